This design comes from an exercise in tuning for small area, a short achievable clock period and few clock cycles per item on the open sky130 flow, not from production work.
Only simulation tests tie the RTL to the original design; equivalence was not proved.
Order is by start time. A run may have started before the one above it ended, and the first run may already hold edits.
Not every run is shown, and edits may drop behaviour that the tests do not exercise.
Power figures rest on the tool's default switching activity, not on a simulated workload.

==> flow/design.v <==
module lath_ecc (
    input  wire         clk,
    input  wire         rst,           
    input  wire         in_valid,
    output wire         in_ready,
    input  wire [383:0] in_line,
    output reg          out_valid,
    input  wire         out_ready,
    output reg  [255:0] out_data,      
    output reg  [7:0]   out_poison,    
    output reg  [3:0]   out_corr,      
    output reg  [3:0]   out_ue,        
    output reg  [3:0]   out_prd,       
    output reg  [2:0]   out_die,       
    output reg          out_retire,    
    output reg          out_dual,      
    output reg          out_ue_alarm,  
    input  wire [15:0]  limit,         
    input  wire         win_clear,
    input  wire         cnt_clear,
    output wire         busy,
    output reg          erasure,
    output reg  [2:0]   retired,
    output reg  [23:0]  consec,        
    output reg  [95:0]  win_count,     
    output reg  [95:0]  corr_count,    
    output reg  [15:0]  ue_count,
    output reg  [15:0]  prd_count,
    output reg  [3:0]   ue_run
);
    localparam [15:0] POISON0 = 16'h5A5A;
    localparam [15:0] POISON1 = 16'hA5A5;
    function [15:0] mul_a;
        input [15:0] v;
        begin
            mul_a = {v[14:0], 1'b0} ^ (v[15] ? 16'h100B : 16'h0000);
        end
    endfunction
    localparam [1:0] C_CLEAN = 2'd0, C_LOC = 2'd1, C_UE = 2'd2, C_PRD = 2'd3;
    wire [1:0]  cls   [0:3];    
    wire [2:0]  ldie  [0:3];    
    wire [63:0] fixed [0:3];    
    wire [63:0] raw   [0:3];    
    genvar b;
    generate
        for (b = 0; b < 4; b = b + 1) begin : g_beat
            wire [15:0] r0 = (erasure && retired == 3'd0) ? 16'h0 : in_line[96*b +  0 +: 16];
            wire [15:0] r1 = (erasure && retired == 3'd1) ? 16'h0 : in_line[96*b + 16 +: 16];
            wire [15:0] r2 = (erasure && retired == 3'd2) ? 16'h0 : in_line[96*b + 32 +: 16];
            wire [15:0] r3 = (erasure && retired == 3'd3) ? 16'h0 : in_line[96*b + 48 +: 16];
            wire [15:0] r4 = (erasure && retired == 3'd4) ? 16'h0 : in_line[96*b + 64 +: 16];
            wire [15:0] r5 = (erasure && retired == 3'd5) ? 16'h0 : in_line[96*b + 80 +: 16];
            wire [15:0] a1r1 = mul_a(r1);
            wire [15:0] a2r2 = mul_a(mul_a(r2));
            wire [15:0] a3r3 = mul_a(mul_a(mul_a(r3)));
            wire [15:0] s0 = r0 ^ r1 ^ r2 ^ r3 ^ r4;
            wire [15:0] s1 = r0 ^ a1r1 ^ a2r2 ^ a3r3 ^ r5;
            wire [15:0] a1s0 = mul_a(s0);
            wire [15:0] a2s0 = mul_a(a1s0);
            wire [15:0] a3s0 = mul_a(a2s0);
            wire [15:0] p0  = s0 ^ POISON0;
            wire [15:0] a1p = mul_a(p0);
            wire [15:0] a2p = mul_a(a1p);
            wire [15:0] a3p = mul_a(a2p);
            wire [15:0] q1  = s1 ^ POISON1;
            reg [1:0]  c;
            reg [2:0]  d;
            reg [63:0] f;
            always @(*) begin
                c = C_UE;
                d = 3'd7;
                f = {r3, r2, r1, r0};
                if (!erasure) begin
                    if (s0 == 16'h0 && s1 == 16'h0) begin
                        c = C_CLEAN;
                    end else if (s0 == POISON0 && s1 == POISON1) begin
                        c = C_PRD;
                    end else if (s0 != 16'h0 && s1 == s0) begin
                        c = C_LOC; d = 3'd0; f[15:0]  = r0 ^ s0;
                    end else if (s0 != 16'h0 && s1 == a1s0) begin
                        c = C_LOC; d = 3'd1; f[31:16] = r1 ^ s0;
                    end else if (s0 != 16'h0 && s1 == a2s0) begin
                        c = C_LOC; d = 3'd2; f[47:32] = r2 ^ s0;
                    end else if (s0 != 16'h0 && s1 == a3s0) begin
                        c = C_LOC; d = 3'd3; f[63:48] = r3 ^ s0;
                    end else if (s0 != 16'h0 && s1 == 16'h0) begin
                        c = C_LOC; d = 3'd4;
                    end else if (s0 == 16'h0 && s1 != 16'h0) begin
                        c = C_LOC; d = 3'd5;
                    end
                end else begin
                    case (retired)
                        3'd0: begin
                            if (s1 == s0) begin c = C_CLEAN; f[15:0] = s0; end
                            else if (q1 == p0) c = C_PRD;
                        end
                        3'd1: begin
                            if (s1 == a1s0) begin c = C_CLEAN; f[31:16] = s0; end
                            else if (q1 == a1p) c = C_PRD;
                        end
                        3'd2: begin
                            if (s1 == a2s0) begin c = C_CLEAN; f[47:32] = s0; end
                            else if (q1 == a2p) c = C_PRD;
                        end
                        3'd3: begin
                            if (s1 == a3s0) begin c = C_CLEAN; f[63:48] = s0; end
                            else if (q1 == a3p) c = C_PRD;
                        end
                        3'd4: begin
                            if (s1 == 16'h0) c = C_CLEAN;
                            else if (s1 == POISON1) c = C_PRD;
                        end
                        default: begin
                            if (s0 == 16'h0) c = C_CLEAN;
                            else if (s0 == POISON0) c = C_PRD;
                        end
                    endcase
                end
            end
            assign cls[b]   = c;
            assign ldie[b]  = d;
            assign fixed[b] = f;
            assign raw[b]   = {r3, r2, r1, r0};
        end
    endgenerate
    reg  [1:0]   fcls [0:3];
    reg  [255:0] n_data;
    reg  [7:0]   n_poison;
    reg  [3:0]   n_corr, n_ue, n_prd;
    reg  [2:0]   n_die;
    reg          n_retire, n_dual, n_alarm;
    reg          n_erasure;
    reg  [2:0]   n_retired;
    reg  [3:0]   n_consec [0:5];
    reg  [15:0]  n_win    [0:5];
    reg  [15:0]  n_corrc  [0:5];
    reg  [15:0]  n_uec, n_prdc;
    reg  [3:0]   n_run;
    reg          two_dies;
    reg  [2:0]   first_die;
    reg  [5:0]   meets;
    reg  [2:0]   meet_die;
    integer      i, k, nm;
    always @(*) begin
        two_dies  = 1'b0;
        first_die = 3'd7;
        for (i = 0; i < 4; i = i + 1) begin
            if (cls[i] == C_LOC) begin
                if (first_die == 3'd7)
                    first_die = ldie[i];
                else if (ldie[i] != first_die)
                    two_dies = 1'b1;
            end
        end
        for (i = 0; i < 4; i = i + 1)
            fcls[i] = (two_dies && cls[i] == C_LOC) ? C_UE : cls[i];
        n_erasure = erasure;
        n_retired = retired;
        for (k = 0; k < 6; k = k + 1) begin
            n_consec[k] = consec[4*k +: 4];
            n_win[k]    = win_count[16*k +: 16];
            n_corrc[k]  = corr_count[16*k +: 16];
        end
        n_uec   = ue_count;
        n_prdc  = prd_count;
        n_run   = ue_run;
        n_alarm = 1'b0;
        n_die   = two_dies ? 3'd7 : first_die;
        for (i = 0; i < 4; i = i + 1) begin
            n_corr[i] = (fcls[i] == C_LOC);
            n_ue[i]   = (fcls[i] == C_UE);
            n_prd[i]  = (fcls[i] == C_PRD);
            if (fcls[i] == C_UE || fcls[i] == C_PRD) begin
                n_data[64*i +: 64]  = raw[i];
                n_poison[2*i +: 2]  = 2'b11;
            end else begin
                n_data[64*i +: 64]  = fixed[i];
                n_poison[2*i +: 2]  = 2'b00;
            end
            case (fcls[i])
                C_CLEAN: begin
                    n_run = 4'd0;
                    if (!erasure)
                        for (k = 0; k < 6; k = k + 1)
                            n_consec[k] = 4'd0;
                end
                C_LOC: begin
                    n_run = 4'd0;
                    for (k = 0; k < 6; k = k + 1) begin
                        if (ldie[i] == k[2:0]) begin
                            if (n_consec[k] != 4'd8)     n_consec[k] = n_consec[k] + 4'd1;
                            if (n_win[k]   != 16'hFFFF)  n_win[k]    = n_win[k] + 16'd1;
                            if (n_corrc[k] != 16'hFFFF)  n_corrc[k]  = n_corrc[k] + 16'd1;
                        end else begin
                            n_consec[k] = 4'd0;
                        end
                    end
                end
                C_UE: begin
                    if (n_uec != 16'hFFFF) n_uec = n_uec + 16'd1;
                    if (n_run != 4'd15)    n_run = n_run + 4'd1;
                    if (n_run == 4'd8)     n_alarm = 1'b1;
                end
                default: begin
                    if (n_prdc != 16'hFFFF) n_prdc = n_prdc + 16'd1;
                end
            endcase
        end
        nm       = 0;
        meet_die = 3'd7;
        for (k = 0; k < 6; k = k + 1) begin
            meets[k] = (n_consec[k] == 4'd8) ||
                       (limit != 16'h0 && n_win[k] >= limit);
            if (meets[k]) begin
                nm       = nm + 1;
                meet_die = k[2:0];
            end
        end
        n_retire = 1'b0;
        n_dual   = 1'b0;
        if (!erasure) begin
            if (nm == 1) begin
                n_retire  = 1'b1;
                n_erasure = 1'b1;
                n_retired = meet_die;
            end else if (nm > 1) begin
                n_dual = 1'b1;
            end
        end
    end
    assign in_ready = !out_valid || out_ready;
    assign busy     = out_valid;
    wire accept = in_valid && in_ready;
    always @(posedge clk) begin
        if (rst) begin
            out_valid    <= 1'b0;
            out_data     <= 256'h0;
            out_poison   <= 8'h0;
            out_corr     <= 4'h0;
            out_ue       <= 4'h0;
            out_prd      <= 4'h0;
            out_die      <= 3'd7;
            out_retire   <= 1'b0;
            out_dual     <= 1'b0;
            out_ue_alarm <= 1'b0;
            erasure      <= 1'b0;
            retired      <= 3'd7;
            consec       <= 24'h0;
            win_count    <= 96'h0;
            corr_count   <= 96'h0;
            ue_count     <= 16'h0;
            prd_count    <= 16'h0;
            ue_run       <= 4'h0;
        end else begin
            if (accept) begin
                out_valid    <= 1'b1;
                out_data     <= n_data;
                out_poison   <= n_poison;
                out_corr     <= n_corr;
                out_ue       <= n_ue;
                out_prd      <= n_prd;
                out_die      <= n_die;
                out_retire   <= n_retire;
                out_dual     <= n_dual;
                out_ue_alarm <= n_alarm;
                erasure      <= n_erasure;
                retired      <= n_retired;
                for (k = 0; k < 6; k = k + 1) begin
                    consec[4*k +: 4]      <= n_consec[k];
                    win_count[16*k +: 16] <= n_win[k];
                    corr_count[16*k +: 16] <= n_corrc[k];
                end
                ue_count     <= n_uec;
                prd_count    <= n_prdc;
                ue_run       <= n_run;
            end else begin
                if (out_ready)
                    out_valid <= 1'b0;
                if (win_clear)
                    win_count <= 96'h0;
                if (cnt_clear) begin
                    corr_count <= 96'h0;
                    ue_count   <= 16'h0;
                    prd_count  <= 16'h0;
                end
            end
        end
    end
endmodule
==> flow/run.sh <==
#!/bin/bash
# synth_recipe.tcl (not shown) runs the flow's synth.tcl, then flattens the netlist and writes it again
# the make line also repeats each setting of config.mk as NAME=value (left out here)
make -C /OpenROAD-flow-scripts/flow DESIGN_CONFIG=/design/flow/config.mk WORK_HOME=/design/flow/orfs CLKGATE_MAP_FILE= SYNTH_SCRIPT=/design/flow/synth_recipe.tcl finish
==> flow/config.mk <==
export PLATFORM = sky130hd
export DESIGN_NAME = lath_ecc
export DESIGN_NICKNAME = lath_ecc
export VERILOG_FILES = /design/flow/design.v
export SDC_FILE = /design/flow/constraint.sdc
export NUM_CORES = 8
export LEC_CHECK = 0
export CAP_MARGIN = 20
export CORE_MARGIN = 2
export CORE_UTILIZATION = 40
export SLEW_MARGIN = 20
==> flow/constraint.sdc <==
create_clock -name core_clock -period 26.0 [get_ports {clk}]
set_input_delay 5.2000 -clock core_clock [delete_from_list [all_inputs] [get_ports {clk}]]
set_output_delay 5.2000 -clock core_clock [all_outputs]
set_load 0.01 [all_outputs]
==> summary.md, run 1 <==
| Metric | Value |
|---|---|
| TritonCTS clock tree | built |
| Syn Nets | 13.6k |
| Synth unique cells | 139 |
| DRC errors left | 0 |
| Number of global-route vias before repair | 101k |
| Final Max Tran Viols | 0 |
| Via count | 112k |
| Logic pwr share | 59.6% |
| Setup violations, final | 0 |
| Clk sinks | 535 |
| Worst hold path type | flip-flop to flip-flop |
| Die X | 474 um |
| Critical path's slowest cell | clkdlybuf4s50_1 |
| # resized after CTS | 0 |
| Net Sw Frac | 50.5% |
| Die Span Y | 474 um |
| Max clock buf depth | 3 |
| CTS hold repair buffers | 0 |
| H-tree depth | 3 |
| Worst-skew pair later-pin latency | 800 ps |
| Placed cell area | 99700 um^2 |
| NetSw | 2690 uW |
| Setup TNS | 0 ps |
| CTS root buffer | clkbuf_16 |
| Main synth FF type | dfxtp_1 |
| Final hold vios | 0 |
| Critical path class | primary input to flip-flop |
| Crit Path Max Fanout | 16 |
| Internal | 2630 uW |
| Synth Cell Area | 88400 um^2 |
| Largest net degree at the start of global routing | 148 |
| Fin util | 46.8% |
| Share of flip-flops with an asynchronous set or reset | 0% |
| Worst slew margin | 9.79% |
| Initial antenna violation count | 124 |
| Initial DRC Count | 15.2k |
| Worst slew pin tran | 1350 ps |
| Initial core utilization | 40.2% |
| Clock transition at path regs | 60 ps |
| Setup ws final | 2050 ps |
| Setup crit end kind | flip-flop |
| #FFs+latches synth | 535 |
| Sequential group share of total power | 18.0% |
| Number of iterations in the first detailed-routing pass | 9 |
| Avg Inst Size Synth | 6.83 um^2 |
| Register area share after synthesis | 12.1% |
| Worst hold endpoint | out_data[91]$_SDFFE_PP0P_ |
| RSZ-0062 raised after global routing | false |
| Clock share of power | 22.5% |
| Yosys Warn Count | 5 |
| Leakage | 0.0364 uW |
| Die ar. | 225000 um^2 |
| Setup repair bufs after CTS | 0 |
| Reg2reg start | retired[2]$_SDFFE_PP1P_ |
| Most frequent cells in the layout | nand2_1, nor2_1, clkdlybuf4s50_1, a21oi_1, o21ai_0 |
| Num ports | 947 |
| Row cnt | 172 |
| Vias per cell | 6.84 |
| # nets final | 13.9k |
| Cell area power density | 51.8 nW/um^2 |
| PortBufs | 946 |
| Status | timing/DRC/antenna clean |
| Core ar. | 220000 um^2 |
| Routability cong. | 1.08 |
| Slowest stage delay, CP | 770 ps |
| Grt total ovfl | 0 |
| Number of synthesized flops with an enable pin | 0 |
| IR drop worst, VDD | 0.0531 mV |
| Cells after synthesis | 12.9k |
| Worst Hold Path Cells | 2 |
| Max-cap check violation count | 0 |
| Fmax | 0.0418 GHz |
| Routed WL | 530000 um |
| Post-route ant nets | 0 |
| Area Overhead vs Synth | 16.3% |
| Design Area, Final | 103000 um^2 |
| Skew final | 61.3 ps |
| Commonest non-fill, non-tap cell in the layout | nand2_1 |
| Worst EP arrival | 24590 ps |
| Worst R2R Path Depth | 78 |
| Total track usage | 44.7% |
| Flop-to-flop setup slack | 4480 ps |
| Reg2Reg Capture Point | retired[1]$_SDFFE_PP1P_ |
| First-pass GRT wire length | 741000 um |
| DPL Wire Length | 407000 um |
| Tcrit/Tclk final | 92.1% |
| CP required | 26640 ps |
| Final min period | 23950 ps |
| HP Start | out_data[91]$_SDFFE_PP0P_ |
| Overall power | 5320 uW |
| Drt wl/cell | 32.4 um |
| Share of cells above drive strength 1 | 7.28% |
| Num CTS Buffers | 76 |
| Pre-CTS setup slack | 1760 ps |
| FILL cells | 22.2k |
| CP Launch Type | primary input |
-- flip-flops by register name, summed over array words and instances (netlist names) --
name,cells
out_corr,4
erasure,1
out_ue,4
out_valid,1
corr_count,96
ue_count,16
retired,3
out_data,256
prd_count,16
out_dual,1
ue_run,4
out_ue_alarm,1
consec,24
out_retire,1
win_count,96
out_die,3
out_prd,4
out_poison,4
-- Yosys cell counts (all sizes together) (158+ instances only) --
cell	n	area (um^2)
a211oi	213	1660
a21oi	906	4560
a31oi	286	1800
and2	204	1280
and3	244	1530
buf	296	1760
clkbuf	725	2730
dfxtp	535	10700
ha	227	2840
inv	224	841
mux2i	256	2570
nand2	1430	5370
nand3	596	2990
nand4	230	1450
nor2	1313	4950
nor3	436	2230
nor4	226	1490
o211ai	158	1200
o21ai	770	3870
xnor2	658	5860
xor2	360	3190
-- cell type report --
type / instances / area, um^2 / share of cell area [%]
Timing Repair Buffer: 1240 / 11800 / 11.4
Tap cell: 2958 / 3700 / 3.60
Clock buffer: 94 / 2140 / 2.09
Sequential cell: 535 / 10700 / 10.4
Inverter: 235 / 887 / 0.863
Antenna cell: 90 / 225 / 0.219
Multi-Input combinational cell: 11153 / 72800 / 70.8
Clock inverter: 46 / 586 / 0.570
-- per-stage QoR --
step           instances  hold WS [ps]
2_1_floorplan      12944           476
3_3_place_gp       16114           446
3_5_place_dp       16118           447
4_1_cts            16258           455
5_1_grt            16312           472
6_report           16351           456
-- worst max-delay path: cells and delay by family --
kind / cells / cell delay [ps]
AND/OR/NAND/NOR: 32 / 6860
XOR/XNOR: 3 / 1330
multiplexers: 1 / 280
buffers and inverters: 5 / 1690
adder cells (fa/ha/maj): 8 / 2330
AO/OA/AOI/OAI: 27 / 6820
-- worst max path at each step --
stage | start | endpoint | slack [ps] | cells past startpoint
detailed placement | in_line[158] | retired[1]$_SDFFE_PP1P_ | 1760 | 75
CTS | in_line[158] | retired[1]$_SDFFE_PP1P_ | 2460 | 75
finish | in_line[158] | retired[1]$_SDFFE_PP1P_ | 2050 | 76
floorplan | in_line[158] | retired[1]$_SDFFE_PP1P_ | 5810 | 82
global placement | in_line[158] | retired[1]$_SDFFE_PP1P_ | 1770 | 75
global route | in_line[158] | retired[1]$_SDFFE_PP1P_ | 940 | 76
-- logic make-up after synthesis --
group	Yosys count	share of synthesized area (%)
buffers and inverters	1256	6.07
AOI/OAI and AO/OA	3719	28.3
muxes	396	4.71
DFF	535	12.1
xor gates and xnor gates	1123	13.0
and+or+nand+nor	5688	32.7
adders and majority gates	227	3.21
-- layer usage --
metal	vias to the layer above	global-route usage (%)	share of wire, %
met5	-	0	0.071
met3	1978	13.4	12
li1	48916	-	-
met1	53092	53.8	37
met4	60	37.7	9.9
met2	7726	64.9	41
-- power by group through the flow --
stage               Sequential [uW]  Combinational [uW]  Clock (uW)
finish                          955                3170        1190
global route                    957                3280        1240
floorplan                       949                1880           0
global placement                967                2990           0
detailed placement              969                3010           0
CTS                             952                3030        1200
Testbench counts, summed over its fixed seeds: cycles 24,008, items 24,000.
==> run 2, diff against run 1 <==
==> flow/design.v (replaced) <==
module lath_ecc (
    input  wire         clk,
    input  wire         rst,           
    input  wire         in_valid,
    output wire         in_ready,
    input  wire [383:0] in_line,
    output reg          out_valid,
    input  wire         out_ready,
    output reg  [255:0] out_data,      
    output wire [7:0]   out_poison,    
    output wire [3:0]   out_corr,      
    output wire [3:0]   out_ue,        
    output wire [3:0]   out_prd,       
    output reg  [2:0]   out_die,       
    output reg          out_retire,    
    output reg          out_dual,      
    output reg          out_ue_alarm,  
    input  wire [15:0]  limit,         
    input  wire         win_clear,
    input  wire         cnt_clear,
    output wire         busy,
    output wire         erasure,
    output reg  [2:0]   retired,
    output wire [23:0]  consec,        
    output reg  [95:0]  win_count,     
    output reg  [95:0]  corr_count,    
    output reg  [15:0]  ue_count,
    output reg  [15:0]  prd_count,
    output reg  [3:0]   ue_run
);
    localparam [15:0] POISON0 = 16'h5A5A;
    localparam [15:0] POISON1 = 16'hA5A5;
    function [15:0] mul_a;
        input [15:0] v;
        begin
            mul_a = {v[14:0], 1'b0} ^ (v[15] ? 16'h100B : 16'h0000);
        end
    endfunction
    localparam [15:0] PE0 = 16'hFFFF;
    localparam [15:0] PE1 = 16'h1111;
    localparam [15:0] PE2 = 16'hDCC6;
    localparam [15:0] PE3 = 16'h5763;
    reg  [2:0] cdie;
    reg  [3:0] ccnt;
    reg  [7:0] ocls;
    assign erasure = (retired != 3'd7);
    wire [5:0] ret1h;    
    assign ret1h[0] = (retired == 3'd0);
    assign ret1h[1] = (retired == 3'd1);
    assign ret1h[2] = (retired == 3'd2);
    assign ret1h[3] = (retired == 3'd3);
    assign ret1h[4] = (retired == 3'd4);
    assign ret1h[5] = (retired == 3'd5);
    wire [5:0]  lraw  [0:3];    
    wire [3:0]  clean;          
    wire [3:0]  pois;           
    wire [15:0] s0b   [0:3];
    genvar b;
    generate
        for (b = 0; b < 4; b = b + 1) begin : g_beat
            wire [15:0] r0 = in_line[96*b +  0 +: 16];
            wire [15:0] r1 = in_line[96*b + 16 +: 16];
            wire [15:0] r2 = in_line[96*b + 32 +: 16];
            wire [15:0] r3 = in_line[96*b + 48 +: 16];
            wire [15:0] r4 = in_line[96*b + 64 +: 16];
            wire [15:0] r5 = in_line[96*b + 80 +: 16];
            wire [15:0] s0 = r0 ^ r1 ^ r2 ^ r3 ^ r4;
            wire [15:0] s1 = r0 ^ mul_a(r1) ^ mul_a(mul_a(r2)) ^
                             mul_a(mul_a(mul_a(r3))) ^ r5;
            wire [15:0] a1s0 = mul_a(s0);
            wire [15:0] a2s0 = mul_a(a1s0);
            wire [15:0] a3s0 = mul_a(a2s0);
            wire [15:0] d0 = s1 ^ s0;
            wire [15:0] d1 = s1 ^ a1s0;
            wire [15:0] d2 = s1 ^ a2s0;
            wire [15:0] d3 = s1 ^ a3s0;
            wire zs0 = (s0 == 16'h0);
            wire zs1 = (s1 == 16'h0);
            wire zd0 = (d0 == 16'h0);
            wire zd1 = (d1 == 16'h0);
            wire zd2 = (d2 == 16'h0);
            wire zd3 = (d3 == 16'h0);
            wire n_clean = zs0 & zs1;
            wire n_pois  = (s0 == POISON0) & (s1 == POISON1);
            wire e_clean = (ret1h[0] & zd0) | (ret1h[1] & zd1) |
                           (ret1h[2] & zd2) | (ret1h[3] & zd3) |
                           (ret1h[4] & zs1) | (ret1h[5] & zs0);
            wire e_pois  = (ret1h[0] & (d0 == PE0)) | (ret1h[1] & (d1 == PE1)) |
                           (ret1h[2] & (d2 == PE2)) | (ret1h[3] & (d3 == PE3)) |
                           (ret1h[4] & (s1 == POISON1)) |
                           (ret1h[5] & (s0 == POISON0));
            assign clean[b] = erasure ? e_clean : n_clean;
            assign pois[b]  = erasure ? e_pois  : n_pois;
            assign lraw[b]  = erasure ? 6'b0 :
                              {zs0 & ~zs1, ~zs0 & zs1, ~zs0 & zd3, ~zs0 & zd2,
                               ~zs0 & zd1, ~zs0 & zd0};
            assign s0b[b]   = s0;
        end
    endgenerate
    wire [5:0] lany = lraw[0] | lraw[1] | lraw[2] | lraw[3];
    reg        two;
    reg  [2:0] ldie;
    integer    i, k;
    always @(*) begin
        two  = 1'b0;
        ldie = 3'd7;
        for (k = 0; k < 6; k = k + 1)
            if (lany[k]) begin
                if (ldie != 3'd7) two = 1'b1;
                ldie = k[2:0];
            end
        if (two) ldie = 3'd7;
    end
    wire [3:0] loc;           
    wire [3:0] ue;            
    generate
        for (b = 0; b < 4; b = b + 1) begin : g_cls
            wire l = |lraw[b];
            assign loc[b] = l & ~two;
            assign ue[b]  = ~clean[b] & ~pois[b] & ~(l & ~two);
        end
    endgenerate
    reg [255:0] n_data;
    always @(*) begin
        for (i = 0; i < 4; i = i + 1)
            for (k = 0; k < 4; k = k + 1) begin
                if ((lraw[i][k] & ~two) | (ret1h[k] & clean[i]))
                    n_data[64*i + 16*k +: 16] = in_line[96*i + 16*k +: 16] ^ s0b[i];
                else if (ret1h[k])
                    n_data[64*i + 16*k +: 16] = 16'h0;
                else
                    n_data[64*i + 16*k +: 16] = in_line[96*i + 16*k +: 16];
            end
    end
    wire [2:0] nloc = {2'b0, loc[0]} + {2'b0, loc[1]} + {2'b0, loc[2]} + {2'b0, loc[3]};
    wire [2:0] nue  = {2'b0, ue[0]}  + {2'b0, ue[1]}  + {2'b0, ue[2]}  + {2'b0, ue[3]};
    wire [2:0] nprd = {2'b0, pois[0]} + {2'b0, pois[1]} + {2'b0, pois[2]} + {2'b0, pois[3]};
    wire [3:0] brk = clean | loc;
    reg [3:0] n_run;
    reg [2:0] m0;             
    reg       seen;
    reg       n_alarm;
    always @(*) begin
        m0 = 3'd0;
        seen = 1'b0;
        n_run = ue_run;
        for (i = 0; i < 4; i = i + 1) begin
            if (brk[i]) begin
                seen = 1'b1;
                n_run = 4'd0;
            end else if (ue[i]) begin
                if (!seen) m0 = m0 + 3'd1;
                if (n_run != 4'd15) n_run = n_run + 4'd1;
            end
        end
        n_alarm = (ue_run < 4'd8) && ({1'b0, ue_run} + {2'b0, m0} >= 5'd8);
    end
    reg [2:0] lafter;
    reg       anyclean;
    always @(*) begin
        lafter = 3'd0;
        anyclean = 1'b0;
        for (i = 0; i < 4; i = i + 1) begin
            if (clean[i]) begin
                anyclean = 1'b1;
                lafter = 3'd0;
            end else if (loc[i]) begin
                lafter = lafter + 3'd1;
            end
        end
    end
    wire [3:0] cbase = (!anyclean && cdie == ldie) ? ccnt : 4'd0;
    wire [4:0] csum  = {1'b0, cbase} + {2'b0, lafter};
    wire [3:0] n_ccnt = erasure ? ccnt :
                        (anyclean || lafter != 3'd0) ?
                            ((csum >= 5'd8) ? 4'd8 : csum[3:0]) : ccnt;
    wire [2:0] n_cdie = (!erasure && lafter != 3'd0) ? ldie : cdie;
    generate
        for (b = 0; b < 6; b = b + 1) begin : g_consec
            assign consec[4*b +: 4] = (cdie == b) ? ccnt : 4'd0;
        end
    endgenerate
    function [15:0] sat_add;
        input [15:0] x;
        input [2:0]  n;
        reg   [16:0] s;
        begin
            s = {1'b0, x} + {14'b0, n};
            sat_add = s[16] ? 16'hFFFF : s[15:0];
        end
    endfunction
    reg  [15:0] n_win  [0:5];
    reg  [15:0] n_corr [0:5];
    reg  [5:0]  meets;
    reg  [2:0]  meet_die;
    reg  [2:0]  nm;
    always @(*) begin
        for (k = 0; k < 6; k = k + 1) begin
            n_win[k]  = sat_add(win_count[16*k +: 16],
                                (ldie == k && !erasure) ? nloc : 3'd0);
            n_corr[k] = sat_add(corr_count[16*k +: 16],
                                (ldie == k && !erasure) ? nloc : 3'd0);
        end
        nm = 3'd0;
        meet_die = 3'd7;
        for (k = 0; k < 6; k = k + 1) begin
            meets[k] = (n_cdie == k && n_ccnt == 4'd8) ||
                       (limit != 16'h0 && n_win[k] >= limit);
            if (meets[k]) begin
                nm = nm + 3'd1;
                meet_die = k[2:0];
            end
        end
    end
    wire n_retire = !erasure && nm == 3'd1;
    wire n_dual   = !erasure && nm > 3'd1;
    wire hold   = out_valid && !out_ready;
    wire accept = in_valid && !hold;
    assign in_ready = !hold;
    assign busy     = out_valid;
    assign out_corr   = ~{ocls[7], ocls[5], ocls[3], ocls[1]} & {ocls[6], ocls[4], ocls[2], ocls[0]};
    assign out_ue     = {ocls[7], ocls[5], ocls[3], ocls[1]} & ~{ocls[6], ocls[4], ocls[2], ocls[0]};
    assign out_prd    = {ocls[7], ocls[5], ocls[3], ocls[1]} & {ocls[6], ocls[4], ocls[2], ocls[0]};
    assign out_poison = {{2{ocls[7]}}, {2{ocls[5]}}, {2{ocls[3]}}, {2{ocls[1]}}};
    wire [7:0] n_ocls;
    generate
        for (b = 0; b < 4; b = b + 1) begin : g_ocls
            assign n_ocls[2*b +: 2] = pois[b] ? 2'b11 : ue[b] ? 2'b10 :
                                      loc[b] ? 2'b01 : 2'b00;
        end
    endgenerate
    always @(posedge clk) begin
        if (!hold) begin
            out_data     <= n_data;
            ocls         <= n_ocls;
            out_die      <= ldie;
            out_retire   <= n_retire;
            out_dual     <= n_dual;
            out_ue_alarm <= n_alarm;
        end
    end
    always @(posedge clk) begin
        if (rst) begin
            out_valid  <= 1'b0;
            retired    <= 3'd7;
            cdie       <= 3'd0;
            ccnt       <= 4'd0;
            win_count  <= 96'h0;
            corr_count <= 96'h0;
            ue_count   <= 16'h0;
            prd_count  <= 16'h0;
            ue_run     <= 4'h0;
        end else begin
            out_valid <= in_valid || hold;
            if (accept) begin
                if (n_retire) retired <= meet_die;
                cdie <= n_cdie;
                ccnt <= n_ccnt;
                for (k = 0; k < 6; k = k + 1) begin
                    win_count[16*k +: 16]  <= n_win[k];
                    corr_count[16*k +: 16] <= n_corr[k];
                end
                ue_count  <= sat_add(ue_count, nue);
                prd_count <= sat_add(prd_count, nprd);
                ue_run    <= n_run;
            end else begin
                if (win_clear)
                    win_count <= 96'h0;
                if (cnt_clear) begin
                    corr_count <= 96'h0;
                    ue_count   <= 16'h0;
                    prd_count  <= 16'h0;
                end
            end
        end
    end
endmodule
==> run 2 against run 1 <==
  * Sequential power decreased by 5.5%
  * Total power fell by 43%
  * Sequential cell count down 26
  * Critical path depth is 19 lower
  * Routed wire length down 65%
  * Sequential share of layout area increased by 12 points
  * Worst setup slack improved by 5500 ps
  * Hold slack better by 43 ps
  * Clock power is 21% lower
  * Largest cell class unchanged
  * Maximum frequency rose by 30%
  * Utilization rose by 5.4 points
==> summary.md, run 2 <==
| Metric | Value |
|---|---|
| Row cnt | 122 (was 172) |
| Share of flip-flops with an asynchronous set or reset | 0% (unchanged) |
| Post-synth top area share | 18.2% (was 12.1%) |
| Max FFs per register | 256 (unchanged) |
| Drt wl/cell | 25.6 um (was 32.4 um) |
| Core ar. | 111000 um^2 (was 220000 um^2) |
| IR drop worst, VDD | 0.0514 mV (was 0.0531 mV) |
| RSZ-0062 raised after global routing | false (unchanged) |
| Setup repair bufs after CTS | 0 (unchanged) |
| Flop-to-flop setup slack | 12840 ps (was 4480 ps) |
| Critical path class | primary input to flip-flop (unchanged) |
| DRC errors left | 0 (unchanged) |
| # nets final | 6346 (was 13.9k) |
| H-tree depth | 3 (unchanged) |
| Area Overhead vs Synth | 29.5% (was 16.3%) |
| Initial DRC Count | 3264 (was 15.2k) |
| Num CTS Buffers | 69 (was 76) |
| Via count | 41.3k (was 112k) |
| Total track usage | 31.5% (was 44.7%) |
| Setup TNS | 0 ps (unchanged) |
| Routability cong. | 0.947 (was 1.08) |
| Status | timing/DRC/antenna clean (unchanged) |
| Top cells by count, synth | xnor2_1, o21ai_0, nor2_1 (was nand2_1, nor2_1, a21oi_1) |
| CTS hold repair buffers | 0 (unchanged) |
| Grt total ovfl | 0 (unchanged) |
| Tcrit/Tclk final | 70.9% (was 92.1%) |
| Num ports | 947 (unchanged) |
| Worst hold endpoint | corr_count[34]$_SDFFE_PP0P_ (was out_data[91]$_SDFFE_PP0P_) |
| Synth area leaders | edfxtp_1, dfxtp_1, xnor2_1, xnor3_1, xor2_1 (was dfxtp_1, xnor2_1, nand2_1, nor2_1, a21oi_1) |
| Synth Cell Area | 44600 um^2 (was 88400 um^2) |
| HP Start | corr_count[34]$_SDFFE_PP0P_ (was out_data[91]$_SDFFE_PP0P_) |
| Fmax | 0.0543 GHz (was 0.0418 GHz) |
| Routed WL | 187000 um (was 530000 um) |
| Cell area power density | 52.8 nW/um^2 (was 51.8 nW/um^2) |
| Most frequent cell after synthesis | xnor2_1 (was nand2_1) |
| Register area share after synthesis | 28.9% (was 12.1%) |
| Max-cap check violation count | 0 (unchanged) |
| Pre-CTS setup slack | 6990 ps (was 1760 ps) |
| Worst slew pin tran | 1140 ps (was 1350 ps) |
| Largest regs | out_data: 256 flops, corr_count: 96 flops, win_count: 96 flops (unchanged) |
| Setup crit end kind | flip-flop (unchanged) |
| Synth unique cells | 127 (was 139) |
| Largest net degree at the start of global routing | 240 (was 148) |
| CP Launch Type | primary input (unchanged) |
| First-pass GRT wire length | 269000 um (was 741000 um) |
| Number of synthesized flops with an enable pin | 270 (was 0) |
| Commonest non-fill, non-tap cell in the layout | clkdlybuf4s50_1 (was nand2_1) |
| Final hold vios | 0 (unchanged) |
| Reg2reg start | retired[0]$_SDFFE_PP1P_ (was retired[2]$_SDFFE_PP1P_) |
| Setup ws final | 7570 ps (was 2050 ps) |
| Die X | 338 um (was 474 um) |
| TritonCTS clock tree | built (unchanged) |
| Max clock buf depth | 3 (unchanged) |
| Main synth FF type | edfxtp_1 (was dfxtp_1) |
| Critical path's slowest cell | xnor3_1 (was clkdlybuf4s50_1) |
| CP required | 26410 ps (was 26640 ps) |
| Worst hold path type | flip-flop to flip-flop (unchanged) |
| DPL Wire Length | 142000 um (was 407000 um) |
| Avg Inst Size Synth | 9.06 um^2 (was 6.83 um^2) |
| PortBufs | 946 (unchanged) |
| Setup violations, final | 0 (unchanged) |
| Cells after synthesis | 4923 (was 12.9k) |
| Worst Hold Path Cells | 2 (unchanged) |
| Most frequent cells in the layout | clkdlybuf4s50_1, xnor2_1, o21ai_0, nor2_1, nand2_1 (was nand2_1, nor2_1, clkdlybuf4s50_1, a21oi_1, o21ai_0) |
| Worst slew margin | 23.8% (was 9.79%) |
| Worst EP arrival | 18840 ps (was 24590 ps) |
| Final min period | 18430 ps (was 23950 ps) |
| Final Max Tran Viols | 0 (unchanged) |
| Initial antenna violation count | 27 (was 124) |
| CTS root buffer | clkbuf_16 (unchanged) |
| Clock transition at path regs | 50 ps (was 60 ps) |
| Fin util | 52.2% (was 46.8%) |
| Initial core utilization | 40.3% (was 40.2%) |
| Clk sinks | 509 (was 535) |
| Crit Path Max Fanout | 13 (was 16) |
| Vias per cell | 5.64 (was 6.84) |
| Overall power | 3050 uW (was 5320 uW) |
| Post-route ant nets | 0 (unchanged) |
| Yosys Warn Count | 3 (was 5) |
| Register with the most flip-flops | out_data (unchanged) |
| Worst R2R Path Depth | 52 (was 78) |
| Slowest stage delay, CP | 790 ps (was 770 ps) |
| Leading area contributor after synthesis | edfxtp_1 (was dfxtp_1) |
| Share of cells above drive strength 1 | 6.42% (was 7.28%) |
| Die Span Y | 338 um (was 474 um) |
| Reg2Reg Capture Point | out_retire$_DFFE_PN_ (was retired[1]$_SDFFE_PP1P_) |
| Number of global-route vias before repair | 40.1k (was 101k) |
| Worst-skew pair later-pin latency | 670 ps (was 800 ps) |
| #FFs+latches synth | 509 (was 535) |
| Skew final | 21.8 ps (was 61.3 ps) |
| Fin Hold WS | 499 ps (was 456 ps) |
| # resized after CTS | 0 (unchanged) |
| Syn Nets | 5511 (was 13.6k) |
| Number of iterations in the first detailed-routing pass | 5 (was 9) |
| Leakage | 0.0233 uW (was 0.0364 uW) |
| Die ar. | 114000 um^2 (was 225000 um^2) |
-- run 2: cell types whose count changed after synthesis, sizes merged, moves of 159 or more --
cell	change
a211oi	-195
nor3	-363
clkbuf	-534
buf	-251
edfxtp	+270
mux2i	-238
nand2	-1073
a31oi	-247
nand4	-159
nand3	-426
o21ai	-333
dfxtp	-296
nor2	-899
a21oi	-567
-- run 2: stage by stage --
step	cell area [um^2]	cells
after floorplan	44600	4923
after global placement	55500	7175
after detailed placement	55500	7175
after CTS	57700	7297
after global routing	57700	7312
final	57700	7318
-- run 2: routing by layer --
| layer | vias to the layer above | track usage (%) | part of all wire, % |
|---|---|---|---|
| met5 | - | 0 | 0.049 |
| met4 | 14 | 12.7 | 4.1 |
| met3 | 311 | 7.50 | 7.9 |
| met2 | 1569 | 53.6 | 48 |
| met1 | 19994 | 38.3 | 40 |
| li1 | 19392 | - | - |
-- run 2: cells by family (layout without fill, tap and decap cells) --
family	after synthesis	in the layout	share of synthesized area, %
AOI/OAI and AO/OA	1187	1187	16.1
xor gates and xnor gates	937	937	25.3
adders and majority gates	183	183	5.47
buffers and inverters	361	1247	3.23
DFF	509	509	28.9
muxes	25	25	0.598
other	0	21	0
and+or+nand+nor	1721	1721	20.4
-- run 2: power breakdown --
part           switching (uW)  internal, uW
Sequential               18.7           883
Clock                     403           534
Combinational             685           522
Total                    1110          1940
-- run 2: worst max-delay path by stage --
stage,from,end,slack [ps]
final,in_line[142],out_retire$_DFFE_PN_,7570
after global routing,in_line[142],out_retire$_DFFE_PN_,6570
after CTS,in_line[142],out_retire$_DFFE_PN_,7660
after detailed placement,in_line[142],out_retire$_DFFE_PN_,6990
after global placement,in_line[142],out_retire$_DFFE_PN_,7320
after floorplan,out_ready,in_ready,9030
-- run 2: layout make-up --
type                    instances  area, um^2
flip-flops and latches        509       12900
fillers                     10304       52900
clock buffers                  99        1950
diodes                         21        52.6
well taps                    1488        1860
inverters                     125         472
multi-input cells            4053       30400
clock inverters                23         199
repair buffers               1000        9900
-- run 2: worst max-delay path: cells and delay by family --
kind,cells,cell delay [ps]
multiplexers,1,170
adder cells (fa/ha/maj),10,3290
buffers and inverters,4,900
XOR/XNOR,5,2260
AO/OA/AOI/OAI,23,4130
AND/OR/NAND/NOR,14,2890
Testbench counts for the RTL of run 2, summed over its fixed seeds: cycles 24,008, items 24,000.
==> run 3, diff against run 2 <==
==> flow/design.v (replaced) <==
module lath_ecc (
    input  wire         clk,
    input  wire         rst,           
    input  wire         in_valid,
    output wire         in_ready,
    input  wire [383:0] in_line,
    output reg          out_valid,
    input  wire         out_ready,
    output reg  [255:0] out_data,      
    output wire [7:0]   out_poison,    
    output wire [3:0]   out_corr,      
    output wire [3:0]   out_ue,        
    output wire [3:0]   out_prd,       
    output reg  [2:0]   out_die,       
    output wire         out_retire,    
    output wire         out_dual,      
    output reg          out_ue_alarm,  
    input  wire [15:0]  limit,         
    input  wire         win_clear,
    input  wire         cnt_clear,
    output wire         busy,
    output wire         erasure,
    output wire [2:0]   retired,
    output wire [23:0]  consec,        
    output reg  [95:0]  win_count,     
    output reg  [95:0]  corr_count,    
    output reg  [15:0]  ue_count,
    output reg  [15:0]  prd_count,
    output reg  [3:0]   ue_run
);
    integer i, k;
    genvar  b;
    reg  [2:0]  retired_q;     
    reg  [2:0]  cdie;          
    reg  [3:0]  ccnt;          
    reg  [15:0] limit_q;       
    reg  [7:0]  ocls;          
    reg         ret_q, dual_q;
    reg         p_any;         
    reg         p_norm;        
    function [15:0] sat_add;
        input [15:0] x;
        input [2:0]  n;
        reg   [3:0]  lo;
        reg   [15:0] s;
        reg   [15:0] p;      
        integer      j;
        begin
            lo = {1'b0, x[2:0]} + {1'b0, n};
            s[2:0] = lo[2:0];
            p[3] = 1'b1;
            for (j = 4; j < 16; j = j + 1)
                p[j] = p[j-1] & x[j-1];
            for (j = 3; j < 16; j = j + 1)
                s[j] = x[j] ^ (lo[3] & p[j]);
            sat_add = (lo[3] & p[15] & x[15]) ? 16'hFFFF : s;
        end
    endfunction
    function ge16;
        input [15:0] a;
        input [15:0] bb;
        reg   [15:0] g0, l0;
        reg   [7:0]  g1, l1;
        reg   [3:0]  g2, l2;
        reg   [1:0]  g3, l3;
        integer      j;
        begin
            g0 = a & ~bb;
            l0 = ~a & bb;
            for (j = 0; j < 8; j = j + 1) begin
                g1[j] = g0[2*j+1] | (~l0[2*j+1] & g0[2*j]);
                l1[j] = l0[2*j+1] | (~g0[2*j+1] & l0[2*j]);
            end
            for (j = 0; j < 4; j = j + 1) begin
                g2[j] = g1[2*j+1] | (~l1[2*j+1] & g1[2*j]);
                l2[j] = l1[2*j+1] | (~g1[2*j+1] & l1[2*j]);
            end
            for (j = 0; j < 2; j = j + 1) begin
                g3[j] = g2[2*j+1] | (~l2[2*j+1] & g2[2*j]);
                l3[j] = l2[2*j+1] | (~g2[2*j+1] & l2[2*j]);
            end
            ge16 = ~(l3[1] | (~g3[1] & l3[0]));
        end
    endfunction
    function [16:0] sub_small;
        input [15:0] x;
        input [2:0]  n;
        reg   [3:0]  lo;
        reg   [15:0] d;
        reg   [15:0] z;      
        integer      j;
        begin
            lo = {1'b0, x[2:0]} - {1'b0, n};
            d[2:0] = lo[2:0];
            z[3] = 1'b1;
            for (j = 4; j < 16; j = j + 1)
                z[j] = z[j-1] & ~x[j-1];
            for (j = 3; j < 16; j = j + 1)
                d[j] = x[j] ^ (lo[3] & z[j]);
            sub_small = {lo[3] & z[15] & ~x[15], d};
        end
    endfunction
    wire [3:0] q_hi  = {ocls[7], ocls[5], ocls[3], ocls[1]};
    wire [3:0] q_lo  = {ocls[6], ocls[4], ocls[2], ocls[0]};
    wire [3:0] q_cln = ~q_hi & ~q_lo;
    wire [3:0] q_loc = ~q_hi &  q_lo;
    wire [3:0] q_ue  =  q_hi & ~q_lo;
    wire [3:0] q_prd =  q_hi &  q_lo;
    wire [2:0] p_die = out_die;
    reg  [2:0] p_nloc, p_nue, p_nprd, p_lafter, p_ue0;
    reg  [1:0] p_ue1;
    reg        p_clean, p_brk;
    always @(*) begin
        p_nloc = 3'd0; p_nue = 3'd0; p_nprd = 3'd0;
        p_lafter = 3'd0; p_ue0 = 3'd0; p_ue1 = 2'd0;
        p_clean = 1'b0; p_brk = 1'b0;
        for (i = 0; i < 4; i = i + 1) begin
            p_nloc = p_nloc + q_loc[i];
            p_nue  = p_nue + q_ue[i];
            p_nprd = p_nprd + q_prd[i];
            if (q_cln[i]) begin
                p_clean  = 1'b1;
                p_lafter = 3'd0;
            end else if (q_loc[i]) begin
                p_lafter = p_lafter + 3'd1;
            end
            if (q_cln[i] | q_loc[i]) begin
                p_brk = 1'b1;
                p_ue1 = 2'd0;
            end else if (q_ue[i]) begin
                if (!p_brk) p_ue0 = p_ue0 + 3'd1;
                else        p_ue1 = p_ue1 + 2'd1;
            end
        end
    end
    wire [3:0] cbase  = (!p_clean && cdie == p_die) ? ccnt : 4'd0;
    wire [4:0] csum   = {1'b0, cbase} + {2'b0, p_lafter};
    wire       cmove  = p_norm && (p_clean || p_lafter != 3'd0);
    wire [3:0] ccnt_n = cmove ? ((csum >= 5'd8) ? 4'd8 : csum[3:0]) : ccnt;
    wire [2:0] cdie_n = (p_norm && p_lafter != 3'd0) ? p_die : cdie;
    reg  [15:0] win_sel, corr_sel;
    always @(*) begin
        win_sel  = 16'h0;
        corr_sel = 16'h0;
        for (k = 0; k < 6; k = k + 1)
            if (p_die == k) begin
                win_sel  = win_count[16*k +: 16];
                corr_sel = corr_count[16*k +: 16];
            end
    end
    wire [15:0] win_new  = sat_add(win_sel, p_nloc);
    wire [15:0] corr_new = sat_add(corr_sel, p_nloc);
    wire [16:0] lim_m  = sub_small(limit_q, p_nloc);
    wire        ge_new = lim_m[16] | ge16(win_sel, lim_m[15:0]);
    wire [4:0] run_sum = {1'b0, ue_run} + {2'b0, p_ue0};
    wire [3:0] run_n   = p_brk ? {2'b0, p_ue1} :
                         (run_sum > 5'd15) ? 4'd15 : run_sum[3:0];
    wire [3:0] run_e   = p_any ? run_n : ue_run;
    reg  [5:0]  meets;
    reg  [2:0]  meet_die;
    reg         m_any, m_two;
    always @(*) begin
        m_any = 1'b0;
        m_two = 1'b0;
        meet_die = 3'd7;
        for (k = 0; k < 6; k = k + 1) begin
            meets[k] = (cdie_n == k && ccnt_n == 4'd8) ||
                       (limit_q != 16'h0 &&
                        ((p_die == k) ? ge_new : ge16(win_count[16*k +: 16], limit_q)));
            if (meets[k]) begin
                m_two = m_two | m_any;
                m_any = 1'b1;
                meet_die = k[2:0];
            end
        end
    end
    wire retire_now = p_norm && m_any && !m_two;
    wire dual_now   = p_norm && m_two;
    wire [2:0] ret_e = retire_now ? meet_die : retired_q;
    wire       ers_e = (ret_e != 3'd7);
    wire [5:0] ret1h;
    generate
        for (b = 0; b < 6; b = b + 1) begin : g_r1h
            assign ret1h[b] = (ret_e == b);
        end
    endgenerate
    wire [5:0]  lraw  [0:3];    
    wire [3:0]  clean;          
    wire [3:0]  pois;           
    wire [15:0] s0b   [0:3];
    generate
        for (b = 0; b < 4; b = b + 1) begin : g_beat
            lath_ecc_beat u_beat (
                .w(in_line[96*b +: 96]), .ers(ers_e), .ret1h(ret1h),
                .clean(clean[b]), .pois(pois[b]), .lraw(lraw[b]), .s0(s0b[b]));
        end
    endgenerate
    wire [5:0] lany = lraw[0] | lraw[1] | lraw[2] | lraw[3];
    reg        two;
    reg  [2:0] ldie;
    always @(*) begin
        two  = 1'b0;
        ldie = 3'd7;
        for (k = 0; k < 6; k = k + 1)
            if (lany[k]) begin
                if (ldie != 3'd7) two = 1'b1;
                ldie = k[2:0];
            end
        if (two) ldie = 3'd7;
    end
    wire [3:0] loc;           
    wire [3:0] ue;            
    generate
        for (b = 0; b < 4; b = b + 1) begin : g_cls
            assign loc[b] = (|lraw[b]) & ~two;
            assign ue[b]  = ~clean[b] & ~pois[b] & ~loc[b];
        end
    endgenerate
    wire [3:0] brk = clean | loc;
    reg [3:0] ue_pre;         
    reg       nobrk;
    always @(*) begin
        nobrk = 1'b1;
        for (i = 0; i < 4; i = i + 1) begin
            ue_pre[i] = ue[i] & nobrk;
            nobrk = nobrk & ~brk[i];
        end
    end
    wire m_ge1 = |ue_pre;
    wire m_ge2 = (ue_pre[0] & (ue_pre[1] | ue_pre[2] | ue_pre[3])) |
                 (ue_pre[1] & (ue_pre[2] | ue_pre[3])) |
                 (ue_pre[2] & ue_pre[3]);
    wire m_ge3 = (ue_pre[0] & ue_pre[1] & (ue_pre[2] | ue_pre[3])) |
                 ((ue_pre[0] | ue_pre[1]) & ue_pre[2] & ue_pre[3]);
    wire m_ge4 = &ue_pre;
    wire n_alarm = (run_e == 4'd7 & m_ge1) | (run_e == 4'd6 & m_ge2) |
                   (run_e == 4'd5 & m_ge3) | (run_e == 4'd4 & m_ge4);
    reg [255:0] n_data;
    always @(*) begin
        for (i = 0; i < 4; i = i + 1)
            for (k = 0; k < 4; k = k + 1) begin
                if ((lraw[i][k] & ~two) | (ret1h[k] & clean[i]))
                    n_data[64*i + 16*k +: 16] = in_line[96*i + 16*k +: 16] ^ s0b[i];
                else if (ret1h[k])
                    n_data[64*i + 16*k +: 16] = 16'h0;
                else
                    n_data[64*i + 16*k +: 16] = in_line[96*i + 16*k +: 16];
            end
    end
    wire [7:0] n_ocls;
    generate
        for (b = 0; b < 4; b = b + 1) begin : g_ocls
            assign n_ocls[2*b +: 2] = pois[b] ? 2'b11 : ue[b] ? 2'b10 :
                                      loc[b] ? 2'b01 : 2'b00;
        end
    endgenerate
    wire hold   = out_valid && !out_ready;
    wire accept = in_valid && !hold;
    assign in_ready = !hold;
    assign busy     = out_valid;
    wire [3:0] oc1 = {ocls[7], ocls[5], ocls[3], ocls[1]};
    wire [3:0] oc0 = {ocls[6], ocls[4], ocls[2], ocls[0]};
    assign out_corr   = ~oc1 & oc0;
    assign out_ue     = oc1 & ~oc0;
    assign out_prd    = oc1 & oc0;
    assign out_poison = {{2{oc1[3]}}, {2{oc1[2]}}, {2{oc1[1]}}, {2{oc1[0]}}};
    assign out_retire = p_norm ? retire_now : ret_q;
    assign out_dual   = p_norm ? dual_now : dual_q;
    assign erasure = (retired_q != 3'd7);
    assign retired = retired_q;
    generate
        for (b = 0; b < 6; b = b + 1) begin : g_consec
            assign consec[4*b +: 4] = (cdie == b) ? ccnt : 4'd0;
        end
    endgenerate
    always @(posedge clk) begin
        limit_q <= limit;
        if (!hold) begin
            out_data     <= n_data;
            ocls         <= n_ocls;
            out_die      <= ldie;
            out_ue_alarm <= n_alarm;
        end
        if (accept) begin
            ret_q  <= 1'b0;
            dual_q <= 1'b0;
        end else if (p_norm) begin
            ret_q  <= retire_now;
            dual_q <= dual_now;
        end
    end
    always @(posedge clk) begin
        if (rst) begin
            out_valid  <= 1'b0;
            p_any      <= 1'b0;
            p_norm     <= 1'b0;
            retired_q  <= 3'd7;
            cdie       <= 3'd0;
            ccnt       <= 4'd0;
            win_count  <= 96'h0;
            corr_count <= 96'h0;
            ue_count   <= 16'h0;
            prd_count  <= 16'h0;
            ue_run     <= 4'h0;
        end else begin
            out_valid <= in_valid || hold;
            p_any     <= accept;
            p_norm    <= accept && !ers_e;
            retired_q <= ret_e;
            if (p_any) begin
                cdie <= cdie_n;
                ccnt <= ccnt_n;
                for (k = 0; k < 6; k = k + 1)
                    if (p_die == k) begin
                        win_count[16*k +: 16]  <= win_new;
                        corr_count[16*k +: 16] <= corr_new;
                    end
                ue_count  <= sat_add(ue_count, p_nue);
                prd_count <= sat_add(prd_count, p_nprd);
                ue_run    <= run_n;
            end else begin
                if (win_clear)
                    win_count <= 96'h0;
                if (cnt_clear) begin
                    corr_count <= 96'h0;
                    ue_count   <= 16'h0;
                    prd_count  <= 16'h0;
                end
            end
        end
    end
endmodule
module lath_ecc_beat (
    input  wire [95:0] w,        
    input  wire        ers,      
    input  wire [5:0]  ret1h,    
    output wire        clean,
    output wire        pois,
    output wire [5:0]  lraw,     
    output wire [15:0] s0
);
    localparam [15:0] POISON0 = 16'h5A5A;
    localparam [15:0] POISON1 = 16'hA5A5;
    localparam [15:0] PE0 = 16'hFFFF;
    localparam [15:0] PE1 = 16'h1111;
    localparam [15:0] PE2 = 16'hDCC6;
    localparam [15:0] PE3 = 16'h5763;
    function [15:0] mul_a;
        input [15:0] v;
        begin
            mul_a = {v[14:0], 1'b0} ^ (v[15] ? 16'h100B : 16'h0000);
        end
    endfunction
    wire [15:0] r0 = w[ 0 +: 16];
    wire [15:0] r1 = w[16 +: 16];
    wire [15:0] r2 = w[32 +: 16];
    wire [15:0] r3 = w[48 +: 16];
    wire [15:0] r4 = w[64 +: 16];
    wire [15:0] r5 = w[80 +: 16];
    assign s0 = r0 ^ r1 ^ r2 ^ r3 ^ r4;
    wire [15:0] s1 = r0 ^ mul_a(r1) ^ mul_a(mul_a(r2)) ^
                     mul_a(mul_a(mul_a(r3))) ^ r5;
    wire [15:0] a1s0 = mul_a(s0);
    wire [15:0] a2s0 = mul_a(a1s0);
    wire [15:0] a3s0 = mul_a(a2s0);
    wire [15:0] d0 = s1 ^ s0;
    wire [15:0] d1 = s1 ^ a1s0;
    wire [15:0] d2 = s1 ^ a2s0;
    wire [15:0] d3 = s1 ^ a3s0;
    wire zs0 = (s0 == 16'h0);
    wire zs1 = (s1 == 16'h0);
    wire zd0 = (d0 == 16'h0);
    wire zd1 = (d1 == 16'h0);
    wire zd2 = (d2 == 16'h0);
    wire zd3 = (d3 == 16'h0);
    wire n_clean = zs0 & zs1;
    wire n_pois  = (s0 == POISON0) & (s1 == POISON1);
    wire e_clean = (ret1h[0] & zd0) | (ret1h[1] & zd1) |
                   (ret1h[2] & zd2) | (ret1h[3] & zd3) |
                   (ret1h[4] & zs1) | (ret1h[5] & zs0);
    wire e_pois  = (ret1h[0] & (d0 == PE0)) | (ret1h[1] & (d1 == PE1)) |
                   (ret1h[2] & (d2 == PE2)) | (ret1h[3] & (d3 == PE3)) |
                   (ret1h[4] & (s1 == POISON1)) |
                   (ret1h[5] & (s0 == POISON0));
    assign clean = ers ? e_clean : n_clean;
    assign pois  = ers ? e_pois  : n_pois;
    assign lraw  = ers ? 6'b0 :
                   {zs0 & ~zs1, ~zs0 & zs1, ~zs0 & zd3, ~zs0 & zd2,
                    ~zs0 & zd1, ~zs0 & zd0};
endmodule
==> run 3 against run 2 <==
  * Clock power up 2.9%
  * Largest cell class unchanged
  * Global-route usage is 1.3 points higher
  * Still clean
  * Largest power group unchanged
  * Critical path depth shrank 36
  * Sequential share of layout area is 1.8 points higher
  * Die area down 7.1%
  * Worst setup slack better by 5600 ps
==> summary.md, run 3 <==
| Metric | Value |
|---|---|
| Status | timing/DRC/antenna clean (unchanged) |
| Setup repair bufs after CTS | 0 (unchanged) |
| Die X | 326 um (was 338 um) |
| Mux share of post-synthesis cell area | 2.32% (was 0.598%) |
| Worst hold path type | flip-flop to flip-flop (unchanged) |
| Leakage | 0.0208 uW (was 0.0233 uW) |
| Grt total ovfl | 0 (unchanged) |
| Cells after synthesis | 4464 (was 4923) |
| Syn Nets | 4921 (was 5511) |
| Most frequent cells in the layout | clkdlybuf4s50_1, xnor2_1, nor2_1, nand3_1, xor2_1 (was clkdlybuf4s50_1, xnor2_1, o21ai_0, nor2_1, nand2_1) |
| Die ar. | 106000 um^2 (was 114000 um^2) |
| Logic pwr share | 36.5% (was 39.6%) |
| Number of global-route vias before repair | 38.5k (was 40.1k) |
| RSZ-0062 raised after global routing | false (unchanged) |
| Setup crit end kind | output pin (was flip-flop) |
| Main synth FF type | edfxtp_1 (unchanged) |
| Num ports | 947 (unchanged) |
| DRC errors left | 0 (unchanged) |
| XOR/XNOR share of the synthesized area | 27.9% (was 25.3%) |
| Synth Cell Area | 41400 um^2 (was 44600 um^2) |
| Synth area leaders | edfxtp_1, xnor2_1, dfxtp_1, xnor3_1, xor2_1 (was edfxtp_1, dfxtp_1, xnor2_1, xnor3_1, xor2_1) |
| Post-synthesis compound-gate area fraction | 15.3% (was 16.1%) |
| HP Start | ue_count[2]$_SDFFE_PP0P_ (was corr_count[34]$_SDFFE_PP0P_) |
| Initial DRC Count | 3933 (was 3264) |
| Max-cap check violation count | 0 (unchanged) |
| FILL cells | 9606 (was 10.3k) |
| Register with the most flip-flops | out_data (unchanged) |
| First-pass GRT wire length | 263000 um (was 269000 um) |
| DPL Wire Length | 137000 um (was 142000 um) |
| H-tree depth | 3 (unchanged) |
| Number of synthesized flops with an enable pin | 268 (was 270) |
| Final Max Tran Viols | 0 (unchanged) |
| Number of iterations in the first detailed-routing pass | 8 (was 5) |
| Reg2reg start | ocls[7]$_SDFFCE_PP1N_ (was retired[0]$_SDFFE_PP1P_) |
| Final min period | 12810 ps (was 18430 ps) |
| Share of flip-flops with an asynchronous set or reset | 0% (unchanged) |
| Max FFs per register | 256 (unchanged) |
| Setup TNS | 0 ps (unchanged) |
| Simple-Gate Fraction of Synth Area | 17.0% (was 20.4%) |
| Crit path cell chain | nor2b_1 > ha_1 > ha_1 > ha_1 > inv_1 > ha_1 > a21oi_1 > and4_1 > nand3_1 > inv_1 > ha_1 > or2_2 > a211o_1 > nor4b_4 > o21ai_1 > a311oi_2 > nor2_1 > o31a_1 > nor3_1 > a21o_1 > clkdlybuf4s50_1 |
| Clk sinks | 527 (was 509) |
| Net Sw Frac | 34.1% (was 36.3%) |
| Max clock buf depth | 3 (unchanged) |
| Slowest stage delay, CP | 610 ps (was 790 ps) |
| Post-synth top area share | 19.4% (was 18.2%) |
| Worst hold endpoint | ue_count[2]$_SDFFE_PP0P_ (was corr_count[34]$_SDFFE_PP0P_) |
| Share of cells above drive strength 1 | 6.16% (was 6.42%) |
| FF+latch area | 13200 um^2 (was 12900 um^2) |
| Crit Path Max Fanout | 13 (unchanged) |
| CTS root buffer | clkbuf_16 (unchanged) |
| Post-route ant nets | 0 (unchanged) |
| PortBufs | 946 (unchanged) |
| Die Span Y | 326 um (was 338 um) |
| Critical path class | flip-flop to output pin (was primary input to flip-flop) |
| Internal | 1960 uW (was 1940 uW) |
| Drt wl/cell | 26.7 um (was 25.6 um) |
| Synth unique cells | 110 (was 127) |
| TritonCTS clock tree | built (unchanged) |
| Clock transition at path regs | 60 ps (was 50 ps) |
| #FFs+latches synth | 527 (was 509) |
| Vias per cell | 5.84 (was 5.64) |
| Worst-skew pair later-pin latency | 650 ps (was 670 ps) |
| Avg Inst Size Synth | 9.28 um^2 (was 9.06 um^2) |
| Core ar. | 103000 um^2 (was 111000 um^2) |
| Multi-input logic area | 27000 um^2 (was 30400 um^2) |
| Largest regs | out_data: 256 flops, corr_count: 96 flops, win_count: 96 flops (unchanged) |
| Yosys Warn Count | 2 (was 3) |
| CP Launch Type | flip-flop (was primary input) |
| Area Overhead vs Synth | 32.5% (was 29.5%) |
| Worst R2R Path Depth | 27 (was 52) |
| Cell area power density | 54.4 nW/um^2 (was 52.8 nW/um^2) |
| # resized after CTS | 0 (unchanged) |
| IR drop worst, VDD | 0.0373 mV (was 0.0514 mV) |
| Tcrit/Tclk final | 49.3% (was 70.9%) |
| Initial core utilization | 40.2% (was 40.3%) |
| CTS hold repair buffers | 0 (unchanged) |
| Routed WL | 181000 um (was 187000 um) |
| Num CTS Buffers | 68 (was 69) |
| Most frequent cell after synthesis | xnor2_1 (unchanged) |
| Adder-Cell Fraction of Synth Area | 2.15% (was 5.47%) |
| Row cnt | 118 (was 122) |
| Largest family of logic cells by synthesized area | XOR/XNOR gates (unchanged) |
| Fmax | 0.0780 GHz (was 0.0543 GHz) |
| Most used cell, CP | ha_1 |
| Routability cong. | 0.948 (was 0.947) |
| Via count | 39.7k (was 41.3k) |
| Worst slew margin | 29.3% (was 23.8%) |
| Worst slew pin tran | 1050 ps (was 1140 ps) |
| Largest net degree at the start of global routing | 91 (was 240) |
| Clock share of power | 32.3% (was 30.8%) |
| CP required | 20800 ps (was 26410 ps) |
| Critical path's slowest cell | a311oi_2 (was xnor3_1) |
| NetSw | 1020 uW (was 1110 uW) |
| Fin util | 53.2% (was 52.2%) |
| Skew final | 32.9 ps (was 21.8 ps) |
| Sequential group share of total power | 31.1% (was 29.6%) |
| Worst Hold Path Cells | 2 (unchanged) |
| Total track usage | 32.8% (was 31.5%) |
| Setup violations, final | 0 (unchanged) |
| Reg2Reg Capture Point | out_ue_alarm$_DFFE_PN_ (was out_retire$_DFFE_PN_) |
| Initial antenna violation count | 14 (was 27) |
| Register area share after synthesis | 32.0% (was 28.9%) |
| Flop-to-flop setup slack | 16360 ps (was 12840 ps) |
| Worst EP arrival | 7610 ps (was 18840 ps) |
| Top cells by count, synth | xnor2_1, nor2_1, nand3_1 (was xnor2_1, o21ai_0, nor2_1) |
| # nets final | 5810 (was 6346) |
| Leading area contributor after synthesis | edfxtp_1 (unchanged) |
| Final hold vios | 0 (unchanged) |
| Commonest non-fill, non-tap cell in the layout | clkdlybuf4s50_1 (unchanged) |
-- run 3: cell types whose count changed after synthesis, moves of 85 or more --
| cell | change |
|---|---|
| nand2_1 | -220 |
| a21oi_1 | -214 |
| xnor2_1 | +204 |
| o21ai_0 | -202 |
| nand3_1 | +189 |
| a22oi_1 | +171 |
| o21ai_1 | +125 |
| ha_1 | -122 |
| o31ai_1 | -108 |
| nor3b_1 | -85 |
-- run 3: worst max-delay path, delay by kind of cell, from the launching register on --
kind	cells	cell delay [ps]
compound gates	6	2130
simple gates	7	2120
fa+ha+maj	5	1370
buf+inv	3	770
flops	1	580
-- run 3: kinds of logic after synthesis --
family                   Yosys count
AO/OA/AOI/OAI                    971
XOR/XNOR                        1090
adder cells (fa/ha/maj)           68
buffers and inverters            333
flip-flops                       527
multiplexers                      85
AND/OR/NAND/NOR                 1390
-- run 3: power by group through the flow --
stage                     combinational (uW)  sequential [uW]  clock [uW]
final                                   1090              929         964
after CTS                               1080              928         978
after global placement                  1070              945           0
after floorplan                          694              958           0
after detailed placement                1080              944           0
after global routing                    1170              931        1010
-- run 3: per-layer routing --
metal | track usage (%) | up-vias | part of all wire [%]
li1 | - | 18027 | -
met1 | 39.7 | 19306 | 39
met2 | 56.1 | 1971 | 48
met3 | 7.47 | 380 | 8.7
met4 | 13.8 | 2 | 4.4
met5 | 0 | - | 0.0066
-- run 3: worst max path at each step --
stage                     startpoint    endpoint  slack, ps  cells after the start
6_report       ocls[7]$_SDFFCE_PP1N_  out_retire      13190                     21
5_1_grt        ocls[3]$_SDFFCE_PP1N_  out_retire      12810                     22
4_1_cts        ocls[7]$_SDFFCE_PP1N_  out_retire      13230                     21
3_5_place_dp   ocls[7]$_SDFFCE_PP1N_  out_retire      13940                     21
3_3_place_gp               out_ready    in_ready      14050                      3
2_1_floorplan              out_ready    in_ready       9090                      1
-- run 3: final cells by class --
class	instances	share of cell area [%]
multi-input combinational	3604	49.2
antenna	12	0.0547
inverter	90	0.616
clock buffer	92	3.53
timing repair buffer	1062	18.8
tap	1380	3.15
sequential	527	24.1
clock inverter	29	0.495
-- run 3: metrics by stage --
stage	setup WS, ps	hold WS, ps	power, uW	area [um^2]	instances
after detailed placement	13940	502	2020	52600	6663
after global placement	14050	489	2010	52600	6663
after CTS	13230	511	2990	54800	6784
final	13190	515	2980	54900	6796
after global routing	12810	542	3110	54900	6796
after floorplan	9090	470	1650	41400	4464
Testbench counts for the RTL of run 3, summed over its fixed seeds: cycles 24,008, items 24,000.
==> run 4, diff against run 3 <==
==> flow/flow/run.sh (new file) <==
#!/bin/bash
# The standard layout (standard.sh: ORFS synthesis to final), with the
# port buffers made of sky130_fd_sc_hd__buf_1 instead of the cell buffer_ports
# picks by default. Every port still gets its own buffer.
set -euo pipefail
bash standard.sh "BUFFER_PORTS_ARGS=-buffer_cell sky130_fd_sc_hd__buf_1" finish \
    > standard_flow.log 2>&1
==> flow/standard.sh (new file) <==
#!/bin/bash
# synth_recipe.tcl (not shown) runs the flow's synth.tcl, then flattens the netlist and writes it again
# the make line also repeats each setting of config.mk as NAME=value (left out here)
make -C /OpenROAD-flow-scripts/flow DESIGN_CONFIG=/design/flow/config.mk WORK_HOME=/design/flow/orfs CLKGATE_MAP_FILE= SYNTH_SCRIPT=/design/flow/synth_recipe.tcl "${@:-finish}"
--- a/flow/config.mk
+++ b/flow/config.mk
@@ -8,4 +8,4 @@
 export CAP_MARGIN = 20
 export CORE_MARGIN = 2
-export CORE_UTILIZATION = 40
+export CORE_UTILIZATION = 60
 export SLEW_MARGIN = 20
removed: flow/run.sh
==> run 4 against run 3 <==
  * Register-to-register slack worse by 20 ps
  * Sequential power barely moved
  * Critical path type unchanged
  * Still clean
  * Highest routed layer unchanged
  * Clock skew shrank 12 ps
  * Synthesized cell count stayed put
  * Cell count fell by 7.5%
  * Count of clock-buffer cells in the layout down 17
  * Largest cell class unchanged
  * Area after synthesis unchanged
==> summary.md, run 4 <==
| Metric | Value |
|---|---|
| Status | timing/DRC/antenna clean (unchanged) |
| RSZ-0062 raised after global routing | false (unchanged) |
| Yosys Warn Count | 2 (unchanged) |
| Synth Cell Area | 41400 um^2 (unchanged) |
| Main synth FF type | edfxtp_1 (unchanged) |
| Worst R2R Path Depth | 27 (unchanged) |
| DR WL met3 | 22000 um (was 15800 um) |
| Uppermost routed layer | met5 (unchanged) |
| Routability cong. | 1.04 (was 0.948) |
| Worst EP arrival | 7260 ps (was 7610 ps) |
| Flop-to-flop setup slack | 16340 ps (was 16360 ps) |
| Overall power | 2830 uW (was 2980 uW) |
| Initial core utilization | 60.5% (was 40.2%) |
| Drt wl/cell | 26.8 um (was 26.7 um) |
| Crit path from | ocls[7]$_SDFFCE_PP1N_ (unchanged) |
| Most frequent cells in the layout | buf_1, xnor2_1, nor2_1, nand3_1, xor2_1 (was clkdlybuf4s50_1, xnor2_1, nor2_1, nand3_1, xor2_1) |
| Max-cap check violation count | 0 (unchanged) |
| Post-synth top area share | 19.4% (unchanged) |
| Initial antenna violation count | 19 (was 14) |
| DPL Wire Length | 125000 um (was 137000 um) |
| PortBufs | 946 (unchanged) |
| Setup repair bufs after CTS | 0 (unchanged) |
| Cell area power density | 58.8 nW/um^2 (was 54.4 nW/um^2) |
| Largest family of logic cells by synthesized area | XOR/XNOR gates (unchanged) |
| Synth unique cells | 110 (unchanged) |
| CTS root buffer | clkbuf_16 (unchanged) |
| # resized after CTS | 0 (unchanged) |
| Max FFs per register | 256 (unchanged) |
| Fmax | 0.0802 GHz (was 0.0780 GHz) |
| Cells after synthesis | 4464 (unchanged) |
| Row cnt | 96 (was 118) |
| Total track usage | 45.1% (was 32.8%) |
| # nets final | 5789 (was 5810) |
| Critical path class | flip-flop to output pin (unchanged) |
| CP required | 20800 ps (about the same) |
| Final hold vios | 0 (unchanged) |
| Clock transition at path regs | 70 ps (was 60 ps) |
| Post-route ant nets | 0 (unchanged) |
| Setup crit end kind | output pin (unchanged) |
| Most frequent cell after synthesis | xnor2_1 (unchanged) |
| Skew final | 20.6 ps (was 32.9 ps) |
| Crit Path Max Fanout | 13 (unchanged) |
| Share of flip-flops with an asynchronous set or reset | 0% (unchanged) |
| Largest net degree at the start of global routing | 106 (was 91) |
| CTS hold repair buffers | 0 (unchanged) |
| Largest regs | out_data: 256 flops, corr_count: 96 flops, win_count: 96 flops (unchanged) |
| Via count | 41.2k (was 39.7k) |
| Worst Hold Path Cells | 2 (unchanged) |
| Fin Hold WS | 505 ps (was 515 ps) |
| Die Span Y | 267 um (was 326 um) |
| Worst slew margin | 19.4% (was 29.3%) |
| Area Overhead vs Synth | 16.1% (was 32.5%) |
| Num CTS Buffers | 60 (was 68) |
| Grt total ovfl | 0 (unchanged) |
| Reg2reg start | ocls[7]$_SDFFCE_PP1N_ (unchanged) |
| Number of synthesized flops with an enable pin | 268 (unchanged) |
| Mux share of post-synthesis cell area | 2.32% (unchanged) |
| Setup TNS | 0 ps (unchanged) |
| Register with the most flip-flops | out_data (unchanged) |
| Post-synthesis compound-gate area fraction | 15.3% (unchanged) |
| Avg Inst Size Synth | 9.28 um^2 (unchanged) |
| Syn Nets | 4921 (unchanged) |
| Number of iterations in the first detailed-routing pass | 8 (unchanged) |
| Num ports | 947 (unchanged) |
| #FFs+latches synth | 527 (unchanged) |
| IR drop worst, VDD | 0.0614 mV (was 0.0373 mV) |
| Simple-Gate Fraction of Synth Area | 17.0% (unchanged) |
| Die X | 267 um (was 326 um) |
| Leakage | 0.0182 uW (was 0.0208 uW) |
| CP Launch Type | flip-flop (unchanged) |
| Worst slew pin tran | 1210 ps (was 1050 ps) |
| Final min period | 12460 ps (was 12810 ps) |
| Fin util | 70.2% (was 53.2%) |
| Max clock buf depth | 3 (unchanged) |
| Adder-Cell Fraction of Synth Area | 2.15% (unchanged) |
| H-tree depth | 2 (was 3) |
| M1 WL | 60600 um (was 70200 um) |
| Core ar. | 68500 um^2 (was 103000 um^2) |
| Leading area contributor after synthesis | edfxtp_1 (unchanged) |
| Number of global-route vias before repair | 37.5k (was 38.5k) |
| Die ar. | 71100 um^2 (was 106000 um^2) |
| WL met2 | 74200 um (was 87600 um) |
| Share of cells above drive strength 1 | 5.96% (was 6.16%) |
| Commonest non-fill, non-tap cell in the layout | buf_1 (was clkdlybuf4s50_1) |
| Worst-skew pair later-pin latency | 680 ps (was 650 ps) |
| Reg2Reg Capture Point | out_ue_alarm$_DFFE_PN_ (unchanged) |
| DRC errors left | 0 (unchanged) |
| XOR/XNOR share of the synthesized area | 27.9% (unchanged) |
| Setup violations, final | 0 (unchanged) |
| Synth area leaders | edfxtp_1, xnor2_1, dfxtp_1, xnor3_1, xor2_1 (unchanged) |
| TritonCTS clock tree | built (unchanged) |
| First-pass GRT wire length | 242000 um (was 263000 um) |
| Final Max Tran Viols | 0 (unchanged) |
| Top cells by count, synth | xnor2_1, nor2_1, nand3_1 (unchanged) |
| Clk sinks | 527 (unchanged) |
| Critical path capture point | out_retire (unchanged) |
| Register area share after synthesis | 32.0% (unchanged) |
| Vias per cell | 6.55 (was 5.84) |
| Tcrit/Tclk final | 47.9% (was 49.3%) |
| Worst hold path type | flip-flop to flip-flop (unchanged) |
| Routed WL | 169000 um (was 181000 um) |
| Initial DRC Count | 5596 (was 3933) |
==> run 4: cell types whose count changed in the layout (fill, tap and decap cells not counted), sizes merged <==
cell / before / now
clkbuf: 92 / 76
bufinv: 3 / 5
buf: 117 / 1048
clkinv: 26 / 27
clkdlybuf4s50: 945 / 0
diode: 12 / 25
clkinvlp: 1 / 6
==> run 4: worst max-delay path, stage by stage, from the launching register on <==
cell and delay, ps:
edfxtp_1 570, nor2b_1 420, ha_1 310, ha_1 180
ha_1 440, inv_1 140, ha_1 200, a21oi_1 330
and4_1 570, nand3_1 200, inv_1 90, ha_1 240
or2_2 340, a211o_1 300, nor4b_4 300, o21ai_1 270
a311oi_2 590, nor2_1 110, o31a_1 290, nor3_1 180
a21o_1 310, buf_1 190
==> run 4: kinds of logic (layout without fill, tap and decap cells) <==
logic type | after synthesis | after routing
AND/OR/NAND/NOR | 1390 | 1390
AO/OA/AOI/OAI | 971 | 971
XOR/XNOR | 1090 | 1090
other | 0 | 25
buffers and inverters | 333 | 1251
adder cells (fa/ha/maj) | 68 | 68
flip-flops | 527 | 527
multiplexers | 85 | 85
==> run 4: power by group <==
group          internal, uW  total [uW]  switching (uW)
sequential              908         929            20.3
combinational           419         995             576
clock                   506         903             397
==> run 4: how the worst min path moves through the flow <==
| stage | from | end | slack [ps] |
|---|---|---|---|
| after floorplan | ccnt[2]$_SDFFE_PP0P_ | ccnt[2]$_SDFFE_PP0P_ | 470 |
| after detailed placement | prd_count[2]$_SDFFE_PP0P_ | prd_count[2]$_SDFFE_PP0P_ | 500 |
| final | prd_count[2]$_SDFFE_PP0P_ | prd_count[2]$_SDFFE_PP0P_ | 500 |
| after CTS | prd_count[2]$_SDFFE_PP0P_ | prd_count[2]$_SDFFE_PP0P_ | 500 |
| after global routing | prd_count[2]$_SDFFE_PP0P_ | prd_count[2]$_SDFFE_PP0P_ | 530 |
| after global placement | prd_count[2]$_SDFFE_PP0P_ | prd_count[2]$_SDFFE_PP0P_ | 490 |
==> run 4: per-layer routing <==
layer  vias to the layer above  GRT usage, %
met1                     19557          55.7
met2                      2934          69.2
met3                       668          14.9
met5                         -          1.46
met4                         6          25.9
li1                      17997             -
==> run 4: area by class of cell <==
type                            instances  area [um^2]
Antenna cell                           25         62.6
Fill cell                            5565        20400
Clock buffer                           75         1660
Timing Repair Buffer                 1049         4330
Tap cell                              882         1100
Sequential cell                       527        13200
Clock inverter                         37          387
Multi-Input combinational cell       3604        27000
Inverter                               90          338
==> run 4: through the flow <==
step	area [um^2]	worst slack, ps	cells
global route	48100	13140	6280
global placement	46000	14520	6152
finish	48100	13540	6289
detailed placement	46000	14380	6152
CTS	48000	13670	6264
floorplan	41400	9090	4464
==> run 5, diff against run 4 <==
--- a/flow/design.v
+++ b/flow/design.v
@@ -39,4 +39,5 @@
     reg         p_any;         
     reg         p_norm;        
+    reg  [5:0]  p_1h;          
     function [15:0] sat_add;
         input [15:0] x;
@@ -139,17 +140,38 @@
     wire [3:0] ccnt_n = cmove ? ((csum >= 5'd8) ? 4'd8 : csum[3:0]) : ccnt;
     wire [2:0] cdie_n = (p_norm && p_lafter != 3'd0) ? p_die : cdie;
+    reg  [3:0] la_th;
+    always @(*) begin
+        la_th = 4'b0;
+        for (i = 0; i < 4; i = i + 1)
+            if (q_cln[i])      la_th = 4'b0;
+            else if (q_loc[i]) la_th = {la_th[2:0], 1'b1};
+    end
+    wire c8 = cmove ? ((cbase[3]) |
+                       (cbase == 4'd7 & la_th[0]) | (cbase == 4'd6 & la_th[1]) |
+                       (cbase == 4'd5 & la_th[2]) | (cbase == 4'd4 & la_th[3]))
+                    : (ccnt == 4'd8);
     reg  [15:0] win_sel, corr_sel;
     always @(*) begin
         win_sel  = 16'h0;
         corr_sel = 16'h0;
-        for (k = 0; k < 6; k = k + 1)
-            if (p_die == k) begin
-                win_sel  = win_count[16*k +: 16];
-                corr_sel = corr_count[16*k +: 16];
-            end
+        for (k = 0; k < 6; k = k + 1) begin
+            win_sel  = win_sel  | ({16{p_1h[k]}} & win_count[16*k +: 16]);
+            corr_sel = corr_sel | ({16{p_1h[k]}} & corr_count[16*k +: 16]);
+        end
     end
     wire [15:0] win_new  = sat_add(win_sel, p_nloc);
     wire [15:0] corr_new = sat_add(corr_sel, p_nloc);
-    wire [16:0] lim_m  = sub_small(limit_q, p_nloc);
+    wire t_ge1 = |q_loc;
+    wire t_ge2 = (q_loc[0] & (q_loc[1] | q_loc[2] | q_loc[3])) |
+                 (q_loc[1] & (q_loc[2] | q_loc[3])) | (q_loc[2] & q_loc[3]);
+    wire t_ge3 = (q_loc[0] & q_loc[1] & (q_loc[2] | q_loc[3])) |
+                 ((q_loc[0] | q_loc[1]) & q_loc[2] & q_loc[3]);
+    wire t_ge4 = &q_loc;
+    wire [16:0] lim_1 = sub_small(limit_q, 3'd1);
+    wire [16:0] lim_2 = sub_small(limit_q, 3'd2);
+    wire [16:0] lim_3 = sub_small(limit_q, 3'd3);
+    wire [16:0] lim_4 = sub_small(limit_q, 3'd4);
+    wire [16:0] lim_m = t_ge4 ? lim_4 : t_ge3 ? lim_3 : t_ge2 ? lim_2 :
+                        t_ge1 ? lim_1 : {1'b0, limit_q};
     wire        ge_new = lim_m[16] | ge16(win_sel, lim_m[15:0]);
     wire [4:0] run_sum = {1'b0, ue_run} + {2'b0, p_ue0};
@@ -165,7 +187,7 @@
         meet_die = 3'd7;
         for (k = 0; k < 6; k = k + 1) begin
-            meets[k] = (cdie_n == k && ccnt_n == 4'd8) ||
+            meets[k] = (cdie_n == k && c8) ||
                        (limit_q != 16'h0 &&
-                        ((p_die == k) ? ge_new : ge16(win_count[16*k +: 16], limit_q)));
+                        (p_1h[k] ? ge_new : ge16(win_count[16*k +: 16], limit_q)));
             if (meets[k]) begin
                 m_two = m_two | m_any;
@@ -276,4 +298,5 @@
     always @(posedge clk) begin
         limit_q <= limit;
+        p_1h    <= two ? 6'b0 : lany;
         if (!hold) begin
             out_data     <= n_data;
==> flow/flow/run.sh (replaced) <==
#!/bin/bash
# The standard layout (standard.sh: ORFS synthesis to final) with two
# changes in how it is made:
#  - the port buffers are sky130_fd_sc_hd__buf_1 instead of the cell
#    buffer_ports picks by default (every port still gets its own buffer);
#  - ORFS's timing repair (after CTS and after global routing) aims for
#    15 ns of setup slack at the design's 26 ns clock, instead of 0.
# The SDC (clock, I/O delays, loads) is the standard flow's, unchanged.
set -euo pipefail
bash standard.sh \
    "BUFFER_PORTS_ARGS=-buffer_cell sky130_fd_sc_hd__buf_1" \
    "SETUP_SLACK_MARGIN=15" \
    finish > standard_flow.log 2>&1
==> run 5 against run 4 <==
  * Still clean on timing, DRC and antenna
  * Count of clock-buffer cells in the layout up 12
  * Combinational power about the same
  * Synthesized cell count increased by 6.4%
  * Die area fell by 1.6%
  * Sequential power rose by 2%
  * Global-route usage grew 1.8 points
  * Total power up 0.90%
  * Register-to-register slack gained 1700 ps
  * Critical path type unchanged
  * Largest power group unchanged
==> summary.md, run 5 <==
| Metric | Value |
|---|---|
| Total track usage | 47.0% (was 45.1%) |
| Crit path cell chain | nand2b_1 > clkinvlp_4 > ha_4 > nand3b_1 > o211ai_1 > buf_4 > nor2_2 > a221oi_1 > o31a_1 > maj3_2 > a221oi_4 > nand4_4 > nand2_2 > o211ai_2 > nor4_4 > xnor2_2 > o2bb2ai_4 > buf_2 (was nor2b_1 > ha_1 > ha_1 > ha_1 > inv_1 > ha_1 > a21oi_1 > and4_1 > nand3_1 > inv_1 > ha_1 > or2_2 > a211o_1 > nor4b_4 > o21ai_1 > a311oi_2 > nor2_1 > o31a_1 > nor3_1 > a21o_1 > buf_1) |
| Worst slew pin tran | 1250 ps (was 1210 ps) |
| Max FFs per register | 256 (unchanged) |
| Worst-skew pair later-pin latency | 690 ps (was 680 ps) |
| Skew final | 39.1 ps (was 20.6 ps) |
| Commonest non-fill, non-tap cell in the layout | buf_1 (unchanged) |
| Max-cap check violation count | 0 (unchanged) |
| Synth unique cells | 110 (unchanged) |
| FF+latch area | 13400 um^2 (was 13200 um^2) |
| Leading area contributor after synthesis | edfxtp_1 (unchanged) |
| Drt wl/cell | 26.3 um (was 26.8 um) |
| Status | timing/DRC/antenna clean (unchanged) |
| Slowest stage delay, CP | 480 ps (was 590 ps) |
| Setup ws final | 14990 ps (was 13540 ps) |
| Avg Inst Size Synth | 8.57 um^2 (was 9.28 um^2) |
| Buffer and inverter count on the worst path | 3 (unchanged) |
| Final hold vios | 0 (unchanged) |
| Main synth FF type | edfxtp_1 (unchanged) |
| Cells after synthesis | 4750 (was 4464) |
| CP Launch Type | flip-flop (unchanged) |
| H-tree depth | 2 (unchanged) |
| Worst hold path type | flip-flop to flip-flop (unchanged) |
| Clock transition at path regs | 60 ps (was 70 ps) |
| Routability cong. | 1.06 (was 1.04) |
| Cell area power density | 59.7 nW/um^2 (was 58.8 nW/um^2) |
| Syn Nets | 5214 (was 4921) |
| Share of flip-flops with an asynchronous set or reset | 0% (unchanged) |
| Largest regs | out_data: 256 flops, corr_count: 96 flops, win_count: 96 flops (unchanged) |
| Fmax | 0.0909 GHz (was 0.0802 GHz) |
| Final Max Tran Viols | 0 (unchanged) |
| Tcrit/Tclk final | 42.3% (was 47.9%) |
| Pre-CTS setup slack | 14470 ps (was 14380 ps) |
| Initial DRC Count | 5663 (was 5596) |
| TritonCTS clock tree | built (unchanged) |
| Leakage | 0.0165 uW (was 0.0182 uW) |
| #FFs+latches synth | 533 (was 527) |
| Post-route ant nets | 0 (unchanged) |
| FILL cells | 5492 (was 5565) |
| Worst slew margin | 16.8% (was 19.4%) |
| Delay-heaviest family, CP | simple AND/OR/NAND/NOR gates (unchanged) |
| Critical path's slowest cell | nor4_4 (was a311oi_2) |
| Register area share after synthesis | 32.8% (was 32.0%) |
| Critical path class | flip-flop to output pin (unchanged) |
| Synth area leaders | edfxtp_1, xnor2_1, dfxtp_1, xor2_1, nand3_1 (was edfxtp_1, xnor2_1, dfxtp_1, xnor3_1, xor2_1) |
| Register with the most flip-flops | out_data (unchanged) |
| Clk sinks | 533 (was 527) |
| Die X | 265 um (was 267 um) |
| Top cells by count, synth | xnor2_1, nand3_1, xor2_1 (was xnor2_1, nor2_1, nand3_1) |
| Largest net degree at the start of global routing | 169 (was 106) |
| RSZ-0062 raised after global routing | true (was false) |
| Setup crit end kind | output pin (unchanged) |
| Via count | 42.5k (was 41.2k) |
| IR drop worst, VDD | 0.0630 mV (was 0.0614 mV) |
| Row cnt | 95 (was 96) |
| Post-synth top area share | 19.8% (was 19.4%) |
| CP required | 20800 ps (about the same) |
| Setup violations, final | 0 (unchanged) |
| Flop-to-flop setup slack | 18080 ps (was 16340 ps) |
| CP Depth | 18 (was 21) |
| Crit Path Max Fanout | 12 (was 13) |
| DRC errors left | 0 (unchanged) |
| Yosys Warn Count | 2 (unchanged) |
| Initial core utilization | 60.6% (was 60.5%) |
| Most frequent cells in the layout | buf_1, xnor2_1, nand3_1, xor2_1, nand2_1 (was buf_1, xnor2_1, nor2_1, nand3_1, xor2_1) |
| Num ports | 947 (unchanged) |
| Setup TNS | 0 ps (unchanged) |
| Vias per cell | 6.49 (was 6.55) |
| Fin Hold WS | 480 ps (was 505 ps) |
| CTS root buffer | clkbuf_16 (unchanged) |
| Initial antenna violation count | 13 (was 19) |
| Multi-input logic area | 26500 um^2 (was 27000 um^2) |
| Worst Hold Path Cells | 2 (unchanged) |
| Die Span Y | 265 um (was 267 um) |
| Num CTS Buffers | 61 (was 60) |
| Most frequent cell after synthesis | xnor2_1 (unchanged) |
| PortBufs | 946 (unchanged) |
| Area Overhead vs Synth | 17.3% (was 16.1%) |
| Number of iterations in the first detailed-routing pass | 8 (unchanged) |
| Max clock buf depth | 3 (unchanged) |
| Grt total ovfl | 0 (unchanged) |
| DPL Wire Length | 126000 um (was 125000 um) |
| Core ar. | 67200 um^2 (was 68500 um^2) |
| Synth Cell Area | 40700 um^2 (was 41400 um^2) |
| Final min period | 11010 ps (was 12460 ps) |
| Worst EP arrival | 5810 ps (was 7260 ps) |
| Number of global-route vias before repair | 38.7k (was 37.5k) |
| Share of cells above drive strength 1 | 6.82% (was 5.96%) |
| Number of synthesized flops with an enable pin | 268 (unchanged) |
| # nets final | 6072 (was 5789) |
| Routed WL | 172000 um (was 169000 um) |
| Worst R2R Path Depth | 27 (unchanged) |
| Die ar. | 70000 um^2 (was 71100 um^2) |
| First-pass GRT wire length | 251000 um (was 242000 um) |
## run 5: changes by cell type after synthesis, moves of 74 or more
cell,change
nand2_1,+198
nor2_1,-80
xnor3_1,-127
o21ai_1,-100
nand3_1,+103
xor2_1,+74
xnor2_1,+83
a21oi_1,+108
## run 5: layout make-up
| cell class | count | area share (%) |
|---|---|---|
| inverters | 77 | 0.629 |
| diodes | 10 | 0.0524 |
| clock buffers | 87 | 3.79 |
| clock inverters | 26 | 0.605 |
| multi-input cells | 3878 | 55.4 |
| repair buffers | 1057 | 9.23 |
| well taps | 873 | 2.29 |
| flip-flops and latches | 533 | 28.0 |
## run 5: worst paths after layout
kind                                    start                          end
setup / recovery        ocls[2]$_SDFFCE_PP1N_                   out_retire
hold reg to reg   corr_count[14]$_SDFFE_PP0P_  corr_count[14]$_SDFFE_PP0P_
setup reg to reg        ocls[2]$_SDFFCE_PP1N_       out_data[37]$_DFFE_PN_
hold / removal    corr_count[14]$_SDFFE_PP0P_  corr_count[14]$_SDFFE_PP0P_
## run 5: metal layers
| layer | global-route usage, % | routed length [um] |
|---|---|---|
| met1 | 58.3 | 60900 |
| met2 | 70.9 | 73400 |
| met3 | 15.6 | 24700 |
| met4 | 28.6 | 12900 |
| met5 | 0 | 71 |
## run 5: timing repair
| item | in CTS | in global routing |
|---|---|---|
| hold buffers | 0 | 0 |
| pin swaps | 1 | 5 |
| cloned | 1 | 0 |
| endpoints found under the setup margin | 3 | 36 |
| setup buffers | 8 | 7 |
| gates resized for setup | 17 | 37 |
## run 5: report_power, final
group / leakage [uW] / internal [uW] / switching [uW]
Clock: 0.00103 / 524 / 388
Combinational: 0.0106 / 388 / 604
Sequential: 0.00491 / 919 / 29.1
## run 5: through the flow
stage	power [uW]	util, %	area [um^2]	std cells
after floorplan	1640	-	40700	4750
after global placement	1910	67.3	45200	6402
after detailed placement	1920	67.3	45200	6402
after CTS	2820	70.6	47400	6524
after global routing	2960	71.1	47700	6538
final	2850	71.1	47800	6541
## run 5: cell families after synthesis
kind of cell	count (synthesis)	synth area share [%]
flip-flops	533	32.8
AO/OA/AOI/OAI	1009	15.9
XOR/XNOR	1113	24.4
AND/OR/NAND/NOR	1618	19.7
adder cells (fa/ha/maj)	109	3.25
multiplexers	28	0.737
buffers and inverters	340	3.28
## run 5: tightest hold or removal path, cell delays in order, from the launching register on
cell and delay (ps):
dfxtp_1 320, nand3_1 60, a21oi_1 50
Testbench counts for the RTL of run 5, summed over its fixed seeds: cycles 24,008, items 24,000.
==> run 6, diff against run 5 <==
--- a/flow/design.v
+++ b/flow/design.v
@@ -321,6 +321,4 @@
             cdie       <= 3'd0;
             ccnt       <= 4'd0;
-            win_count  <= 96'h0;
-            corr_count <= 96'h0;
             ue_count   <= 16'h0;
             prd_count  <= 16'h0;
@@ -334,17 +332,9 @@
                 cdie <= cdie_n;
                 ccnt <= ccnt_n;
-                for (k = 0; k < 6; k = k + 1)
-                    if (p_die == k) begin
-                        win_count[16*k +: 16]  <= win_new;
-                        corr_count[16*k +: 16] <= corr_new;
-                    end
                 ue_count  <= sat_add(ue_count, p_nue);
                 prd_count <= sat_add(prd_count, p_nprd);
                 ue_run    <= run_n;
             end else begin
-                if (win_clear)
-                    win_count <= 96'h0;
                 if (cnt_clear) begin
-                    corr_count <= 96'h0;
                     ue_count   <= 16'h0;
                     prd_count  <= 16'h0;
@@ -353,4 +343,15 @@
         end
     end
+    wire        w_zero = rst | !p_any;
+    wire [15:0] win_d  = w_zero ? 16'h0 : win_new;
+    wire [15:0] corr_d = w_zero ? 16'h0 : corr_new;
+    always @(posedge clk) begin
+        for (k = 0; k < 6; k = k + 1) begin
+            if (rst || (p_any ? p_1h[k] : win_clear))
+                win_count[16*k +: 16] <= win_d;
+            if (rst || (p_any ? p_1h[k] : cnt_clear))
+                corr_count[16*k +: 16] <= corr_d;
+        end
+    end
 endmodule
 module lath_ecc_beat (
--- a/flow/config.mk
+++ b/flow/config.mk
@@ -9,3 +9,5 @@
 export CORE_MARGIN = 2
 export CORE_UTILIZATION = 60
+export CTS_CLUSTER_DIAMETER = 80
+export CTS_CLUSTER_SIZE = 25
 export SLEW_MARGIN = 20
==> run 6 against run 5 <==
  * Hold slack hardly changed
  * Combinational power rose by 17%
  * Critical endpoint is now in_ready
  * Routed wire length decreased by 5.9%
  * Synthesized cell count shrank 15%
  * Clock power fell by 29%
  * Largest power group unchanged
  * Total power about the same
  * Area after synthesis decreased by 0.20%
  * Count of clock-buffer cells in the layout is 43 lower
  * Critical path type is now primary input to output pin
==> summary.md, run 6 <==
| Metric | Value |
|---|---|
| HP Start | ue_count[0]$_SDFFE_PP0P_ (was corr_count[14]$_SDFFE_PP0P_) |
| Initial core utilization | 60.5% (was 60.6%) |
| Uppermost routed layer | met5 (unchanged) |
| Slowest stage delay, CP | 250 ps (was 480 ps) |
| Status | timing/DRC/antenna clean (unchanged) |
| Commonest non-fill, non-tap cell in the layout | buf_1 (unchanged) |
| Number of iterations in the first detailed-routing pass | 7 (was 8) |
| H-tree depth | 2 (unchanged) |
| Worst-skew pair later-pin latency | 600 ps (was 690 ps) |
| Number of synthesized flops with an enable pin | 460 (was 268) |
| Cell area power density | 61.2 nW/um^2 (was 59.7 nW/um^2) |
| Clock transition at path regs | 100 ps (was 60 ps) |
| Syn Nets | 4515 (was 5214) |
| Post-synthesis compound-gate area fraction | 12.8% (was 15.9%) |
| Core ar. | 67200 um^2 (unchanged) |
| Leading area contributor after synthesis | edfxtp_1 (unchanged) |
| Largest regs | out_data: 256 flops, corr_count: 96 flops, win_count: 96 flops (unchanged) |
| RSZ-0062 raised after global routing | true (unchanged) |
| Initial DRC Count | 5019 (was 5663) |
| Buffer and inverter count on the worst path | 2 (was 3) |
| Largest net degree at the start of global routing | 164 (was 169) |
| Worst R2R Path Depth | 20 (was 27) |
| Synth Cell Area | 40600 um^2 (was 40700 um^2) |
| Worst EP arrival | 5750 ps (was 5810 ps) |
| Register with the most flip-flops | out_data (unchanged) |
| Share of cells above drive strength 1 | 5.44% (was 6.82%) |
| M1 WL | 59400 um (was 60900 um) |
| Drt wl/cell | 27.7 um (was 26.3 um) |
| Final hold vios | 0 (unchanged) |
| Adder-Cell Fraction of Synth Area | 3.70% (was 3.25%) |
| Num ports | 947 (unchanged) |
| Overall power | 2850 uW (about the same) |
| PortBufs | 946 (unchanged) |
| Main synth FF type | edfxtp_1 (unchanged) |
| Die Span Y | 264 um (was 265 um) |
| Synth area leaders | edfxtp_1, xnor2_1, xor2_1, xnor3_1, o21ai_0 (was edfxtp_1, xnor2_1, dfxtp_1, xor2_1, nand3_1) |
| Vias per cell | 6.53 (was 6.49) |
| Multi-input logic area | 24400 um^2 (was 26500 um^2) |
| DR WL met3 | 20500 um (was 24700 um) |
| Fin util | 69.5% (was 71.1%) |
| Yosys Warn Count | 2 (unchanged) |
| Max clock buf depth | 3 (unchanged) |
| Reg2reg start | ocls[0]$_SDFFCE_PP1N_ (was ocls[2]$_SDFFCE_PP1N_) |
| Most frequent cell after synthesis | xnor2_1 (unchanged) |
| CTS hold repair buffers | 0 (unchanged) |
| Num CTS Buffers | 36 (was 61) |
| Crit path cell chain | buf_1 > nand2b_4 > buf_2 (was nand2b_1 > clkinvlp_4 > ha_4 > nand3b_1 > o211ai_1 > buf_4 > nor2_2 > a221oi_1 > o31a_1 > maj3_2 > a221oi_4 > nand4_4 > nand2_2 > o211ai_2 > nor4_4 > xnor2_2 > o2bb2ai_4 > buf_2) |
| Cells after synthesis | 4051 (was 4750) |
| Area Overhead vs Synth | 14.8% (was 17.3%) |
| Die X | 264 um (was 265 um) |
| Setup TNS | 0 ps (unchanged) |
| Max FFs per register | 256 (unchanged) |
| Mux share of post-synthesis cell area | 1.04% (was 0.737%) |
| XOR/XNOR share of the synthesized area | 27.7% (was 24.4%) |
| Worst slew margin | 20.7% (was 16.8%) |
| Final min period | 10950 ps (was 11010 ps) |
| Top cells by count, synth | xnor2_1, edfxtp_1, o21ai_0 (was xnor2_1, nand3_1, xor2_1) |
| Simple-Gate Fraction of Synth Area | 14.1% (was 19.7%) |
| Leakage | 0.0170 uW (was 0.0165 uW) |
| Worst Hold Path Cells | 2 (unchanged) |
| CP Launch Type | primary input (was flip-flop) |
| Max-cap check violation count | 0 (unchanged) |
| Crit Path Max Fanout | 5 (was 12) |
| WL met2 | 71400 um (was 73400 um) |
| Fmax | 0.0913 GHz (was 0.0909 GHz) |
| Delay-heaviest family, CP | buffers and inverters (was simple AND/OR/NAND/NOR gates) |
| Worst hold endpoint | ue_count[0]$_SDFFE_PP0P_ (was corr_count[14]$_SDFFE_PP0P_) |
| Post-synth top area share | 34.0% (was 19.8%) |
| IR drop worst, VDD | 0.0483 mV (was 0.0630 mV) |
| #FFs+latches synth | 533 (unchanged) |
| Critical path class | primary input to output pin (was flip-flop to output pin) |
| Die ar. | 69800 um^2 (was 70000 um^2) |
| Synth unique cells | 113 (was 110) |
| Number of global-route vias before repair | 35.0k (was 38.7k) |
| Most frequent cells in the layout | buf_1, xnor2_1, edfxtp_1, o21ai_0, nand3_1 (was buf_1, xnor2_1, nand3_1, xor2_1, nand2_1) |
| Routability cong. | 1.04 (was 1.06) |
| FILL cells | 5411 (was 5492) |
| Clk sinks | 533 (unchanged) |
| Setup ws final | 15050 ps (was 14990 ps) |
| Critical path's slowest cell | nand2b_4 (was nor4_4) |
| FF+latch area | 15300 um^2 (was 13400 um^2) |
| Flop-to-flop setup slack | 18420 ps (was 18080 ps) |
| Initial antenna violation count | 16 (was 13) |
| Pre-CTS setup slack | 14680 ps (was 14470 ps) |
| Fin Hold WS | 481 ps (was 480 ps) |
| Total track usage | 44.6% (was 47.0%) |
| Row cnt | 95 (unchanged) |
| DPL Wire Length | 124000 um (was 126000 um) |
| Tcrit/Tclk final | 42.1% (was 42.3%) |
| First-pass GRT wire length | 232000 um (was 251000 um) |
| Worst slew pin tran | 1190 ps (was 1250 ps) |
| Grt total ovfl | 0 (unchanged) |
| Setup violations, final | 0 (unchanged) |
| DRC errors left | 0 (unchanged) |
| Setup crit end kind | output pin (unchanged) |
| Share of flip-flops with an asynchronous set or reset | 0% (unchanged) |
| Reg2Reg Capture Point | out_data[4]$_DFFE_PN_ (was out_data[37]$_DFFE_PN_) |
| Post-route ant nets | 0 (unchanged) |
| Skew final | 41.1 ps (was 39.1 ps) |
| Avg Inst Size Synth | 10.0 um^2 (was 8.57 um^2) |
| Final Max Tran Viols | 0 (unchanged) |
| CP required | 20800 ps (about the same) |
| Largest family of logic cells by synthesized area | XOR/XNOR gates (unchanged) |
| Register area share after synthesis | 37.6% (was 32.8%) |
| CTS root buffer | clkbuf_16 (unchanged) |
| Worst hold path type | flip-flop to flip-flop (unchanged) |
| Routed WL | 162000 um (was 172000 um) |
| TritonCTS clock tree | built (unchanged) |
| # nets final | 5379 (was 6072) |
| Via count | 38.1k (was 42.5k) |
[run 6: changes by cell type in the layout (fill, tap and decap cells not counted), sizes merged, moves of 69 or more]
cell	before	now
nand3	460	339
nand2	335	186
xnor3	14	95
nor2	322	137
a21oi	232	111
dfxtp	265	73
edfxtp	268	460
o21ai	315	384
[run 6: per-layer routing]
metal	vias up	global-route usage, %
met4	4	23.8
li1	16481	-
met1	18434	57.5
met3	513	12.2
met2	2654	68.4
met5	-	0
[run 6: cells by family (layout without fill, tap and decap cells)]
logic type,count (synthesis),in the layout
mux,40,40
flops,533,533
fa+ha+maj,126,126
other cells,0,18
buf+inv,299,1189
xor+xnor,1124,1124
compound gates,833,833
simple gates,1096,1096
[run 6: timing repair]
action                     CTS  global route
setup endpoints to repair    3           259
gates cloned                 0             0
setup buffers                9             1
resized for setup           16            23
[run 6: worst min-delay path, stage by stage, from the launching register on]
cell and delay [ps]:
dfxtp_1 350, nand2_1 60, nand2_1 40
[run 6: final cells by class]
type,count,share of cell area [%]
tap,873,2.34
clock buffer,44,2.11
clock inverter,20,0.620
inverter,104,0.850
timing repair buffer,1021,8.85
multi-input combinational,3219,52.4
antenna,18,0.0966
sequential,533,32.7
[run 6: how the worst max path moves through the flow]
stage,from,endpoint,cells after the start
3_5_place_dp,in_line[136],out_data[90]$_DFFE_PN_,18
3_3_place_gp,in_line[322],out_data[72]$_DFFE_PN_,19
5_1_grt,limit_q[9]$_DFF_P_,out_dual,17
2_1_floorplan,out_ready,in_ready,1
4_1_cts,ocls[2]$_SDFFCE_PP1N_,out_dual,18
6_report,out_ready,in_ready,3
[run 6: report_power, final]
part / internal (uW) / switching, uW / total, uW
clock: 294 / 355 / 649
sequential: 994 / 56.2 / 1050
combinational: 450 / 705 / 1160
total: 1740 / 1120 / 2850
[run 6: through the flow]
| stage | area (um^2) | std cells |
|---|---|---|
| after floorplan | 40600 | 4051 |
| after global placement | 45000 | 5740 |
| after detailed placement | 45000 | 5740 |
| after CTS | 46500 | 5813 |
| after global routing | 46600 | 5823 |
| final | 46600 | 5832 |
Testbench counts for the RTL of run 6, summed over its fixed seeds: cycles 24,008, items 24,000.
==> run 7, diff against run 6 <==
==> flow/flow/run.sh (replaced) <==
#!/bin/bash
# The standard layout (standard.sh: ORFS synthesis to final) with
# three changes in how it is made:
#  - ORFS's synthesis maps the logic with the area-oriented ABC script in
#    flow/abc_area_map.script (a copy of ORFS's scripts folder is used, with
#    only abc_speed.script replaced); everything else in the synthesis, and
#    so every register, is as in the standard synthesis;
#  - the port buffers are sky130_fd_sc_hd__buf_1 instead of the cell
#    buffer_ports picks by default (every port still gets its own buffer);
#  - ORFS's timing repair (after CTS and after global routing) aims for
#    15 ns of setup slack at the design's 26 ns clock, instead of 0.
# The SDC (clock, I/O delays, loads) is the standard flow's, unchanged.
set -euo pipefail
here=$(pwd)
rm -rf "$here/orfs_scripts"
cp -r "$FLOW_HOME/scripts" "$here/orfs_scripts"
cp "$here/flow/abc_area_map.script" "$here/orfs_scripts/abc_speed.script"
bash standard.sh \
    "SCRIPTS_DIR=$here/orfs_scripts" \
    "BUFFER_PORTS_ARGS=-buffer_cell sky130_fd_sc_hd__buf_1" \
    "SETUP_SLACK_MARGIN=15" \
    finish > standard_flow.log 2>&1
==> flow/flow/abc_area_map.script (new file) <==
strash
&get -n
&fraig -x
&put
scorr
dc2
strash
balance
rewrite
refactor
balance
rewrite -z
rewrite -z
balance
refactor -z
rewrite -z
balance
dc2
strash
&get -n
&dch -f
&nf -R 1000
&put
--- a/flow/config.mk
+++ b/flow/config.mk
@@ -8,6 +8,6 @@
 export CAP_MARGIN = 20
 export CORE_MARGIN = 2
-export CORE_UTILIZATION = 60
-export CTS_CLUSTER_DIAMETER = 80
+export CORE_UTILIZATION = 52
+export CTS_CLUSTER_DIAMETER = 70
 export CTS_CLUSTER_SIZE = 25
 export SLEW_MARGIN = 20
==> run 7 against run 6 <==
  * Non-clock buffer count grew 73
  * Largest cell class unchanged
  * Utilization down 5.3 points
  * Worst setup slack worse by 85 ps
  * Cell area shrank 5.9%
  * Hold slack improved by 3.5 ps
  * Sequential share of layout area is 2.1 points higher
  * Global-route usage decreased by 4.7 points
  * Critical endpoint is now out_retire
  * Sequential cell count stayed put
  * Sequential power about the same
  * Routed wire length is 8.2% lower
  * Still clean
  * First-iteration DRC count down 16%
  * Clock power increased by 11%
==> summary.md, run 7 <==
| Metric | Value |
|---|---|
| Status | timing/DRC/antenna clean (unchanged) |
| Cells after synthesis | 3672 (was 4051) |
| FILL cells | 5921 (was 5411) |
| Syn Nets | 4136 (was 4515) |
| Largest net degree at the start of global routing | 78 (was 164) |
| Largest family of logic cells by synthesized area | XOR/XNOR gates (unchanged) |
| RSZ-0062 raised after global routing | true (unchanged) |
| Via count | 35.2k (was 38.1k) |
| Register area share after synthesis | 42.7% (was 37.6%) |
| Routability cong. | 0.957 (was 1.04) |
| Worst EP arrival | 5840 ps (was 5750 ps) |
| Most frequent cell after synthesis | xnor2_1 (unchanged) |
| Leakage | 0.0151 uW (was 0.0170 uW) |
| Row cnt | 96 (was 95) |
| Worst-skew pair later-pin latency | 620 ps (was 600 ps) |
| Synth unique cells | 67 (was 113) |
| CTS hold repair buffers | 0 (unchanged) |
| DRC errors left | 0 (unchanged) |
| Leading area contributor after synthesis | edfxtp_1 (unchanged) |
| Synth area leaders | edfxtp_1, xnor2_1, xor2_1, a21oi_1, dfxtp_1 (was edfxtp_1, xnor2_1, xor2_1, xnor3_1, o21ai_0) |
| Top cells by count, synth | xnor2_1, edfxtp_1, nor2_1 (was xnor2_1, edfxtp_1, o21ai_0) |
| Total track usage | 39.9% (was 44.6%) |
| Critical path's slowest cell | edfxtp_1 (was nand2b_4) |
| Worst hold path type | flip-flop to flip-flop (unchanged) |
| Setup ws final | 14960 ps (was 15050 ps) |
| TritonCTS clock tree | built (unchanged) |
| Num ports | 947 (unchanged) |
| Max FFs per register | 256 (unchanged) |
| Mux share of post-synthesis cell area | 0.396% (was 1.04%) |
| Fin Hold WS | 484 ps (was 481 ps) |
| Final min period | 11040 ps (was 10950 ps) |
| Vias per cell | 6.13 (was 6.53) |
| H-tree depth | 2 (unchanged) |
| Max-cap check violation count | 0 (unchanged) |
| Share of cells above drive strength 1 | 7.52% (was 5.44%) |
| First-pass GRT wire length | 212000 um (was 232000 um) |
| Die X | 266 um (was 264 um) |
| Num CTS Buffers | 43 (was 36) |
| Post-route ant nets | 0 (unchanged) |
| Largest regs | out_data: 256 flops, corr_count: 96 flops, win_count: 96 flops (unchanged) |
| Yosys Warn Count | 2 (unchanged) |
| Crit Path Max Fanout | 6 (was 5) |
| Tcrit/Tclk final | 42.5% (was 42.1%) |
| CP required | 20800 ps (about the same) |
| Setup TNS | 0 ps (unchanged) |
| Commonest non-fill, non-tap cell in the layout | buf_1 (unchanged) |
| DPL Wire Length | 111000 um (was 124000 um) |
| Cell area power density | 67.3 nW/um^2 (was 61.2 nW/um^2) |
| Share of flip-flops with an asynchronous set or reset | 0% (unchanged) |
| Setup violations, final | 0 (unchanged) |
| Drt wl/cell | 25.9 um (was 27.7 um) |
| Final Max Tran Viols | 0 (unchanged) |
| Clk sinks | 533 (unchanged) |
| Adder-Cell Fraction of Synth Area | 2.96% (was 3.70%) |
| Overall power | 2950 uW (was 2850 uW) |
| CP Launch Type | flip-flop (was primary input) |
| Worst slew pin tran | 1120 ps (was 1190 ps) |
| Grt total ovfl | 0 (unchanged) |
| Synth Cell Area | 35700 um^2 (was 40600 um^2) |
| Initial core utilization | 52.3% (was 60.5%) |
| Post-synth top area share | 38.6% (was 34.0%) |
| Number of iterations in the first detailed-routing pass | 9 (was 7) |
| Simple-Gate Fraction of Synth Area | 14.6% (was 14.1%) |
| Design Area, Final | 43900 um^2 (was 46600 um^2) |
| Initial antenna violation count | 13 (was 16) |
| Core ar. | 68300 um^2 (was 67200 um^2) |
| CTS root buffer | clkbuf_16 (unchanged) |
| Number of synthesized flops with an enable pin | 460 (unchanged) |
| #FFs+latches synth | 533 (unchanged) |
| Skew final | 34.7 ps (was 41.1 ps) |
| Area Overhead vs Synth | 22.8% (was 14.8%) |
| Pre-CTS setup slack | 14020 ps (was 14680 ps) |
| Setup crit end kind | output pin (unchanged) |
| IR drop worst, VDD | 0.0479 mV (was 0.0483 mV) |
| Slowest stage delay, CP | 440 ps (was 250 ps) |
| Final hold vios | 0 (unchanged) |
| PortBufs | 946 (unchanged) |
| Number of global-route vias before repair | 31.9k (was 35.0k) |
| Placed cell area | 41100 um^2 (was 45000 um^2) |
| Fmax | 0.0906 GHz (was 0.0913 GHz) |
| Die Span Y | 266 um (was 264 um) |
| Main synth FF type | edfxtp_1 (unchanged) |
| Routed WL | 149000 um (was 162000 um) |
| Clock transition at path regs | 80 ps (was 100 ps) |
| Most frequent cells in the layout | buf_1, xnor2_1, edfxtp_1, nor2_1, a21oi_1 (was buf_1, xnor2_1, edfxtp_1, o21ai_0, nand3_1) |
| Avg Inst Size Synth | 9.73 um^2 (was 10.0 um^2) |
| XOR/XNOR share of the synthesized area | 21.7% (was 27.7%) |
| # nets final | 5270 (was 5379) |
| Die ar. | 70900 um^2 (was 69800 um^2) |
| Worst slew margin | 25.2% (was 20.7%) |
| Register with the most flip-flops | out_data (unchanged) |
| Critical path class | flip-flop to output pin (was primary input to output pin) |
| Max clock buf depth | 3 (unchanged) |
| Initial DRC Count | 4212 (was 5019) |
| Post-synthesis compound-gate area fraction | 16.4% (was 12.8%) |
[run 7: changes by cell type after synthesis, moves of 76 or more]
cell,previous run,this run
nand3_1,339,71
a21oi_1,110,345
nor2_1,135,361
clkbuf_1,146,0
o21ai_0,373,267
clkinv_1,4,104
xnor3_1,95,0
inv_1,93,0
a22oi_1,98,17
xnor2_1,697,621
[run 7: critical path, delay by kind of cell (launching register included)]
family | cells | cell delay [ps]
AO/OA/AOI/OAI | 17 | 2400
buffers and inverters | 5 | 700
flip-flops | 1 | 440
AND/OR/NAND/NOR | 12 | 1670
[run 7: per-layer routing]
layer,wire length [um],part of all wire (%),vias up,global-route usage [%]
met2,69900,47,2123,64.6
met3,16000,11,394,10.3
met5,49,0.033,-,0
met1,54900,37,16735,50.0
li1,-,-,15891,-
met4,7740,5.2,8,18.3
[run 7: what timing repair did]
item,4_1_cts,5_1_grt
setup buffers,30,31
resized for setup,45,130
pin swaps,11,29
setup endpoints to repair,213,242
endpoints found under the hold margin,0,0
[run 7: final cells by class]
type | count | area, um^2 | share of cell area [%]
clock inverter | 33 | 377 | 0.858
tap | 882 | 1100 | 2.52
sequential | 533 | 15300 | 34.8
multi-input combinational | 3030 | 20900 | 47.6
clock buffer | 47 | 1130 | 2.58
inverter | 104 | 410 | 0.935
antenna | 11 | 27.5 | 0.0627
timing repair buffer | 1094 | 4670 | 10.7
[run 7: power by group]
group | total, uW | internal, uW | switching, uW
Clock | 722 | 341 | 380
Sequential | 1040 | 1000 | 43.7
Combinational | 1190 | 438 | 749
Total | 2950 | 1780 | 1170
[run 7: worst paths after layout]
check,start,to,slack (ps),cells past startpoint
max,ocls[1]$_SDFFCE_PP1N_,out_retire,14960,34
min,prd_count[0]$_SDFFE_PP0P_,prd_count[0]$_SDFFE_PP0P_,480,2
min reg2reg,prd_count[0]$_SDFFE_PP0P_,prd_count[0]$_SDFFE_PP0P_,480,2
max reg2reg,ocls[1]$_SDFFCE_PP1N_,out_data[83]$_DFFE_PN_,16000,52
[run 7: cell families after synthesis]
kind of cell	Yosys count
multiplexers	14
adder cells (fa/ha/maj)	83
AO/OA/AOI/OAI	964
buffers and inverters	109
XOR/XNOR	884
flip-flops	533
AND/OR/NAND/NOR	1085
[run 7: per-stage QoR]
stage | instances | util [%]
final | 5734 | 64.2
after global routing | 5730 | 64.2
after CTS | 5691 | 62.8
after detailed placement | 5581 | 60.1
after global placement | 5581 | 60.1
after floorplan | 3672 | -
==> run 8, diff against run 7 <==
--- a/flow/design.v
+++ b/flow/design.v
@@ -39,4 +39,8 @@
     reg         p_any;         
     reg         p_norm;        
+    reg  [3:0]  p_th;          
+    reg  [3:0]  la_th;         
+    reg         p_clean;       
+    reg         ov_rdy;        
     reg  [5:0]  p_1h;          
     function [15:0] sat_add;
@@ -109,21 +113,15 @@
     wire [3:0] q_prd =  q_hi &  q_lo;
     wire [2:0] p_die = out_die;
-    reg  [2:0] p_nloc, p_nue, p_nprd, p_lafter, p_ue0;
+    reg  [2:0] p_nloc, p_nue, p_nprd, p_ue0;
     reg  [1:0] p_ue1;
-    reg        p_clean, p_brk;
+    reg        p_brk;
     always @(*) begin
         p_nloc = 3'd0; p_nue = 3'd0; p_nprd = 3'd0;
-        p_lafter = 3'd0; p_ue0 = 3'd0; p_ue1 = 2'd0;
-        p_clean = 1'b0; p_brk = 1'b0;
+        p_ue0 = 3'd0; p_ue1 = 2'd0;
+        p_brk = 1'b0;
         for (i = 0; i < 4; i = i + 1) begin
             p_nloc = p_nloc + q_loc[i];
             p_nue  = p_nue + q_ue[i];
             p_nprd = p_nprd + q_prd[i];
-            if (q_cln[i]) begin
-                p_clean  = 1'b1;
-                p_lafter = 3'd0;
-            end else if (q_loc[i]) begin
-                p_lafter = p_lafter + 3'd1;
-            end
             if (q_cln[i] | q_loc[i]) begin
                 p_brk = 1'b1;
@@ -135,4 +133,6 @@
         end
     end
+    wire [2:0] p_lafter = la_th[3] ? 3'd4 : la_th[2] ? 3'd3 : la_th[1] ? 3'd2 :
+                          la_th[0] ? 3'd1 : 3'd0;
     wire [3:0] cbase  = (!p_clean && cdie == p_die) ? ccnt : 4'd0;
     wire [4:0] csum   = {1'b0, cbase} + {2'b0, p_lafter};
@@ -140,11 +140,4 @@
     wire [3:0] ccnt_n = cmove ? ((csum >= 5'd8) ? 4'd8 : csum[3:0]) : ccnt;
     wire [2:0] cdie_n = (p_norm && p_lafter != 3'd0) ? p_die : cdie;
-    reg  [3:0] la_th;
-    always @(*) begin
-        la_th = 4'b0;
-        for (i = 0; i < 4; i = i + 1)
-            if (q_cln[i])      la_th = 4'b0;
-            else if (q_loc[i]) la_th = {la_th[2:0], 1'b1};
-    end
     wire c8 = cmove ? ((cbase[3]) |
                        (cbase == 4'd7 & la_th[0]) | (cbase == 4'd6 & la_th[1]) |
@@ -162,10 +155,8 @@
     wire [15:0] win_new  = sat_add(win_sel, p_nloc);
     wire [15:0] corr_new = sat_add(corr_sel, p_nloc);
-    wire t_ge1 = |q_loc;
-    wire t_ge2 = (q_loc[0] & (q_loc[1] | q_loc[2] | q_loc[3])) |
-                 (q_loc[1] & (q_loc[2] | q_loc[3])) | (q_loc[2] & q_loc[3]);
-    wire t_ge3 = (q_loc[0] & q_loc[1] & (q_loc[2] | q_loc[3])) |
-                 ((q_loc[0] | q_loc[1]) & q_loc[2] & q_loc[3]);
-    wire t_ge4 = &q_loc;
+    wire t_ge1 = p_th[0];
+    wire t_ge2 = p_th[1];
+    wire t_ge3 = p_th[2];
+    wire t_ge4 = p_th[3];
     wire [16:0] lim_1 = sub_small(limit_q, 3'd1);
     wire [16:0] lim_2 = sub_small(limit_q, 3'd2);
@@ -240,4 +231,11 @@
     endgenerate
     wire [3:0] brk = clean | loc;
+    reg  [3:0] n_la_th;
+    always @(*) begin
+        n_la_th = 4'b0;
+        for (i = 0; i < 4; i = i + 1)
+            if (clean[i])    n_la_th = 4'b0;
+            else if (loc[i]) n_la_th = {n_la_th[2:0], 1'b1};
+    end
     reg [3:0] ue_pre;         
     reg       nobrk;
@@ -279,5 +277,5 @@
     wire hold   = out_valid && !out_ready;
     wire accept = in_valid && !hold;
-    assign in_ready = !hold;
+    assign in_ready = !ov_rdy || out_ready;
     assign busy     = out_valid;
     wire [3:0] oc1 = {ocls[7], ocls[5], ocls[3], ocls[1]};
@@ -299,4 +297,12 @@
         limit_q <= limit;
         p_1h    <= two ? 6'b0 : lany;
+        p_th[0] <= |loc;
+        p_th[1] <= (loc[0] & (loc[1] | loc[2] | loc[3])) |
+                   (loc[1] & (loc[2] | loc[3])) | (loc[2] & loc[3]);
+        p_th[2] <= (loc[0] & loc[1] & (loc[2] | loc[3])) |
+                   ((loc[0] | loc[1]) & loc[2] & loc[3]);
+        p_th[3] <= &loc;
+        p_clean <= |clean;
+        la_th   <= n_la_th;
         if (!hold) begin
             out_data     <= n_data;
@@ -316,4 +322,5 @@
         if (rst) begin
             out_valid  <= 1'b0;
+            ov_rdy     <= 1'b0;
             p_any      <= 1'b0;
             p_norm     <= 1'b0;
@@ -326,4 +333,5 @@
         end else begin
             out_valid <= in_valid || hold;
+            ov_rdy    <= (in_valid && in_ready) || (ov_rdy && !out_ready);
             p_any     <= accept;
             p_norm    <= accept && !ers_e;
--- a/flow/flow/run.sh
+++ b/flow/flow/run.sh
@@ -9,5 +9,5 @@
 #    buffer_ports picks by default (every port still gets its own buffer);
 #  - ORFS's timing repair (after CTS and after global routing) aims for
-#    15 ns of setup slack at the design's 26 ns clock, instead of 0.
+#    15.3 ns of setup slack at the design's 26 ns clock, instead of 0.
 # The SDC (clock, I/O delays, loads) is the standard flow's, unchanged.
 set -euo pipefail
@@ -19,4 +19,4 @@
     "SCRIPTS_DIR=$here/orfs_scripts" \
     "BUFFER_PORTS_ARGS=-buffer_cell sky130_fd_sc_hd__buf_1" \
-    "SETUP_SLACK_MARGIN=15" \
+    "SETUP_SLACK_MARGIN=15.3" \
     finish > standard_flow.log 2>&1
==> run 8 against run 7 <==
  * Highest routed layer unchanged
  * Sequential cell count increased by 10
  * Largest power group unchanged
  * Hold slack improved by 8.6 ps
  * Sequential share of layout area increased by 0.65 points
  * Clock power decreased by 3.3%
  * Die area increased by 0.96%
  * Maximum frequency increased by 2.6%
  * Critical path depth decreased by 31
==> summary.md, run 8 <==
| Metric | Value |
|---|---|
| Status | timing/DRC/antenna clean (unchanged) |
| #FFs+latches synth | 543 (was 533) |
| Final Non-Filler Cells | 5665 (was 5734) |
| Number of synthesized flops with an enable pin | 460 (unchanged) |
| Largest net degree at the start of global routing | 148 (was 78) |
| Max FFs per register | 256 (unchanged) |
| Largest regs | out_data: 256 flops, corr_count: 96 flops, win_count: 96 flops (unchanged) |
| Slowest stage delay, CP | 140 ps (was 440 ps) |
| Syn Nets | 4071 (was 4136) |
| Setup TNS | 0 ps (unchanged) |
| Buffer and inverter count on the worst path | 2 (was 5) |
| Worst EP arrival | 5560 ps (was 5840 ps) |
| Cell area power density | 67.6 nW/um^2 (was 67.3 nW/um^2) |
| Die X | 267 um (was 266 um) |
| Leakage | 0.0148 uW (was 0.0151 uW) |
| Delay-heaviest family, CP | buffers and inverters (was compound AO/OA/AOI/OAI gates) |
| Via count | 34.7k (was 35.2k) |
| Drt wl/cell | 26.0 um (was 25.9 um) |
| Max-cap check violation count | 0 (unchanged) |
| RSZ-0062 raised after global routing | true (unchanged) |
| Vias per cell | 6.13 (about the same) |
| Routed WL | 147000 um (was 149000 um) |
| Number of iterations in the first detailed-routing pass | 9 (unchanged) |
| CTS root buffer | clkbuf_16 (unchanged) |
| Crit Path Max Fanout | 2 (was 6) |
| Die Span Y | 267 um (was 266 um) |
| Main synth FF type | edfxtp_1 (unchanged) |
| Critical path class | primary input to output pin (was flip-flop to output pin) |
| Post-route ant nets | 0 (unchanged) |
| Grt total ovfl | 0 (unchanged) |
| IR drop worst, VDD | 0.0596 mV (was 0.0479 mV) |
| Clk sinks | 543 (was 533) |
| Register with the most flip-flops | out_data (unchanged) |
| Initial antenna violation count | 7 (was 13) |
| DPL Wire Length | 111000 um (about the same) |
| Total track usage | 39.1% (was 39.9%) |
| Area Overhead vs Synth | 21.0% (was 22.8%) |
| Num CTS Buffers | 40 (was 43) |
| Die ar. | 71500 um^2 (was 70900 um^2) |
| Leading area contributor after synthesis | edfxtp_1 (unchanged) |
| First-pass GRT wire length | 208000 um (was 212000 um) |
| Final Max Tran Viols | 0 (unchanged) |
| Synth unique cells | 68 (was 67) |
| Core ar. | 68700 um^2 (was 68300 um^2) |
| Commonest non-fill, non-tap cell in the layout | buf_1 (unchanged) |
| Final min period | 10760 ps (was 11040 ps) |
| Worst hold path type | flip-flop to flip-flop (unchanged) |
| Most frequent cell after synthesis | xnor2_1 (unchanged) |
| Worst slew margin | 25.0% (was 25.2%) |
| # nets final | 5158 (was 5270) |
| Synth area leaders | edfxtp_1, xnor2_1, xor2_1, dfxtp_1, a21oi_1 (was edfxtp_1, xnor2_1, xor2_1, a21oi_1, dfxtp_1) |
| Critical path's slowest cell | nand2b_4 (was edfxtp_1) |
| Most frequent cells in the layout | buf_1, xnor2_1, edfxtp_1, a21oi_1, xor2_1 (was buf_1, xnor2_1, edfxtp_1, nor2_1, a21oi_1) |
| Register area share after synthesis | 42.9% (was 42.7%) |
| Row cnt | 96 (unchanged) |
| Max clock buf depth | 3 (unchanged) |
| PortBufs | 946 (unchanged) |
| Crit path cell chain | buf_1 > nand2b_4 > buf_6 |
| Final hold vios | 0 (unchanged) |
| Yosys Warn Count | 2 (unchanged) |
| Fmax | 0.0929 GHz (was 0.0906 GHz) |
| CP required | 20800 ps (about the same) |
| Skew final | 37.8 ps (was 34.7 ps) |
| Worst slew pin tran | 1130 ps (was 1120 ps) |
| Setup violations, final | 0 (unchanged) |
| Cells after synthesis | 3610 (was 3672) |
| TritonCTS clock tree | built (unchanged) |
| Initial core utilization | 52.5% (was 52.3%) |
| Number of global-route vias before repair | 31.4k (was 31.9k) |
| CTS hold repair buffers | 0 (unchanged) |
| Routability cong. | 0.986 (was 0.957) |
| Overall power | 2950 uW (about the same) |
| Initial DRC Count | 4109 (was 4212) |
| Avg Inst Size Synth | 10.0 um^2 (was 9.73 um^2) |
| Placed Cells | 5559 (was 5581) |
| Setup crit end kind | output pin (unchanged) |
| Top cells by count, synth | xnor2_1, edfxtp_1, a21oi_1 (was xnor2_1, edfxtp_1, nor2_1) |
| CP Launch Type | primary input (was flip-flop) |
| Post-synth top area share | 38.3% (was 38.6%) |
| Share of flip-flops with an asynchronous set or reset | 0% (unchanged) |
| Worst-skew pair later-pin latency | 610 ps (was 620 ps) |
| Share of cells above drive strength 1 | 5.86% (was 7.52%) |
| Num ports | 947 (unchanged) |
| Clock transition at path regs | 90 ps (was 80 ps) |
| Synth Cell Area | 36100 um^2 (was 35700 um^2) |
| Tcrit/Tclk final | 41.4% (was 42.5%) |
| H-tree depth | 2 (unchanged) |
| DRC errors left | 0 (unchanged) |
[run 8: cell types whose count changed after synthesis, moves of 20 or more]
cell | before | now
o21ai_0 | 267 | 225
o22ai_1 | 60 | 39
o21bai_1 | 29 | 9
nand2_1 | 240 | 267
nor2_1 | 361 | 206
xor2_1 | 263 | 298
nand3_1 | 71 | 109
a311oi_1 | 15 | 99
nand3b_1 | 8 | 42
a21oi_1 | 345 | 314
[run 8: layout make-up]
cell class	count	area, um^2
diodes	5	12.5
clock buffers	46	1070
clock inverters	28	348
fillers	6042	25000
inverters	112	452
multi-input cells	2950	20700
flip-flops and latches	543	15500
well taps	931	1160
repair buffers	1049	4390
repair inverters	1	8.76
[run 8: kinds of logic (layout without fill, tap and decap cells)]
group,Yosys count,after routing,share of synthesized area [%]
mux,6,6,0.173
buf+inv,117,1236,1.27
other cells,0,5,0
compound gates,943,943,16.8
simple gates,1017,1017,14.1
xor+xnor,907,907,22.0
flops,543,543,42.9
fa+ha+maj,77,77,2.75
[run 8: per-stage QoR]
stage	setup WS, ps	instance area [um^2]	util (%)	hold slack [ps]
5_1_grt	15040	43700	63.5	515
4_1_cts	15250	43200	62.8	495
6_report	15240	43700	63.5	493
3_5_place_dp	13970	41500	60.4	482
3_3_place_gp	14190	41500	60.4	471
2_1_floorplan	14670	36100	-	498
[run 8: per-layer routing]
layer / wire (um) / vias to the layer above / global-route usage [%] / share of wire, %
met4: 6440 / 2 / 14.9 / 4.4
met5: 12 / - / 0 / 0.0082
met2: 69100 / 2036 / 63.9 / 47
li1: - / 15729 / - / -
met3: 15500 / 334 / 9.03 / 11
met1: 56100 / 16648 / 50.5 / 38
[run 8: worst paths after layout]
check / end / depth (start not counted) / start / slack [ps]
setup reg to reg: out_ue_alarm$_DFFE_PN_ / 44 / limit_q[1]$_DFF_P_ / 16200
hold / removal: ue_count[0]$_SDFFE_PP0P_ / 2 / ue_count[0]$_SDFFE_PP0P_ / 490
hold reg to reg: ue_count[0]$_SDFFE_PP0P_ / 2 / ue_count[0]$_SDFFE_PP0P_ / 490
setup / recovery: in_ready / 3 / out_ready / 15240
[run 8: worst register-to-register path: cells and delay by family (launching register included)]
| family | cells | cell delay, ps |
|---|---|---|
| compound gates | 20 | 3090 |
| simple gates | 14 | 2980 |
| flops | 1 | 410 |
| fa+ha+maj | 6 | 2190 |
| buf+inv | 4 | 890 |
[run 8: what timing repair did]
item,in CTS,in global routing
cloned,0,1
setup endpoints to repair,99,49
resized for setup,52,76
setup buffers,11,15
endpoints found under the hold margin,0,0
pin swaps,9,18
[run 8: power breakdown]
part           total (uW)  internal [uW]  leakage [uW]  switching, uW
sequential           1070           1020       0.00556           50.5
combinational        1180            432       0.00853            751
clock                 698            342      0.000680            355
Testbench counts for the RTL of run 8, summed over its fixed seeds: cycles 24,008, items 24,000.
==> run 9, diff against run 8 <==
--- a/flow/flow/abc_area_map.script
+++ b/flow/flow/abc_area_map.script
@@ -19,4 +19,5 @@
 strash
 &get -n
+&deepsyn -J 50
 &dch -f
 &nf -R 1000
==> run 9 against run 8 <==
  * First-iteration DRC count is 4.5% higher
  * Register-to-register slack better by 650 ps
  * Count of clock-buffer cells in the layout is 3 lower
  * Clock power is 0.6% higher
  * Maximum frequency is 0.22% higher
  * Hold slack worse by 12 ps
  * Still clean on timing, DRC and antenna
  * Largest cell class unchanged
  * Cell area is 1.8% lower
  * Combinational power is 7% lower
  * Sequential power hardly changed
  * Critical path type unchanged
==> summary.md, run 9 <==
| Metric | Value |
|---|---|
| Overall power | 2870 uW (was 2950 uW) |
| Setup crit end kind | output pin (unchanged) |
| Worst slew margin | 18.6% (was 25.0%) |
| FILL cells | 5902 (was 6042) |
| Avg Inst Size Synth | 10.0 um^2 (about the same) |
| Slowest stage delay, CP | 130 ps (was 140 ps) |
| CTS root buffer | clkbuf_16 (unchanged) |
| Die ar. | 70000 um^2 (was 71500 um^2) |
| Worst R2R Path Depth | 32 (was 44) |
| Most frequent cells in the layout | buf_1, xnor2_1, edfxtp_1, nand2_1, xor2_1 (was buf_1, xnor2_1, edfxtp_1, a21oi_1, xor2_1) |
| H-tree depth | 2 (unchanged) |
| CP required | 20800 ps (about the same) |
| Yosys Warn Count | 2 (unchanged) |
| Vias per cell | 6.05 (was 6.13) |
| Reg2Reg Capture Point | out_data[147]$_DFFE_PN_ (was out_ue_alarm$_DFFE_PN_) |
| Grt total ovfl | 0 (unchanged) |
| Crit path from | out_ready (unchanged) |
| Num CTS Buffers | 39 (was 40) |
| Area Overhead vs Synth | 21.5% (was 21.0%) |
| Max clock buf depth | 3 (unchanged) |
| Critical path class | primary input to output pin (unchanged) |
| Critical path's slowest cell | nand2b_4 (unchanged) |
| Worst-skew pair later-pin latency | 620 ps (was 610 ps) |
| # nets final | 5064 (was 5158) |
| Core ar. | 67200 um^2 (was 68700 um^2) |
| Final Max Tran Viols | 0 (unchanged) |
| Post-route ant nets | 0 (unchanged) |
| IR drop worst, VDD | 0.0539 mV (was 0.0596 mV) |
| Crit path cell chain | buf_6 > nand2b_4 > buf_6 (was buf_1 > nand2b_4 > buf_6) |
| Share of flip-flops with an asynchronous set or reset | 0% (unchanged) |
| Clk sinks | 543 (unchanged) |
| Setup TNS | 0 ps (unchanged) |
| Reg2reg start | win_count[81]$_DFFE_PP_ (was limit_q[1]$_DFF_P_) |
| Cell area power density | 66.8 nW/um^2 (was 67.6 nW/um^2) |
| Leakage | 0.0152 uW (was 0.0148 uW) |
| Initial core utilization | 52.5% (about the same) |
| Synth area leaders | edfxtp_1, xnor2_1, xor2_1, dfxtp_1, nand2_1 (was edfxtp_1, xnor2_1, xor2_1, dfxtp_1, a21oi_1) |
| Register with the most flip-flops | out_data (unchanged) |
| Largest regs | out_data: 256 flops, corr_count: 96 flops, win_count: 96 flops (unchanged) |
| Number of synthesized flops with an enable pin | 460 (unchanged) |
| Number of global-route vias before repair | 30.6k (was 31.4k) |
| Worst EP arrival | 5540 ps (was 5560 ps) |
| Main synth FF type | edfxtp_1 (unchanged) |
| Register area share after synthesis | 43.9% (was 42.9%) |
| FF+latch area | 15500 um^2 (about the same) |
| Total track usage | 39.5% (was 39.1%) |
| Via count | 33.4k (was 34.7k) |
| Drt wl/cell | 26.2 um (was 26.0 um) |
| Flop-to-flop setup slack | 16850 ps (was 16200 ps) |
| Num ports | 947 (unchanged) |
| Worst hold path type | flip-flop to flip-flop (unchanged) |
| Final hold vios | 0 (unchanged) |
| CTS hold repair buffers | 0 (unchanged) |
| RSZ-0062 raised after global routing | true (unchanged) |
| Leading area contributor after synthesis | edfxtp_1 (unchanged) |
| Final min period | 10740 ps (was 10760 ps) |
| Post-synth top area share | 39.1% (was 38.3%) |
| Synth unique cells | 63 (was 68) |
| Fmax | 0.0931 GHz (was 0.0929 GHz) |
| Initial DRC Count | 4293 (was 4109) |
| Setup violations, final | 0 (unchanged) |
| Max-cap check violation count | 0 (unchanged) |
| Die X | 265 um (was 267 um) |
| Routability cong. | 0.996 (was 0.986) |
| Syn Nets | 3980 (was 4071) |
| Synth Cell Area | 35300 um^2 (was 36100 um^2) |
| DPL Wire Length | 112000 um (was 111000 um) |
| Multi-input logic area | 20000 um^2 (was 20700 um^2) |
| Cells after synthesis | 3519 (was 3610) |
| Die Span Y | 265 um (was 267 um) |
| Top cells by count, synth | xnor2_1, edfxtp_1, nand2_1 (was xnor2_1, edfxtp_1, a21oi_1) |
| Max FFs per register | 256 (unchanged) |
| Skew final | 49.3 ps (was 37.8 ps) |
| First-pass GRT wire length | 207000 um (was 208000 um) |
| DRC errors left | 0 (unchanged) |
| Worst slew pin tran | 1210 ps (was 1130 ps) |
| Critical path capture point | in_ready (unchanged) |
| Share of cells above drive strength 1 | 6.21% (was 5.86%) |
| Clock transition at path regs | 90 ps (about the same) |
| #FFs+latches synth | 543 (unchanged) |
| Tcrit/Tclk final | 41.3% (was 41.4%) |
| Largest net degree at the start of global routing | 78 (was 148) |
| Commonest non-fill, non-tap cell in the layout | buf_1 (unchanged) |
| Most used cell, CP | buf_6 |
| Initial antenna violation count | 6 (was 7) |
| Crit Path Max Fanout | 2 (unchanged) |
| Most frequent cell after synthesis | xnor2_1 (unchanged) |
| Routed WL | 145000 um (was 147000 um) |
| Number of iterations in the first detailed-routing pass | 12 (was 9) |
| Row cnt | 95 (was 96) |
| CP Launch Type | primary input (unchanged) |
| Status | timing/DRC/antenna clean (unchanged) |
| PortBufs | 946 (unchanged) |
| TritonCTS clock tree | built (unchanged) |
run 9: area by class of cell:
class	count	share of cell area, %
sequential	543	36.1
tap	873	2.55
timing repair buffer	1048	10.1
inverter	116	1.09
multi-input combinational	2855	46.7
antenna	9	0.0525
clock buffer	43	2.36
clock inverter	29	0.972
run 9: worst max-delay path, delay by kind of cell:
family,cells,cell delay [ps]
AND/OR/NAND/NOR,1,130
buffers and inverters,2,200
run 9: cells by family after synthesis:
logic type	share of synthesized area, %
flops	43.9
compound gates	12.8
buf+inv	1.34
simple gates	15.9
fa+ha+maj	2.69
mux	2.12
xor+xnor	21.4
run 9: what timing repair did:
item                                    in CTS  in global routing
endpoints found under the setup margin      90                 92
pin swaps                                    6                 21
setup buffers                                7                 12
resized for setup                           45                 91
run 9: layer usage:
layer	track usage, %	part of all wire, %	up-vias
li1	-	-	15135
met1	49.8	38	15929
met2	64.7	47	1961
met3	9.65	10	364
met4	17.1	4.8	2
met5	0	0.0083	-
run 9: metrics by stage:
stage / hold WS, ps / cell area, um^2 / cells / util, % / setup slack (ps)
3_5_place_dp: 471 / 40600 / 5416 / 60.4 / 14000
4_1_cts: 486 / 42200 / 5495 / 62.9 / 15150
6_report: 481 / 42900 / 5516 / 63.8 / 15260
2_1_floorplan: 484 / 35300 / 3519 / - / 15430
5_1_grt: 506 / 42900 / 5510 / 63.8 / 15160
3_3_place_gp: 465 / 40600 / 5416 / 60.4 / 14230
run 9: power breakdown:
part,internal [uW],leakage [uW],total (uW),switching (uW)
clock,330,0.000689,702,371
combinational,402,0.00896,1100,702
sequential,1020,0.00557,1060,44.2
total,1750,0.0152,2870,1120
run 9: how the worst min path moves through the flow:
stage                     slack [ps]                         to  cells past startpoint                      start
after floorplan                  480  ue_count[13]$_SDFFE_PP0P_                      1  ue_count[13]$_SDFFE_PP0P_
after global placement           470  ue_count[15]$_SDFFE_PP0P_                      2  ue_count[15]$_SDFFE_PP0P_
after detailed placement         470   ue_count[7]$_SDFFE_PP0P_                      1   ue_count[7]$_SDFFE_PP0P_
after CTS                        490  ue_count[15]$_SDFFE_PP0P_                      2  ue_count[15]$_SDFFE_PP0P_
after global routing             510  ue_count[15]$_SDFFE_PP0P_                      2  ue_count[15]$_SDFFE_PP0P_
final                            480  ue_count[15]$_SDFFE_PP0P_                      2  ue_count[15]$_SDFFE_PP0P_
==> run 10, diff against run 9 <==
--- a/flow/design.v
+++ b/flow/design.v
@@ -42,5 +42,8 @@
     reg  [3:0]  la_th;         
     reg         p_clean;       
-    reg         ov_rdy;        
+    reg         rdy_a;         
+    reg         rdy_b;         
+    reg  [5:0]  wflag;
+    reg  [5:0]  rc_1h;
     reg  [5:0]  p_1h;          
     function [15:0] sat_add;
@@ -149,5 +152,5 @@
         corr_sel = 16'h0;
         for (k = 0; k < 6; k = k + 1) begin
-            win_sel  = win_sel  | ({16{p_1h[k]}} & win_count[16*k +: 16]);
+            win_sel  = win_sel  | ({16{p_any ? p_1h[k] : rc_1h[k]}} & win_count[16*k +: 16]);
             corr_sel = corr_sel | ({16{p_1h[k]}} & corr_count[16*k +: 16]);
         end
@@ -155,8 +158,8 @@
     wire [15:0] win_new  = sat_add(win_sel, p_nloc);
     wire [15:0] corr_new = sat_add(corr_sel, p_nloc);
-    wire t_ge1 = p_th[0];
-    wire t_ge2 = p_th[1];
-    wire t_ge3 = p_th[2];
-    wire t_ge4 = p_th[3];
+    wire t_ge1 = p_th[0] & p_any;
+    wire t_ge2 = p_th[1] & p_any;
+    wire t_ge3 = p_th[2] & p_any;
+    wire t_ge4 = p_th[3] & p_any;
     wire [16:0] lim_1 = sub_small(limit_q, 3'd1);
     wire [16:0] lim_2 = sub_small(limit_q, 3'd2);
@@ -165,5 +168,6 @@
     wire [16:0] lim_m = t_ge4 ? lim_4 : t_ge3 ? lim_3 : t_ge2 ? lim_2 :
                         t_ge1 ? lim_1 : {1'b0, limit_q};
-    wire        ge_new = lim_m[16] | ge16(win_sel, lim_m[15:0]);
+    wire        ge_new = (limit_q != 16'h0) &&
+                         (lim_m[16] | ge16(win_sel, lim_m[15:0]));
     wire [4:0] run_sum = {1'b0, ue_run} + {2'b0, p_ue0};
     wire [3:0] run_n   = p_brk ? {2'b0, p_ue1} :
@@ -178,7 +182,5 @@
         meet_die = 3'd7;
         for (k = 0; k < 6; k = k + 1) begin
-            meets[k] = (cdie_n == k && c8) ||
-                       (limit_q != 16'h0 &&
-                        (p_1h[k] ? ge_new : ge16(win_count[16*k +: 16], limit_q)));
+            meets[k] = (cdie_n == k && c8) || (p_1h[k] ? ge_new : wflag[k]);
             if (meets[k]) begin
                 m_two = m_two | m_any;
@@ -276,6 +278,6 @@
     endgenerate
     wire hold   = out_valid && !out_ready;
-    wire accept = in_valid && !hold;
-    assign in_ready = !ov_rdy || out_ready;
+    wire accept = in_valid && in_ready;
+    assign in_ready = rdy_a || (rdy_b && out_ready);
     assign busy     = out_valid;
     wire [3:0] oc1 = {ocls[7], ocls[5], ocls[3], ocls[1]};
@@ -322,5 +324,4 @@
         if (rst) begin
             out_valid  <= 1'b0;
-            ov_rdy     <= 1'b0;
             p_any      <= 1'b0;
             p_norm     <= 1'b0;
@@ -332,6 +333,5 @@
             ue_run     <= 4'h0;
         end else begin
-            out_valid <= in_valid || hold;
-            ov_rdy    <= (in_valid && in_ready) || (ov_rdy && !out_ready);
+            out_valid <= accept || hold;
             p_any     <= accept;
             p_norm    <= accept && !ers_e;
@@ -351,4 +351,25 @@
         end
     end
+    always @(posedge clk) begin
+        if (rst) begin
+            wflag <= 6'b0;
+            rc_1h <= 6'b0;
+        end else begin
+            if (p_any)
+                wflag <= (wflag & ~p_1h) | ({6{ge_new}} & p_1h);
+            else if (win_clear)
+                wflag <= 6'b0;
+            else
+                wflag <= (wflag & ~rc_1h) | ({6{ge_new}} & rc_1h);
+            rc_1h <= (limit != limit_q) ? 6'b000001 : {rc_1h[4:0], 1'b0};
+        end
+        if (rst) begin
+            rdy_a <= 1'b1;
+            rdy_b <= 1'b1;
+        end else begin
+            rdy_b <= !((limit != limit_q) || (|rc_1h[4:0]));
+            rdy_a <= !((limit != limit_q) || (|rc_1h[4:0])) && !(accept || hold);
+        end
+    end
     wire        w_zero = rst | !p_any;
     wire [15:0] win_d  = w_zero ? 16'h0 : win_new;
--- a/flow/flow/abc_area_map.script
+++ b/flow/flow/abc_area_map.script
@@ -19,5 +19,5 @@
 strash
 &get -n
-&deepsyn -J 50
+&deepsyn -T 900
 &dch -f
 &nf -R 1000
==> run 10 against run 9 <==
  * Area after synthesis fell by 2.1%
  * Synthesized cell count down 1.5%
  * The flow now stops in 3_2_place_iop
==> summary.md, run 10 <==
| Metric | Value |
|---|---|
| #FFs+latches synth | 556 (was 543) |
| First error | [ERROR PPL-0024] Number of IO pins (947) exceeds maximum number of available positions (944). Increase the die perimeter from 1047.18um to 1287.92um. |
| Top cells by count, synth | xnor2_1, edfxtp_1, nand2_1 (unchanged) |
| Post-synth top area share | 40.0% (was 39.1%) |
| Cells after synthesis | 3465 (was 3519) |
| Die X | 262 um (was 265 um) |
| Yosys Warn Count | 2 (unchanged) |
| Number of synthesized flops with an enable pin | 460 (unchanged) |
| Fail Step | 3_2_place_iop |
| Avg Inst Size Synth | 9.97 um^2 (was 10.0 um^2) |
| Synth area leaders | edfxtp_1, xnor2_1, xor2_1, dfxtp_1, nand2_1 (unchanged) |
| Synth unique cells | 59 (was 63) |
| Register area share after synthesis | 45.5% (was 43.9%) |
| Status | stopped before the end (was timing/DRC/antenna clean) |
| Main synth FF type | edfxtp_1 (unchanged) |
| Initial core utilization | 52.6% (was 52.5%) |
| Syn Nets | 3926 (was 3980) |
| Synth Cell Area | 34600 um^2 (was 35300 um^2) |
| Share of flip-flops with an asynchronous set or reset | 0% (unchanged) |
| Row cnt | 94 (was 95) |
| Leading area contributor after synthesis | edfxtp_1 (unchanged) |
| Most frequent cell after synthesis | xnor2_1 (unchanged) |
| Die Span Y | 262 um (was 265 um) |
-- run 10: cell count changes after synthesis, moves of 20 or more --
cell      before  now
nor3_1        75   53
mux2i_1       68    0
o31ai_1       33   13
xor2_1       348  387
a22o_1        25    3
nand3_1      151  275
o21ai_0      227  283
nor2_1       181   98
a21oi_1      116  158
o211ai_1      33    8
xnor2_1      513  476
-- run 10: kinds of logic after synthesis --
| family | count (synthesis) | synth area share [%] |
|---|---|---|
| simple gates | 1230 | 17.4 |
| flops | 556 | 45.5 |
| xor+xnor | 863 | 21.9 |
| mux | 2 | 0.0652 |
| fa+ha+maj | 55 | 2.23 |
| compound gates | 657 | 11.7 |
| buf+inv | 102 | 1.16 |
Testbench counts for the RTL of run 10, summed over its fixed seeds: cycles 24,008, items 24,000.
==> run 11, diff against run 10 <==
--- a/flow/config.mk
+++ b/flow/config.mk
@@ -7,7 +7,7 @@
 export LEC_CHECK = 0
 export CAP_MARGIN = 20
-export CORE_MARGIN = 2
-export CORE_UTILIZATION = 52
+export CORE_AREA = 2.3 2.72 272.7 272.28
 export CTS_CLUSTER_DIAMETER = 70
 export CTS_CLUSTER_SIZE = 25
+export DIE_AREA = 0 0 275 275
 export SLEW_MARGIN = 20
==> run 11 against run 10 <==
  * Now clean on timing, DRC and antenna
  * Synthesized cell count did not move
  * Area after synthesis did not move
==> summary.md, run 11 <==
| Metric | Value |
|---|---|
| Flop-to-flop setup slack | 17520 ps |
| Critical path's slowest cell | a21o_1 |
| Buffer and inverter count on the worst path | 2 |
| Cell area power density | 63.2 nW/um^2 |
| Routability cong. | 0.968 |
| Share of flip-flops with an asynchronous set or reset | 0% (unchanged) |
| Crit Path Max Fanout | 2 |
| Area Overhead vs Synth | 23.3% |
| Worst slew margin | 25.7% |
| Largest net degree at the start of global routing | 76 |
| Number of iterations in the first detailed-routing pass | 10 |
| Final min period | 10800 ps |
| Critical path class | primary input to output pin |
| CTS root buffer | clkbuf_16 |
| Final hold vios | 0 |
| Worst R2R Path Depth | 43 |
| HP Start | wflag[3]$_SDFF_PP0_ |
| Initial core utilization | 47.5% (was 52.6%) |
| Drt wl/cell | 24.7 um |
| Syn Nets | 3926 (unchanged) |
| Initial antenna violation count | 12 |
| Post-synth top area share | 40.0% (unchanged) |
| Fin util | 58.6% |
| Num CTS Buffers | 43 |
| Yosys Warn Count | 2 (unchanged) |
| CP required | 20800 ps |
| DPL Wire Length | 105000 um |
| Total track usage | 34.4% |
| Register with the most flip-flops | out_data |
| Setup TNS | 0 ps |
| Post-route ant nets | 0 |
| Final Max Tran Viols | 0 |
| H-tree depth | 2 |
| Num ports | 947 |
| Synth area leaders | edfxtp_1, xnor2_1, xor2_1, dfxtp_1, nand2_1 (unchanged) |
| Max clock buf depth | 3 |
| DRC errors left | 0 |
| Worst Hold Path Cells | 2 |
| Setup violations, final | 0 |
| Core ar. | 72700 um^2 |
| Final Non-Filler Cells | 5589 |
| Die X | 275 um (was 262 um) |
| First-pass GRT wire length | 195000 um |
| IR drop worst, VDD | 0.0564 mV |
| Largest regs | out_data: 256 flops, corr_count: 96 flops, win_count: 96 flops |
| Clk sinks | 556 |
| CP Launch Type | primary input |
| Avg Inst Size Synth | 9.97 um^2 (unchanged) |
| Row cnt | 99 (was 94) |
| Setup crit end kind | output pin |
| Clock transition at path regs | 90 ps |
| Synth unique cells | 59 (unchanged) |
| Fmax | 0.0926 GHz |
| Register area share after synthesis | 45.5% (unchanged) |
| Top cells by count, synth | xnor2_1, edfxtp_1, nand2_1 (unchanged) |
| Tcrit/Tclk final | 41.6% |
| # nets final | 5048 |
| Max-cap check violation count | 0 |
| Initial DRC Count | 3261 |
| Vias per cell | 5.79 |
| Leading area contributor after synthesis | edfxtp_1 (unchanged) |
| Die ar. | 75600 um^2 |
| Main synth FF type | edfxtp_1 (unchanged) |
| Number of synthesized flops with an enable pin | 460 (unchanged) |
| Critical path capture point | in_ready |
| Skew final | 42.3 ps |
| Worst EP arrival | 5600 ps |
| Die Span Y | 275 um (was 262 um) |
| Most frequent cells in the layout | buf_1, xnor2_1, edfxtp_1, nand2_1, xor2_1 |
| Crit path from | out_ready |
| Grt total ovfl | 0 |
| Max FFs per register | 256 |
| Crit path cell chain | buf_1 > a21o_1 > buf_6 |
| Fin Hold WS | 476 ps |
| Pre-CTS setup slack | 14010 ps |
| Status | timing/DRC/antenna clean (was stopped before the end) |
| Synth Cell Area | 34600 um^2 (unchanged) |
| Cells after synthesis | 3465 (unchanged) |
| CP Depth | 3 |
| Worst hold path type | flip-flop to flip-flop |
| Placed Cells | 5451 |
| Via count | 32.4k |
| Reg2Reg Capture Point | out_data[92]$_DFFE_PN_ |
| TritonCTS clock tree | built |
| Commonest non-fill, non-tap cell in the layout | buf_1 |
| Worst slew pin tran | 1110 ps |
| Worst-skew pair later-pin latency | 620 ps |
| Routed WL | 138000 um |
| Delay-heaviest family, CP | buffers and inverters |
| Share of cells above drive strength 1 | 6.88% |
| Reg2reg start | p_any$_SDFF_PP0_ |
| #FFs+latches synth | 556 (unchanged) |
| Most frequent cell after synthesis | xnor2_1 (unchanged) |
| Setup ws final | 15200 ps |
| RSZ-0062 raised after global routing | true |
| Number of global-route vias before repair | 29.8k |
| PortBufs | 946 |
| Slowest stage delay, CP | 180 ps |
| Leakage | 0.0151 uW |
==> run 11: cell counts after synthesis <==
Identical to the previous run, type by type.
==> run 11: worst reg2reg max path: cells and delay by family, from the launching register on <==
family / cells / cell delay [ps]
simple gates: 20 / 3890
flops: 1 / 410
buf+inv: 5 / 710
compound gates: 18 / 3200
==> run 11: how the worst min path moves through the flow <==
| stage | end | slack (ps) |
|---|---|---|
| finish | wflag[3]$_SDFF_PP0_ | 480 |
| floorplan | wflag[0]$_SDFF_PP0_ | 430 |
| global route | wflag[1]$_SDFF_PP0_ | 490 |
| global placement | wflag[3]$_SDFF_PP0_ | 460 |
| detailed placement | wflag[1]$_SDFF_PP0_ | 460 |
| CTS | wflag[2]$_SDFF_PP0_ | 480 |
==> run 11: cell type report <==
type                            instances  area (um^2)
Antenna cell                            8         20.0
Clock buffer                           49         1120
Multi-Input combinational cell       2808        19100
Timing Repair Buffer                 1081         4680
Fill cell                            6605        30100
Tap cell                              959         1200
Inverter                               97          380
Sequential cell                       556        15800
Clock inverter                         31          407
==> run 11: logic make-up (layout without fill, tap and decap cells) <==
| group | after synthesis | in the layout | share of synthesized area (%) |
|---|---|---|---|
| flops | 556 | 556 | 45.5 |
| other cells | 0 | 8 | 0 |
| buf+inv | 102 | 1258 | 1.16 |
| xor+xnor | 863 | 863 | 21.9 |
| mux | 2 | 2 | 0.0652 |
| compound gates | 657 | 657 | 11.7 |
| fa+ha+maj | 55 | 55 | 2.23 |
| simple gates | 1230 | 1231 | 17.4 |
==> run 11: where the power goes <==
part | switching (uW) | internal, uW | total (uW)
Sequential | 24.8 | 1010 | 1040
Combinational | 576 | 345 | 921
Clock | 385 | 348 | 733
==> run 11: repair_timing <==
| action | in CTS | in global routing |
|---|---|---|
| pin swaps | 11 | 33 |
| setup buffers | 9 | 37 |
| setup endpoints to repair | 58 | 52 |
| gates cloned | 1 | 2 |
| resized for setup | 59 | 99 |
| hold buffers | 0 | 0 |
==> run 11: metal layers <==
metal	routed length (um)	global-route usage, %	share of wire (%)	vias up
met4	6450	14.7	4.7	6
met2	66100	57.1	48	1587
met3	12500	6.89	9.1	311
li1	-	-	-	14956
met1	53000	43.6	38	15490
met5	39	0	0.028	-
==> run 11: stage by stage <==
step | instance area (um^2) | power, uW
after floorplan | 34600 | 1650
after global placement | 40000 | 1950
after global routing | 42600 | 2800
after detailed placement | 40000 | 1950
final | 42600 | 2690
after CTS | 41800 | 2680

static timing again, ports no longer ideal:
The results above use ideal ports. As a check the final layouts listed here were re-extracted and re-timed, cells and wires unchanged. Step 1, drivers: a clkbuf_16 drives clk and a buf_2 each remaining input, both assumed. Step 2 times the ports against the registers' clock, not the clock port: input delays grow and output delays shrink by t, the midpoint of the rising clock arrivals with the driver on. Three values: ideal, step 1, step 2; two values: the first two.
run | t (ns) | setup WS [ns] | worst hold slack (ns) | worst setup path after step 2 | clock arrival spread, ns
run 1 | 0.868 | 2.054 / 2.128 / 1.260 | 0.456 / 0.456 / 0.456 | input to register | 0.083 / 0.082
run 2 | 0.720 | 7.570 / 7.617 / 6.897 | 0.499 / 0.499 / 0.499 | input to register | 0.035 / 0.035
run 3 | 0.716 | 13.187 / 13.109 / 13.825 | 0.515 / 0.515 / 0.515 | register to output | 0.033 / 0.033
run 4 | 0.740 | 13.537 / 13.465 / 14.205 | 0.505 / 0.505 / 0.505 | register to output | 0.020 / 0.021
run 5 | 0.738 | 14.993 / 14.924 / 14.597 | 0.480 / 0.480 / 0.480 | input to register | 0.039 / 0.040
run 6 | 0.651 | 15.047 / 15.023 / 14.768 | 0.481 / 0.481 / 0.481 | input to register | 0.041 / 0.041
run 7 | 0.677 | 14.962 / 14.890 / 15.001 | 0.484 / 0.484 / 0.484 | input to register | 0.036 / 0.036
run 8 | 0.659 | 15.240 / 15.214 / 15.028 | 0.493 / 0.493 / 0.493 | input to register | 0.039 / 0.039
run 9 | 0.663 | 15.263 / 15.230 / 14.891 | 0.481 / 0.481 / 0.481 | input to register | 0.049 / 0.049
run 11 | 0.671 | 15.195 / 15.101 / 15.041 | 0.476 / 0.476 / 0.476 | input to register | 0.042 / 0.042
After both steps every run listed still meets setup and hold. For run 1, which loses most, drivers alone change the setup slack by +0.074 ns; drivers and shift together by -0.794 ns.
